This design comes from an exercise in tuning for small area, a short achievable clock period and few clock cycles per item on the open sky130 flow, not from production work.
The RTL was checked by simulation tests, not by an equivalence proof against the original design.
Runs are listed by start time; runs that overlapped did not see each other's results, and the first one shown may already differ from the original design.
Some runs may be left out. An edit can pass the tests and still lose a function that they never use.

$ cat config.mk
export PLATFORM = sky130hd
export DESIGN_NAME = dge_sha512
export DESIGN_NICKNAME = dge_sha512
export VERILOG_FILES = /design/flow/design.v
export SDC_FILE = /design/flow/constraint.sdc
export NUM_CORES = 8
export LEC_CHECK = 0
export CAP_MARGIN = 20
export CORE_MARGIN = 2
export CORE_UTILIZATION = 30
export SLEW_MARGIN = 20
export SYNTH_MEMORY_MAX_BITS = 8192
$ cat constraint.sdc
create_clock -name core_clock -period 13.0 [get_ports {clk}]
set_input_delay 2.6000 -clock core_clock [delete_from_list [all_inputs] [get_ports {clk}]]
set_output_delay 2.6000 -clock core_clock [all_outputs]
set_load 0.01 [all_outputs]
$ cat design.v
module dge_sha512 (
    input  wire         clk,
    input  wire         rst,             
    input  wire         start,
    input  wire [7:0]   alg,             
    input  wire         resume,
    input  wire [511:0] resume_h,        
    input  wire [63:0]  resume_count,    
    input  wire         abort,
    input  wire         in_valid,
    output wire         in_ready,
    input  wire [63:0]  in_data,
    input  wire         in_last,
    input  wire [3:0]   in_nbytes,
    output wire         busy,
    output reg          done,
    output reg          err,
    output wire [511:0] digest
);
    localparam [2:0] S_IDLE = 3'd0,
                     S_LOAD = 3'd1,
                     S_COMP = 3'd2,
                     S_ADD  = 3'd3,
                     S_PAD  = 3'd4;
    localparam [7:0] ALG_SHA384 = 8'h02,
                     ALG_SHA512 = 8'h03;
    reg [2:0]  state;
    reg        is384;        
    reg [3:0]  beat;         
    reg [63:0] count;        
    reg        fin;          
    reg        pad_blk;      
    reg        pad_80;       
    reg [6:0]  rnd;
    reg [63:0] h0, h1, h2, h3, h4, h5, h6, h7;
    reg [63:0] a, b, c, d, e, f, g, h;
    reg [63:0] w [0:15];
    integer i;
    reg [63:0] k;
    always @(*) begin
        case (rnd)
            7'd0:  k = 64'h428a2f98d728ae22; 7'd1:  k = 64'h7137449123ef65cd;
            7'd2:  k = 64'hb5c0fbcfec4d3b2f; 7'd3:  k = 64'he9b5dba58189dbbc;
            7'd4:  k = 64'h3956c25bf348b538; 7'd5:  k = 64'h59f111f1b605d019;
            7'd6:  k = 64'h923f82a4af194f9b; 7'd7:  k = 64'hab1c5ed5da6d8118;
            7'd8:  k = 64'hd807aa98a3030242; 7'd9:  k = 64'h12835b0145706fbe;
            7'd10: k = 64'h243185be4ee4b28c; 7'd11: k = 64'h550c7dc3d5ffb4e2;
            7'd12: k = 64'h72be5d74f27b896f; 7'd13: k = 64'h80deb1fe3b1696b1;
            7'd14: k = 64'h9bdc06a725c71235; 7'd15: k = 64'hc19bf174cf692694;
            7'd16: k = 64'he49b69c19ef14ad2; 7'd17: k = 64'hefbe4786384f25e3;
            7'd18: k = 64'h0fc19dc68b8cd5b5; 7'd19: k = 64'h240ca1cc77ac9c65;
            7'd20: k = 64'h2de92c6f592b0275; 7'd21: k = 64'h4a7484aa6ea6e483;
            7'd22: k = 64'h5cb0a9dcbd41fbd4; 7'd23: k = 64'h76f988da831153b5;
            7'd24: k = 64'h983e5152ee66dfab; 7'd25: k = 64'ha831c66d2db43210;
            7'd26: k = 64'hb00327c898fb213f; 7'd27: k = 64'hbf597fc7beef0ee4;
            7'd28: k = 64'hc6e00bf33da88fc2; 7'd29: k = 64'hd5a79147930aa725;
            7'd30: k = 64'h06ca6351e003826f; 7'd31: k = 64'h142929670a0e6e70;
            7'd32: k = 64'h27b70a8546d22ffc; 7'd33: k = 64'h2e1b21385c26c926;
            7'd34: k = 64'h4d2c6dfc5ac42aed; 7'd35: k = 64'h53380d139d95b3df;
            7'd36: k = 64'h650a73548baf63de; 7'd37: k = 64'h766a0abb3c77b2a8;
            7'd38: k = 64'h81c2c92e47edaee6; 7'd39: k = 64'h92722c851482353b;
            7'd40: k = 64'ha2bfe8a14cf10364; 7'd41: k = 64'ha81a664bbc423001;
            7'd42: k = 64'hc24b8b70d0f89791; 7'd43: k = 64'hc76c51a30654be30;
            7'd44: k = 64'hd192e819d6ef5218; 7'd45: k = 64'hd69906245565a910;
            7'd46: k = 64'hf40e35855771202a; 7'd47: k = 64'h106aa07032bbd1b8;
            7'd48: k = 64'h19a4c116b8d2d0c8; 7'd49: k = 64'h1e376c085141ab53;
            7'd50: k = 64'h2748774cdf8eeb99; 7'd51: k = 64'h34b0bcb5e19b48a8;
            7'd52: k = 64'h391c0cb3c5c95a63; 7'd53: k = 64'h4ed8aa4ae3418acb;
            7'd54: k = 64'h5b9cca4f7763e373; 7'd55: k = 64'h682e6ff3d6b2b8a3;
            7'd56: k = 64'h748f82ee5defb2fc; 7'd57: k = 64'h78a5636f43172f60;
            7'd58: k = 64'h84c87814a1f0ab72; 7'd59: k = 64'h8cc702081a6439ec;
            7'd60: k = 64'h90befffa23631e28; 7'd61: k = 64'ha4506cebde82bde9;
            7'd62: k = 64'hbef9a3f7b2c67915; 7'd63: k = 64'hc67178f2e372532b;
            7'd64: k = 64'hca273eceea26619c; 7'd65: k = 64'hd186b8c721c0c207;
            7'd66: k = 64'heada7dd6cde0eb1e; 7'd67: k = 64'hf57d4f7fee6ed178;
            7'd68: k = 64'h06f067aa72176fba; 7'd69: k = 64'h0a637dc5a2c898a6;
            7'd70: k = 64'h113f9804bef90dae; 7'd71: k = 64'h1b710b35131c471b;
            7'd72: k = 64'h28db77f523047d84; 7'd73: k = 64'h32caab7b40c72493;
            7'd74: k = 64'h3c9ebe0a15c9bebc; 7'd75: k = 64'h431d67c49c100d4c;
            7'd76: k = 64'h4cc5d4becb3e42b6; 7'd77: k = 64'h597f299cfc657e2a;
            7'd78: k = 64'h5fcb6fab3ad6faec; default: k = 64'h6c44198c4a475817;
        endcase
    end
    wire [63:0] big_s0 = {a[27:0], a[63:28]} ^ {a[33:0], a[63:34]} ^ {a[38:0], a[63:39]};
    wire [63:0] big_s1 = {e[13:0], e[63:14]} ^ {e[17:0], e[63:18]} ^ {e[40:0], e[63:41]};
    wire [63:0] ch     = (e & f) ^ (~e & g);
    wire [63:0] maj    = (a & b) ^ (a & c) ^ (b & c);
    wire [63:0] t1     = h + big_s1 + ch + k + w[0];
    wire [63:0] t2     = big_s0 + maj;
    wire [63:0] w1  = w[1];
    wire [63:0] w14 = w[14];
    wire [63:0] sm_s0 = {w1[0], w1[63:1]} ^ {w1[7:0], w1[63:8]} ^ {7'd0, w1[63:7]};
    wire [63:0] sm_s1 = {w14[18:0], w14[63:19]} ^ {w14[60:0], w14[63:61]} ^ {6'd0, w14[63:6]};
    wire [63:0] w_new = sm_s1 + w[9] + sm_s0 + w[0];
    function [63:0] bswap64;
        input [63:0] x;
        integer j;
        begin
            for (j = 0; j < 8; j = j + 1)
                bswap64[63-8*j -: 8] = x[8*j +: 8];
        end
    endfunction
    wire         last_ok   = (in_nbytes <= 4'd8);
    wire [63:0]  total     = count + {60'd0, in_nbytes};
    wire [127:0] bit_len   = {61'd0, total, 3'b000};
    wire [127:0] bit_len_c = {61'd0, count, 3'b000};
    wire [7:0]   mark_pos  = {1'b0, beat, 3'b000} + {4'd0, in_nbytes};
    wire         len_fits  = (mark_pos <= 8'd111);
    wire         alg_ok    = (alg == ALG_SHA384) || (alg == ALG_SHA512);
    reg [63:0] last_beat;    
    always @(*) begin
        last_beat = 64'd0;
        for (i = 0; i < 8; i = i + 1) begin
            if (i < in_nbytes)
                last_beat[8*i +: 8] = in_data[8*i +: 8];
            else if (i == in_nbytes)
                last_beat[8*i +: 8] = 8'h80;
        end
    end
    assign busy     = (state != S_IDLE);
    assign in_ready = (state == S_LOAD);
    wire [511:0] h_cat = {h0, h1, h2, h3, h4, h5, h6, h7};
    genvar gi;
    generate
        for (gi = 0; gi < 64; gi = gi + 1) begin : g_dig
            if (gi < 48) begin : g_lo
                assign digest[8*gi +: 8] = (done && !err) ? h_cat[511-8*gi -: 8] : 8'd0;
            end else begin : g_hi
                assign digest[8*gi +: 8] = (done && !err && !is384) ? h_cat[511-8*gi -: 8] : 8'd0;
            end
        end
    endgenerate
    wire [511:0] rh;         
    generate
        for (gi = 0; gi < 64; gi = gi + 1) begin : g_rh
            assign rh[511-8*gi -: 8] = resume_h[8*gi +: 8];
        end
    endgenerate
    always @(posedge clk) begin
        if (rst) begin
            state   <= S_IDLE;
            done    <= 1'b0;
            err     <= 1'b0;
            beat    <= 4'd0;
            fin     <= 1'b0;
            pad_blk <= 1'b0;
            pad_80  <= 1'b0;
            rnd     <= 7'd0;
        end else if (abort) begin
            state   <= S_IDLE;
            done    <= 1'b0;
            err     <= 1'b0;
        end else begin
            case (state)
            S_IDLE: begin
                if (start) begin
                    done <= 1'b0;
                    err  <= 1'b0;
                    if (!alg_ok || (resume && resume_count[6:0] != 7'd0)) begin
                        done <= 1'b1;
                        err  <= 1'b1;
                    end else begin
                        is384 <= (alg == ALG_SHA384);
                        if (resume) begin
                            {h0, h1, h2, h3, h4, h5, h6, h7} <= rh;
                            count <= resume_count;
                        end else if (alg == ALG_SHA384) begin
                            h0 <= 64'hcbbb9d5dc1059ed8; h1 <= 64'h629a292a367cd507;
                            h2 <= 64'h9159015a3070dd17; h3 <= 64'h152fecd8f70e5939;
                            h4 <= 64'h67332667ffc00b31; h5 <= 64'h8eb44a8768581511;
                            h6 <= 64'hdb0c2e0d64f98fa7; h7 <= 64'h47b5481dbefa4fa4;
                            count <= 64'd0;
                        end else begin
                            h0 <= 64'h6a09e667f3bcc908; h1 <= 64'hbb67ae8584caa73b;
                            h2 <= 64'h3c6ef372fe94f82b; h3 <= 64'ha54ff53a5f1d36f1;
                            h4 <= 64'h510e527fade682d1; h5 <= 64'h9b05688c2b3e6c1f;
                            h6 <= 64'h1f83d9abfb41bd6b; h7 <= 64'h5be0cd19137e2179;
                            count <= 64'd0;
                        end
                        beat    <= 4'd0;
                        fin     <= 1'b0;
                        pad_blk <= 1'b0;
                        pad_80  <= 1'b0;
                        state   <= S_LOAD;
                    end
                end
            end
            S_LOAD: begin
                if (in_valid) begin
                    if (!in_last) begin
                        for (i = 0; i < 16; i = i + 1)
                            if (i == beat)
                                w[i] <= bswap64(in_data);
                        count <= count + 64'd8;
                        beat  <= beat + 4'd1;
                        if (beat == 4'd15) begin
                            state <= S_COMP;
                            rnd   <= 7'd0;
                            {a, b, c, d, e, f, g, h} <= {h0, h1, h2, h3, h4, h5, h6, h7};
                        end
                    end else if (!last_ok) begin
                        state <= S_IDLE;
                        done  <= 1'b1;
                        err   <= 1'b1;
                    end else begin
                        for (i = 0; i < 16; i = i + 1) begin
                            if (i == beat)
                                w[i] <= bswap64(last_beat);
                            else if (i > beat)
                                w[i] <= (in_nbytes == 4'd8 && i == beat + 1) ?
                                        {8'h80, 56'd0} : 64'd0;
                        end
                        if (len_fits)
                            {w[14], w[15]} <= bit_len;
                        count   <= total;
                        fin     <= 1'b1;
                        pad_blk <= !len_fits;
                        pad_80  <= (mark_pos == 8'd128);
                        state   <= S_COMP;
                        rnd     <= 7'd0;
                        {a, b, c, d, e, f, g, h} <= {h0, h1, h2, h3, h4, h5, h6, h7};
                    end
                end
            end
            S_COMP: begin
                h <= g;
                g <= f;
                f <= e;
                e <= d + t1;
                d <= c;
                c <= b;
                b <= a;
                a <= t1 + t2;
                for (i = 0; i < 15; i = i + 1)
                    w[i] <= w[i+1];
                w[15] <= w_new;
                rnd <= rnd + 7'd1;
                if (rnd == 7'd79)
                    state <= S_ADD;
            end
            S_ADD: begin
                h0 <= h0 + a; h1 <= h1 + b; h2 <= h2 + c; h3 <= h3 + d;
                h4 <= h4 + e; h5 <= h5 + f; h6 <= h6 + g; h7 <= h7 + h;
                if (!fin) begin
                    beat  <= 4'd0;
                    state <= S_LOAD;
                end else if (pad_blk) begin
                    state <= S_PAD;
                end else begin
                    state <= S_IDLE;
                    done  <= 1'b1;
                end
            end
            S_PAD: begin
                for (i = 0; i < 14; i = i + 1)
                    w[i] <= 64'd0;
                if (pad_80)
                    w[0] <= {8'h80, 56'd0};
                {w[14], w[15]} <= bit_len_c;
                pad_blk <= 1'b0;
                fin     <= 1'b1;
                state   <= S_COMP;
                rnd     <= 7'd0;
                {a, b, c, d, e, f, g, h} <= {h0, h1, h2, h3, h4, h5, h6, h7};
            end
            default: state <= S_IDLE;
            endcase
        end
    end
endmodule
$ cat run.sh
#!/bin/bash
# synth_recipe.tcl (not shown) runs the flow's synth.tcl, then flattens the netlist and writes it again
# the make line also repeats each setting of config.mk as NAME=value (left out here)
make -C /OpenROAD-flow-scripts/flow DESIGN_CONFIG=/design/flow/config.mk WORK_HOME=/design/flow/orfs CLKGATE_MAP_FILE= SYNTH_SCRIPT=/design/flow/synth_recipe.tcl finish
==> notes.md, run 1 <==
- Starting Density: 0.301
- Clock slew at reported path FFs: 0.06 ns
- Status: timing/DRC/antenna clean
- Clk buf depth: 4
- Per-cell routed wire length: 38.3 um
- Die width: 752 um
- Slew Limit Fails: 0
- Post-synth EDFFs: 2113
- Synth area leader: edfxtp_1
- Layout cell share with drive strength beyond 1: 0.0559
- Overall die height: 752 um
- Post-DP HPWL: 797000 um
- GRT met3 Usage: 0.100
- Max frequency: 98.2 MHz
- Busiest grt layer: met2
- Crit Path Max Fanout: 6
- Crit path DAT: 11.02 ns
- Net count after synthesis: 20.5k
- CP Launch Type: register
- Finished Layout Cells: 26.8k
- DP Worst Slack: 2.87 ns
- Yosys top cell area share: 0.378
- Area delta synth->final: 16.8%
- Post-route setup slack: 2.81 ns
- Hold_buf cts: 0
- Final worst-path cycle share: 0.784
- IO Count: 1175
- Post-Syn Area: 0.168 mm^2
- Worst Path Required: 13.83 ns
- Vias in the first global route: 151k
- H-tree Lvls: 5
- Fin nets: 20.9k
- Clock Tree Root: clkbuf_16
- Async SR Flop Fraction: 0
- Avg Cell Area, Syn: 8.99 um^2
- Global route overflow: 0
- CP max stage cell: o31ai_1
- Dpl cells: 26.2k
- Crit-path max cell delay: 0.68 ns
- Core box area: 0.557 mm^2
- Final Setup Violations: 0
- Routability cong.: 1.03
- Port bufs: 1174
- Vias: 163k
- Max_slew headroom: 0.0681
- Largest net degree at the start of global routing: 256
- TritonCTS clock tree: built
- Actual slew at the worst max-slew pin: 1.40 ns
- Min-delay worst type: reg2reg
- Die Footprint: 0.566 mm^2
- Min Clock Period, post-route: 10.19 ns
- Most frequent CP cell: fa_1
- Gr usage total: 0.345
- Synth unique cells: 120
- Skew final: 0.0739 ns
- WS Path Type: reg2reg
- Hold Vio Cnt, Final: 0
- Met1 Track Usage GR: 0.444
- Max Cap Violations: 0
- Max reg flops: 1024
- Yosys warnings: 2
- Register area share after synthesis: 0.388
- Count of clock tree sinks: 2196
- Largest cells by area after synthesis: edfxtp_1, o21ai_0, ha_1
- DRT iter0 DRCs: 26.4k
- CTS Buf Count: 283
- Clock Latency Late Sink: 1.01 ns
- Synthesis-stage register bit count: 2196
- Final wirelength: 1030000 um
- Unrepaired setup endpoints after global routing: false
- Pre-antenna DRT Iters: 8
- Setup tns final: 0 ns
- DRT antenna net count: 0
- Initial antenna violation count: 134
- Worst setup EP type: register
- First-pass GRT wire length: 1360000 um
- Post-CTS setup buffer count: 0
- Primary FF master, synth: edfxtp_1
- Final core occ: 0.352
- Drt drc: 0
- Via density: 6.09
- Most flop-heavy register: w
- # rows: 274
- # resized after CTS: 0
- Syn Inst Count: 18.7k
- GR Layer Usage met2: 0.510
-- critical path, delay by kind of cell (launching register included) --
family / cells / cell delay, ns
simple gates: 9 / 2.61
flops: 1 / 0.55
xor+xnor: 3 / 0.97
compound gates: 11 / 3.13
fa+ha+maj: 6 / 2.49
buf+inv: 3 / 0.25
-- cells in the mapped netlist, drive strengths merged (408+ instances only) --
master  count
clkbuf   1281
a21oi    1656
xor2      441
edfxtp   2113
and2      577
nand2    2601
a22o      537
inv       739
a21o      554
o21ai    2089
nand3     408
nor2      714
xnor2     864
ha        790
-- cells in the final DEF, fill, tap and decap left out, types with 64 or more instances in the layout --
cell / synthesis / layout
nor3_1: 279 / 265
a211oi_1: 204 / 196
nor2_1: 712 / 685
xor2_1: 441 / 438
nand3_1: 407 / 402
o21a_1: 102 / 102
clkdlybuf4s50_1: 0 / 1172
inv_1: 730 / 730
diode_2: 0 / 64
o211ai_1: 149 / 149
nand2b_1: 106 / 105
a22o_1: 537 / 537
a31oi_1: 192 / 192
a21o_1: 551 / 549
o21ai_0: 2050 / 2047
o22ai_1: 64 / 64
nand4_1: 185 / 185
fa_1: 390 / 390
o21bai_1: 137 / 136
edfxtp_1: 2113 / 2113
buf_4: 6 / 334
and3_1: 98 / 95
dfxtp_1: 83 / 83
xnor2_1: 864 / 857
nand2_1: 2601 / 2585
nor2b_1: 163 / 156
clkbuf_16: 0 / 286
mux2_2: 64 / 64
and2_1: 574 / 566
a221oi_1: 68 / 68
ha_1: 790 / 787
a21oi_1: 1655 / 1642
-- final timing paths --
path | startpoint | to | slack, ns | cells after the start
worst max register to register | e[44] | a[60] | 2.81 | 32
worst min register to register | w[8][18] | w[7][18] | 0.50 | 2
worst max-delay path | e[44] | a[60] | 2.81 | 32
worst min-delay path | w[8][18] | w[7][18] | 0.50 | 2
-- layer usage --
layer	up-vias	share of wire
met5	-	0.00056
met4	80	0.076
met3	2302	0.12
met2	11300	0.42
met1	81100	0.39
li1	68300	-
-- per-stage QoR --
stage               instance area, um^2  hold WS [ns]
floorplan                        168000         0.422
global placement                 187000         0.459
detailed placement               187000         0.462
CTS                              196000         0.494
global route                     196000         0.516
finish                           196000         0.503
-- logic make-up (layout without fill, tap and decap cells) --
family | Yosys count | in the layout | share of synthesized area
mux | 98 | 98 | 0.00632
buf+inv | 2208 | 2776 | 0.0504
other cells | 0 | 64 | 0
simple gates | 5364 | 5364 | 0.147
xor+xnor | 1305 | 1305 | 0.0680
flops | 2196 | 2196 | 0.388
compound gates | 6285 | 6285 | 0.233
fa+ha+maj | 1224 | 1224 | 0.108
-- layout make-up --
type / instances / area [um^2]
sequential: 2196 / 65100
clock inverter: 166 / 1660
antenna: 64 / 160
inverter: 741 / 2790
multi-input combinational: 14300 / 95100
tap: 7452 / 9320
clock buffer: 336 / 7390
timing repair buffer: 1533 / 14800
fill: 57600 / 361000
Testbench counts, summed over its fixed seeds: cycles 61,990, bytes 57,574.
Power of run 1 is not shown: the default activity estimate is doubtful for this run.
==> run 2: changes to the inputs <==
==> design.v (replaced) <==
module dge_sha512 (
    input  wire         clk,
    input  wire         rst,             
    input  wire         start,
    input  wire [7:0]   alg,             
    input  wire         resume,
    input  wire [511:0] resume_h,        
    input  wire [63:0]  resume_count,    
    input  wire         abort,
    input  wire         in_valid,
    output wire         in_ready,
    input  wire [63:0]  in_data,
    input  wire         in_last,
    input  wire [3:0]   in_nbytes,
    output wire         busy,
    output reg          done,
    output reg          err,
    output wire [511:0] digest
);
    localparam [1:0] S_IDLE = 2'd0,
                     S_PRE  = 2'd1,      
                     S_POST = 2'd2,      
                     S_RND  = 2'd3;      
    localparam [1:0] F_DATA = 2'd0,      
                     F_PAD  = 2'd1,      
                     F_END  = 2'd2;      
    localparam [7:0] ALG_SHA384 = 8'h02,
                     ALG_SHA512 = 8'h03;
    reg [1:0]  state;
    reg [6:0]  kidx;         
    reg        first;        
    reg        is384;
    reg [1:0]  fmode;
    reg [3:0]  fp;           
    reg        need80;       
    reg        lenfit;       
    reg [63:0] count;        
    reg [63:0] a, b, c, d, e, f, g, h;
    reg [63:0] hkw;          
    reg [63:0] w [0:15];     
    reg [63:0] ha [0:3];     
    reg [63:0] he [0:3];     
    integer i;
    reg [63:0] k;
    always @(*) begin
        case (kidx)
            7'd0:  k = 64'h428a2f98d728ae22; 7'd1:  k = 64'h7137449123ef65cd;
            7'd2:  k = 64'hb5c0fbcfec4d3b2f; 7'd3:  k = 64'he9b5dba58189dbbc;
            7'd4:  k = 64'h3956c25bf348b538; 7'd5:  k = 64'h59f111f1b605d019;
            7'd6:  k = 64'h923f82a4af194f9b; 7'd7:  k = 64'hab1c5ed5da6d8118;
            7'd8:  k = 64'hd807aa98a3030242; 7'd9:  k = 64'h12835b0145706fbe;
            7'd10: k = 64'h243185be4ee4b28c; 7'd11: k = 64'h550c7dc3d5ffb4e2;
            7'd12: k = 64'h72be5d74f27b896f; 7'd13: k = 64'h80deb1fe3b1696b1;
            7'd14: k = 64'h9bdc06a725c71235; 7'd15: k = 64'hc19bf174cf692694;
            7'd16: k = 64'he49b69c19ef14ad2; 7'd17: k = 64'hefbe4786384f25e3;
            7'd18: k = 64'h0fc19dc68b8cd5b5; 7'd19: k = 64'h240ca1cc77ac9c65;
            7'd20: k = 64'h2de92c6f592b0275; 7'd21: k = 64'h4a7484aa6ea6e483;
            7'd22: k = 64'h5cb0a9dcbd41fbd4; 7'd23: k = 64'h76f988da831153b5;
            7'd24: k = 64'h983e5152ee66dfab; 7'd25: k = 64'ha831c66d2db43210;
            7'd26: k = 64'hb00327c898fb213f; 7'd27: k = 64'hbf597fc7beef0ee4;
            7'd28: k = 64'hc6e00bf33da88fc2; 7'd29: k = 64'hd5a79147930aa725;
            7'd30: k = 64'h06ca6351e003826f; 7'd31: k = 64'h142929670a0e6e70;
            7'd32: k = 64'h27b70a8546d22ffc; 7'd33: k = 64'h2e1b21385c26c926;
            7'd34: k = 64'h4d2c6dfc5ac42aed; 7'd35: k = 64'h53380d139d95b3df;
            7'd36: k = 64'h650a73548baf63de; 7'd37: k = 64'h766a0abb3c77b2a8;
            7'd38: k = 64'h81c2c92e47edaee6; 7'd39: k = 64'h92722c851482353b;
            7'd40: k = 64'ha2bfe8a14cf10364; 7'd41: k = 64'ha81a664bbc423001;
            7'd42: k = 64'hc24b8b70d0f89791; 7'd43: k = 64'hc76c51a30654be30;
            7'd44: k = 64'hd192e819d6ef5218; 7'd45: k = 64'hd69906245565a910;
            7'd46: k = 64'hf40e35855771202a; 7'd47: k = 64'h106aa07032bbd1b8;
            7'd48: k = 64'h19a4c116b8d2d0c8; 7'd49: k = 64'h1e376c085141ab53;
            7'd50: k = 64'h2748774cdf8eeb99; 7'd51: k = 64'h34b0bcb5e19b48a8;
            7'd52: k = 64'h391c0cb3c5c95a63; 7'd53: k = 64'h4ed8aa4ae3418acb;
            7'd54: k = 64'h5b9cca4f7763e373; 7'd55: k = 64'h682e6ff3d6b2b8a3;
            7'd56: k = 64'h748f82ee5defb2fc; 7'd57: k = 64'h78a5636f43172f60;
            7'd58: k = 64'h84c87814a1f0ab72; 7'd59: k = 64'h8cc702081a6439ec;
            7'd60: k = 64'h90befffa23631e28; 7'd61: k = 64'ha4506cebde82bde9;
            7'd62: k = 64'hbef9a3f7b2c67915; 7'd63: k = 64'hc67178f2e372532b;
            7'd64: k = 64'hca273eceea26619c; 7'd65: k = 64'hd186b8c721c0c207;
            7'd66: k = 64'heada7dd6cde0eb1e; 7'd67: k = 64'hf57d4f7fee6ed178;
            7'd68: k = 64'h06f067aa72176fba; 7'd69: k = 64'h0a637dc5a2c898a6;
            7'd70: k = 64'h113f9804bef90dae; 7'd71: k = 64'h1b710b35131c471b;
            7'd72: k = 64'h28db77f523047d84; 7'd73: k = 64'h32caab7b40c72493;
            7'd74: k = 64'h3c9ebe0a15c9bebc; 7'd75: k = 64'h431d67c49c100d4c;
            7'd76: k = 64'h4cc5d4becb3e42b6; 7'd77: k = 64'h597f299cfc657e2a;
            7'd78: k = 64'h5fcb6fab3ad6faec; default: k = 64'h6c44198c4a475817;
        endcase
    end
    wire [63:0] big_s0 = {a[27:0], a[63:28]} ^ {a[33:0], a[63:34]} ^ {a[38:0], a[63:39]};
    wire [63:0] big_s1 = {e[13:0], e[63:14]} ^ {e[17:0], e[63:18]} ^ {e[40:0], e[63:41]};
    wire [63:0] ch     = (e & f) ^ (~e & g);
    wire [63:0] maj    = (a & b) ^ (a & c) ^ (b & c);
    wire [63:0] p_s = hkw ^ big_s1 ^ ch;
    wire [63:0] p_c = (hkw & big_s1) | (hkw & ch) | (big_s1 & ch);
    wire [63:0] p_cc = {p_c[62:0], 1'b0};
    wire [63:0] e_new = d + p_s + p_cc;
    wire [63:0] a_new = p_s + p_cc + big_s0 + maj;
    wire [63:0] w1  = w[1];
    wire [63:0] w14 = w[14];
    wire [63:0] sm_s0 = {w14[0], w14[63:1]} ^ {w14[7:0], w14[63:8]} ^ {7'd0, w14[63:7]};
    wire [63:0] sm_s1 = {w1[18:0], w1[63:19]} ^ {w1[60:0], w1[63:61]} ^ {6'd0, w1[63:6]};
    wire [63:0] sched = sm_s1 + w[6] + sm_s0 + w[15];
    function [63:0] bswap64;
        input [63:0] x;
        integer j;
        begin
            for (j = 0; j < 8; j = j + 1)
                bswap64[63-8*j -: 8] = x[8*j +: 8];
        end
    endfunction
    reg [63:0] last_beat;    
    always @(*) begin
        last_beat = 64'd0;
        for (i = 0; i < 8; i = i + 1) begin
            if (i < in_nbytes)
                last_beat[8*i +: 8] = in_data[8*i +: 8];
            else if (i == in_nbytes)
                last_beat[8*i +: 8] = 8'h80;
        end
    end
    wire         last_ok  = (in_nbytes <= 4'd8);
    wire [7:0]   mark_pos = {1'b0, fp, 3'b000} + {4'd0, in_nbytes};
    wire         alg_ok   = (alg == ALG_SHA384) || (alg == ALG_SHA512);
    wire feed_slot = (state == S_PRE) || (state == S_POST) ||
                     (state == S_RND && (kidx <= 7'd14 || kidx == 7'd80));
    wire feed_want = feed_slot && (fmode != F_END);
    assign in_ready = feed_want && (fmode == F_DATA);
    assign busy     = (state != S_IDLE);
    wire take = in_ready && in_valid;
    wire go   = !(in_ready && !in_valid);
    reg [63:0] pad_word;
    always @(*) begin
        if (need80)
            pad_word = {8'h80, 56'd0};
        else if (lenfit && fp == 4'd14)
            pad_word = {61'd0, count[63:61]};
        else if (lenfit && fp == 4'd15)
            pad_word = {count[60:0], 3'b000};
        else
            pad_word = 64'd0;
    end
    wire [63:0] feed_word = (fmode == F_DATA) ?
                            (in_last ? bswap64(last_beat) : bswap64(in_data)) : pad_word;
    wire rot = (state == S_POST) || (state == S_RND && kidx >= 7'd78);
    wire [63:0] sum_a = ha[3] + (first ? 64'd0 : a);
    wire [63:0] sum_e = he[3] + (first ? 64'd0 : e);
    wire [63:0] hsrc  = (state == S_POST) ? he[2] : g;
    wire [511:0] h_cat = {ha[0], ha[1], ha[2], ha[3], he[0], he[1], he[2], he[3]};
    genvar gi;
    generate
        for (gi = 0; gi < 64; gi = gi + 1) begin : g_dig
            if (gi < 48) begin : g_lo
                assign digest[8*gi +: 8] = h_cat[511-8*gi -: 8];
            end else begin : g_hi
                assign digest[8*gi +: 8] = is384 ? 8'd0 : h_cat[511-8*gi -: 8];
            end
        end
    endgenerate
    wire [511:0] rh;         
    generate
        for (gi = 0; gi < 64; gi = gi + 1) begin : g_rh
            assign rh[511-8*gi -: 8] = resume_h[8*gi +: 8];
        end
    endgenerate
    wire [511:0] iv = (alg == ALG_SHA384) ?
        {64'hcbbb9d5dc1059ed8, 64'h629a292a367cd507, 64'h9159015a3070dd17, 64'h152fecd8f70e5939,
         64'h67332667ffc00b31, 64'h8eb44a8768581511, 64'hdb0c2e0d64f98fa7, 64'h47b5481dbefa4fa4} :
        {64'h6a09e667f3bcc908, 64'hbb67ae8584caa73b, 64'h3c6ef372fe94f82b, 64'ha54ff53a5f1d36f1,
         64'h510e527fade682d1, 64'h9b05688c2b3e6c1f, 64'h1f83d9abfb41bd6b, 64'h5be0cd19137e2179};
    wire [511:0] h_init = resume ? rh : iv;
    wire idle = (state == S_IDLE);
    always @(posedge clk) begin
        if (rst) begin
            state <= S_IDLE;
            done  <= 1'b0;
            err   <= 1'b0;
        end else if (abort) begin
            state <= S_IDLE;
            done  <= 1'b0;
            err   <= 1'b0;
        end else if (idle) begin
            if (start) begin
                done <= 1'b0;
                err  <= 1'b0;
                if (!alg_ok || (resume && resume_count[6:0] != 7'd0)) begin
                    done <= 1'b1;
                    err  <= 1'b1;
                end else begin
                    state <= S_PRE;
                end
            end
        end else if (take && in_last && !last_ok) begin
            state <= S_IDLE;
            done  <= 1'b1;
            err   <= 1'b1;
        end else if (go) begin
            case (state)
            S_PRE:  state <= S_POST;
            S_POST: begin
                if (fmode == F_END) begin
                    state <= S_IDLE;
                    done  <= 1'b1;
                end else begin
                    state <= S_RND;
                end
            end
            default: if (kidx == 7'd80) state <= S_POST;
            endcase
        end
    end
    always @(posedge clk) begin
        if (idle) begin
            if (start) begin
                is384 <= (alg == ALG_SHA384);
                {ha[3], ha[0], ha[1], ha[2], he[3], he[0], he[1], he[2]} <= h_init;
            end
        end else if (go && rot) begin
            ha[0] <= sum_a; ha[1] <= ha[0]; ha[2] <= ha[1]; ha[3] <= ha[2];
            he[0] <= sum_e; he[1] <= he[0]; he[2] <= he[1]; he[3] <= he[2];
        end
    end
    always @(posedge clk) begin
        if (idle) begin
            first  <= 1'b1;
            fmode  <= F_DATA;
            fp     <= 4'd0;
            need80 <= 1'b0;
            count  <= resume ? resume_count : 64'd0;
        end else if (go) begin
            if (feed_want) begin
                fp <= fp + 4'd1;
                if (fmode == F_DATA) begin
                    if (in_last) begin
                        count  <= count + {60'd0, in_nbytes};
                        fmode  <= F_PAD;
                        need80 <= (in_nbytes == 4'd8);
                        lenfit <= (mark_pos <= 8'd111) || (fp == 4'd15);
                    end else begin
                        count  <= count + 64'd8;
                    end
                end else begin
                    need80 <= 1'b0;
                    if (fp == 4'd15) begin
                        if (lenfit)
                            fmode <= F_END;
                        lenfit <= 1'b1;
                    end
                end
            end
            case (state)
            S_PRE:  kidx <= 7'd0;
            S_POST: begin
                kidx  <= 7'd1;
                first <= 1'b0;
            end
            default: kidx <= (kidx == 7'd80) ? 7'd0 : kidx + 7'd1;
            endcase
        end
    end
    always @(posedge clk) begin
        if (go) begin
            w[0] <= feed_want ? feed_word : sched;
            for (i = 1; i < 16; i = i + 1)
                w[i] <= w[i-1];
            hkw <= hsrc + k + w[0];
            if (state == S_POST) begin
                {a, b, c, d} <= {sum_a, ha[0], ha[1], ha[2]};
                {e, f, g, h} <= {sum_e, he[0], he[1], he[2]};
            end else begin
                h <= g;
                g <= f;
                f <= e;
                e <= e_new;
                d <= c;
                c <= b;
                b <= a;
                a <= a_new;
            end
        end
    end
endmodule
==> run 2 against run 1 <==
Net effect:
- die area down 22%
- via count down 39%
- final cell count down 32%
- area after synthesis down 22%
- hold slack worse by 0.11 ns
- non-clock buffer count down 187
- clock skew down 0.011 ns
- critical path depth down 14
- sequential share of layout area up 8.8 points
- utilization up 0.31 points
==> notes.md, run 2 <==
- Max_slew headroom: 0.183
- Die width: 667 um
- Post-DP HPWL: 526000 um
- Final wirelength: 659000 um
- Clock Latency Late Sink: 0.93 ns
- Min-delay worst type: reg2reg
- DRT antenna net count: 0
- Most common cell after layout, fill and taps aside: edfxtp_1
- Vias in the first global route: 95.9k
- CP max stage cell: o41ai_2
- Largest cells by area after synthesis: edfxtp_1, fa_1, xnor2_1
- Slew Limit Fails: 0
- Worst Setup SP: state[0]
- Busiest grt layer: met2
- # rows: 243
- First-pass GRT wire length: 867000 um
- Largest net degree at the start of global routing: 186
- CP cell instances: inv_1, ha_4, buf_12, buf_4, mux2i_1, fa_1, inv_1, ha_1, nand4_1, or4_1, o41ai_2, nor3_2, o31ai_4, a211oi_1, o21ai_1, a41o_1, a21oi_1, xnor2_1
- Skew final: 0.0633 ns
- Cell with the most instances after synthesis: edfxtp_1
- Routability cong.: 1.01
- Overall die height: 667 um
- Per-cell routed wire length: 36.0 um
- Final Setup Violations: 0
- Count of clock tree sinks: 2197
- Synth unique cells: 119
- Most flop-heavy register: w
- GR Layer Usage met2: 0.456
- WS Path Type: reg2reg
- Setup tns final: 0 ns
- Final core occ: 0.355
- Async SR Flop Fraction: 0
- H-tree Lvls: 5
- DRT iter0 DRCs: 12.2k
- Max reg flops: 1024
- Yosys top cell area share: 0.484
- Crit-path max cell delay: 0.72 ns
- Initial antenna violation count: 167
- Net count after synthesis: 13.2k
- Hold_buf cts: 0
- Primary FF master, synth: edfxtp_1
- Die Footprint: 0.444 mm^2
- Layout cell share with drive strength beyond 1: 0.0831
- Clock slew at reported path FFs: 0.06 ns
- Top flop regs: w (1024), ha (256), he (256)
- GRT met3 Usage: 0.0553
- Synth area leader: edfxtp_1
- Buffers and inverters on the worst path: 4
- Port bufs: 1174
- Crit path DAT: 8.02 ns
- Pre-antenna DRT Iters: 9
- Fill cells: 43.5k
- Fin nets: 13.8k
- Hold slack: 0.393 ns
- Commonest non-fill, non-tap cells in the layout: edfxtp_1, clkdlybuf4s50_1, inv_1
- Via density: 5.46
- Worst Path Required: 13.67 ns
- IO Count: 1175
- Post-Syn Area: 0.132 mm^2
- Global route overflow: 0
- Final worst-path cycle share: 0.566
- Dpl cell area: 0.147 mm^2
- CTS Buf Count: 269
- Worst Hold Launch: w[4][23]
- Post-synth top cells: edfxtp_1, inv_1, a21oi_1
- Synthesis-stage register bit count: 2197
- Yosys warnings: 4
- Register area share after synthesis: 0.495
- Cell family with most CP delay: compound AO/OA/AOI/OAI gates
- Met1 Track Usage GR: 0.360
- Most frequent CP cell: inv_1
- Actual slew at the worst max-slew pin: 1.22 ns
- Hold Vio Cnt, Final: 0
- Final Cell Area: 0.155 mm^2
- Gr usage total: 0.287
- Worst setup EP type: register
- Syn Inst Count: 11.7k
- Drt drc: 0
- Area delta synth->final: 18.0%
- CP Launch Type: register
- TritonCTS clock tree: built
- Min Clock Period, post-route: 7.35 ns
- Unrepaired setup endpoints after global routing: false
- Vias: 99.9k
- Post-synth EDFFs: 2121
- Status: timing/DRC/antenna clean
- Crit Path Max Fanout: 80
- Worst r2r src: state[0]
- Post-CTS setup buffer count: 0
- Clock Tree Root: clkbuf_16
- Core box area: 0.438 mm^2
- Max Cap Violations: 0
- Avg Cell Area, Syn: 11.2 um^2
- Starting Density: 0.301
- Max frequency: 136 MHz
- Clk buf depth: 4
- # resized after CTS: 0
==> run 2: cell types whose count changed after synthesis, sizes merged, moves of 319 or more <==
cell | before | now
clkbuf | 1281 | 561
a21oi | 1656 | 859
ha | 790 | 471
o21ai | 2089 | 721
buf | 186 | 515
and2 | 577 | 30
nand2 | 2601 | 603
a22o | 537 | 75
==> run 2: final timing paths <==
path                    to  slack (ns)  cells after the start
setup / recovery   hkw[54]        5.65                     18
hold / removal    w[5][23]        0.39                      0
setup reg to reg   hkw[54]        5.65                     18
hold reg to reg   w[5][23]        0.39                      0
==> run 2: layer usage <==
metal / vias up / wire, um / part of all wire
li1: 42800 / - / -
met1: 50800 / 260000 / 0.40
met2: 5003 / 299000 / 0.45
met3: 1222 / 49700 / 0.075
met4: 28 / 50000 / 0.076
met5: - / 192 / 0.00029
==> run 2: metrics by stage <==
stage | worst slack [ns] | std cells
global placement | 4.84 | 17700
global route | 5.41 | 18300
finish | 5.65 | 18300
floorplan | -16.93 | 11700
detailed placement | 4.97 | 17700
CTS | 5.80 | 18200
==> run 2: layout make-up <==
type / instances / area [um^2] / share of cell area
Tap cell: 5757 / 7200 / 0.0463
Sequential cell: 2197 / 65200 / 0.420
Clock buffer: 324 / 7000 / 0.0450
Antenna cell: 80 / 200 / 0.00129
Timing Repair Buffer: 1346 / 13300 / 0.0855
Inverter: 1009 / 3810 / 0.0245
Clock inverter: 152 / 1440 / 0.00927
Multi-Input combinational cell: 7424 / 57300 / 0.368
==> run 2: logic make-up after synthesis <==
family	count (synthesis)	synth area share
adders and majority gates	907	0.107
DFF	2197	0.495
buffers and inverters	2085	0.0715
AOI/OAI and AO/OA	2935	0.143
and+or+nand+nor	2081	0.0751
xor gates and xnor gates	992	0.0660
muxes	509	0.0423
Testbench counts for the RTL of run 2, summed over its fixed seeds: cycles 55,230, bytes 57,574.
Power of run 2 is not shown: default switching activity piles up to over one toggle a cycle in this logic, so the estimate is an artifact.
==> run 3: changes to the inputs <==
--- a/design.v
+++ b/design.v
@@ -35,5 +35,11 @@
     reg        need80;       
     reg        lenfit;       
-    reg [63:0] count;        
+    reg [60:0] cnt_hi;       
+    reg [2:0]  cnt_lo;       
+    reg [63:0] ib_d;         
+    reg        ib_last;
+    reg [3:0]  ib_n;
+    reg        ib_v;
+    reg        got_last;     
     reg [63:0] a, b, c, d, e, f, g, h;
     reg [63:0] hkw;          
@@ -113,20 +119,22 @@
         last_beat = 64'd0;
         for (i = 0; i < 8; i = i + 1) begin
-            if (i < in_nbytes)
-                last_beat[8*i +: 8] = in_data[8*i +: 8];
-            else if (i == in_nbytes)
+            if (i < ib_n)
+                last_beat[8*i +: 8] = ib_d[8*i +: 8];
+            else if (i == ib_n)
                 last_beat[8*i +: 8] = 8'h80;
         end
     end
-    wire         last_ok  = (in_nbytes <= 4'd8);
-    wire [7:0]   mark_pos = {1'b0, fp, 3'b000} + {4'd0, in_nbytes};
+    wire         last_ok  = (ib_n <= 4'd8);
+    wire [7:0]   mark_pos = {1'b0, fp, 3'b000} + {4'd0, ib_n};
     wire         alg_ok   = (alg == ALG_SHA384) || (alg == ALG_SHA512);
     wire feed_slot = (state == S_PRE) || (state == S_POST) ||
                      (state == S_RND && (kidx <= 7'd14 || kidx == 7'd80));
     wire feed_want = feed_slot && (fmode != F_END);
-    assign in_ready = feed_want && (fmode == F_DATA);
+    wire feed_data = feed_want && (fmode == F_DATA);
+    wire go   = !(feed_data && !ib_v);
+    wire cons = feed_data && ib_v;       
     assign busy     = (state != S_IDLE);
+    assign in_ready = busy && !got_last && (!ib_v || cons);
     wire take = in_ready && in_valid;
-    wire go   = !(in_ready && !in_valid);
     reg [63:0] pad_word;
     always @(*) begin
@@ -134,16 +142,15 @@
             pad_word = {8'h80, 56'd0};
         else if (lenfit && fp == 4'd14)
-            pad_word = {61'd0, count[63:61]};
+            pad_word = {61'd0, cnt_hi[60:58]};
         else if (lenfit && fp == 4'd15)
-            pad_word = {count[60:0], 3'b000};
+            pad_word = {cnt_hi[57:0], cnt_lo, 3'b000};
         else
             pad_word = 64'd0;
     end
     wire [63:0] feed_word = (fmode == F_DATA) ?
-                            (in_last ? bswap64(last_beat) : bswap64(in_data)) : pad_word;
+                            (ib_last ? bswap64(last_beat) : bswap64(ib_d)) : pad_word;
     wire rot = (state == S_POST) || (state == S_RND && kidx >= 7'd78);
     wire [63:0] sum_a = ha[3] + (first ? 64'd0 : a);
     wire [63:0] sum_e = he[3] + (first ? 64'd0 : e);
-    wire [63:0] hsrc  = (state == S_POST) ? he[2] : g;
     wire [511:0] h_cat = {ha[0], ha[1], ha[2], ha[3], he[0], he[1], he[2], he[3]};
     genvar gi;
@@ -190,5 +197,5 @@
                 end
             end
-        end else if (take && in_last && !last_ok) begin
+        end else if (cons && ib_last && !last_ok) begin
             state <= S_IDLE;
             done  <= 1'b1;
@@ -226,16 +233,16 @@
             fp     <= 4'd0;
             need80 <= 1'b0;
-            count  <= resume ? resume_count : 64'd0;
+            cnt_hi <= resume ? resume_count[63:3] : 61'd0;
+            cnt_lo <= 3'd0;
         end else if (go) begin
             if (feed_want) begin
                 fp <= fp + 4'd1;
                 if (fmode == F_DATA) begin
-                    if (in_last) begin
-                        count  <= count + {60'd0, in_nbytes};
+                    cnt_hi <= cnt_hi + {60'd0, !ib_last || ib_n[3]};
+                    if (ib_last) begin
+                        cnt_lo <= ib_n[2:0];
                         fmode  <= F_PAD;
-                        need80 <= (in_nbytes == 4'd8);
+                        need80 <= (ib_n == 4'd8);
                         lenfit <= (mark_pos <= 8'd111) || (fp == 4'd15);
-                    end else begin
-                        count  <= count + 64'd8;
                     end
                 end else begin
@@ -259,15 +266,33 @@
     end
     always @(posedge clk) begin
-        if (go) begin
+        if (idle) begin
+            ib_v     <= 1'b0;
+            got_last <= 1'b0;
+        end else if (take) begin
+            ib_v     <= 1'b1;
+            got_last <= in_last;
+        end else if (cons) begin
+            ib_v     <= 1'b0;
+        end
+        if (take) begin
+            ib_d    <= in_data;
+            ib_last <= in_last;
+            ib_n    <= in_nbytes;
+        end
+    end
+    always @(posedge clk) begin
+        if (idle) begin
+            g <= h_init[63:0];       
+        end else if (go) begin
             w[0] <= feed_want ? feed_word : sched;
             for (i = 1; i < 16; i = i + 1)
                 w[i] <= w[i-1];
-            hkw <= hsrc + k + w[0];
+            hkw <= g + k + w[0];
             if (state == S_POST) begin
                 {a, b, c, d} <= {sum_a, ha[0], ha[1], ha[2]};
                 {e, f, g, h} <= {sum_e, he[0], he[1], he[2]};
-            end else begin
+            end else if (state == S_RND) begin
                 h <= g;
-                g <= f;
+                g <= (kidx == 7'd80) ? he[1] : f;
                 f <= e;
                 e <= e_new;
==> flow/run.sh (new file) <==
#!/bin/bash
# Standard synthesis, then the standard layout with repair_timing aiming
# at a setup margin below the clock period (the SDC is unchanged).
set -euo pipefail
MARGIN=$(cat flow/margin.txt)
bash standard.sh synth > synth.log 2>&1
bash standard.sh SETUP_SLACK_MARGIN=$MARGIN finish > layout.log 2>&1
==> flow/margin.txt (new file) <==
7
==> standard.sh (new file) <==
#!/bin/bash
# synth_recipe.tcl (not shown) runs the flow's synth.tcl, then flattens the netlist and writes it again
# the make line also repeats each setting of config.mk as NAME=value (left out here)
make -C /OpenROAD-flow-scripts/flow DESIGN_CONFIG=/design/flow/config.mk WORK_HOME=/design/flow/orfs CLKGATE_MAP_FILE= SYNTH_SCRIPT=/design/flow/synth_recipe.tcl "${@:-finish}"
removed: run.sh
==> run 3 against run 2 <==
Net effect:
- still clean on timing, DRC and antenna
- hold slack lost 0.00068 ns
- final area grew 1.9%
- routed wire length grew 1.8%
- worst setup slack gained 1.3 ns
- sequential cell count grew 71
- register-to-register slack gained 1.3 ns
- critical path depth shrank 3
- synthesized cell count shrank 0.43%
- clock-buffer cell count grew 18
- first-iteration DRC count grew 9.1%
- sequential share of layout area grew 0.55 points
- largest cell class unchanged
- highest routed layer unchanged
==> notes.md, run 3 <==
- Skew final: 0.0541 ns
- Synth area leader: edfxtp_1
- Final worst-path cycle share: 0.462
- Largest net degree at the start of global routing: 183
- Port bufs: 1174
- CTS Buf Count: 276
- Status: timing/DRC/antenna clean
- Yosys warnings: 4
- Hold Vio Cnt, Final: 0
- Setup tns final: 0 ns
- Post-synth EDFFs: 2187
- Avg Cell Area, Syn: 11.4 um^2
- Final wirelength: 671000 um
- Most flop-heavy register: w
- TritonCTS clock tree: built
- DRT antenna net count: 0
- Max reg flops: 1024
- IO Count: 1175
- Async SR Flop Fraction: 0
- Via density: 5.54
- Slew Limit Fails: 0
- Fin nets: 13.8k
- Die Footprint: 0.448 mm^2
- Synthesis-stage register bit count: 2268
- Fill cells: 43.7k
- Clk buf depth: 4
- First-pass GRT wire length: 885000 um
- Count of clock tree sinks: 2268
- Primary FF master, synth: edfxtp_1
- Actual slew at the worst max-slew pin: 1.22 ns
- Layout cell share with drive strength beyond 1: 0.0903
- CP max stage cell: a221oi_1
- Most common cell after layout, fill and taps aside: edfxtp_1
- Max Cap Violations: 0
- Clock Latency Late Sink: 0.94 ns
- Largest cells by area after synthesis: edfxtp_1, fa_1, xnor2_1
- CP cell instances: buf_4, buf_6, nor2b_1, ha_1, and4_1, nand4_1, nor4_1, buf_4, nor4_2, o21ai_1, a221oi_1, o21ai_0, xor2_1, nor2_1, a21oi_1
- Unrepaired setup endpoints after global routing: true
- WS Path Type: reg2reg
- Hold_buf cts: 0
- Crit path DAT: 6.77 ns
- Max frequency: 167 MHz
- Commonest non-fill, non-tap cells in the layout: edfxtp_1, clkdlybuf4s50_1, a21oi_1
- Min-delay worst type: reg2reg
- Clock Tree Root: clkbuf_16
- Vias: 102k
- Post-synth top cells: edfxtp_1, a21oi_1, inv_1
- Final Setup Violations: 0
- Per-cell routed wire length: 36.4 um
- Area delta synth->final: 19.2%
- Net count after synthesis: 13.2k
- Drt drc: 0
- Worst setup EP type: register
- Yosys top cell area share: 0.494
- Die width: 669 um
- Register area share after synthesis: 0.507
- Initial antenna violation count: 144
- DRT iter0 DRCs: 13.3k
- Crit-path max cell delay: 0.71 ns
- Starting Density: 0.301
- Overall die height: 669 um
- H-tree Lvls: 5
- Worst Path Required: 13.77 ns
- Clock slew at reported path FFs: 0.08 ns
- Synth unique cells: 113
- Syn Inst Count: 11.7k
- Top flop regs: w (1024), ha (256), he (256)
- Vias in the first global route: 97.6k
- Gr usage total: 0.288
- Cell with the most instances after synthesis: edfxtp_1
- Post-DP HPWL: 532000 um
- CP Launch Type: register
- Routability cong.: 1.06
- Post-Syn Area: 0.133 mm^2
- Min Clock Period, post-route: 6.01 ns
- Core box area: 0.441 mm^2
- Register cell area after layout: 0.0673 mm^2
- Most frequent CP cell: buf_4
- Global route overflow: 0
- # rows: 244
- Crit Path Max Fanout: 42
- Pre-antenna DRT Iters: 6
- Max_slew headroom: 0.181
- Multi-input logic area: 0.0576 mm^2
-- run 3: cell count changes in the layout (fill, tap and decap cells not counted), sizes merged, moves of 22 or more --
cell    delta
a21oi     -25
buf       +90
edfxtp    +66
inv      -221
mux2      -65
nand3     +24
nor2      +55
o211ai    +22
o21ai     +24
o22a      -22
-- run 3: worst paths after layout --
kind | start | to | slack, ns | cells past startpoint
worst min-delay path | w[13][57] | w[14][57] | 0.39 | 0
worst max-delay path | first | a[57] | 6.99 | 15
worst max register to register | first | a[57] | 6.99 | 15
worst min register to register | w[13][57] | w[14][57] | 0.39 | 0
-- run 3: area by class of cell --
class | instances | share of cell area
sequential | 2268 | 0.425
multi-input combinational | 7497 | 0.364
timing repair buffer | 1436 | 0.0884
tap | 5904 | 0.0467
clock buffer | 342 | 0.0462
inverter | 789 | 0.0188
clock inverter | 152 | 0.0103
antenna | 60 | 0.000948
-- run 3: layer usage --
metal	GRT usage	vias up	routed length (um)
li1	-	43000	-
met1	0.354	51900	253000
met2	0.463	5859	309000
met3	0.0544	1379	54800
met4	0.189	18	54000
met5	0	-	121
-- run 3: cell families (layout without fill, tap and decap cells) --
family                     count (synthesis)  count (layout)  synth area share
AOI/OAI and AO/OA                       2934            2934             0.141
DFF                                     2268            2268             0.507
and+or+nand+nor                         2230            2230            0.0801
buffers and inverters                   1891            2719            0.0653
xor gates and xnor gates                 980             980            0.0646
adders and majority gates                902             902             0.106
muxes                                    451             451            0.0370
other                                      0              60                 0
-- run 3: per-stage QoR --
step / util / hold WS (ns) / cells / instance area (um^2) / worst slack, ns
finish: 0.359 / 0.392 / 18400 / 158000 / 6.99
global route: 0.359 / 0.404 / 18400 / 158000 / 6.96
CTS: 0.357 / 0.394 / 18300 / 157000 / 6.85
detailed placement: 0.336 / 0.405 / 17800 / 148000 / 6.13
global placement: 0.336 / 0.400 / 17800 / 148000 / 6.24
floorplan: - / 0.400 / 11700 / 133000 / 4.85
-- run 3: worst max-delay path, delay by kind of cell (launching register included) --
kind | cells | cell delay [ns]
xor gates and xnor gates | 1 | 0.41
buffers and inverters | 3 | 1.28
and+or+nand+nor | 6 | 1.53
DFF | 1 | 0.65
adders and majority gates | 1 | 0.44
AOI/OAI and AO/OA | 4 | 1.36
-- run 3: repair_timing --
item / 4_1_cts / 5_1_grt
gates resized for setup: 39 / 39
endpoints found under the setup margin: 267 / 184
setup buffers: 31 / 53
pin swaps: 12 / 21
cloned: 0 / 1
Testbench counts for the RTL of run 3, summed over its fixed seeds: cycles 55,550, bytes 57,574.
Power of run 3 is not shown: the default activity estimate is doubtful for this run.
==> run 4: changes to the inputs <==
--- a/design.v
+++ b/design.v
@@ -9,9 +9,9 @@
     input  wire         abort,
     input  wire         in_valid,
-    output wire         in_ready,
+    output reg          in_ready,
     input  wire [63:0]  in_data,
     input  wire         in_last,
     input  wire [3:0]   in_nbytes,
-    output wire         busy,
+    output reg          busy,
     output reg          done,
     output reg          err,
@@ -134,6 +134,4 @@
     wire go   = !(feed_data && !ib_v);
     wire cons = feed_data && ib_v;       
-    assign busy     = (state != S_IDLE);
-    assign in_ready = busy && !got_last && (!ib_v || cons);
     wire take = in_ready && in_valid;
     reg [63:0] pad_word;
@@ -151,4 +149,5 @@
                             (ib_last ? bswap64(last_beat) : bswap64(ib_d)) : pad_word;
     wire rot = (state == S_POST) || (state == S_RND && kidx >= 7'd78);
+    wire clr67 = is384 && (state == S_POST) && (fmode == F_END);
     wire [63:0] sum_a = ha[3] + (first ? 64'd0 : a);
     wire [63:0] sum_e = he[3] + (first ? 64'd0 : e);
@@ -157,9 +156,5 @@
     generate
         for (gi = 0; gi < 64; gi = gi + 1) begin : g_dig
-            if (gi < 48) begin : g_lo
-                assign digest[8*gi +: 8] = h_cat[511-8*gi -: 8];
-            end else begin : g_hi
-                assign digest[8*gi +: 8] = is384 ? 8'd0 : h_cat[511-8*gi -: 8];
-            end
+            assign digest[8*gi +: 8] = h_cat[511-8*gi -: 8];
         end
     endgenerate
@@ -177,43 +172,95 @@
     wire [511:0] h_init = resume ? rh : iv;
     wire idle = (state == S_IDLE);
-    always @(posedge clk) begin
-        if (rst) begin
-            state <= S_IDLE;
-            done  <= 1'b0;
-            err   <= 1'b0;
-        end else if (abort) begin
-            state <= S_IDLE;
-            done  <= 1'b0;
-            err   <= 1'b0;
+    reg [1:0] state_n;
+    reg [6:0] kidx_n;
+    reg [1:0] fmode_n;
+    reg       ib_v_n, got_last_n, done_n, err_n;
+    always @(*) begin
+        state_n    = state;
+        kidx_n     = kidx;
+        fmode_n    = fmode;
+        done_n     = done;
+        err_n      = err;
+        ib_v_n     = ib_v;
+        got_last_n = got_last;
+        if (rst || abort) begin
+            state_n = S_IDLE;
+            done_n  = 1'b0;
+            err_n   = 1'b0;
         end else if (idle) begin
+            fmode_n    = F_DATA;
+            ib_v_n     = 1'b0;
+            got_last_n = 1'b0;
             if (start) begin
-                done <= 1'b0;
-                err  <= 1'b0;
+                done_n = 1'b0;
+                err_n  = 1'b0;
                 if (!alg_ok || (resume && resume_count[6:0] != 7'd0)) begin
-                    done <= 1'b1;
-                    err  <= 1'b1;
+                    done_n = 1'b1;
+                    err_n  = 1'b1;
                 end else begin
-                    state <= S_PRE;
+                    state_n = S_PRE;
                 end
             end
         end else if (cons && ib_last && !last_ok) begin
-            state <= S_IDLE;
-            done  <= 1'b1;
-            err   <= 1'b1;
-        end else if (go) begin
-            case (state)
-            S_PRE:  state <= S_POST;
-            S_POST: begin
-                if (fmode == F_END) begin
-                    state <= S_IDLE;
-                    done  <= 1'b1;
-                end else begin
-                    state <= S_RND;
+            state_n = S_IDLE;
+            done_n  = 1'b1;
+            err_n   = 1'b1;
+        end else begin
+            if (take) begin
+                ib_v_n     = 1'b1;
+                got_last_n = in_last;
+            end else if (cons) begin
+                ib_v_n     = 1'b0;
+            end
+            if (go) begin
+                case (state)
+                S_PRE: begin
+                    state_n = S_POST;
+                    kidx_n  = 7'd0;
+                end
+                S_POST: begin
+                    kidx_n = 7'd1;
+                    if (fmode == F_END) begin
+                        state_n = S_IDLE;
+                        done_n  = 1'b1;
+                    end else begin
+                        state_n = S_RND;
+                    end
+                end
+                default: begin
+                    if (kidx == 7'd80) begin
+                        state_n = S_POST;
+                        kidx_n  = 7'd0;
+                    end else begin
+                        kidx_n  = kidx + 7'd1;
+                    end
+                end
+                endcase
+                if (feed_want) begin
+                    if (fmode == F_DATA) begin
+                        if (ib_last)
+                            fmode_n = F_PAD;
+                    end else if (fp == 4'd15 && lenfit) begin
+                        fmode_n = F_END;
+                    end
                 end
             end
-            default: if (kidx == 7'd80) state <= S_POST;
-            endcase
         end
     end
+    wire feed_slot_n = (state_n == S_PRE) || (state_n == S_POST) ||
+                       (state_n == S_RND && (kidx_n <= 7'd14 || kidx_n == 7'd80));
+    wire busy_n      = (state_n != S_IDLE);
+    always @(posedge clk) begin
+        state    <= state_n;
+        kidx     <= kidx_n;
+        fmode    <= fmode_n;
+        done     <= done_n;
+        err      <= err_n;
+        ib_v     <= ib_v_n;
+        got_last <= got_last_n;
+        busy     <= busy_n;
+        in_ready <= busy_n && !got_last_n &&
+                    (!ib_v_n || (feed_slot_n && fmode_n == F_DATA));
+    end
     always @(posedge clk) begin
         if (idle) begin
@@ -224,5 +271,7 @@
         end else if (go && rot) begin
             ha[0] <= sum_a; ha[1] <= ha[0]; ha[2] <= ha[1]; ha[3] <= ha[2];
-            he[0] <= sum_e; he[1] <= he[0]; he[2] <= he[1]; he[3] <= he[2];
+            he[0] <= sum_e; he[1] <= he[0];
+            he[2] <= clr67 ? 64'd0 : he[1];
+            he[3] <= clr67 ? 64'd0 : he[2];
         end
     end
@@ -230,5 +279,4 @@
         if (idle) begin
             first  <= 1'b1;
-            fmode  <= F_DATA;
             fp     <= 4'd0;
             need80 <= 1'b0;
@@ -242,5 +290,4 @@
                     if (ib_last) begin
                         cnt_lo <= ib_n[2:0];
-                        fmode  <= F_PAD;
                         need80 <= (ib_n == 4'd8);
                         lenfit <= (mark_pos <= 8'd111) || (fp == 4'd15);
@@ -248,31 +295,13 @@
                 end else begin
                     need80 <= 1'b0;
-                    if (fp == 4'd15) begin
-                        if (lenfit)
-                            fmode <= F_END;
+                    if (fp == 4'd15)
                         lenfit <= 1'b1;
-                    end
                 end
             end
-            case (state)
-            S_PRE:  kidx <= 7'd0;
-            S_POST: begin
-                kidx  <= 7'd1;
+            if (state == S_POST)
                 first <= 1'b0;
-            end
-            default: kidx <= (kidx == 7'd80) ? 7'd0 : kidx + 7'd1;
-            endcase
         end
     end
     always @(posedge clk) begin
-        if (idle) begin
-            ib_v     <= 1'b0;
-            got_last <= 1'b0;
-        end else if (take) begin
-            ib_v     <= 1'b1;
-            got_last <= in_last;
-        end else if (cons) begin
-            ib_v     <= 1'b0;
-        end
         if (take) begin
             ib_d    <= in_data;
==> flow/margin.txt (replaced) <==
8
==> run 4 against run 3 <==
Net effect:
- still clean
- first-iteration DRC count shrank 8.4%
- non-clock buffer count grew 377
- via count shrank 0.95%
- sequential share of layout area shrank 1.6 points
- synthesized cell count shrank 7.5%
- register-to-register slack gained 0.30 ns
- fmax grew 5.3%
- final area grew 4.0%
==> notes.md, run 4 <==
- Synthesis-stage register bit count: 2270
- Unrepaired setup endpoints after global routing: true
- Worst Path Required: 13.66 ns
- Largest net degree at the start of global routing: 200
- Per-cell routed wire length: 36.5 um
- # rows: 239
- Avg Cell Area, Syn: 11.9 um^2
- Fin nets: 13.7k
- Most frequent CP cell: fa_1
- Core box area: 0.424 mm^2
- Starting Density: 0.302
- Final wirelength: 665000 um
- GRT met3 Usage: 0.0522
- Hold Vio Cnt, Final: 0
- Busiest grt layer: met2
- Port bufs: 1174
- Cell family with most CP delay: adder cells
- Buffers and inverters on the worst path: 3
- Layout cell share with drive strength beyond 1: 0.170
- Clock slew at reported path FFs: 0.07 ns
- Yosys top cell area share: 0.511
- Vias: 101k
- GR Layer Usage met2: 0.480
- Global route overflow: 0
- Clk buf depth: 4
- Die Footprint: 0.432 mm^2
- Hold_buf cts: 0
- Area delta synth->final: 28.6%
- Syn Inst Count: 10.8k
- Crit path DAT: 6.36 ns
- Die width: 657 um
- First-pass GRT wire length: 875000 um
- Hold slack: 0.395 ns
- CP Launch Type: register
- Worst setup EP type: register
- Routability cong.: 1.03
- Max_slew headroom: 0.180
- Max Cap Violations: 0
- Post-DP HPWL: 512000 um
- Status: timing/DRC/antenna clean
- Net count after synthesis: 12.3k
- CP cell instances: xor2_1, xnor2_2, fa_1, inv_2, fa_1, fa_1, ha_1, o21ai_4, nor3_4, nand4_1, a311oi_4, nor3b_2, buf_4, o41ai_4, buf_4, a31oi_4, o21ai_2, a21oi_2, xnor2_1, mux2i_1
- Post-Syn Area: 0.128 mm^2
- Max frequency: 175 MHz
- Gr usage total: 0.297
- Met1 Track Usage GR: 0.358
- Synth unique cells: 112
- IO Count: 1175
- WS Path Type: reg2reg
- Most common cell after layout, fill and taps aside: edfxtp_1
- Top flop regs: w (1024), ha (256), he (256)
- H-tree Lvls: 5
- Clock Latency Late Sink: 0.96 ns
- Synth area leader: edfxtp_1
- Crit-path max cell delay: 0.56 ns
- Clock Tree Root: clkbuf_16
- Post-synth top cells: edfxtp_1, a21oi_1, o21ai_0
- CP max stage cell: fa_1
- Yosys warnings: 4
- Largest cells by area after synthesis: edfxtp_1, fa_1, xnor2_1
- Via density: 5.55
- Drt drc: 0
- Overall die height: 657 um
- Min-delay worst type: reg2reg
- Primary FF master, synth: edfxtp_1
- Pre-antenna DRT Iters: 6
- Actual slew at the worst max-slew pin: 1.23 ns
- Cell with the most instances after synthesis: edfxtp_1
- Initial antenna violation count: 143
- Crit Path Max Fanout: 4
- Count of clock tree sinks: 2270
- DRT antenna net count: 0
- Most flop-heavy register: w
- Commonest non-fill, non-tap cells in the layout: edfxtp_1, clkdlybuf4s50_1, a21oi_1
- Async SR Flop Fraction: 0
- CTS Buf Count: 280
- TritonCTS clock tree: built
- Final worst-path cycle share: 0.439
- Vias in the first global route: 97.1k
- Skew final: 0.0563 ns
- DRT iter0 DRCs: 12.2k
- Final Setup Violations: 0
- Max reg flops: 1024
- Post-synth EDFFs: 2180
- Register area share after synthesis: 0.526
- Slew Limit Fails: 0
- Min Clock Period, post-route: 5.70 ns
==> run 4: cell count changes after synthesis, sizes merged, moves of 55 or more <==
cell   previous run  this run
a21oi           834       763
buf             503        97
fa              384       444
ha              468       410
inv             788       508
nand2           614       698
nor2            625       564
nor2b           266       185
xnor2           697       642
==> run 4: path summary, 6_finish.rpt <==
check	from	end	slack [ns]	cells past startpoint
worst max register to register	e[21]	a[63]	7.30	20
worst min-delay path	w[8][57]	w[9][57]	0.40	0
worst min register to register	w[8][57]	w[9][57]	0.40	0
worst max-delay path	e[21]	a[63]	7.30	20
==> run 4: layout make-up <==
class,count,area [um^2]
Antenna cell,159,398
Clock buffer,339,7370
Clock inverter,159,1710
Fill cell,40800,260000
Inverter,511,1970
Multi-Input combinational cell,7337,61300
Sequential cell,2270,67300
Tap cell,5663,7090
Timing Repair Buffer,1813,17600
==> run 4: per-layer routing <==
layer	up-vias	routed length [um]
li1	42700	-
met1	51800	250000
met2	5356	309000
met3	1438	48500
met4	8	57600
met5	-	58
==> run 4: kinds of logic (layout without fill, tap and decap cells) <==
| group | Yosys count | after routing | share of synthesized area |
|---|---|---|---|
| flops | 2270 | 2270 | 0.526 |
| other cells | 0 | 159 | 0 |
| mux | 457 | 457 | 0.0386 |
| xor+xnor | 915 | 915 | 0.0626 |
| buf+inv | 1180 | 2822 | 0.0357 |
| fa+ha+maj | 887 | 887 | 0.112 |
| simple gates | 2125 | 2127 | 0.0778 |
| compound gates | 2951 | 2951 | 0.148 |
==> run 4: per-stage QoR <==
stage	worst slack (ns)	std cells	area, um^2	utilization	TNS [ns]
2_1_floorplan	-5.19	10800	128000	-	-5647.91
3_3_place_gp	4.75	17200	146000	0.344	0
3_5_place_dp	4.77	17200	146000	0.344	0
4_1_cts	7.33	18000	162000	0.381	0
5_1_grt	7.18	18200	165000	0.388	0
6_report	7.30	18300	165000	0.388	0
==> run 4: timing repair <==
action,CTS,global route
endpoints found under the setup margin,346,269
gates cloned,5,1
setup buffers,312,121
resized for setup,773,312
pin swaps,245,220
Testbench counts for the RTL of run 4, summed over its fixed seeds: cycles 55,550, bytes 57,574.
Power of run 4 is not shown: the default activity estimate is doubtful for this run.
==> run 5: changes to the inputs <==
--- a/design.v
+++ b/design.v
@@ -93,18 +93,45 @@
         endcase
     end
+    function [127:0] csa;
+        input [63:0] x, y, z;
+        begin
+            csa[63:0]   = x ^ y ^ z;
+            csa[127:64] = {(x[62:0] & y[62:0]) | (x[62:0] & z[62:0]) | (y[62:0] & z[62:0]), 1'b0};
+        end
+    endfunction
+    function [63:0] add64;
+        input [63:0] x, y;
+        reg [63:0] gg, pp;
+        integer l, j, src;
+        begin
+            gg = x & y;
+            pp = x ^ y;
+            for (l = 0; l < 6; l = l + 1)
+                for (j = 0; j < 64; j = j + 1)
+                    if ((j >> l) & 1) begin
+                        src = ((j >> l) << l) - 1;
+                        gg[j] = gg[j] | (pp[j] & gg[src]);
+                        pp[j] = pp[j] & pp[src];
+                    end
+            add64 = (x ^ y) ^ {gg[62:0], 1'b0};
+        end
+    endfunction
     wire [63:0] big_s0 = {a[27:0], a[63:28]} ^ {a[33:0], a[63:34]} ^ {a[38:0], a[63:39]};
     wire [63:0] big_s1 = {e[13:0], e[63:14]} ^ {e[17:0], e[63:18]} ^ {e[40:0], e[63:41]};
     wire [63:0] ch     = (e & f) ^ (~e & g);
     wire [63:0] maj    = (a & b) ^ (a & c) ^ (b & c);
-    wire [63:0] p_s = hkw ^ big_s1 ^ ch;
-    wire [63:0] p_c = (hkw & big_s1) | (hkw & ch) | (big_s1 & ch);
-    wire [63:0] p_cc = {p_c[62:0], 1'b0};
-    wire [63:0] e_new = d + p_s + p_cc;
-    wire [63:0] a_new = p_s + p_cc + big_s0 + maj;
+    wire [127:0] t1_cs = csa(hkw, big_s1, ch);
+    wire [127:0] e_cs  = csa(t1_cs[63:0], t1_cs[127:64], d);
+    wire [127:0] a_cs1 = csa(big_s0, maj, t1_cs[63:0]);
+    wire [127:0] a_cs2 = csa(a_cs1[63:0], a_cs1[127:64], t1_cs[127:64]);
+    wire [63:0]  e_new = add64(e_cs[63:0], e_cs[127:64]);
+    wire [63:0]  a_new = add64(a_cs2[63:0], a_cs2[127:64]);
     wire [63:0] w1  = w[1];
     wire [63:0] w14 = w[14];
     wire [63:0] sm_s0 = {w14[0], w14[63:1]} ^ {w14[7:0], w14[63:8]} ^ {7'd0, w14[63:7]};
     wire [63:0] sm_s1 = {w1[18:0], w1[63:19]} ^ {w1[60:0], w1[63:61]} ^ {6'd0, w1[63:6]};
-    wire [63:0] sched = sm_s1 + w[6] + sm_s0 + w[15];
+    wire [127:0] s_cs1 = csa(sm_s1, w[6], sm_s0);
+    wire [127:0] s_cs2 = csa(s_cs1[63:0], s_cs1[127:64], w[15]);
+    wire [63:0]  sched = add64(s_cs2[63:0], s_cs2[127:64]);
     function [63:0] bswap64;
         input [63:0] x;
@@ -150,6 +177,7 @@
     wire rot = (state == S_POST) || (state == S_RND && kidx >= 7'd78);
     wire clr67 = is384 && (state == S_POST) && (fmode == F_END);
-    wire [63:0] sum_a = ha[3] + (first ? 64'd0 : a);
-    wire [63:0] sum_e = he[3] + (first ? 64'd0 : e);
+    wire [63:0] sum_a = add64(ha[3], first ? 64'd0 : a);
+    wire [63:0] sum_e = add64(he[3], first ? 64'd0 : e);
+    wire [127:0] hkw_cs = csa(g, k, w[0]);
     wire [511:0] h_cat = {ha[0], ha[1], ha[2], ha[3], he[0], he[1], he[2], he[3]};
     genvar gi;
@@ -317,5 +345,5 @@
             for (i = 1; i < 16; i = i + 1)
                 w[i] <= w[i-1];
-            hkw <= g + k + w[0];
+            hkw <= add64(hkw_cs[63:0], hkw_cs[127:64]);
             if (state == S_POST) begin
                 {a, b, c, d} <= {sum_a, ha[0], ha[1], ha[2]};
==> run 5 against run 4 <==
Net effect:
- fmax decreased by 1.0%
- critical path depth up 1
- largest cell class unchanged
- global-route usage down 0.81 points
- sequential cell count did not move
- final cell count is 7.5% lower
- clock-buffer cell count fell by 9
- synthesized cell count fell by 11%
- sequential share of layout area increased by 1.9 points
- die area down 5.2%
- worst setup slack lost 0.060 ns
- final area is 4.3% lower
- utilization up 0.32 points
==> notes.md, run 5 <==
- Multi-input logic area: 0.0546 mm^2
- Unrepaired setup endpoints after global routing: true
- Crit path DAT: 6.42 ns
- Clk buf depth: 4
- Avg Cell Area, Syn: 12.6 um^2
- Per-cell routed wire length: 36.2 um
- H-tree Lvls: 5
- GR Layer Usage met2: 0.459
- Count of clock tree sinks: 2270
- Global route overflow: 0
- Cell with the most instances after synthesis: edfxtp_1
- Post-route setup slack: 7.24 ns
- Worst Hold Launch: w[8][27]
- Worst setup EP type: register
- Max reg flops: 1024
- Synth area leader: edfxtp_1
- Status: timing/DRC/antenna clean
- Area delta synth->final: 29.8%
- Top flop regs: w (1024), ha (256), he (256)
- Largest cells by area after synthesis: edfxtp_1, fa_1, ha_1
- Worst Setup SP: e[20]
- Post-synth top cells: edfxtp_1, o21ai_0, a21oi_1
- Crit Path Max Fanout: 4
- Register area share after synthesis: 0.555
- Pre-antenna DRT Iters: 5
- Slew Limit Fails: 0
- Primary FF master, synth: edfxtp_1
- Post-DP HPWL: 464000 um
- Met1 Track Usage GR: 0.356
- DP Worst Slack: 4.88 ns
- Final Setup Violations: 0
- Die width: 640 um
- Post-Syn Area: 0.121 mm^2
- Busiest grt layer: met2
- Hold Vio Cnt, Final: 0
- Overall die height: 640 um
- Clock Latency Late Sink: 0.96 ns
- Skew final: 0.0445 ns
- Routability cong.: 1.00
- Core box area: 0.403 mm^2
- Max_slew headroom: 0.136
- Register cell area after layout: 0.0673 mm^2
- WS Path Type: reg2reg
- Drt drc: 0
- # rows: 233
- Worst r2r src: e[20]
- Net count after synthesis: 11.2k
- Max frequency: 174 MHz
- Fill cells: 38.3k
- Clock Tree Root: clkbuf_16
- Min-delay worst type: reg2reg
- IO Count: 1175
- Finished Layout Cells: 16.9k
- GRT met3 Usage: 0.0597
- Via density: 5.46
- Yosys warnings: 4
- Layout cell share with drive strength beyond 1: 0.176
- Synthesis-stage register bit count: 2270
- Worst Path Required: 13.65 ns
- Gr usage total: 0.289
- DRT iter0 DRCs: 11.4k
- Yosys top cell area share: 0.540
- Port bufs: 1174
- Hold_buf cts: 0
- Dpl cells: 15.8k
- Clock slew at reported path FFs: 0.06 ns
- CP Launch Type: register
- Final wirelength: 612000 um
- Final worst-path cycle share: 0.443
- Post-synth EDFFs: 2180
- Async SR Flop Fraction: 0
- Fin nets: 12.7k
- Vias: 92.2k
- Most common cell after layout, fill and taps aside: edfxtp_1
- DRT antenna net count: 0
- Largest net degree at the start of global routing: 161
- Starting Density: 0.301
- Min Clock Period, post-route: 5.76 ns
- CTS Buf Count: 276
- Die Footprint: 0.409 mm^2
- Syn Inst Count: 9647
- Synth unique cells: 100
- Actual slew at the worst max-slew pin: 1.29 ns
- Max Cap Violations: 0
- TritonCTS clock tree: built
- Initial antenna violation count: 149
- First-pass GRT wire length: 799000 um
- Vias in the first global route: 88.3k
- Commonest non-fill, non-tap cells in the layout: edfxtp_1, clkdlybuf4s50_1, o21ai_0
- Most flop-heavy register: w
==> run 5: cell types whose count changed after synthesis, sizes merged, moves of 28 or more <==
cell    change
a21oi     -155
a21o      -143
nand2     -127
clkbuf    -115
xnor2      -98
o21ai      -87
nand3      -78
xor2       +57
a31oi      -50
nand4      -39
o21bai     -34
maj3       -30
mux2       -30
nor2b      -28
==> run 5: area by class of cell <==
type,count,area share
multi-input combinational,6312,0.347
inverter,517,0.0127
clock inverter,163,0.00984
clock buffer,330,0.0460
timing repair inverter,1,0.0000318
timing repair buffer,1789,0.113
tap,5405,0.0429
sequential,2270,0.427
antenna,98,0.00156
==> run 5: worst paths after layout <==
kind              end  slack, ns  cells past startpoint
max             a[43]       7.24                     21
min          w[9][27]       0.39                      0
max reg2reg     a[43]       7.24                     21
min reg2reg  w[9][27]       0.39                      0
==> run 5: stage by stage <==
step / hold WS, ns / TNS [ns] / area [um^2] / util
finish: 0.395 / 0 / 157000 / 0.391
global route: 0.416 / 0 / 157000 / 0.391
CTS: 0.396 / 0 / 155000 / 0.385
detailed placement: 0.405 / 0 / 139000 / 0.346
global placement: 0.400 / 0 / 139000 / 0.346
floorplan: 0.400 / -7472.16 / 121000 / -
==> run 5: kinds of logic (layout without fill, tap and decap cells) <==
| family | count (synthesis) | in the layout | share of synthesized area |
|---|---|---|---|
| xor+xnor | 874 | 874 | 0.0631 |
| flops | 2270 | 2270 | 0.555 |
| buf+inv | 1068 | 2800 | 0.0340 |
| simple gates | 1759 | 1762 | 0.0663 |
| compound gates | 2350 | 2350 | 0.123 |
| other cells | 0 | 98 | 0 |
| mux | 446 | 446 | 0.0396 |
| fa+ha+maj | 880 | 880 | 0.120 |
==> run 5: timing repair <==
action                     4_1_cts  5_1_grt
cloned                           9        0
pin swaps                      227      241
setup buffers                  353      100
setup endpoints to repair     1299      838
gates resized for setup        774      312
hold endpoints to repair         0        0
==> run 5: per-layer routing <==
metal | part of all wire | wire, um
met1 | 0.38 | 231000
met2 | 0.46 | 279000
met3 | 0.084 | 51600
met4 | 0.080 | 49200
met5 | 0.00020 | 121
==> run 5: critical path: stages, from the launching register on <==
cell	delay [ns]
edfxtp_1	0.48
buf_6	0.17
buf_8	0.12
buf_4	0.14
mux2i_2	0.35
fa_2	0.59
fa_1	0.49
fa_1	0.52
inv_1	0.05
ha_1	0.33
a21o_1	0.18
a21o_1	0.20
a21oi_4	0.22
nor2_1	0.12
a211oi_4	0.26
a211oi_2	0.13
o31a_1	0.37
buf_6	0.14
o21a_4	0.20
nor2_2	0.09
xor2_1	0.21
o21ai_0	0.10
Testbench counts for the RTL of run 5, summed over its fixed seeds: cycles 55,550, bytes 57,574.
Power of run 5 is not shown: the default activity estimate is doubtful for this run.
==> run 6: changes to the inputs <==
--- a/design.v
+++ b/design.v
@@ -204,12 +204,9 @@
     reg [1:0] fmode_n;
     reg       ib_v_n, got_last_n, done_n, err_n;
+    wire      bad_last = cons && ib_last && !last_ok;
     always @(*) begin
         state_n    = state;
-        kidx_n     = kidx;
-        fmode_n    = fmode;
         done_n     = done;
         err_n      = err;
-        ib_v_n     = ib_v;
-        got_last_n = got_last;
         if (rst || abort) begin
             state_n = S_IDLE;
@@ -217,7 +214,4 @@
             err_n   = 1'b0;
         end else if (idle) begin
-            fmode_n    = F_DATA;
-            ib_v_n     = 1'b0;
-            got_last_n = 1'b0;
             if (start) begin
                 done_n = 1'b0;
@@ -230,8 +224,32 @@
                 end
             end
-        end else if (cons && ib_last && !last_ok) begin
+        end else if (bad_last) begin
             state_n = S_IDLE;
             done_n  = 1'b1;
             err_n   = 1'b1;
+        end else if (go) begin
+            case (state)
+            S_PRE:  state_n = S_POST;
+            S_POST: begin
+                if (fmode == F_END) begin
+                    state_n = S_IDLE;
+                    done_n  = 1'b1;
+                end else begin
+                    state_n = S_RND;
+                end
+            end
+            default: if (kidx == 7'd80) state_n = S_POST;
+            endcase
+        end
+    end
+    always @(*) begin
+        kidx_n     = kidx;
+        fmode_n    = fmode;
+        ib_v_n     = ib_v;
+        got_last_n = got_last;
+        if (idle) begin
+            fmode_n    = F_DATA;
+            ib_v_n     = 1'b0;
+            got_last_n = 1'b0;
         end else begin
             if (take) begin
@@ -243,25 +261,7 @@
             if (go) begin
                 case (state)
-                S_PRE: begin
-                    state_n = S_POST;
-                    kidx_n  = 7'd0;
-                end
-                S_POST: begin
-                    kidx_n = 7'd1;
-                    if (fmode == F_END) begin
-                        state_n = S_IDLE;
-                        done_n  = 1'b1;
-                    end else begin
-                        state_n = S_RND;
-                    end
-                end
-                default: begin
-                    if (kidx == 7'd80) begin
-                        state_n = S_POST;
-                        kidx_n  = 7'd0;
-                    end else begin
-                        kidx_n  = kidx + 7'd1;
-                    end
-                end
+                S_PRE:   kidx_n = 7'd0;
+                S_POST:  kidx_n = 7'd1;
+                default: kidx_n = (kidx == 7'd80) ? 7'd0 : kidx + 7'd1;
                 endcase
                 if (feed_want) begin
==> flow/run.sh (replaced) <==
#!/bin/bash
# Standard synthesis, then the standard layout with: repair_timing aiming at
# a setup margin below the clock period (the SDC is unchanged), and a plain
# buffer (flow/port_buffer.txt) on every port.
set -euo pipefail
MARGIN=$(cat flow/margin.txt)
PORTBUF=$(cat flow/port_buffer.txt)
bash standard.sh synth > synth.log 2>&1
bash standard.sh SETUP_SLACK_MARGIN=$MARGIN "BUFFER_PORTS_ARGS=-buffer_cell $PORTBUF" finish > layout.log 2>&1
==> flow/margin.txt (replaced) <==
8.5
==> flow/port_buffer.txt (new file) <==
sky130_fd_sc_hd__buf_2
--- a/config.mk
+++ b/config.mk
@@ -8,5 +8,6 @@
 export CAP_MARGIN = 20
 export CORE_MARGIN = 2
-export CORE_UTILIZATION = 30
+export CORE_UTILIZATION = 45
+export PLACE_DENSITY = 0.7
 export SLEW_MARGIN = 20
 export SYNTH_MEMORY_MAX_BITS = 8192
==> run 6 against run 5 <==
Net effect:
- area after synthesis barely moved
- fmax increased by 0.34%
- final cell count fell by 11%
- register-to-register slack gained 0.02 ns
- clock skew increased by 0.053 ns
- worst setup slack better by 0.019 ns
- critical path depth did not move
- non-clock buffer count increased by 33
- sequential cell count unchanged
- clock-buffer cell count decreased by 31
- sequential share of layout area increased by 2.5 points
- final area decreased by 5.5%
==> notes.md, run 6 <==
- Dpl cells: 14.0k
- Final Setup Violations: 0
- Core box area: 0.268 mm^2
- TritonCTS clock tree: built
- Finished Layout Cells: 14.9k
- Max Cap Violations: 0
- Vias: 93.2k
- DRT antenna net count: 0
- Crit Path Max Fanout: 4
- Fin nets: 12.7k
- Post-Syn Area: 0.121 mm^2
- Largest net degree at the start of global routing: 198
- Clk buf depth: 4
- Min-delay worst type: reg2reg
- Hold_buf cts: 0
- Synthesis-stage register bit count: 2270
- Count of clock tree sinks: 2270
- Per-cell routed wire length: 39.5 um
- Vias in the first global route: 89.2k
- Top flop regs: w (1024), ha (256), he (256)
- Net count after synthesis: 11.2k
- Async SR Flop Fraction: 0
- Crit path DAT: 6.40 ns
- Most common cell after layout, fill and taps aside: edfxtp_1
- Yosys warnings: 4
- Post-synth top cells: edfxtp_1, o21ai_0, a21oi_1
- Worst Path Required: 13.66 ns
- Synth unique cells: 107
- Unrepaired setup endpoints after global routing: true
- Layout cell share with drive strength beyond 1: 0.284
- Min Clock Period, post-route: 5.74 ns
- Via density: 6.24
- Die Footprint: 0.274 mm^2
- Final worst-path cycle share: 0.442
- Port bufs: 1174
- Synth area leader: edfxtp_1
- CP Launch Type: register
- Post-synth EDFFs: 2180
- Routability cong.: 1.01
- Status: timing/DRC/antenna clean
- Pre-antenna DRT Iters: 6
- Cell with the most instances after synthesis: edfxtp_1
- Global route overflow: 0
- Syn Inst Count: 9614
- Overall die height: 523 um
- Die width: 523 um
- H-tree Lvls: 4
- Max reg flops: 1024
- Final core occ: 0.555
- Fill cells: 22.1k
- Actual slew at the worst max-slew pin: 1.30 ns
- Drt drc: 0
- Clock slew at reported path FFs: 0.07 ns
- Initial antenna violation count: 59
- Avg Cell Area, Syn: 12.6 um^2
- Yosys top cell area share: 0.539
- First-pass GRT wire length: 771000 um
- Max_slew headroom: 0.134
- Gr usage total: 0.418
- Slew Limit Fails: 0
- Skew final: 0.0976 ns
- Most flop-heavy register: w
- Largest cells by area after synthesis: edfxtp_1, fa_1, xnor2_1
- Clock Latency Late Sink: 1.00 ns
- Clock Tree Root: clkbuf_16
- Hold Vio Cnt, Final: 0
- Worst setup EP type: register
- Commonest non-fill, non-tap cells in the layout: edfxtp_1, buf_2, o21ai_0
- CTS Buf Count: 242
- Final wirelength: 591000 um
- Primary FF master, synth: edfxtp_1
- # rows: 190
- DRT iter0 DRCs: 12.5k
- IO Count: 1175
- Area delta synth->final: 22.6%
- Post-DP HPWL: 452000 um
- Max frequency: 174 MHz
- Register area share after synthesis: 0.554
- Hold slack: 0.399 ns
- Starting Density: 0.453
- WS Path Type: reg2reg
## run 6: changes by cell type in the layout (fill, tap and decap cells not counted), moves of 22 or more
cell             delta
buf_2            +1169
clkdlybuf4s50_1  -1159
xor2_1             -44
a21oi_1            -41
diode_2            -39
clkbuf_16          -32
nor2_1             -28
buf_4              +27
o21ai_0            -25
buf_6              +24
xnor2_1            +24
mux2i_1            +22
nor3_1             -22
## run 6: layer usage
| metal | part of all wire | vias up | GRT usage |
|---|---|---|---|
| li1 | - | 38200 | - |
| met3 | 0.092 | 1456 | 0.0816 |
| met5 | 0.00023 | - | 0 |
| met4 | 0.097 | 20 | 0.326 |
| met2 | 0.44 | 6328 | 0.640 |
| met1 | 0.37 | 47200 | 0.523 |
## run 6: stage by stage
step / setup slack [ns] / TNS, ns / instance area (um^2)
after floorplan: -5.33 / -5797.48 / 121000
after detailed placement: 5.96 / 0 / 131000
final: 7.26 / 0 / 149000
after CTS: 7.39 / 0 / 146000
after global routing: 7.15 / 0 / 149000
after global placement: 5.90 / 0 / 131000
## run 6: final cells by class
class,count,area (um^2),area share
Clock inverter,136,1350,0.00909
Timing Repair Buffer,1822,12100,0.0810
Tap cell,3552,4440,0.0299
Antenna cell,59,148,0.000992
Clock buffer,299,6460,0.0434
Sequential cell,2270,67300,0.452
Inverter,524,2020,0.0136
Multi-Input combinational cell,6286,55100,0.370
## run 6: final timing paths
kind,startpoint,to,cells after the start,slack [ns]
worst min-delay path,w[4][2],w[5][2],0,0.40
worst max register to register,e[24],a[52],21,7.26
worst min register to register,w[4][2],w[5][2],0,0.40
worst max-delay path,e[24],a[52],21,7.26
## run 6: kinds of logic after synthesis
logic type / after synthesis / share of synthesized area
buffers and inverters: 1059 / 0.0339
DFF: 2270 / 0.554
AOI/OAI and AO/OA: 2332 / 0.122
muxes: 455 / 0.0403
adders and majority gates: 885 / 0.120
and+or+nand+nor: 1738 / 0.0661
xor gates and xnor gates: 875 / 0.0631
## run 6: worst max-delay path, cell delays in order, from the launching register on
cell and delay, ns:
edfxtp_1 0.42, buf_4 0.19, xor2_1 0.16, xnor2_2 0.32
fa_1 0.58, fa_1 0.53, fa_1 0.50, inv_1 0.05
ha_1 0.36, nand2_1 0.08, o21ai_1 0.31, a22oi_2 0.11
buf_6 0.16, a21oi_4 0.29, buf_12 0.15, o31ai_4 0.09
o31a_1 0.30, o31ai_4 0.26, a41o_1 0.26, a21oi_2 0.07
xor2_1 0.18, mux2i_1 0.09
## run 6: what timing repair did
item                                    in CTS  in global routing
gates cloned                                 4                  2
gates resized for setup                    760                382
endpoints found under the setup margin     990                804
pin swaps                                  282                282
setup buffers                              338                129
Testbench counts for the RTL of run 6, summed over its fixed seeds: cycles 55,550, bytes 57,574.
Power of run 6 is not shown: the default activity estimate is doubtful for this run.
==> run 7: changes to the inputs <==
--- a/config.mk
+++ b/config.mk
@@ -9,4 +9,5 @@
 export CORE_MARGIN = 2
 export CORE_UTILIZATION = 45
+export CTS_BUF_LIST = sky130_fd_sc_hd__clkbuf_8
 export PLACE_DENSITY = 0.7
 export SLEW_MARGIN = 20
==> run 7 against run 6 <==
Net effect:
- fmax increased by 0.84%
- sequential cell count is the same
- final cell count grew 3.2%
- via count rose by 2.5%
- routed wire length grew 1.2%
- critical path depth shrank 2
- synthesized cell count unchanged
- clock-buffer cell count up 98
- die area stayed put
- global-route usage grew 0.55 points
- highest routed layer unchanged
- clock skew rose by 0.012 ns
- still clean on timing, DRC and antenna
- non-clock buffer count is 204 higher
==> notes.md, run 7 <==
- Final Cell Area: 0.150 mm^2
- Hold Crit Endpoint: w[4][13]
- Commonest non-fill, non-tap cells in the layout: edfxtp_1, buf_2, buf_4
- Cell family with most CP delay: adder cells
- Max Cap Violations: 0
- Per-cell routed wire length: 38.7 um
- IO Count: 1175
- Reg2Reg Depth: 19
- Clock slew at reported path FFs: 0.06 ns
- Synthesis-stage register bit count: 2270
- R2R Setup Slk: 7.30 ns
- Final worst-path cycle share: 0.438
- Post-Syn Area: 0.121 mm^2
- Async SR Flop Fraction: 0
- Die width: 523 um
- Fin nets: 13.0k
- Final wirelength: 598000 um
- Post-DP HPWL: 452000 um
- Net count after synthesis: 11.2k
- Via density: 6.20
- Worst r2r src: e[2]
- Yosys warnings: 4
- Post-synth EDFFs: 2180
- Largest cells by area after synthesis: edfxtp_1, fa_1, xnor2_1
- Starting Density: 0.453
- CP max stage cell: fa_1
- H-tree Lvls: 5
- Setup tns final: 0 ns
- Cell with the most instances after synthesis: edfxtp_1
- Hold slack: 0.393 ns
- Crit path DAT: 6.51 ns
- Max_slew headroom: 0.118
- Top flop regs: w (1024), ha (256), he (256)
- Most common cell after layout, fill and taps aside: edfxtp_1
- CTS Buf Count: 388
- Primary FF master, synth: edfxtp_1
- CP Launch Type: register
- Crit Path Max Fanout: 5
- Count of clock tree sinks: 2270
- Most frequent CP cell: a21o_1
- Worst setup EP type: register
- Final Setup Violations: 0
- Clk buf depth: 4
- Hold Crit Depth: 0
- Area delta synth->final: 23.4%
- Gr usage total: 0.424
- Worst Path Required: 13.82 ns
- Global route overflow: 0
- Overall die height: 523 um
- DRT iter0 DRCs: 12.8k
- Synth unique cells: 107
- WS Path Type: reg2reg
- Vias in the first global route: 91.9k
- Status: timing/DRC/antenna clean
- Die Footprint: 0.274 mm^2
- Fill cells: 22.2k
- Routability cong.: 1.01
- Post-synth top cells: edfxtp_1, o21ai_0, a21oi_1
- Synth area leader: edfxtp_1
- Max frequency: 176 MHz
- Clock Tree Root: clkbuf_8
- Register area share after synthesis: 0.554
- Min-delay worst type: reg2reg
- Largest net degree at the start of global routing: 198
- First-pass GRT wire length: 781000 um
- Clock Latency Late Sink: 1.16 ns
- Layout cell share with drive strength beyond 1: 0.304
- Vias: 95.6k
- Pre-antenna DRT Iters: 6
- DRT antenna net count: 0
- Drt drc: 0
- Syn Inst Count: 9614
- Initial antenna violation count: 64
- Max reg flops: 1024
- Yosys top cell area share: 0.539
- Avg Cell Area, Syn: 12.6 um^2
- TritonCTS clock tree: built
- Multi-input logic area: 0.0550 mm^2
- Unrepaired setup endpoints after global routing: true
- Skew final: 0.110 ns
- # rows: 190
- Hold Vio Cnt, Final: 0
- Worst Hold Launch: w[3][13]
- Register cell area after layout: 0.0673 mm^2
- Core box area: 0.268 mm^2
- CP cell instances: buf_4, xor2_2, xnor2_1, fa_1, fa_1, fa_1, inv_1, ha_1, a21o_1, a21o_1, a21o_1, a21o_1, a2bb2oi_4, nand3_4, a21oi_4, o211ai_1, a31oi_1, xnor2_1, mux2_2
- Actual slew at the worst max-slew pin: 1.31 ns
- Most flop-heavy register: w
- Reg-to-Reg End: a[63]
- Dpl cell area: 0.131 mm^2
- Slew Limit Fails: 0
- Buffers and inverters on the worst path: 2
- Min Clock Period, post-route: 5.70 ns
- Port bufs: 1174
- Crit-path max cell delay: 0.60 ns
-- run 7: worst reg2reg max path, stage by stage (launching register included) --
cell and delay [ns]:
edfxtp_1 0.45, buf_4 0.19, xor2_2 0.44, xnor2_1 0.21, fa_1 0.60, fa_1 0.51
fa_1 0.52, inv_1 0.04, ha_1 0.34, a21o_1 0.19, a21o_1 0.20, a21o_1 0.19
a21o_1 0.22, a2bb2oi_4 0.27, nand3_4 0.11, a21oi_4 0.19, o211ai_1 0.16, a31oi_1 0.23
xnor2_1 0.09, mux2_2 0.27
-- run 7: through the flow --
step,std cells,utilization,worst slack (ns)
global placement,14000,0.490,5.90
floorplan,9614,-,-5.33
global route,15400,0.559,7.20
detailed placement,14000,0.490,5.96
finish,15400,0.559,7.30
CTS,15200,0.546,7.33
-- run 7: metal layers --
metal | share of wire | GRT usage
met1 | 0.36 | 0.526
met2 | 0.44 | 0.644
met3 | 0.094 | 0.0838
met4 | 0.10 | 0.349
met5 | 0.00025 | 0
-- run 7: how the worst max path moves through the flow --
stage                     depth (start not counted)  endpoint  startpoint
final                                            19     a[63]        e[2]
after global routing                             21     a[63]       e[16]
after CTS                                        18     a[63]       e[40]
after detailed placement                         19     a[63]       e[16]
after global placement                           19     a[63]       e[16]
after floorplan                                   7    hkw[0]     kidx[5]
-- run 7: area by class of cell --
class | instances | area share
Sequential cell | 2270 | 0.449
Multi-Input combinational cell | 6286 | 0.367
Timing Repair Buffer | 2026 | 0.0913
Clock buffer | 397 | 0.0365
Tap cell | 3552 | 0.0297
Inverter | 524 | 0.0135
Clock inverter | 307 | 0.0123
Antenna cell | 59 | 0.000985
Timing Repair inverter | 1 | 0.0000334
-- run 7: cell families after synthesis --
| kind of cell | count (synthesis) | share of synthesized area |
|---|---|---|
| AND/OR/NAND/NOR | 1738 | 0.0661 |
| XOR/XNOR | 875 | 0.0631 |
| flip-flops | 2270 | 0.554 |
| buffers and inverters | 1059 | 0.0339 |
| multiplexers | 455 | 0.0403 |
| adder cells (fa/ha/maj) | 885 | 0.120 |
| AO/OA/AOI/OAI | 2332 | 0.122 |
-- run 7: repair_timing --
item | CTS | global route
setup buffers | 518 | 152
pin swaps | 245 | 259
setup endpoints to repair | 1132 | 1081
resized for setup | 777 | 391
hold buffers | 0 | 0
cloned | 3 | 4
Power of run 7 is not shown: the default activity estimate is doubtful for this run.
==> run 8: changes to the inputs <==
==> flow/margin.txt (replaced) <==
7.5
--- a/config.mk
+++ b/config.mk
@@ -9,5 +9,4 @@
 export CORE_MARGIN = 2
 export CORE_UTILIZATION = 45
-export CTS_BUF_LIST = sky130_fd_sc_hd__clkbuf_8
 export PLACE_DENSITY = 0.7
 export SLEW_MARGIN = 20
==> run 8 against run 7 <==
Net effect:
- still clean on timing, DRC and antenna
- final area shrank 4.8%
- critical endpoint is now a[52]
- synthesized cell count is the same
- register-to-register slack lost 0.03 ns
- fmax shrank 0.48%
- largest cell class unchanged
- hold slack gained 0.011 ns
- critical path type unchanged
==> notes.md, run 8 <==
- Status: timing/DRC/antenna clean
- Net count after synthesis: 11.2k
- Top flop regs: w (1024), ha (256), he (256)
- Most common cell after layout, fill and taps aside: edfxtp_1
- Fill cells: 22.8k
- Overall die height: 523 um
- Crit path DAT: 6.36 ns
- Min-delay worst type: reg2reg
- Max_slew headroom: 0.177
- Via density: 6.24
- Count of clock tree sinks: 2270
- Max reg flops: 1024
- Min Clock Period, post-route: 5.72 ns
- Commonest non-fill, non-tap cells in the layout: edfxtp_1, buf_2, o21ai_0
- Port bufs: 1174
- GRT met3 Usage: 0.0718
- Fin nets: 12.4k
- GR Layer Usage met2: 0.633
- Reg-to-Reg End: a[52]
- IO Count: 1175
- Die width: 523 um
- Hold_buf cts: 0
- Clock Tree Root: clkbuf_16
- DRT antenna net count: 0
- CP Launch Type: register
- Max frequency: 175 MHz
- Async SR Flop Fraction: 0
- Synthesis-stage register bit count: 2270
- Max Cap Violations: 0
- Busiest grt layer: met2
- Worst setup EP type: register
- Worst r2r src: e[53]
- Vias: 91.6k
- First-pass GRT wire length: 759000 um
- Simple-gate share of the synthesized area: 0.0661
- R2R Setup Slk: 7.28 ns
- Worst Setup SP: e[53]
- Routability cong.: 1.01
- Drt drc: 0
- Die Footprint: 0.274 mm^2
- Met1 Track Usage GR: 0.525
- CTS Buf Count: 242
- Adder-Cell Fraction of Synth Area: 0.120
- Worst Path Required: 13.64 ns
- CP Depth: 20
- Reg2Reg Depth: 20
- Initial antenna violation count: 57
- TritonCTS clock tree: built
- Crit-path max cell delay: 0.56 ns
- Largest cells by area after synthesis: edfxtp_1, fa_1, xnor2_1
- CP max stage cell: fa_1
- Post-route setup slack: 7.28 ns
- Post-synth EDFFs: 2180
- Compound-gate portion of the synthesized area: 0.122
- Buffers and inverters on the worst path: 4
- WS Path Type: reg2reg
- Primary FF master, synth: edfxtp_1
- Multi-input logic area: 0.0519 mm^2
- Unrepaired setup endpoints after global routing: true
- XOR/XNOR Fraction of Synth Area: 0.0631
- Cell family with most CP delay: adder cells
- Post-synthesis mux area share: 0.0403
- Most flop-heavy register: w
- Yosys warnings: 4
- Skew final: 0.104 ns
- Hold Vio Cnt, Final: 0
- Synth area leader: edfxtp_1
- Register area share after synthesis: 0.554
- Clock slew at reported path FFs: 0.07 ns
- DP Worst Slack: 5.96 ns
- Clock Latency Late Sink: 0.99 ns
- Final worst-path cycle share: 0.440
- Yosys top cell area share: 0.539
- Pre-antenna DRT Iters: 6
- H-tree Lvls: 4
- Core box area: 0.268 mm^2
- Global route overflow: 0
- Area delta synth->final: 17.5%
- Starting Density: 0.453
- # rows: 190
- Final Setup Violations: 0
- Register cell area after layout: 0.0673 mm^2
- Syn Inst Count: 9614
- Gr usage total: 0.412
- Cell with the most instances after synthesis: edfxtp_1
- Largest net degree at the start of global routing: 198
- Post-synth top cells: edfxtp_1, o21ai_0, a21oi_1
- Final wirelength: 579000 um
- Avg Cell Area, Syn: 12.6 um^2
- Synth unique cells: 107
- Post-Syn Area: 0.121 mm^2
- Layout cell share with drive strength beyond 1: 0.229
- CP cell instances: buf_12, buf_4, xnor2_1, fa_1, fa_1, fa_1, inv_1, ha_1, nand4_1, nor2_2, nand4b_1, a21oi_4, buf_12, o31ai_4, o31a_1, o31ai_4, a41o_1, a21oi_2, xor2_1, mux2i_1
- Actual slew at the worst max-slew pin: 1.23 ns
- Most frequent CP cell: fa_1
- Crit path capture: a[52]
- Clk buf depth: 4
- Slew Limit Fails: 0
- Per-cell routed wire length: 39.4 um
- Crit Path Max Fanout: 4
- Vias in the first global route: 87.6k
- Largest family of logic cells by synthesized area: compound AO/OA/AOI/OAI gates
- DRT iter0 DRCs: 12.3k
- Post-DP HPWL: 452000 um
## run 8: cell types whose count changed in the layout (fill, tap and decap cells not counted), moves of 41 or more
cell / before / now
clkbuf_16: 3 / 247
o21ai_0: 584 / 653
xnor2_2: 85 / 41
inv_1: 610 / 507
clkbuf_8: 397 / 8
buf_6: 145 / 17
a21oi_2: 55 / 14
clkbuf_1: 0 / 44
clkinv_1: 96 / 40
a21oi_1: 516 / 568
buf_4: 665 / 334
xnor2_1: 485 / 536
## run 8: layer usage
metal / up-vias / routed length [um]
met5: - / 161
met4: 22 / 53500
met3: 1284 / 51100
met2: 6107 / 258000
met1: 46600 / 216000
li1: 37700 / -
## run 8: worst min-delay path by stage
| stage | start | endpoint | slack (ns) | cells past startpoint |
|---|---|---|---|---|
| 6_report | w[9][0] | w[10][0] | 0.40 | 0 |
| 5_1_grt | w[4][59] | w[5][59] | 0.40 | 0 |
| 4_1_cts | w[4][2] | w[5][2] | 0.40 | 0 |
| 3_5_place_dp | w[9][54] | w[10][54] | 0.40 | 0 |
| 3_3_place_gp | w[9][59] | w[10][59] | 0.40 | 0 |
| 2_1_floorplan | w[9][0] | w[10][0] | 0.40 | 0 |
## run 8: what timing repair did
action | CTS | global route
endpoints found under the setup margin | 135 | 84
gates resized for setup | 190 | 135
endpoints found under the hold margin | 0 | 0
setup buffers | 142 | 56
pin swaps | 94 | 82
## run 8: logic make-up after synthesis
family | after synthesis
AO/OA/AOI/OAI | 2332
XOR/XNOR | 875
adder cells (fa/ha/maj) | 885
buffers and inverters | 1059
flip-flops | 2270
multiplexers | 455
AND/OR/NAND/NOR | 1738
## run 8: worst reg2reg max path, delay by kind of cell, from the launching register on
kind | cells | cell delay [ns]
DFF | 1 | 0.43
AOI/OAI and AO/OA | 6 | 1.36
muxes | 1 | 0.09
and+or+nand+nor | 3 | 0.63
buffers and inverters | 4 | 0.53
xor gates and xnor gates | 2 | 0.41
adders and majority gates | 4 | 2.00
## run 8: area by class of cell
| cell class | instances | area share |
|---|---|---|
| Sequential cell | 2270 | 0.472 |
| Timing Repair Buffer | 1548 | 0.0634 |
| Multi-Input combinational cell | 6285 | 0.364 |
| Antenna cell | 65 | 0.00114 |
| Clock buffer | 299 | 0.0453 |
| Inverter | 524 | 0.0140 |
| Clock inverter | 136 | 0.00948 |
| Tap cell | 3552 | 0.0312 |
## run 8: per-stage QoR
step	setup TNS (ns)	cells	cell area [um^2]	utilization	hold WS [ns]
2_1_floorplan	-5797.48	9614	121000	-	0.400
3_3_place_gp	0	14000	131000	0.490	0.400
3_5_place_dp	0	14000	131000	0.490	0.405
4_1_cts	0	14600	141000	0.527	0.395
5_1_grt	0	14700	143000	0.532	0.405
6_report	0	14700	143000	0.532	0.404
Power of run 8 is not shown: the default activity estimate is doubtful for this run.
==> run 9: changes to the inputs <==
==> flow/margin.txt (replaced) <==
7.0
==> run 9 against run 8 <==
Net effect:
- final area decreased by 1.6%
- worst setup slack got worse by 0.23 ns
- still clean
- sequential share of layout area grew 0.77 points
- synthesized cell count unchanged
- first-iteration DRC count decreased by 2.7%
- final cell count shrank 0.97%
- critical path type unchanged
- clock skew is 0.0032 ns higher
- non-clock buffer count shrank 131
- utilization shrank 0.85 points
==> notes.md, run 9 <==
- Status: timing/DRC/antenna clean
- Post-DP HPWL: 452000 um
- Area delta synth->final: 15.6%
- Most frequent CP cell: buf_4
- Per-cell routed wire length: 39.6 um
- Dpl cell area: 0.131 mm^2
- Core box area: 0.268 mm^2
- Final Setup Violations: 0
- Syn Inst Count: 9614
- Worst Hold Launch: w[4][59]
- Post-synth top cells: edfxtp_1, o21ai_0, a21oi_1
- Clock Tree Root: clkbuf_16
- Routability cong.: 1.01
- # rows: 190
- Max reg flops: 1024
- Dpl cells: 14.0k
- Min-delay worst type: reg2reg
- Cell with the most instances after synthesis: edfxtp_1
- Slew Limit Fails: 0
- Vias in the first global route: 86.8k
- Clock Latency Late Sink: 0.98 ns
- Post-Syn Area: 0.121 mm^2
- Gr usage total: 0.410
- CP cell instances: inv_1, ha_1, nand4b_1, o2bb2ai_4, a21oi_4, o21ai_4, a22o_2, buf_4, inv_2, ha_2, buf_4, inv_1, buf_4, o21ai_2, nor2_1, a211oi_1, a311oi_1, nor4_2, a31oi_1
- Worst Path Required: 13.73 ns
- Synthesis-stage register bit count: 2270
- CP max stage cell: o21ai_2
- Avg Cell Area, Syn: 12.6 um^2
- Most common cell after layout, fill and taps aside: edfxtp_1
- Die Footprint: 0.274 mm^2
- Finished Layout Cells: 14.5k
- DRT antenna net count: 0
- Met2 WL: 257000 um
- IO Count: 1175
- Pre-antenna DRT Iters: 6
- Setup tns final: 0 ns
- Clk buf depth: 4
- Yosys warnings: 4
- Largest cells by area after synthesis: edfxtp_1, fa_1, xnor2_1
- Skew final: 0.107 ns
- Final wirelength: 575000 um
- H-tree Lvls: 4
- Post-route setup slack: 7.04 ns
- DP Worst Slack: 5.96 ns
- First-pass GRT wire length: 754000 um
- Vias: 90.8k
- Hold Vio Cnt, Final: 0
- Most flop-heavy register: w
- Synth area leader: edfxtp_1
- Max layer used: met5
- Global route overflow: 0
- Metal-1 WL: 215000 um
- Starting Density: 0.453
- Overall die height: 523 um
- Clock slew at reported path FFs: 0.06 ns
- Register area share after synthesis: 0.554
- Via density: 6.25
- Worst r2r src: kidx[0]
- DRT iter0 DRCs: 12.0k
- Hold_buf cts: 0
- Top flop regs: w (1024), ha (256), he (256)
- TritonCTS clock tree: built
- Crit-path max cell delay: 0.62 ns
- Drt drc: 0
- WS Path Type: reg2reg
- Net count after synthesis: 11.2k
- CP Launch Type: register
- Synth unique cells: 107
- Max Cap Violations: 0
- Crit path DAT: 6.69 ns
- Count of clock tree sinks: 2270
- Actual slew at the worst max-slew pin: 1.31 ns
- CTS Buf Count: 242
- Final Cell Area: 0.140 mm^2
- Largest net degree at the start of global routing: 198
- Async SR Flop Fraction: 0
- Primary FF master, synth: edfxtp_1
- Post-synth EDFFs: 2180
- Die width: 523 um
- Port bufs: 1174
- Fin nets: 12.3k
- Unrepaired setup endpoints after global routing: false
- Commonest non-fill, non-tap cells in the layout: edfxtp_1, buf_2, o21ai_0
- Min Clock Period, post-route: 5.96 ns
- Crit Path Max Fanout: 19
- Max frequency: 168 MHz
- Worst Setup SP: kidx[0]
- Final worst-path cycle share: 0.458
- Metal3 WL: 51400 um
- Fill cells: 23.0k
- Yosys top cell area share: 0.539
- Layout cell share with drive strength beyond 1: 0.204
- Max_slew headroom: 0.121
- Worst setup EP type: register
- Initial antenna violation count: 59
run 9: timing repair:
item	CTS	global route
setup buffers	10	57
pin swaps	1	30
setup endpoints to repair	56	40
gates resized for setup	35	50
run 9: final cells by class:
cell class / count / area [um^2] / share of cell area
Clock inverter: 136 / 1350 / 0.00964
Tap cell: 3552 / 4440 / 0.0317
Timing Repair Buffer: 1417 / 7930 / 0.0565
Antenna cell: 54 / 135 / 0.000963
Multi-Input combinational cell: 6285 / 50700 / 0.362
Sequential cell: 2270 / 67300 / 0.479
Clock buffer: 299 / 6460 / 0.0460
Inverter: 524 / 1990 / 0.0142
run 9: logic make-up after synthesis:
family,after synthesis,synth area share
AO/OA/AOI/OAI,2332,0.122
flip-flops,2270,0.554
AND/OR/NAND/NOR,1738,0.0661
buffers and inverters,1059,0.0339
adder cells (fa/ha/maj),885,0.120
XOR/XNOR,875,0.0631
multiplexers,455,0.0403
run 9: final timing paths:
path               to  slack, ns  cells past startpoint
min reg2reg  w[5][59]       0.41                      0
max reg2reg     k[27]       7.04                     19
max             k[27]       7.04                     19
min          w[5][59]       0.41                      0
run 9: metal layers:
metal | global-route usage | vias up
li1 | - | 37400
met1 | 0.521 | 46100
met2 | 0.629 | 6031
met3 | 0.0733 | 1268
met4 | 0.304 | 26
met5 | 0 | -
run 9: through the flow:
step	utilization	hold WS (ns)
after floorplan	-	0.400
after global placement	0.490	0.400
after detailed placement	0.490	0.405
after CTS	0.520	0.395
after global routing	0.523	0.405
final	0.523	0.407
run 9: critical path, delay by kind of cell (launching register included):
kind	cells	cell delay, ns
flops	1	0.42
buf+inv	6	1.56
compound gates	8	2.24
fa+ha+maj	2	0.47
simple gates	3	0.99
Power of run 9 is not shown: the default activity estimate is doubtful for this run.
==> run 10: changes to the inputs <==
==> flow/margin.txt (replaced) <==
6.0
==> run 10 against run 9 <==
Net effect:
- still clean on timing, DRC and antenna
- utilization shrank 0.37 points
- via count grew 0.22%
- global-route usage is essentially flat
- worst setup slack lost 0.94 ns
- routed wire length shrank 0.15%
- final area shrank 0.72%
- sequential share of layout area grew 0.35 points
- critical path depth shrank 1
- critical path type unchanged
==> notes.md, run 10 <==
- Commonest non-fill, non-tap cells in the layout: edfxtp_1, buf_2, o21ai_0
- # resized after CTS: 1
- Crit path DAT: 7.57 ns
- Core box area: 0.268 mm^2
- TritonCTS clock tree: built
- Fin nets: 12.2k
- Initial antenna violation count: 58
- Area delta synth->final: 14.8%
- Synthesis-stage register bit count: 2270
- Multi-input logic area: 0.0503 mm^2
- Max_slew headroom: 0.134
- Net count after synthesis: 11.2k
- Yosys warnings: 4
- Final Cell Area: 0.139 mm^2
- Per-cell routed wire length: 39.7 um
- Top flop regs: w (1024), ha (256), he (256)
- Largest cells by area after synthesis: edfxtp_1, fa_1, xnor2_1
- Most flop-heavy register: w
- Gr usage total: 0.409
- Vias: 91.0k
- DRT iter0 DRCs: 12.3k
- Slew Limit Fails: 0
- Routability cong.: 1.01
- Worst Path Required: 13.67 ns
- Die Footprint: 0.274 mm^2
- IO Count: 1175
- CP Launch Type: register
- Register cell area after layout: 0.0673 mm^2
- Hold_buf cts: 0
- Actual slew at the worst max-slew pin: 1.29 ns
- Max reg flops: 1024
- Post-CTS setup buffer count: 0
- Via density: 6.29
- Final Setup Violations: 0
- First-pass GRT wire length: 754000 um
- Overall die height: 523 um
- Final worst-path cycle share: 0.530
- Clk buf depth: 4
- Post-Syn Area: 0.121 mm^2
- Post-synth EDFFs: 2180
- Cell with the most instances after synthesis: edfxtp_1
- Post-DP HPWL: 452000 um
- Register area share after synthesis: 0.554
- DRT antenna net count: 0
- H-tree Lvls: 4
- Largest net degree at the start of global routing: 198
- Dpl cell area: 0.131 mm^2
- Synth unique cells: 107
- Final wirelength: 574000 um
- Clock Latency Late Sink: 0.98 ns
- Die width: 523 um
- Crit Path Max Fanout: 6
- Most common cell after layout, fill and taps aside: edfxtp_1
- Layout cell share with drive strength beyond 1: 0.194
- Max frequency: 145 MHz
- Clock slew at reported path FFs: 0.06 ns
- Fill cells: 23.0k
- Max Cap Violations: 0
- Syn Inst Count: 9614
- Hold Vio Cnt, Final: 0
- Synth area leader: edfxtp_1
- Min Clock Period, post-route: 6.90 ns
- Status: timing/DRC/antenna clean
- Async SR Flop Fraction: 0
- Drt drc: 0
- Count of clock tree sinks: 2270
- Pre-antenna DRT Iters: 7
- Post-synth top cells: edfxtp_1, o21ai_0, a21oi_1
- Port bufs: 1174
- Primary FF master, synth: edfxtp_1
- Clock Tree Root: clkbuf_16
- Hold slack: 0.403 ns
- WS Path Type: reg2reg
- # rows: 190
- Worst setup EP type: register
- Starting Density: 0.453
- Skew final: 0.0928 ns
- Setup tns final: 0 ns
- Unrepaired setup endpoints after global routing: false
- Min-delay worst type: reg2reg
- Global route overflow: 0
- Vias in the first global route: 86.7k
- Yosys top cell area share: 0.539
- Avg Cell Area, Syn: 12.6 um^2
- CTS Buf Count: 242
## run 10: cell counts after synthesis
No cell type changed its count.
## run 10: path summary, 6_finish.rpt
check                           slack, ns        to  cells past startpoint     start
worst max-delay path                 6.10     a[63]                     18     e[32]
worst min register to register       0.40  w[5][59]                      0  w[4][59]
worst max register to register       6.10     a[63]                     18     e[32]
worst min-delay path                 0.40  w[5][59]                      0  w[4][59]
## run 10: through the flow
step / setup WS [ns] / utilization / std cells
final: 6.10 / 0.520 / 14500
after global routing: 6.04 / 0.519 / 14500
after CTS: 6.12 / 0.519 / 14400
after detailed placement: 5.96 / 0.490 / 14000
after global placement: 5.90 / 0.490 / 14000
after floorplan: -5.33 / - / 9614
## run 10: cell type report
type,count,share of cell area
Antenna cell,57,0.00102
Clock buffer,299,0.0463
Sequential cell,2270,0.483
Multi-Input combinational cell,6285,0.361
Clock inverter,136,0.00971
Inverter,524,0.0143
Timing Repair Buffer,1350,0.0527
Tap cell,3552,0.0319
## run 10: metal layers
layer | vias up | track usage | wire [um]
met1 | 46400 | 0.522 | 215000
met4 | 32 | 0.299 | 50700
li1 | 37300 | - | -
met5 | - | 0 | 245
met2 | 6065 | 0.630 | 257000
met3 | 1289 | 0.0718 | 51000
## run 10: worst max-delay path, stage by stage, from the launching register on
cell and delay [ns]:
edfxtp_1 0.55, xor2_1 0.24, xnor2_1 0.57, fa_1 0.63, fa_1 0.53, fa_1 0.50, inv_1 0.04, ha_1 0.33
o21ai_0 0.28, o21ai_0 0.14, a22oi_1 0.54, a21oi_1 0.41, o311ai_2 0.57, nand3_1 0.13, a21oi_1 0.39, o211ai_1 0.21
a31oi_1 0.23, xnor2_1 0.08, mux2_2 0.27
## run 10: cells by family after synthesis
kind of cell / count (synthesis) / share of synthesized area
buffers and inverters: 1059 / 0.0339
DFF: 2270 / 0.554
adders and majority gates: 885 / 0.120
and+or+nand+nor: 1738 / 0.0661
AOI/OAI and AO/OA: 2332 / 0.122
muxes: 455 / 0.0403
xor gates and xnor gates: 875 / 0.0631
Power of run 10 is not shown: the default activity estimate is doubtful for this run.
==> run 11: changes to the inputs <==
--- a/design.v
+++ b/design.v
@@ -44,4 +44,5 @@
     reg [63:0] a, b, c, d, e, f, g, h;
     reg [63:0] hkw;          
+    reg [63:0] s1r, chr;     
     reg [63:0] w [0:15];     
     reg [63:0] ha [0:3];     
@@ -117,7 +118,33 @@
         end
     endfunction
+    function [63:0] add64bk;
+        input [63:0] x, y;
+        reg [63:0] gg, pp;
+        integer l, j, st;
+        begin
+            gg = x & y;
+            pp = x ^ y;
+            for (l = 0; l < 6; l = l + 1) begin
+                st = 1 << l;
+                for (j = 0; j < 64; j = j + 1)
+                    if (((j + 1) % (2*st)) == 0) begin
+                        gg[j] = gg[j] | (pp[j] & gg[j-st]);
+                        pp[j] = pp[j] & pp[j-st];
+                    end
+            end
+            for (l = 4; l >= 0; l = l - 1) begin
+                st = 1 << l;
+                for (j = 0; j < 64; j = j + 1)
+                    if (j >= 3*st-1 && ((j + 1 - st) % (2*st)) == 0) begin
+                        gg[j] = gg[j] | (pp[j] & gg[j-st]);
+                        pp[j] = pp[j] & pp[j-st];
+                    end
+            end
+            add64bk = (x ^ y) ^ {gg[62:0], 1'b0};
+        end
+    endfunction
     wire [63:0] big_s0 = {a[27:0], a[63:28]} ^ {a[33:0], a[63:34]} ^ {a[38:0], a[63:39]};
-    wire [63:0] big_s1 = {e[13:0], e[63:14]} ^ {e[17:0], e[63:18]} ^ {e[40:0], e[63:41]};
-    wire [63:0] ch     = (e & f) ^ (~e & g);
+    wire [63:0] big_s1 = s1r;
+    wire [63:0] ch     = chr;
     wire [63:0] maj    = (a & b) ^ (a & c) ^ (b & c);
     wire [127:0] t1_cs = csa(hkw, big_s1, ch);
@@ -133,5 +160,5 @@
     wire [127:0] s_cs1 = csa(sm_s1, w[6], sm_s0);
     wire [127:0] s_cs2 = csa(s_cs1[63:0], s_cs1[127:64], w[15]);
-    wire [63:0]  sched = add64(s_cs2[63:0], s_cs2[127:64]);
+    wire [63:0]  sched = add64bk(s_cs2[63:0], s_cs2[127:64]);
     function [63:0] bswap64;
         input [63:0] x;
@@ -177,6 +204,6 @@
     wire rot = (state == S_POST) || (state == S_RND && kidx >= 7'd78);
     wire clr67 = is384 && (state == S_POST) && (fmode == F_END);
-    wire [63:0] sum_a = add64(ha[3], first ? 64'd0 : a);
-    wire [63:0] sum_e = add64(he[3], first ? 64'd0 : e);
+    wire [63:0] sum_a = add64bk(ha[3], first ? 64'd0 : a);
+    wire [63:0] sum_e = add64bk(he[3], first ? 64'd0 : e);
     wire [127:0] hkw_cs = csa(g, k, w[0]);
     wire [511:0] h_cat = {ha[0], ha[1], ha[2], ha[3], he[0], he[1], he[2], he[3]};
@@ -338,20 +365,41 @@
         end
     end
-    always @(posedge clk) begin
+    reg [63:0] e_d, f_d, g_d;
+    always @(*) begin
+        e_d = e;
+        f_d = f;
+        g_d = g;
         if (idle) begin
-            g <= h_init[63:0];       
+            g_d = h_init[63:0];      
         end else if (go) begin
+            if (state == S_POST) begin
+                e_d = sum_e;
+                f_d = he[0];
+                g_d = he[1];
+            end else if (state == S_RND) begin
+                e_d = e_new;
+                f_d = e;
+                g_d = (kidx == 7'd80) ? he[1] : f;
+            end
+        end
+    end
+    always @(posedge clk) begin
+        e   <= e_d;
+        f   <= f_d;
+        g   <= g_d;
+        s1r <= {e_d[13:0], e_d[63:14]} ^ {e_d[17:0], e_d[63:18]} ^ {e_d[40:0], e_d[63:41]};
+        chr <= (e_d & f_d) ^ (~e_d & g_d);
+    end
+    always @(posedge clk) begin
+        if (!idle && go) begin
             w[0] <= feed_want ? feed_word : sched;
             for (i = 1; i < 16; i = i + 1)
                 w[i] <= w[i-1];
-            hkw <= add64(hkw_cs[63:0], hkw_cs[127:64]);
+            hkw <= add64bk(hkw_cs[63:0], hkw_cs[127:64]);
             if (state == S_POST) begin
                 {a, b, c, d} <= {sum_a, ha[0], ha[1], ha[2]};
-                {e, f, g, h} <= {sum_e, he[0], he[1], he[2]};
+                h <= he[2];
             end else if (state == S_RND) begin
                 h <= g;
-                g <= (kidx == 7'd80) ? he[1] : f;
-                f <= e;
-                e <= e_new;
                 d <= c;
                 c <= b;
==> flow/margin.txt (replaced) <==
7.5
--- a/config.mk
+++ b/config.mk
@@ -6,4 +6,5 @@
 export NUM_CORES = 8
 export LEC_CHECK = 0
+export ABC_AREA = 1
 export CAP_MARGIN = 20
 export CORE_MARGIN = 2
==> run 11 against run 10 <==
Net effect:
- routed wire length is 9.3% higher
- hold slack got worse by 0.017 ns
- final area is 5.6% higher
- die area increased by 4.7%
- final cell count is 20% higher
- via count grew 19%
- register-to-register slack improved by 1.2 ns
- non-clock buffer count shrank 7
- sequential share of layout area down 2.1 points
- critical path depth shrank 4
==> notes.md, run 11 <==
- Final worst-path cycle share: 0.434
- Crit path DAT: 6.38 ns
- Synthesis-stage register bit count: 2398
- Via density: 6.22
- Hold Vio Cnt, Final: 0
- Met1 Track Usage GR: 0.513
- Simple-gate share of the synthesized area: 0.138
- Worst setup EP type: register
- Setup tns final: 0 ns
- CTS Buf Count: 272
- First-pass GRT wire length: 829000 um
- Area delta synth->final: 15.6%
- Slew Limit Fails: 0
- Routability cong.: 1.14
- Post-DP HPWL: 486000 um
- CP Launch Type: register
- XOR/XNOR Fraction of Synth Area: 0.0422
- H-tree Lvls: 5
- Synth area leader: edfxtp_1
- Yosys top cell area share: 0.469
- Initial antenna violation count: 124
- Clock Tree Root: clkbuf_16
- Min Clock Period, post-route: 5.65 ns
- Register area share after synthesis: 0.534
- Global route overflow: 0
- Pre-antenna DRT Iters: 10
- Most flop-heavy register: w
- # rows: 195
- Max_slew headroom: 0.0551
- Count of clock tree sinks: 2398
- Post-synth EDFFs: 1988
- Busiest grt layer: met2
- WS Path Type: reg2reg
- Overall die height: 536 um
- IO Count: 1175
- DRT iter0 DRCs: 18.1k
- Yosys warnings: 4
- Clock Latency Late Sink: 0.97 ns
- Largest family of logic cells by synthesized area: simple AND/OR/NAND/NOR gates
- Vias: 108k
- Post-Syn Area: 0.127 mm^2
- Die Footprint: 0.287 mm^2
- Commonest non-fill, non-tap cells in the layout: nand2_1, edfxtp_1, inv_1
- Primary FF master, synth: edfxtp_1
- Final wirelength: 628000 um
- Gr usage total: 0.426
- Adder-Cell Fraction of Synth Area: 0.130
- Die width: 536 um
- Cell with the most instances after synthesis: nand2_1
- Per-cell routed wire length: 36.1 um
- Final Setup Violations: 0
- Post-synth top cells: nand2_1, edfxtp_1, inv_1
- Clk buf depth: 4
- Actual slew at the worst max-slew pin: 1.40 ns
- Status: timing/DRC/antenna clean
- Starting Density: 0.451
- Top flop regs: w (1024), ha (256), he (256)
- Crit Path Max Fanout: 13
- TritonCTS clock tree: built
- Clock slew at reported path FFs: 0.06 ns
- Synth unique cells: 70
- Max frequency: 177 MHz
- GR Layer Usage met2: 0.615
- Worst Path Required: 13.74 ns
- Min-delay worst type: reg2reg
- Unrepaired setup endpoints after global routing: true
- Largest cells by area after synthesis: edfxtp_1, fa_1, nand2_1
- Avg Cell Area, Syn: 10.4 um^2
- Most common cell after layout, fill and taps aside: nand2_1
- Compound-gate portion of the synthesized area: 0.101
- Largest net degree at the start of global routing: 248
- GRT met3 Usage: 0.152
- Drt drc: 0
- DRT antenna net count: 0
- Skew final: 0.106 ns
- Async SR Flop Fraction: 0
- Syn Inst Count: 12.2k
- Max Cap Violations: 0
- Layout cell share with drive strength beyond 1: 0.143
- Core box area: 0.282 mm^2
- Net count after synthesis: 13.8k
- Post-synthesis mux area share: 0.0000787
- Fill cells: 25.2k
- Max reg flops: 1024
- Port bufs: 1174
- Vias in the first global route: 98.9k
- Fin nets: 15.0k
- R2R Setup Slk: 7.35 ns
## run 11: cell count changes after synthesis, moves of 274 or more
cell and delta:
nand3_1 +656, inv_1 +751, o21ai_0 +341, xnor2_1 -343, dfxtp_1 +320, mux2_2 -274
nand2_1 +1959
## run 11: worst max-delay path, stage by stage (launching register included)
cell	delay, ns
dfxtp_1	0.67
fa_1	0.59
fa_1	0.43
ha_1	0.33
a21oi_1	0.20
nor2_1	0.06
nor2_1	0.08
nand2_1	0.14
nand2_1	0.11
nand2_2	0.20
nand3_1	0.14
nand3_1	0.09
o21ai_0	0.95
a21oi_1	0.63
xnor2_1	0.79
## run 11: repair_timing
item	CTS	global route
resized for setup	25	73
endpoints found under the setup margin	1097	854
pin swaps	3	12
setup buffers	11	42
hold buffers	0	0
hold endpoints to repair	0	0
gates cloned	2	1
## run 11: layout make-up
| type | count | area [um^2] | share of cell area |
|---|---|---|---|
| clock inverters | 127 | 1410 | 0.00960 |
| inverters | 1287 | 4890 | 0.0333 |
| multi-input cells | 8031 | 53000 | 0.361 |
| diodes | 120 | 300 | 0.00204 |
| well taps | 3743 | 4680 | 0.0318 |
| repair buffers | 1343 | 7410 | 0.0504 |
| clock buffers | 362 | 7420 | 0.0504 |
| flip-flops and latches | 2398 | 67900 | 0.462 |
## run 11: cells by family after synthesis
| family | after synthesis |
|---|---|
| xor+xnor | 613 |
| mux | 1 |
| compound gates | 2178 |
| fa+ha+maj | 980 |
| simple gates | 4256 |
| flops | 2398 |
| buf+inv | 1771 |
## run 11: metrics by stage
step | instance area (um^2) | hold slack [ns] | cells | util | worst slack [ns]
after floorplan | 127000 | 0.400 | 12200 | - | 2.70
after global placement | 137000 | 0.400 | 16700 | 0.486 | 6.57
after detailed placement | 137000 | 0.405 | 16700 | 0.486 | 6.61
after CTS | 146000 | 0.378 | 17200 | 0.518 | 7.50
after global routing | 147000 | 0.392 | 17300 | 0.521 | 7.24
final | 147000 | 0.386 | 17400 | 0.522 | 7.35
## run 11: path summary, 6_finish.rpt
path,cells after the start,start,to
hold reg to reg,0,w[12][13],w[13][13]
setup reg to reg,14,chr[4],s1r[52]
hold / removal,0,w[12][13],w[13][13]
setup / recovery,14,chr[4],s1r[52]
## run 11: metal layers
metal | vias up | routed length [um]
met3 | 2240 | 85800
li1 | 44100 | -
met4 | 46 | 63900
met5 | - | 411
met2 | 9118 | 264000
met1 | 52800 | 214000
Testbench counts for the RTL of run 11, summed over its fixed seeds: cycles 55,550, bytes 57,574.
Power of run 11 is not shown: the default activity estimate is doubtful for this run.
==> run 12: changes to the inputs <==
--- a/design.v
+++ b/design.v
@@ -19,5 +19,4 @@
 );
     localparam [1:0] S_IDLE = 2'd0,
-                     S_PRE  = 2'd1,      
                      S_POST = 2'd2,      
                      S_RND  = 2'd3;      
@@ -37,9 +36,5 @@
     reg [60:0] cnt_hi;       
     reg [2:0]  cnt_lo;       
-    reg [63:0] ib_d;         
-    reg        ib_last;
-    reg [3:0]  ib_n;
-    reg        ib_v;
-    reg        got_last;     
+    reg        hv;           
     reg [63:0] a, b, c, d, e, f, g, h;
     reg [63:0] hkw;          
@@ -173,20 +168,19 @@
         last_beat = 64'd0;
         for (i = 0; i < 8; i = i + 1) begin
-            if (i < ib_n)
-                last_beat[8*i +: 8] = ib_d[8*i +: 8];
-            else if (i == ib_n)
+            if (i < in_nbytes)
+                last_beat[8*i +: 8] = in_data[8*i +: 8];
+            else if (i == in_nbytes)
                 last_beat[8*i +: 8] = 8'h80;
         end
     end
-    wire         last_ok  = (ib_n <= 4'd8);
-    wire [7:0]   mark_pos = {1'b0, fp, 3'b000} + {4'd0, ib_n};
+    wire         last_ok  = (in_nbytes <= 4'd8);
+    wire [7:0]   mark_pos = {1'b0, fp, 3'b000} + {4'd0, in_nbytes};
     wire         alg_ok   = (alg == ALG_SHA384) || (alg == ALG_SHA512);
-    wire feed_slot = (state == S_PRE) || (state == S_POST) ||
+    wire feed_slot = (state == S_POST) ||
                      (state == S_RND && (kidx <= 7'd14 || kidx == 7'd80));
-    wire feed_want = feed_slot && (fmode != F_END);
-    wire feed_data = feed_want && (fmode == F_DATA);
-    wire go   = !(feed_data && !ib_v);
-    wire cons = feed_data && ib_v;       
-    wire take = in_ready && in_valid;
+    wire go   = hv;
+    wire need = (go && feed_slot && fmode != F_END) || !hv;    
+    wire take = in_ready && in_valid;    
+    wire fw   = need && (fmode == F_PAD || take);    
     reg [63:0] pad_word;
     always @(*) begin
@@ -201,5 +195,5 @@
     end
     wire [63:0] feed_word = (fmode == F_DATA) ?
-                            (ib_last ? bswap64(last_beat) : bswap64(ib_d)) : pad_word;
+                            (in_last ? bswap64(last_beat) : bswap64(in_data)) : pad_word;
     wire rot = (state == S_POST) || (state == S_RND && kidx >= 7'd78);
     wire clr67 = is384 && (state == S_POST) && (fmode == F_END);
@@ -230,6 +224,6 @@
     reg [6:0] kidx_n;
     reg [1:0] fmode_n;
-    reg       ib_v_n, got_last_n, done_n, err_n;
-    wire      bad_last = cons && ib_last && !last_ok;
+    reg       hv_n, done_n, err_n;
+    wire      bad_last = take && in_last && !last_ok;
     always @(*) begin
         state_n    = state;
@@ -248,5 +242,5 @@
                     err_n  = 1'b1;
                 end else begin
-                    state_n = S_PRE;
+                    state_n = S_POST;
                 end
             end
@@ -256,7 +250,5 @@
             err_n   = 1'b1;
         end else if (go) begin
-            case (state)
-            S_PRE:  state_n = S_POST;
-            S_POST: begin
+            if (state == S_POST) begin
                 if (fmode == F_END) begin
                     state_n = S_IDLE;
@@ -265,43 +257,39 @@
                     state_n = S_RND;
                 end
+            end else if (kidx == 7'd80) begin
+                state_n = S_POST;
             end
-            default: if (kidx == 7'd80) state_n = S_POST;
-            endcase
         end
     end
     always @(*) begin
-        kidx_n     = kidx;
-        fmode_n    = fmode;
-        ib_v_n     = ib_v;
-        got_last_n = got_last;
+        kidx_n  = kidx;
+        fmode_n = fmode;
+        hv_n    = hv;
         if (idle) begin
-            fmode_n    = F_DATA;
-            ib_v_n     = 1'b0;
-            got_last_n = 1'b0;
+            kidx_n  = 7'd0;
+            fmode_n = F_DATA;
+            hv_n    = 1'b0;
         end else begin
-            if (take) begin
-                ib_v_n     = 1'b1;
-                got_last_n = in_last;
-            end else if (cons) begin
-                ib_v_n     = 1'b0;
-            end
+            if (need && fmode == F_DATA)
+                hv_n = take;
+            else
+                hv_n = 1'b1;
             if (go) begin
-                case (state)
-                S_PRE:   kidx_n = 7'd0;
-                S_POST:  kidx_n = 7'd1;
-                default: kidx_n = (kidx == 7'd80) ? 7'd0 : kidx + 7'd1;
-                endcase
-                if (feed_want) begin
-                    if (fmode == F_DATA) begin
-                        if (ib_last)
-                            fmode_n = F_PAD;
-                    end else if (fp == 4'd15 && lenfit) begin
-                        fmode_n = F_END;
-                    end
+                if (state == S_POST)
+                    kidx_n = 7'd1;
+                else
+                    kidx_n = (kidx == 7'd80) ? 7'd0 : kidx + 7'd1;
+            end
+            if (fw) begin
+                if (fmode == F_DATA) begin
+                    if (in_last)
+                        fmode_n = F_PAD;
+                end else if (fp == 4'd15 && lenfit) begin
+                    fmode_n = F_END;
                 end
             end
         end
     end
-    wire feed_slot_n = (state_n == S_PRE) || (state_n == S_POST) ||
+    wire feed_slot_n = (state_n == S_POST) ||
                        (state_n == S_RND && (kidx_n <= 7'd14 || kidx_n == 7'd80));
     wire busy_n      = (state_n != S_IDLE);
@@ -312,9 +300,8 @@
         done     <= done_n;
         err      <= err_n;
-        ib_v     <= ib_v_n;
-        got_last <= got_last_n;
+        hv       <= hv_n;
         busy     <= busy_n;
-        in_ready <= busy_n && !got_last_n &&
-                    (!ib_v_n || (feed_slot_n && fmode_n == F_DATA));
+        in_ready <= busy_n && fmode_n == F_DATA &&
+                    ((hv_n && feed_slot_n) || !hv_n);
     end
     always @(posedge clk) begin
@@ -338,12 +325,12 @@
             cnt_hi <= resume ? resume_count[63:3] : 61'd0;
             cnt_lo <= 3'd0;
-        end else if (go) begin
-            if (feed_want) begin
+        end else begin
+            if (fw) begin
                 fp <= fp + 4'd1;
                 if (fmode == F_DATA) begin
-                    cnt_hi <= cnt_hi + {60'd0, !ib_last || ib_n[3]};
-                    if (ib_last) begin
-                        cnt_lo <= ib_n[2:0];
-                        need80 <= (ib_n == 4'd8);
+                    cnt_hi <= cnt_hi + {60'd0, !in_last || in_nbytes[3]};
+                    if (in_last) begin
+                        cnt_lo <= in_nbytes[2:0];
+                        need80 <= (in_nbytes == 4'd8);
                         lenfit <= (mark_pos <= 8'd111) || (fp == 4'd15);
                     end
@@ -354,15 +341,8 @@
                 end
             end
-            if (state == S_POST)
+            if (go && state == S_POST)
                 first <= 1'b0;
         end
     end
-    always @(posedge clk) begin
-        if (take) begin
-            ib_d    <= in_data;
-            ib_last <= in_last;
-            ib_n    <= in_nbytes;
-        end
-    end
     reg [63:0] e_d, f_d, g_d;
     always @(*) begin
@@ -392,6 +372,11 @@
     end
     always @(posedge clk) begin
+        if (fw)
+            w[0] <= feed_word;
+        else if (go)
+            w[0] <= sched;
+    end
+    always @(posedge clk) begin
         if (!idle && go) begin
-            w[0] <= feed_want ? feed_word : sched;
             for (i = 1; i < 16; i = i + 1)
                 w[i] <= w[i-1];
==> run 12 against run 11 <==
Net effect:
- still clean on timing, DRC and antenna
- area after synthesis decreased by 1.6%
- die area fell by 1.6%
- clock-buffer cell count down 29
- sequential share of layout area is 0.74 points lower
- hold slack lost 0.0025 ns
- synthesized cell count up 0.48%
- clock skew is 0.059 ns lower
- final cell count is essentially flat
- sequential cell count down 70
- non-clock buffer count is 21 higher
- highest routed layer unchanged
==> notes.md, run 12 <==
- Largest cells by area after synthesis: edfxtp_1, fa_1, nand2_1
- Actual slew at the worst max-slew pin: 1.22 ns
- Final worst-path cycle share: 0.432
- Final Setup Violations: 0
- Clk buf depth: 4
- Worst Path Required: 13.73 ns
- Most common cell after layout, fill and taps aside: nand2_1
- Skew final: 0.0467 ns
- TritonCTS clock tree: built
- Die width: 531 um
- Max_slew headroom: 0.187
- Post-Syn Area: 0.125 mm^2
- Port bufs: 1174
- Async SR Flop Fraction: 0
- Clock Latency Late Sink: 0.94 ns
- Hold Crit Depth: 0
- Slew Limit Fails: 0
- Post-synth top cells: nand2_1, edfxtp_1, inv_1
- Max Cap Violations: 0
- Via density: 5.92
- Fin nets: 15.1k
- Clock slew at reported path FFs: 0.06 ns
- Max frequency: 178 MHz
- DRT iter0 DRCs: 14.7k
- CP Launch Type: register
- Hold Vio Cnt, Final: 0
- Post-DP HPWL: 461000 um
- Starting Density: 0.453
- Worst r2r src: kidx[0]
- Area delta synth->final: 15.8%
- Drt drc: 0
- Most frequent CP cell: inv_1
- Reg2Reg Depth: 19
- Cell with the most instances after synthesis: nand2_1
- Primary FF master, synth: edfxtp_1
- Synthesis-stage register bit count: 2328
- Hold Crit Endpoint: w[4][44]
- CP cell instances: inv_1, ha_1, nand2_1, nor3_2, nand2_4, inv_1, o21ai_0, nand2_1, nand2_2, buf_4, inv_1, buf_4, ha_1, inv_1, nor2_2, nand2_1, nand3_1, nand3_1, a31oi_1
- Per-cell routed wire length: 33.7 um
- Unrepaired setup endpoints after global routing: false
- Core box area: 0.276 mm^2
- Net count after synthesis: 13.9k
- Min-delay worst type: reg2reg
- First-pass GRT wire length: 789000 um
- Register area share after synthesis: 0.526
- Top flop regs: w (1024), ha (256), he (256)
- Reg-to-Reg End: k[2]
- Fill cells: 25.0k
- Clock Tree Root: clkbuf_16
- Post-synth EDFFs: 1919
- DRT antenna net count: 0
- Worst Setup SP: kidx[0]
- Crit-path max cell delay: 0.75 ns
- Die Footprint: 0.282 mm^2
- Min Clock Period, post-route: 5.62 ns
- Status: timing/DRC/antenna clean
- # rows: 193
- Yosys warnings: 4
- Vias: 103k
- Most flop-heavy register: w
- CTS Buf Count: 265
- Synth area leader: edfxtp_1
- Crit path DAT: 6.35 ns
- Overall die height: 531 um
- Avg Cell Area, Syn: 10.2 um^2
- Yosys top cell area share: 0.461
- Initial antenna violation count: 91
- Layout cell share with drive strength beyond 1: 0.144
- R2R Setup Slk: 7.38 ns
- IO Count: 1175
- Syn Inst Count: 12.3k
- Vias in the first global route: 97.3k
- Hold_buf cts: 0
- Worst setup EP type: register
- Global route overflow: 0
- Count of clock tree sinks: 2328
- Worst Hold Launch: w[3][44]
- Pre-antenna DRT Iters: 6
- Setup tns final: 0 ns
- Gr usage total: 0.403
- Final wirelength: 586000 um
- Routability cong.: 1.10
- Largest net degree at the start of global routing: 192
- Commonest non-fill, non-tap cells in the layout: nand2_1, edfxtp_1, inv_1
- Max reg flops: 1024
- Crit Path Max Fanout: 53
- WS Path Type: reg2reg
- H-tree Lvls: 5
- Final core occ: 0.524
- Synth unique cells: 73
- CP max stage cell: a31oi_1
run 12: cell types whose count changed after synthesis, moves of 31 or more:
cell      previous run  this run
nand3_1            781       585
o21ai_0           1020      1176
nand2_1           2534      2682
inv_1             1266      1369
o22a_1              85        12
edfxtp_1          1988      1919
o22ai_1            120        62
a22o_1              95        51
o31ai_1             36        78
a21oi_1            408       447
nor2_1             720       684
buf_2               80        49
run 12: through the flow:
stage / setup slack (ns) / std cells / hold slack [ns] / area, um^2
after floorplan: 4.97 / 12300 / 0.400 / 125000
after global placement: 6.96 / 16800 / 0.400 / 135000
after detailed placement: 6.89 / 16800 / 0.405 / 135000
after CTS: 7.43 / 17300 / 0.395 / 144000
after global routing: 7.47 / 17400 / 0.396 / 145000
final: 7.38 / 17400 / 0.384 / 145000
run 12: worst max-delay path: cells and delay by family (launching register included):
kind,cells,cell delay [ns]
DFF,1,0.37
buffers and inverters,6,1.32
and+or+nand+nor,9,2.14
AOI/OAI and AO/OA,2,0.85
adders and majority gates,2,0.65
run 12: worst max-delay path by stage:
stage | endpoint | slack [ns]
after floorplan | ha[0][0] | 4.97
after global placement | s1r[11] | 6.96
after detailed placement | s1r[11] | 6.89
after CTS | s1r[11] | 7.43
after global routing | w[0][63] | 7.47
final | k[2] | 7.38
run 12: cell type report:
class	instances	area, um^2	share of cell area
Antenna cell	68	170	0.00117
Clock buffer	333	7180	0.0496
Clock inverter	145	1450	0.0100
Inverter	1402	5310	0.0366
Multi-Input combinational cell	8071	52700	0.364
Sequential cell	2328	65800	0.454
Tap cell	3705	4640	0.0320
Timing Repair Buffer	1364	7560	0.0522
run 12: layer usage:
layer,track usage,wire [um],up-vias
li1,-,-,43900
met1,0.506,215000,51100
met2,0.614,257000,6653
met3,0.0855,59100,1487
met4,0.302,54500,30
met5,0,204,-
run 12: cell families (layout without fill, tap and decap cells):
kind of cell               after synthesis  after routing  synth area share
xor gates and xnor gates               622            622            0.0435
and+or+nand+nor                       4216           4216             0.138
AOI/OAI and AO/OA                     2256           2256             0.104
adders and majority gates              975            975             0.132
DFF                                   2328           2328             0.526
muxes                                    2              2          0.000170
other                                    0             68                 0
buffers and inverters                 1857           3244            0.0570
run 12: what timing repair did:
item	CTS	global route
setup buffers	9	41
resized for setup	26	66
cloned	0	1
pin swaps	3	16
setup endpoints to repair	215	237
Testbench counts for the RTL of run 12, summed over its fixed seeds: cycles 55,230, bytes 57,574.
Power of run 12 is not shown: the default activity estimate is doubtful for this run.
==> run 13: changes to the inputs <==
==> flow/margin.txt (replaced) <==
8.5
==> flow/port_buffer.txt (replaced) <==
sky130_fd_sc_hd__buf_1
==> run 13 against run 12 <==
Net effect:
- final area grew 3.3%
- global-route usage grew 1.2 points
- register-to-register slack gained 0.48 ns
==> notes.md, run 13 <==
- Status: timing/DRC/antenna clean
- Drt drc: 0
- Actual slew at the worst max-slew pin: 1.30 ns
- Count of clock tree sinks: 2328
- Largest cells by area after synthesis: edfxtp_1, fa_1, nand2_1
- Core box area: 0.276 mm^2
- IO Count: 1175
- Synth unique cells: 73
- TritonCTS clock tree: built
- Max_slew headroom: 0.123
- Vias in the first global route: 99.3k
- Top flop regs: w (1024), ha (256), he (256)
- Via density: 5.96
- Final wirelength: 606000 um
- CTS Buf Count: 266
- Final worst-path cycle share: 0.395
- Max frequency: 195 MHz
- Min-delay worst type: reg2reg
- Post-synth top cells: nand2_1, edfxtp_1, inv_1
- First-pass GRT wire length: 811000 um
- Die width: 531 um
- Min Clock Period, post-route: 5.14 ns
- Final Cell Area: 0.150 mm^2
- Worst setup EP type: register
- Per-cell routed wire length: 34.3 um
- CP Launch Type: register
- H-tree Lvls: 5
- Post-Syn Area: 0.125 mm^2
- DRT antenna net count: 0
- Dpl cell area: 0.134 mm^2
- Async SR Flop Fraction: 0
- # rows: 193
- Crit Path Max Fanout: 4
- Vias: 105k
- Routability cong.: 1.12
- Clock Latency Late Sink: 0.95 ns
- DP Worst Slack: 6.88 ns
- Setup tns final: 0 ns
- Largest net degree at the start of global routing: 198
- Post-DP HPWL: 467000 um
- Avg Cell Area, Syn: 10.2 um^2
- Adder-Cell Fraction of Synth Area: 0.132
- Post-route setup slack: 7.86 ns
- Yosys warnings: 4
- XOR/XNOR Fraction of Synth Area: 0.0435
- Max Cap Violations: 0
- Net count after synthesis: 13.9k
- Area delta synth->final: 19.6%
- Skew final: 0.0648 ns
- Overall die height: 531 um
- Synth area leader: edfxtp_1
- Final Setup Violations: 0
- Cell with the most instances after synthesis: nand2_1
- Pre-antenna DRT Iters: 6
- Largest family of logic cells by synthesized area: simple AND/OR/NAND/NOR gates
- Starting Density: 0.453
- Die Footprint: 0.282 mm^2
- Simple-gate share of the synthesized area: 0.138
- Primary FF master, synth: edfxtp_1
- DRT iter0 DRCs: 14.7k
- Initial antenna violation count: 85
- Most common cell after layout, fill and taps aside: nand2_1
- Fill cells: 24.4k
- Hold slack: 0.406 ns
- Most flop-heavy register: w
- Post-synth EDFFs: 1919
- Compound-gate portion of the synthesized area: 0.104
- Clk buf depth: 4
- Clock Tree Root: clkbuf_16
- Worst Path Required: 13.66 ns
- Crit path DAT: 5.79 ns
- Hold Vio Cnt, Final: 0
- Clock slew at reported path FFs: 0.06 ns
- Yosys top cell area share: 0.461
- Unrepaired setup endpoints after global routing: true
- Syn Inst Count: 12.3k
- Gr usage total: 0.415
- Layout cell share with drive strength beyond 1: 0.117
- Commonest non-fill, non-tap cells in the layout: nand2_1, edfxtp_1, inv_1
- Synthesis-stage register bit count: 2328
- Slew Limit Fails: 0
- Global route overflow: 0
- Register area share after synthesis: 0.526
- Port bufs: 1174
- WS Path Type: reg2reg
- Max reg flops: 1024
- Post-synthesis mux area share: 0.000170
- Fin nets: 15.3k
-- run 13: cell types whose count changed in the layout (fill, tap and decap cells not counted), moves of 77 or more --
cell     previous run  this run
nand2_2            36       113
buf_4             164       361
buf_1               0      1168
nand2_1          2668      2550
buf_2            1174         5
-- run 13: logic make-up after synthesis --
| group | Yosys count |
|---|---|
| AO/OA/AOI/OAI | 2256 |
| XOR/XNOR | 622 |
| adder cells (fa/ha/maj) | 975 |
| buffers and inverters | 1857 |
| flip-flops | 2328 |
| multiplexers | 2 |
| AND/OR/NAND/NOR | 4216 |
-- run 13: area by class of cell --
type,instances,area (um^2),share of cell area
repair buffers,1631,8830,0.0590
well taps,3705,4640,0.0310
flip-flops and latches,2328,65800,0.440
multi-input cells,8073,56100,0.375
diodes,54,135,0.000903
clock inverters,138,1590,0.0106
inverters,1402,5370,0.0359
clock buffers,340,7120,0.0476
-- run 13: worst max-delay path: stages (launching register included) --
cell      delay, ns
edfxtp_1       0.85
xor2_1         0.24
inv_1          0.09
fa_1           0.57
fa_1           0.44
ha_1           0.40
nand4_1        0.18
inv_1          0.07
nand2_1        0.14
nand3_4        0.12
a211oi_4       0.31
nand2_4        0.12
nand2_4        0.08
nand2_4        0.06
nand2_2        0.06
nand2_2        0.06
nand2_1        0.06
nand2_1        0.06
fa_2           0.36
xor2_2         0.15
xor2_1         0.18
xor2_1         0.17
o21ai_1        0.07
-- run 13: metal layers --
metal	vias to the layer above	wire length [um]	global-route usage	share of wire
li1	44500	-	-	-
met1	52000	218000	0.516	0.36
met2	7217	266000	0.631	0.44
met3	1630	63200	0.0911	0.10
met4	26	58400	0.320	0.096
met5	-	226	0.00152	0.00037
-- run 13: final timing paths --
check | startpoint | endpoint | slack (ns) | cells past startpoint
worst max-delay path | w[1][56] | w[0][63] | 7.86 | 22
worst min-delay path | w[4][61] | w[5][61] | 0.41 | 0
worst max register to register | w[1][56] | w[0][63] | 7.86 | 22
worst min register to register | w[4][61] | w[5][61] | 0.41 | 0
-- run 13: stage by stage --
| step | cells | util |
|---|---|---|
| detailed placement | 16800 | 0.483 |
| CTS | 17500 | 0.530 |
| finish | 17700 | 0.541 |
| floorplan | 12300 | - |
| global route | 17600 | 0.541 |
| global placement | 16800 | 0.483 |
-- run 13: repair_timing --
item | CTS | global route
pin swaps | 146 | 164
cloned | 6 | 5
hold buffers | 0 | 0
endpoints found under the setup margin | 1228 | 588
resized for setup | 542 | 393
setup buffers | 186 | 121
Power of run 13 is not shown: the default activity estimate is doubtful for this run.
==> run 14: changes to the inputs <==
--- a/design.v
+++ b/design.v
@@ -44,49 +44,50 @@
     reg [63:0] he [0:3];     
     integer i;
-    reg [63:0] k;
-    always @(*) begin
-        case (kidx)
-            7'd0:  k = 64'h428a2f98d728ae22; 7'd1:  k = 64'h7137449123ef65cd;
-            7'd2:  k = 64'hb5c0fbcfec4d3b2f; 7'd3:  k = 64'he9b5dba58189dbbc;
-            7'd4:  k = 64'h3956c25bf348b538; 7'd5:  k = 64'h59f111f1b605d019;
-            7'd6:  k = 64'h923f82a4af194f9b; 7'd7:  k = 64'hab1c5ed5da6d8118;
-            7'd8:  k = 64'hd807aa98a3030242; 7'd9:  k = 64'h12835b0145706fbe;
-            7'd10: k = 64'h243185be4ee4b28c; 7'd11: k = 64'h550c7dc3d5ffb4e2;
-            7'd12: k = 64'h72be5d74f27b896f; 7'd13: k = 64'h80deb1fe3b1696b1;
-            7'd14: k = 64'h9bdc06a725c71235; 7'd15: k = 64'hc19bf174cf692694;
-            7'd16: k = 64'he49b69c19ef14ad2; 7'd17: k = 64'hefbe4786384f25e3;
-            7'd18: k = 64'h0fc19dc68b8cd5b5; 7'd19: k = 64'h240ca1cc77ac9c65;
-            7'd20: k = 64'h2de92c6f592b0275; 7'd21: k = 64'h4a7484aa6ea6e483;
-            7'd22: k = 64'h5cb0a9dcbd41fbd4; 7'd23: k = 64'h76f988da831153b5;
-            7'd24: k = 64'h983e5152ee66dfab; 7'd25: k = 64'ha831c66d2db43210;
-            7'd26: k = 64'hb00327c898fb213f; 7'd27: k = 64'hbf597fc7beef0ee4;
-            7'd28: k = 64'hc6e00bf33da88fc2; 7'd29: k = 64'hd5a79147930aa725;
-            7'd30: k = 64'h06ca6351e003826f; 7'd31: k = 64'h142929670a0e6e70;
-            7'd32: k = 64'h27b70a8546d22ffc; 7'd33: k = 64'h2e1b21385c26c926;
-            7'd34: k = 64'h4d2c6dfc5ac42aed; 7'd35: k = 64'h53380d139d95b3df;
-            7'd36: k = 64'h650a73548baf63de; 7'd37: k = 64'h766a0abb3c77b2a8;
-            7'd38: k = 64'h81c2c92e47edaee6; 7'd39: k = 64'h92722c851482353b;
-            7'd40: k = 64'ha2bfe8a14cf10364; 7'd41: k = 64'ha81a664bbc423001;
-            7'd42: k = 64'hc24b8b70d0f89791; 7'd43: k = 64'hc76c51a30654be30;
-            7'd44: k = 64'hd192e819d6ef5218; 7'd45: k = 64'hd69906245565a910;
-            7'd46: k = 64'hf40e35855771202a; 7'd47: k = 64'h106aa07032bbd1b8;
-            7'd48: k = 64'h19a4c116b8d2d0c8; 7'd49: k = 64'h1e376c085141ab53;
-            7'd50: k = 64'h2748774cdf8eeb99; 7'd51: k = 64'h34b0bcb5e19b48a8;
-            7'd52: k = 64'h391c0cb3c5c95a63; 7'd53: k = 64'h4ed8aa4ae3418acb;
-            7'd54: k = 64'h5b9cca4f7763e373; 7'd55: k = 64'h682e6ff3d6b2b8a3;
-            7'd56: k = 64'h748f82ee5defb2fc; 7'd57: k = 64'h78a5636f43172f60;
-            7'd58: k = 64'h84c87814a1f0ab72; 7'd59: k = 64'h8cc702081a6439ec;
-            7'd60: k = 64'h90befffa23631e28; 7'd61: k = 64'ha4506cebde82bde9;
-            7'd62: k = 64'hbef9a3f7b2c67915; 7'd63: k = 64'hc67178f2e372532b;
-            7'd64: k = 64'hca273eceea26619c; 7'd65: k = 64'hd186b8c721c0c207;
-            7'd66: k = 64'heada7dd6cde0eb1e; 7'd67: k = 64'hf57d4f7fee6ed178;
-            7'd68: k = 64'h06f067aa72176fba; 7'd69: k = 64'h0a637dc5a2c898a6;
-            7'd70: k = 64'h113f9804bef90dae; 7'd71: k = 64'h1b710b35131c471b;
-            7'd72: k = 64'h28db77f523047d84; 7'd73: k = 64'h32caab7b40c72493;
-            7'd74: k = 64'h3c9ebe0a15c9bebc; 7'd75: k = 64'h431d67c49c100d4c;
-            7'd76: k = 64'h4cc5d4becb3e42b6; 7'd77: k = 64'h597f299cfc657e2a;
-            7'd78: k = 64'h5fcb6fab3ad6faec; default: k = 64'h6c44198c4a475817;
+    function [63:0] kconst;
+        input [6:0] t;
+        case (t)
+            7'd0:  kconst = 64'h428a2f98d728ae22; 7'd1:  kconst = 64'h7137449123ef65cd;
+            7'd2:  kconst = 64'hb5c0fbcfec4d3b2f; 7'd3:  kconst = 64'he9b5dba58189dbbc;
+            7'd4:  kconst = 64'h3956c25bf348b538; 7'd5:  kconst = 64'h59f111f1b605d019;
+            7'd6:  kconst = 64'h923f82a4af194f9b; 7'd7:  kconst = 64'hab1c5ed5da6d8118;
+            7'd8:  kconst = 64'hd807aa98a3030242; 7'd9:  kconst = 64'h12835b0145706fbe;
+            7'd10: kconst = 64'h243185be4ee4b28c; 7'd11: kconst = 64'h550c7dc3d5ffb4e2;
+            7'd12: kconst = 64'h72be5d74f27b896f; 7'd13: kconst = 64'h80deb1fe3b1696b1;
+            7'd14: kconst = 64'h9bdc06a725c71235; 7'd15: kconst = 64'hc19bf174cf692694;
+            7'd16: kconst = 64'he49b69c19ef14ad2; 7'd17: kconst = 64'hefbe4786384f25e3;
+            7'd18: kconst = 64'h0fc19dc68b8cd5b5; 7'd19: kconst = 64'h240ca1cc77ac9c65;
+            7'd20: kconst = 64'h2de92c6f592b0275; 7'd21: kconst = 64'h4a7484aa6ea6e483;
+            7'd22: kconst = 64'h5cb0a9dcbd41fbd4; 7'd23: kconst = 64'h76f988da831153b5;
+            7'd24: kconst = 64'h983e5152ee66dfab; 7'd25: kconst = 64'ha831c66d2db43210;
+            7'd26: kconst = 64'hb00327c898fb213f; 7'd27: kconst = 64'hbf597fc7beef0ee4;
+            7'd28: kconst = 64'hc6e00bf33da88fc2; 7'd29: kconst = 64'hd5a79147930aa725;
+            7'd30: kconst = 64'h06ca6351e003826f; 7'd31: kconst = 64'h142929670a0e6e70;
+            7'd32: kconst = 64'h27b70a8546d22ffc; 7'd33: kconst = 64'h2e1b21385c26c926;
+            7'd34: kconst = 64'h4d2c6dfc5ac42aed; 7'd35: kconst = 64'h53380d139d95b3df;
+            7'd36: kconst = 64'h650a73548baf63de; 7'd37: kconst = 64'h766a0abb3c77b2a8;
+            7'd38: kconst = 64'h81c2c92e47edaee6; 7'd39: kconst = 64'h92722c851482353b;
+            7'd40: kconst = 64'ha2bfe8a14cf10364; 7'd41: kconst = 64'ha81a664bbc423001;
+            7'd42: kconst = 64'hc24b8b70d0f89791; 7'd43: kconst = 64'hc76c51a30654be30;
+            7'd44: kconst = 64'hd192e819d6ef5218; 7'd45: kconst = 64'hd69906245565a910;
+            7'd46: kconst = 64'hf40e35855771202a; 7'd47: kconst = 64'h106aa07032bbd1b8;
+            7'd48: kconst = 64'h19a4c116b8d2d0c8; 7'd49: kconst = 64'h1e376c085141ab53;
+            7'd50: kconst = 64'h2748774cdf8eeb99; 7'd51: kconst = 64'h34b0bcb5e19b48a8;
+            7'd52: kconst = 64'h391c0cb3c5c95a63; 7'd53: kconst = 64'h4ed8aa4ae3418acb;
+            7'd54: kconst = 64'h5b9cca4f7763e373; 7'd55: kconst = 64'h682e6ff3d6b2b8a3;
+            7'd56: kconst = 64'h748f82ee5defb2fc; 7'd57: kconst = 64'h78a5636f43172f60;
+            7'd58: kconst = 64'h84c87814a1f0ab72; 7'd59: kconst = 64'h8cc702081a6439ec;
+            7'd60: kconst = 64'h90befffa23631e28; 7'd61: kconst = 64'ha4506cebde82bde9;
+            7'd62: kconst = 64'hbef9a3f7b2c67915; 7'd63: kconst = 64'hc67178f2e372532b;
+            7'd64: kconst = 64'hca273eceea26619c; 7'd65: kconst = 64'hd186b8c721c0c207;
+            7'd66: kconst = 64'heada7dd6cde0eb1e; 7'd67: kconst = 64'hf57d4f7fee6ed178;
+            7'd68: kconst = 64'h06f067aa72176fba; 7'd69: kconst = 64'h0a637dc5a2c898a6;
+            7'd70: kconst = 64'h113f9804bef90dae; 7'd71: kconst = 64'h1b710b35131c471b;
+            7'd72: kconst = 64'h28db77f523047d84; 7'd73: kconst = 64'h32caab7b40c72493;
+            7'd74: kconst = 64'h3c9ebe0a15c9bebc; 7'd75: kconst = 64'h431d67c49c100d4c;
+            7'd76: kconst = 64'h4cc5d4becb3e42b6; 7'd77: kconst = 64'h597f299cfc657e2a;
+            7'd78: kconst = 64'h5fcb6fab3ad6faec; default: kconst = 64'h6c44198c4a475817;
         endcase
-    end
+    endfunction
+    reg [63:0] k;            
     function [127:0] csa;
         input [63:0] x, y, z;
@@ -155,5 +156,5 @@
     wire [127:0] s_cs1 = csa(sm_s1, w[6], sm_s0);
     wire [127:0] s_cs2 = csa(s_cs1[63:0], s_cs1[127:64], w[15]);
-    wire [63:0]  sched = add64bk(s_cs2[63:0], s_cs2[127:64]);
+    wire [63:0]  sched = add64(s_cs2[63:0], s_cs2[127:64]);
     function [63:0] bswap64;
         input [63:0] x;
@@ -183,4 +184,5 @@
     wire take = in_ready && in_valid;    
     wire fw   = need && (fmode == F_PAD || take);    
+    wire [60:0] cnt_inc = cnt_hi + 61'd1;
     reg [63:0] pad_word;
     always @(*) begin
@@ -226,4 +228,6 @@
     reg       hv_n, done_n, err_n;
     wire      bad_last = take && in_last && !last_ok;
+    wire [6:0] knext   = (state == S_POST) ? 7'd1 :
+                         (kidx == 7'd80) ? 7'd0 : kidx + 7'd1;
     always @(*) begin
         state_n    = state;
@@ -275,10 +279,6 @@
             else
                 hv_n = 1'b1;
-            if (go) begin
-                if (state == S_POST)
-                    kidx_n = 7'd1;
-                else
-                    kidx_n = (kidx == 7'd80) ? 7'd0 : kidx + 7'd1;
-            end
+            if (go)
+                kidx_n = knext;
             if (fw) begin
                 if (fmode == F_DATA) begin
@@ -291,4 +291,10 @@
         end
     end
+    always @(posedge clk) begin
+        if (idle)
+            k <= kconst(7'd0);
+        else if (go)
+            k <= kconst(knext);
+    end
     wire feed_slot_n = (state_n == S_POST) ||
                        (state_n == S_RND && (kidx_n <= 7'd14 || kidx_n == 7'd80));
@@ -329,5 +335,6 @@
                 fp <= fp + 4'd1;
                 if (fmode == F_DATA) begin
-                    cnt_hi <= cnt_hi + {60'd0, !in_last || in_nbytes[3]};
+                    if (!in_last || in_nbytes[3])
+                        cnt_hi <= cnt_inc;
                     if (in_last) begin
                         cnt_lo <= in_nbytes[2:0];
==> run 14 against run 13 <==
Net effect:
- hold slack got worse by 0.049 ns
- first-iteration DRC count increased by 15%
- area after synthesis increased by 1.1%
- still clean on timing, DRC and antenna
- highest routed layer unchanged
- critical endpoint is now he[0][44]
- synthesized cell count increased by 3.7%
- worst setup slack improved by 0.20 ns
- critical path depth decreased by 15
==> notes.md, run 14 <==
- Status: timing/DRC/antenna clean
- Post-Syn Area: 0.126 mm^2
- CP Launch Type: input pin
- Largest net degree at the start of global routing: 192
- Gr usage total: 0.443
- Fin nets: 15.7k
- Dpl cells: 17.3k
- Commonest non-fill, non-tap cells in the layout: nand2_1, edfxtp_1, inv_1
- Actual slew at the worst max-slew pin: 1.43 ns
- CP cell instances: buf_1, bufinv_16, nor2_4, buf_16, buf_6, nand2_1, o21ai_0
- Min Clock Period, post-route: 4.94 ns
- Largest cells by area after synthesis: edfxtp_1, fa_1, nand2_1
- Setup tns final: 0 ns
- Via density: 6.12
- Port bufs: 1174
- Post-synth top cells: nand2_1, edfxtp_1, inv_1
- TritonCTS clock tree: built
- Layout cell share with drive strength beyond 1: 0.111
- Synth area leader: edfxtp_1
- Cell with the most instances after synthesis: nand2_1
- Most common cell after layout, fill and taps aside: nand2_1
- Die Footprint: 0.285 mm^2
- Post-DP HPWL: 500000 um
- Core box area: 0.279 mm^2
- Starting Density: 0.453
- Hold_buf cts: 0
- CP max stage cell: buf_6
- Top flop regs: w (1024), ha (256), he (256)
- Cell family with most CP delay: buffers and inverters
- First-pass GRT wire length: 860000 um
- Clock slew at reported path FFs: 0.06 ns
- Buffers and inverters on the worst path: 4
- # rows: 194
- Worst setup EP type: register
- Clock Tree Root: clkbuf_16
- Async SR Flop Fraction: 0
- Syn Inst Count: 12.7k
- Vias: 111k
- Hold Vio Cnt, Final: 0
- Dpl cell area: 0.135 mm^2
- DRT iter0 DRCs: 16.9k
- Synthesis-stage register bit count: 2328
- Die width: 534 um
- Worst Path Required: 13.66 ns
- Finished Layout Cells: 18.1k
- Register cell area after layout: 0.0658 mm^2
- Primary FF master, synth: edfxtp_1
- Global route overflow: 0
- Max frequency: 203 MHz
- Crit Path Max Fanout: 131
- Post-synth EDFFs: 1919
- Fill cells: 25.0k
- Yosys warnings: 4
- Crit-path max cell delay: 0.49 ns
- Multi-input logic area: 0.0569 mm^2
- Slew Limit Fails: 0
- Net count after synthesis: 14.3k
- Max reg flops: 1024
- WS Path Type: in2reg
- Per-cell routed wire length: 36.1 um
- Final worst-path cycle share: 0.380
- Routability cong.: 1.11
- Final Setup Violations: 0
- Drt drc: 0
- Max_slew headroom: 0.0473
- Yosys top cell area share: 0.456
- Overall die height: 534 um
- Clk buf depth: 4
- Synth unique cells: 69
- Count of clock tree sinks: 2328
- IO Count: 1175
- DRT antenna net count: 0
- Crit path DAT: 5.60 ns
- Most flop-heavy register: w
- Vias in the first global route: 102k
- Area delta synth->final: 18.8%
- Max Cap Violations: 0
- Final Cell Area: 0.150 mm^2
- Unrepaired setup endpoints after global routing: true
- Clock Latency Late Sink: 0.90 ns
- Min-delay worst type: reg2reg
- Avg Cell Area, Syn: 9.95 um^2
- Final wirelength: 653000 um
- H-tree Lvls: 5
- Register area share after synthesis: 0.520
- Initial antenna violation count: 94
- Pre-antenna DRT Iters: 7
- Skew final: 0.0700 ns
- CTS Buf Count: 268
[run 14: cell types whose count changed after synthesis, moves of 16 or more]
cell | previous run | this run
nand4_1 | 84 | 64
a21oi_1 | 447 | 503
nand3_1 | 585 | 638
fa_1 | 576 | 550
o22ai_1 | 62 | 78
xor2_1 | 382 | 358
o21ai_0 | 1176 | 1158
buf_2 | 49 | 75
inv_1 | 1369 | 1436
o21ai_1 | 22 | 62
nor2_1 | 684 | 758
nand2_1 | 2682 | 2908
[run 14: path summary, 6_finish.rpt]
kind                            startpoint        end  slack, ns  depth (start not counted)
worst max register to register      hkw[2]      a[59]       8.27                         24
worst min-delay path              w[3][58]   w[4][58]       0.36                          0
worst max-delay path                resume  he[0][44]       8.06                          7
worst min register to register    w[3][58]   w[4][58]       0.36                          0
[run 14: final cells by class]
type,count,area share
clock inverters,147,0.0103
flip-flops and latches,2328,0.438
repair buffers,1575,0.0549
clock buffers,333,0.0482
inverters,1469,0.0374
multi-input cells,8452,0.379
well taps,3724,0.0310
diodes,63,0.00105
[run 14: worst register-to-register path, delay by kind of cell (launching register included)]
kind,cells,cell delay (ns)
buffers and inverters,8,0.79
flip-flops,1,0.41
AND/OR/NAND/NOR,7,0.49
adder cells (fa/ha/maj),5,2.21
AO/OA/AOI/OAI,4,0.61
[run 14: logic make-up (layout without fill, tap and decap cells)]
group / after synthesis / in the layout / synth area share
AO/OA/AOI/OAI: 2349 / 2351 / 0.107
other: 0 / 63 / 0
XOR/XNOR: 598 / 598 / 0.0414
AND/OR/NAND/NOR: 4546 / 4553 / 0.146
buffers and inverters: 1944 / 3524 / 0.0587
multiplexers: 1 / 1 / 0.0000792
adder cells (fa/ha/maj): 949 / 949 / 0.127
flip-flops: 2328 / 2328 / 0.520
[run 14: routing by layer]
layer  share of wire  up-vias  global-route usage
met5         0.00032        -                   0
met4            0.10       32               0.370
met3            0.12     2142               0.116
met2            0.43     8245               0.657
met1            0.35    54500               0.541
li1                -    45800                   -
[run 14: stage by stage]
| step | setup WS, ns | hold slack (ns) | util |
|---|---|---|---|
| 4_1_cts | 8.18 | 0.344 | 0.526 |
| 2_1_floorplan | 4.97 | 0.400 | - |
| 6_report | 8.06 | 0.357 | 0.538 |
| 3_3_place_gp | 6.76 | 0.400 | 0.483 |
| 3_5_place_dp | 6.72 | 0.405 | 0.483 |
| 5_1_grt | 8.10 | 0.381 | 0.537 |
[run 14: repair_timing]
| action | in CTS | in global routing |
|---|---|---|
| setup buffers | 124 | 132 |
| gates resized for setup | 445 | 489 |
| setup endpoints to repair | 1021 | 666 |
| pin swaps | 83 | 176 |
| cloned | 13 | 5 |
Testbench counts for the RTL of run 14, summed over its fixed seeds: cycles 55,230, bytes 57,574.
Power of run 14 is not shown: the default activity estimate is doubtful for this run.
==> run 15: changes to the inputs <==
--- a/config.mk
+++ b/config.mk
@@ -9,6 +9,6 @@
 export CAP_MARGIN = 20
 export CORE_MARGIN = 2
-export CORE_UTILIZATION = 45
-export PLACE_DENSITY = 0.7
+export CORE_UTILIZATION = 60
+export PLACE_DENSITY = 0.75
 export SLEW_MARGIN = 20
 export SYNTH_MEMORY_MAX_BITS = 8192
==> run 15 against run 14 <==
Net effect:
- the run now fails in global routing
- synthesized cell count did not move
- area after synthesis did not move
==> notes.md, run 15 <==
- Status: stopped before the end
- Halt point of the flow: global routing
- Err: [ERROR GRT-0116] Global routing finished with congestion. Check the congestion regions in the DRC Viewer.
- Clk buf depth: 3
- Die width: 463 um
- Overall die height: 463 um
- Hold_buf cts: 0
- Yosys warnings: 4
- Syn Inst Count: 12.7k
- Dpl cells: 16.3k
- CTS Buf Count: 234
- Port bufs: 1174
- Synth area leader: edfxtp_1
- Primary FF master, synth: edfxtp_1
- Post-DP HPWL: 474000 um
- Post-Syn Area: 0.126 mm^2
- Count of clock tree sinks: 2328
- Avg Cell Area, Syn: 9.95 um^2
- Gr usage total: 0.672
- # rows: 168
- Yosys top cell area share: 0.456
- Synthesis-stage register bit count: 2328
- Async SR Flop Fraction: 0
- Net count after synthesis: 14.3k
- Vias in the first global route: 123k
- Routability cong.: 1.17
- Cell with the most instances after synthesis: nand2_1
- Clock Tree Root: clkbuf_16
- Post-synth EDFFs: 1919
- IO Count: 1175
- Post-synth top cells: nand2_1, edfxtp_1, inv_1
- Global route overflow: 2
- Synth unique cells: 69
- Starting Density: 0.603
- Register area share after synthesis: 0.520
- Largest net degree at the start of global routing: 235
- H-tree Lvls: 4
- Largest cells by area after synthesis: edfxtp_1, fa_1, nand2_1
- First-pass GRT wire length: 990000 um
## run 15: cell counts after synthesis
No cell type changed its count.
## run 15: per-layer routing
| metal | track usage | GRT overflow |
|---|---|---|
| met5 | 0.201 | 0 |
| met4 | 0.695 | 1 |
| met3 | 0.451 | 0 |
| met2 | 0.881 | 0 |
| met1 | 0.670 | 1 |
## run 15: cells by family after synthesis
logic type | after synthesis | synth area share
buffers and inverters | 1944 | 0.0587
muxes | 1 | 0.0000792
and+or+nand+nor | 4546 | 0.146
xor gates and xnor gates | 598 | 0.0414
adders and majority gates | 949 | 0.127
DFF | 2328 | 0.520
AOI/OAI and AO/OA | 2349 | 0.107
## run 15: worst min path at each step
| stage | startpoint | to | slack, ns | cells after the start |
|---|---|---|---|---|
| after floorplan | w[9][0] | w[10][0] | 0.40 | 0 |
| after global placement | w[4][40] | w[5][40] | 0.40 | 0 |
| after detailed placement | w[9][12] | w[10][12] | 0.40 | 0 |
| after CTS | w[7][47] | w[8][47] | 0.34 | 0 |
## run 15: what timing repair did
| action | in CTS |
|---|---|
| gates cloned | 9 |
| pin swaps | 113 |
| setup buffers | 175 |
| setup endpoints to repair | 799 |
| gates resized for setup | 502 |
| endpoints found under the hold margin | 0 |
## run 15: metrics by stage
step | setup WS, ns | cell area [um^2]
4_1_cts | 8.30 | 146000
3_5_place_dp | 7.08 | 134000
3_3_place_gp | 7.17 | 134000
2_1_floorplan | 4.97 | 127000
==> run 16: changes to the inputs <==
==> flow/margin.txt (replaced) <==
9.0
--- a/config.mk
+++ b/config.mk
@@ -9,6 +9,6 @@
 export CAP_MARGIN = 20
 export CORE_MARGIN = 2
-export CORE_UTILIZATION = 60
-export PLACE_DENSITY = 0.75
+export CORE_UTILIZATION = 45
+export PLACE_DENSITY = 0.7
 export SLEW_MARGIN = 20
 export SYNTH_MEMORY_MAX_BITS = 8192
==> run 16 against run 15 <==
Net effect:
- now clean on timing, DRC and antenna
- area after synthesis stayed put
- synthesized cell count did not move
==> notes.md, run 16 <==
- Status: timing/DRC/antenna clean
- Primary FF master, synth: edfxtp_1
- Min Clock Period, post-route: 4.81 ns
- Vias in the first global route: 108k
- Post-Syn Area: 0.126 mm^2
- Synth unique cells: 69
- Clock slew at reported path FFs: 0.07 ns
- XOR/XNOR Fraction of Synth Area: 0.0414
- Die width: 534 um
- Max reg flops: 1024
- Worst Hold Launch: w[7][42]
- Yosys warnings: 4
- Post-synth EDFFs: 1919
- Compound-gate portion of the synthesized area: 0.107
- Yosys top cell area share: 0.456
- Cell with the most instances after synthesis: nand2_1
- Min-delay worst type: reg2reg
- Max_slew headroom: 0.105
- Largest family of logic cells by synthesized area: simple AND/OR/NAND/NOR gates
- Clock Latency Late Sink: 0.95 ns
- First-pass GRT wire length: 897000 um
- Skew final: 0.0906 ns
- Hold Crit Depth: 0
- Slew Limit Fails: 0
- Clock Tree Root: clkbuf_16
- Port bufs: 1174
- Actual slew at the worst max-slew pin: 1.33 ns
- R2R Setup Slk: 8.19 ns
- Global route overflow: 0
- TritonCTS clock tree: built
- Hold_buf cts: 0
- Area delta synth->final: 30.5%
- WS Path Type: reg2reg
- Reg2Reg Depth: 16
- Simple-gate share of the synthesized area: 0.146
- Final Setup Violations: 0
- Per-cell routed wire length: 36.5 um
- Synth area leader: edfxtp_1
- IO Count: 1175
- Worst r2r src: hkw[8]
- Register area share after synthesis: 0.520
- Async SR Flop Fraction: 0
- Fin nets: 16.6k
- Reg-to-Reg End: a[32]
- Final worst-path cycle share: 0.370
- Setup tns final: 0 ns
- Worst setup EP type: register
- Routability cong.: 1.13
- Net count after synthesis: 14.3k
- Overall die height: 534 um
- Initial antenna violation count: 75
- Layout cell share with drive strength beyond 1: 0.251
- DRT antenna net count: 0
- Post-synth top cells: nand2_1, edfxtp_1, inv_1
- Worst Path Required: 13.60 ns
- Gr usage total: 0.461
- Starting Density: 0.453
- Top flop regs: w (1024), ha (256), he (256)
- Post-DP HPWL: 504000 um
- Count of clock tree sinks: 2328
- Crit Path Max Fanout: 3
- CTS Buf Count: 268
- Synthesis-stage register bit count: 2328
- Pre-antenna DRT Iters: 9
- Core box area: 0.279 mm^2
- Post-synthesis mux area share: 0.0000791
- Crit path DAT: 5.42 ns
- # rows: 194
- Max Cap Violations: 0
- Syn Inst Count: 12.7k
- DRT iter0 DRCs: 18.0k
- Commonest non-fill, non-tap cells in the layout: nand2_1, edfxtp_1, inv_1
- Vias: 117k
- Most flop-heavy register: w
- Avg Cell Area, Syn: 9.95 um^2
- Die Footprint: 0.285 mm^2
- H-tree Lvls: 5
- Final wirelength: 690000 um
- Most common cell after layout, fill and taps aside: nand2_1
- Hold Vio Cnt, Final: 0
- Adder-Cell Fraction of Synth Area: 0.127
- Via density: 6.18
- Clk buf depth: 4
- Max frequency: 208 MHz
- CP Launch Type: register
- Hold Crit Endpoint: w[8][42]
- Largest net degree at the start of global routing: 178
- Largest cells by area after synthesis: edfxtp_1, fa_1, nand2_1
- Unrepaired setup endpoints after global routing: true
- Drt drc: 0
run 16: cell counts after synthesis:
No cell type changed its count.
run 16: metal layers:
layer / vias up / global-route usage / part of all wire
met5: - / 0.000500 / 0.00025
met4: 28 / 0.418 / 0.12
met3: 2858 / 0.129 / 0.12
met2: 9384 / 0.679 / 0.42
met1: 57200 / 0.548 / 0.34
li1: 47500 / - / -
run 16: worst max-delay path by stage:
stage / from / endpoint / slack [ns] / cells after the start
CTS: hkw[2] / a[32] / 8.32 / 19
finish: hkw[8] / a[32] / 8.19 / 16
floorplan: start / ha[0][0] / 4.97 / 2
detailed placement: first / s1r[34] / 6.82 / 24
global route: hkw[14] / s1r[63] / 8.03 / 20
global placement: first / s1r[34] / 6.86 / 24
run 16: critical path, cell delays in order, from the launching register on:
cell	delay, ns
edfxtp_1	0.56
fa_2	0.70
inv_2	0.08
fa_1	0.56
inv_2	0.06
fa_1	0.49
ha_4	0.35
nand2_4	0.06
nor3_2	0.14
inv_1	0.09
o21ai_4	0.21
a21oi_4	0.11
o211ai_1	0.27
buf_6	0.17
inv_2	0.04
fa_2	0.55
o21ai_1	0.06
run 16: final cells by class:
type / count / area [um^2]
tap: 3724 / 4660
sequential: 2328 / 65900
timing repair buffer: 2434 / 17500
timing repair inverter: 2 / 13.8
clock inverter: 127 / 1220
clock buffer: 348 / 7250
antenna: 55 / 138
inverter: 1469 / 5770
fill: 23300 / 114000
multi-input combinational: 8449 / 62600
run 16: timing repair:
action,4_1_cts,5_1_grt
gates resized for setup,1914,1390
gates cloned,22,7
setup endpoints to repair,1922,1501
setup buffers,780,319
pin swaps,404,544
run 16: per-stage QoR:
stage / setup slack [ns] / hold WS (ns) / util / cell area, um^2 / std cells
2_1_floorplan: 4.97 / 0.400 / - / 127000 / 12700
3_3_place_gp: 6.86 / 0.400 / 0.483 / 135000 / 17300
3_5_place_dp: 6.82 / 0.405 / 0.483 / 135000 / 17300
4_1_cts: 8.32 / 0.376 / 0.563 / 157000 / 18600
5_1_grt: 8.03 / 0.401 / 0.590 / 165000 / 18900
6_report: 8.19 / 0.356 / 0.591 / 165000 / 18900
run 16: cell families after synthesis:
family | count (synthesis)
AND/OR/NAND/NOR | 4546
buffers and inverters | 1944
multiplexers | 1
flip-flops | 2328
XOR/XNOR | 598
adder cells (fa/ha/maj) | 949
AO/OA/AOI/OAI | 2349
Power of run 16 is not shown: the default activity estimate is doubtful for this run.
==> run 17: changes to the inputs <==
==> flow/margin.txt (replaced) <==
8.5
--- a/config.mk
+++ b/config.mk
@@ -10,4 +10,6 @@
 export CORE_MARGIN = 2
 export CORE_UTILIZATION = 45
+export CTS_CLUSTER_DIAMETER = 60
+export CTS_CLUSTER_SIZE = 20
 export PLACE_DENSITY = 0.7
 export SLEW_MARGIN = 20
==> run 17 against run 16 <==
Net effect:
- the layout now fails its checks (max-slew violations)
- hold slack improved by 0.033 ns
- sequential cell count stayed put
- non-clock buffer count shrank 871
- critical path type unchanged
- largest cell class unchanged
- highest routed layer unchanged
==> notes.md, run 17 <==
- Status: complete, but fails checks
- SO Viols: max-slew violations
- Vias in the first global route: 101k
- First-pass GRT wire length: 853000 um
- Slew Limit Fails: 47
- Hold Vio Cnt, Final: 0
- Max Cap Violations: 0
- Max reg flops: 1024
- Top flop regs: w (1024), ha (256), he (256)
- Starting Density: 0.453
- Met2 WL: 279000 um
- CP max stage cell: nand2_1
- Most frequent CP cell: nand2_1
- Max frequency: 208 MHz
- Register area share after synthesis: 0.520
- Synthesis-stage register bit count: 2328
- Routability cong.: 1.11
- Final worst-path cycle share: 0.369
- Layout cell share with drive strength beyond 1: 0.107
- Min-delay worst type: reg2reg
- Most common cell after layout, fill and taps aside: nand2_1
- DP Worst Slack: 6.72 ns
- Commonest non-fill, non-tap cells in the layout: nand2_1, edfxtp_1, inv_1
- Dpl cells: 17.3k
- H-tree Lvls: 4
- Metal3 WL: 75800 um
- # rows: 194
- Port bufs: 1174
- Vias: 110k
- Yosys top cell area share: 0.456
- Cell family with most CP delay: simple AND/OR/NAND/NOR gates
- Worst setup EP type: register
- Max layer used: met5
- Crit path DAT: 5.59 ns
- Pre-antenna DRT Iters: 8
- Die Footprint: 0.285 mm^2
- DRT antenna net count: 0
- Clock Latency Late Sink: 0.95 ns
- Post-synth EDFFs: 1919
- Synth area leader: edfxtp_1
- Fin nets: 15.6k
- Global route overflow: 0
- Setup tns final: 0 ns
- Most flop-heavy register: w
- Post-synth top cells: nand2_1, edfxtp_1, inv_1
- CP Launch Type: register
- Hold_buf cts: 0
- Post-Syn Area: 0.126 mm^2
- Clock slew at reported path FFs: 0.08 ns
- DRT iter0 DRCs: 16.4k
- TritonCTS clock tree: built
- Drt drc: 0
- Buffers and inverters on the worst path: 3
- Per-cell routed wire length: 36.1 um
- Unrepaired setup endpoints after global routing: true
- Largest cells by area after synthesis: edfxtp_1, fa_1, nand2_1
- Clk buf depth: 4
- Net count after synthesis: 14.3k
- Final wirelength: 649000 um
- Overall die height: 534 um
- Fill cells: 25.3k
- Skew final: 0.0913 ns
- Yosys warnings: 4
- CTS Buf Count: 208
- Avg Cell Area, Syn: 9.95 um^2
- Min Clock Period, post-route: 4.80 ns
- Post-route setup slack: 8.20 ns
- Crit-path max cell delay: 0.46 ns
- Async SR Flop Fraction: 0
- Count of clock tree sinks: 2328
- Clock Tree Root: clkbuf_16
- Actual slew at the worst max-slew pin: 1.56 ns
- WS Path Type: reg2reg
- Post-DP HPWL: 500000 um
- Final Setup Violations: 0
- Die width: 534 um
- Finished Layout Cells: 18.0k
- Initial antenna violation count: 91
- Syn Inst Count: 12.7k
- Synth unique cells: 69
- IO Count: 1175
- Core box area: 0.279 mm^2
- CP cell instances: inv_2, ha_1, nand4_1, nand2b_4, a21oi_2, clkinvlp_4, ha_1, nand2_1, nand2_1, inv_1, nand2_1, nand2_1, a21oi_1, nand3_2, o211ai_1, nand2_1
- Via density: 6.12
- Gr usage total: 0.440
- Max_slew headroom: -0.0402
- Largest net degree at the start of global routing: 192
- Worst Path Required: 13.79 ns
- Metal-1 WL: 227000 um
- Cell with the most instances after synthesis: nand2_1
- Primary FF master, synth: edfxtp_1
- Crit Path Max Fanout: 12
- Area delta synth->final: 17.5%
==> run 17: cell counts after synthesis <==
No cell type changed its count.
==> run 17: final timing paths <==
| check | start | end | slack, ns | cells past startpoint |
|---|---|---|---|---|
| hold reg to reg | w[11][15] | w[12][15] | 0.39 | 0 |
| hold / removal | w[11][15] | w[12][15] | 0.39 | 0 |
| setup reg to reg | kidx[0] | k[59] | 8.20 | 16 |
| setup / recovery | kidx[0] | k[59] | 8.20 | 16 |
==> run 17: what timing repair did <==
item,CTS,global route
gates resized for setup,427,503
pin swaps,77,152
setup endpoints to repair,1091,695
gates cloned,13,4
setup buffers,112,133
==> run 17: kinds of logic (layout without fill, tap and decap cells) <==
logic type / after synthesis / in the layout / share of synthesized area
fa+ha+maj: 949 / 949 / 0.127
other cells: 0 / 69 / 0
mux: 1 / 1 / 0.0000792
simple gates: 4546 / 4553 / 0.146
compound gates: 2349 / 2350 / 0.107
buf+inv: 1944 / 3412 / 0.0587
xor+xnor: 598 / 598 / 0.0414
flops: 2328 / 2328 / 0.520
==> run 17: area by class of cell <==
cell class | instances | area [um^2] | share of cell area
diodes | 69 | 173 | 0.00116
clock buffers | 242 | 5520 | 0.0372
clock inverters | 138 | 1620 | 0.0109
inverters | 1469 | 5600 | 0.0377
multi-input cells | 8451 | 57000 | 0.383
flip-flops and latches | 2328 | 65900 | 0.443
well taps | 3724 | 4660 | 0.0313
repair buffers | 1563 | 8240 | 0.0554
==> run 17: through the flow <==
stage	cell area, um^2	util	hold slack [ns]
2_1_floorplan	127000	-	0.400
3_3_place_gp	135000	0.483	0.400
3_5_place_dp	135000	0.483	0.405
4_1_cts	145000	0.519	0.406
5_1_grt	149000	0.532	0.409
6_report	149000	0.532	0.390
==> run 17: routing by layer <==
layer | up-vias | GRT usage
met3 | 2014 | 0.121
met2 | 8006 | 0.657
li1 | 45600 | -
met1 | 54300 | 0.533
met5 | - | 0
met4 | 26 | 0.360
Power of run 17 is not shown: the default activity estimate is doubtful for this run.
==> run 18: changes to the inputs <==
--- a/design.v
+++ b/design.v
@@ -38,6 +38,5 @@
     reg        hv;           
     reg [63:0] a, b, c, d, e, f, g, h;
-    reg [63:0] hkw;          
-    reg [63:0] s1r, chr;     
+    reg [63:0] t1s, t1c;     
     reg [63:0] w [0:15];     
     reg [63:0] ha [0:3];     
@@ -141,11 +140,8 @@
     endfunction
     wire [63:0] big_s0 = {a[27:0], a[63:28]} ^ {a[33:0], a[63:34]} ^ {a[38:0], a[63:39]};
-    wire [63:0] big_s1 = s1r;
-    wire [63:0] ch     = chr;
     wire [63:0] maj    = (a & b) ^ (a & c) ^ (b & c);
-    wire [127:0] t1_cs = csa(hkw, big_s1, ch);
-    wire [127:0] e_cs  = csa(t1_cs[63:0], t1_cs[127:64], d);
-    wire [127:0] a_cs1 = csa(big_s0, maj, t1_cs[63:0]);
-    wire [127:0] a_cs2 = csa(a_cs1[63:0], a_cs1[127:64], t1_cs[127:64]);
+    wire [127:0] e_cs  = csa(t1s, t1c, d);
+    wire [127:0] a_cs1 = csa(t1s, t1c, maj);
+    wire [127:0] a_cs2 = csa(a_cs1[63:0], a_cs1[127:64], big_s0);
     wire [63:0]  e_new = add64(e_cs[63:0], e_cs[127:64]);
     wire [63:0]  a_new = add64(a_cs2[63:0], a_cs2[127:64]);
@@ -375,7 +371,9 @@
         f   <= f_d;
         g   <= g_d;
-        s1r <= {e_d[13:0], e_d[63:14]} ^ {e_d[17:0], e_d[63:18]} ^ {e_d[40:0], e_d[63:41]};
-        chr <= (e_d & f_d) ^ (~e_d & g_d);
     end
+    wire [63:0]  hkw_n  = add64(hkw_cs[63:0], hkw_cs[127:64]);    
+    wire [63:0]  s1_n   = {e_d[13:0], e_d[63:14]} ^ {e_d[17:0], e_d[63:18]} ^ {e_d[40:0], e_d[63:41]};
+    wire [63:0]  ch_n   = (e_d & f_d) ^ (~e_d & g_d);
+    wire [127:0] t1_n   = csa(hkw_n, s1_n, ch_n);
     always @(posedge clk) begin
         if (fw)
@@ -388,5 +386,6 @@
             for (i = 1; i < 16; i = i + 1)
                 w[i] <= w[i-1];
-            hkw <= add64bk(hkw_cs[63:0], hkw_cs[127:64]);
+            t1s <= t1_n[63:0];
+            t1c <= t1_n[127:64];
             if (state == S_POST) begin
                 {a, b, c, d} <= {sum_a, ha[0], ha[1], ha[2]};
--- a/config.mk
+++ b/config.mk
@@ -10,6 +10,4 @@
 export CORE_MARGIN = 2
 export CORE_UTILIZATION = 45
-export CTS_CLUSTER_DIAMETER = 60
-export CTS_CLUSTER_SIZE = 20
 export PLACE_DENSITY = 0.7
 export SLEW_MARGIN = 20
==> run 18 against run 17 <==
Net effect:
- now clean on timing, DRC and antenna
- clock-buffer cell count is 95 higher
- clock skew is 0.017 ns lower
- non-clock buffer count is 205 higher
- sequential share of layout area is 1.9 points lower
- area after synthesis is 0.48% lower
- first-iteration DRC count is 0.36% higher
- fmax is 3.3% lower
- sequential cell count is 65 lower
==> notes.md, run 18 <==
- Vias in the first global route: 102k
- Synth area leader: edfxtp_1
- Min Clock Period, post-route: 4.96 ns
- Commonest non-fill, non-tap cells in the layout: nand2_1, edfxtp_1, inv_1
- Via density: 6.08
- Vias: 110k
- Area delta synth->final: 22.1%
- Pre-antenna DRT Iters: 12
- Net count after synthesis: 14.1k
- Count of clock tree sinks: 2263
- Multi-input logic area: 0.0586 mm^2
- Yosys top cell area share: 0.473
- Syn Inst Count: 12.6k
- Layout cell share with drive strength beyond 1: 0.147
- Max_slew headroom: 0.0681
- Die Footprint: 0.284 mm^2
- TritonCTS clock tree: built
- CTS Buf Count: 262
- Max Cap Violations: 0
- Final Setup Violations: 0
- Avg Cell Area, Syn: 10.0 um^2
- First-pass GRT wire length: 843000 um
- Final worst-path cycle share: 0.382
- Post-DP HPWL: 493000 um
- Drt drc: 0
- Largest net degree at the start of global routing: 189
- Hold Vio Cnt, Final: 0
- Unrepaired setup endpoints after global routing: true
- Setup tns final: 0 ns
- Crit Path Max Fanout: 6
- Register cell area after layout: 0.0652 mm^2
- Primary FF master, synth: edfxtp_1
- Synthesis-stage register bit count: 2263
- Top flop regs: w (1024), ha (256), he (256)
- Clock Latency Late Sink: 0.93 ns
- Fill cells: 24.6k
- Slew Limit Fails: 0
- Synth unique cells: 84
- Starting Density: 0.451
- Post-Syn Area: 0.126 mm^2
- Hold Crit Depth: 0
- Die width: 533 um
- Max frequency: 201 MHz
- Cell with the most instances after synthesis: nand2_1
- Per-cell routed wire length: 35.4 um
- Worst setup EP type: register
- Actual slew at the worst max-slew pin: 1.40 ns
- Clock Tree Root: clkbuf_16
- Min-delay worst type: reg2reg
- Max reg flops: 1024
- Post-synth EDFFs: 1982
- IO Count: 1175
- Async SR Flop Fraction: 0
- Gr usage total: 0.434
- Largest cells by area after synthesis: edfxtp_1, fa_1, nand2_1
- WS Path Type: reg2reg
- H-tree Lvls: 5
- Final wirelength: 642000 um
- Routability cong.: 1.08
- Port bufs: 1174
- # rows: 194
- Clk buf depth: 4
- Status: timing/DRC/antenna clean
- Most common cell after layout, fill and taps aside: nand2_1
- CP Launch Type: register
- DRT iter0 DRCs: 16.4k
- DRT antenna net count: 0
- Fin nets: 15.7k
- Yosys warnings: 4
- Most flop-heavy register: w
- Overall die height: 533 um
- Initial antenna violation count: 130
- Global route overflow: 0
- Core box area: 0.279 mm^2
- Worst Path Required: 13.65 ns
- Reg2Reg Depth: 23
- Register area share after synthesis: 0.518
- Clock slew at reported path FFs: 0.06 ns
- Crit path DAT: 5.61 ns
- Skew final: 0.0747 ns
- Post-synth top cells: nand2_1, edfxtp_1, inv_1
-- run 18: cells by family (layout without fill, tap and decap cells) --
| family | after synthesis | after routing | share of synthesized area |
|---|---|---|---|
| AOI/OAI and AO/OA | 2387 | 2388 | 0.112 |
| and+or+nand+nor | 4375 | 4379 | 0.142 |
| xor gates and xnor gates | 629 | 629 | 0.0438 |
| muxes | 2 | 2 | 0.000179 |
| buffers and inverters | 1979 | 3756 | 0.0608 |
| DFF | 2263 | 2263 | 0.518 |
| other | 0 | 89 | 0 |
| adders and majority gates | 926 | 926 | 0.123 |
-- run 18: metrics by stage --
| step | setup WS [ns] | util | hold slack [ns] | instance area (um^2) | std cells |
|---|---|---|---|---|---|
| 5_1_grt | 7.96 | 0.551 | 0.407 | 154000 | 18100 |
| 2_1_floorplan | 3.44 | - | 0.400 | 126000 | 12600 |
| 3_3_place_gp | 6.47 | 0.481 | 0.400 | 134000 | 17100 |
| 3_5_place_dp | 6.39 | 0.481 | 0.405 | 134000 | 17100 |
| 6_report | 8.04 | 0.551 | 0.387 | 154000 | 18200 |
| 4_1_cts | 8.06 | 0.536 | 0.393 | 149000 | 17900 |
-- run 18: path summary, 6_finish.rpt --
check | from | end | slack (ns)
hold reg to reg | w[8][16] | w[9][16] | 0.39
setup reg to reg | first | t1s[49] | 8.04
hold / removal | w[8][16] | w[9][16] | 0.39
setup / recovery | first | t1s[49] | 8.04
-- run 18: what timing repair did --
item                        CTS  global route
gates cloned                 13            11
resized for setup           916           591
setup endpoints to repair  1840           613
hold buffers                  0             0
setup buffers               289           152
pin swaps                   263           310
-- run 18: layout make-up --
type,instances,area share
diodes,89,0.00145
clock buffers,337,0.0458
clock inverters,138,0.0104
inverters,1513,0.0384
multi-input cells,8324,0.382
flip-flops and latches,2263,0.424
well taps,3724,0.0303
repair buffers,1768,0.0681
-- run 18: worst max-delay path, cell delays in order, from the launching register on --
cell	delay (ns)
dfxtp_4	0.43
buf_16	0.17
nor2_4	0.10
ha_4	0.13
inv_2	0.03
fa_2	0.33
nand3b_1	0.16
o211ai_1	0.12
nand2_1	0.09
o211ai_1	0.16
nand3_1	0.18
nand2_4	0.15
nand3_4	0.11
nand2_4	0.14
nand2_4	0.08
nand2_8	0.12
inv_6	0.05
fa_2	0.36
xor2_2	0.17
a221oi_4	0.46
nand2_2	0.16
nand2_4	0.13
mux2_2	0.36
fa_1	0.46
-- run 18: layer usage --
| layer | GRT usage | wire (um) |
|---|---|---|
| met1 | 0.550 | 230000 |
| met2 | 0.631 | 269000 |
| met3 | 0.117 | 79600 |
| met4 | 0.337 | 63300 |
| met5 | 0 | 324 |
Testbench counts for the RTL of run 18, summed over its fixed seeds: cycles 55,230, bytes 57,574.
Power of run 18 is not shown: the default activity estimate is doubtful for this run.
==> run 19: changes to the inputs <==
--- a/design.v
+++ b/design.v
@@ -30,4 +30,5 @@
     reg        first;        
     reg        is384;
+    reg        ivload;       
     reg [1:0]  fmode;
     reg [3:0]  fp;           
@@ -38,5 +39,6 @@
     reg        hv;           
     reg [63:0] a, b, c, d, e, f, g, h;
-    reg [63:0] t1s, t1c;     
+    reg [63:0] hkw;          
+    reg [63:0] s1r, chr;     
     reg [63:0] w [0:15];     
     reg [63:0] ha [0:3];     
@@ -140,8 +142,11 @@
     endfunction
     wire [63:0] big_s0 = {a[27:0], a[63:28]} ^ {a[33:0], a[63:34]} ^ {a[38:0], a[63:39]};
+    wire [63:0] big_s1 = s1r;
+    wire [63:0] ch     = chr;
     wire [63:0] maj    = (a & b) ^ (a & c) ^ (b & c);
-    wire [127:0] e_cs  = csa(t1s, t1c, d);
-    wire [127:0] a_cs1 = csa(t1s, t1c, maj);
-    wire [127:0] a_cs2 = csa(a_cs1[63:0], a_cs1[127:64], big_s0);
+    wire [127:0] t1_cs = csa(hkw, big_s1, ch);
+    wire [127:0] e_cs  = csa(t1_cs[63:0], t1_cs[127:64], d);
+    wire [127:0] a_cs1 = csa(big_s0, maj, t1_cs[63:0]);
+    wire [127:0] a_cs2 = csa(a_cs1[63:0], a_cs1[127:64], t1_cs[127:64]);
     wire [63:0]  e_new = add64(e_cs[63:0], e_cs[127:64]);
     wire [63:0]  a_new = add64(a_cs2[63:0], a_cs2[127:64]);
@@ -212,10 +217,9 @@
         end
     endgenerate
-    wire [511:0] iv = (alg == ALG_SHA384) ?
+    wire [511:0] iv = is384 ?
         {64'hcbbb9d5dc1059ed8, 64'h629a292a367cd507, 64'h9159015a3070dd17, 64'h152fecd8f70e5939,
          64'h67332667ffc00b31, 64'h8eb44a8768581511, 64'hdb0c2e0d64f98fa7, 64'h47b5481dbefa4fa4} :
         {64'h6a09e667f3bcc908, 64'hbb67ae8584caa73b, 64'h3c6ef372fe94f82b, 64'ha54ff53a5f1d36f1,
          64'h510e527fade682d1, 64'h9b05688c2b3e6c1f, 64'h1f83d9abfb41bd6b, 64'h5be0cd19137e2179};
-    wire [511:0] h_init = resume ? rh : iv;
     wire idle = (state == S_IDLE);
     reg [1:0] state_n;
@@ -309,8 +313,12 @@
     always @(posedge clk) begin
         if (idle) begin
+            ivload <= start && !resume;
             if (start) begin
                 is384 <= (alg == ALG_SHA384);
-                {ha[3], ha[0], ha[1], ha[2], he[3], he[0], he[1], he[2]} <= h_init;
+                {ha[3], ha[0], ha[1], ha[2], he[3], he[0], he[1], he[2]} <= rh;
             end
+        end else if (ivload) begin
+            ivload <= 1'b0;
+            {ha[3], ha[0], ha[1], ha[2], he[3], he[0], he[1], he[2]} <= iv;
         end else if (go && rot) begin
             ha[0] <= sum_a; ha[1] <= ha[0]; ha[2] <= ha[1]; ha[3] <= ha[2];
@@ -354,5 +362,7 @@
         g_d = g;
         if (idle) begin
-            g_d = h_init[63:0];      
+            g_d = rh[63:0];          
+        end else if (ivload) begin
+            g_d = iv[63:0];
         end else if (go) begin
             if (state == S_POST) begin
@@ -371,9 +381,7 @@
         f   <= f_d;
         g   <= g_d;
+        s1r <= {e_d[13:0], e_d[63:14]} ^ {e_d[17:0], e_d[63:18]} ^ {e_d[40:0], e_d[63:41]};
+        chr <= (e_d & f_d) ^ (~e_d & g_d);
     end
-    wire [63:0]  hkw_n  = add64(hkw_cs[63:0], hkw_cs[127:64]);    
-    wire [63:0]  s1_n   = {e_d[13:0], e_d[63:14]} ^ {e_d[17:0], e_d[63:18]} ^ {e_d[40:0], e_d[63:41]};
-    wire [63:0]  ch_n   = (e_d & f_d) ^ (~e_d & g_d);
-    wire [127:0] t1_n   = csa(hkw_n, s1_n, ch_n);
     always @(posedge clk) begin
         if (fw)
@@ -386,6 +394,5 @@
             for (i = 1; i < 16; i = i + 1)
                 w[i] <= w[i-1];
-            t1s <= t1_n[63:0];
-            t1c <= t1_n[127:64];
+            hkw <= add64bk(hkw_cs[63:0], hkw_cs[127:64]);
             if (state == S_POST) begin
                 {a, b, c, d} <= {sum_a, ha[0], ha[1], ha[2]};
==> run 19 against run 18 <==
Net effect:
- area after synthesis shrank 0.12%
- still clean on timing, DRC and antenna
- die area shrank 0.11%
- critical path type unchanged
- critical path depth shrank 13
- first-iteration DRC count decreased by 3.5%
- clock skew is 0.0020 ns higher
- fmax grew 2.9%
- sequential cell count increased by 66
- via count decreased by 2.6%
- final cell count fell by 1.4%
- worst setup slack better by 0.14 ns
==> notes.md, run 19 <==
- Status: timing/DRC/antenna clean
- First-pass GRT wire length: 820000 um
- DRT antenna net count: 0
- Largest cells by area after synthesis: edfxtp_1, fa_1, nand2_1
- Vias in the first global route: 99.5k
- Clock slew at reported path FFs: 0.06 ns
- Net count after synthesis: 14.2k
- Setup tns final: 0 ns
- H-tree Lvls: 5
- Final wirelength: 619000 um
- Primary FF master, synth: edfxtp_1
- Per-cell routed wire length: 34.6 um
- Core box area: 0.279 mm^2
- Dpl cell area: 0.134 mm^2
- Crit path DAT: 5.56 ns
- DRT iter0 DRCs: 15.8k
- Final worst-path cycle share: 0.371
- Post-synth EDFFs: 1919
- Top flop regs: w (1024), ha (256), he (256)
- Cell with the most instances after synthesis: nand2_1
- Commonest non-fill, non-tap cells in the layout: nand2_1, edfxtp_1, inv_1
- Avg Cell Area, Syn: 10.0 um^2
- Final core occ: 0.532
- Reg-to-Reg End: chr[6]
- Min Clock Period, post-route: 4.82 ns
- Overall die height: 533 um
- Final Cell Area: 0.148 mm^2
- Busiest grt layer: met2
- Clock Tree Root: clkbuf_16
- GRT met3 Usage: 0.125
- Min-delay worst type: reg2reg
- Synthesis-stage register bit count: 2329
- Via density: 6.01
- Vias: 108k
- Gr usage total: 0.422
- Final Setup Violations: 0
- Clk buf depth: 4
- Async SR Flop Fraction: 0
- Worst Path Required: 13.73 ns
- Die Footprint: 0.284 mm^2
- Syn Inst Count: 12.5k
- Hold_buf cts: 0
- Slew Limit Fails: 0
- Register area share after synthesis: 0.524
- Post-synth top cells: nand2_1, edfxtp_1, inv_1
- Clock Latency Late Sink: 0.93 ns
- Crit Path Max Fanout: 36
- Hold Vio Cnt, Final: 0
- Actual slew at the worst max-slew pin: 1.34 ns
- Count of clock tree sinks: 2329
- Max Cap Violations: 0
- Synth area leader: edfxtp_1
- CTS Buf Count: 266
- Initial antenna violation count: 110
- R2R Setup Slk: 8.18 ns
- Yosys top cell area share: 0.458
- Max reg flops: 1024
- Worst Setup SP: state[1]
- Area delta synth->final: 17.8%
- TritonCTS clock tree: built
- Drt drc: 0
- Yosys warnings: 4
- Worst r2r src: state[1]
- Layout cell share with drive strength beyond 1: 0.103
- Unrepaired setup endpoints after global routing: true
- Hold slack: 0.379 ns
- Routability cong.: 1.09
- GR Layer Usage met2: 0.622
- Largest net degree at the start of global routing: 207
- Met1 Track Usage GR: 0.521
- Starting Density: 0.451
- Max_slew headroom: 0.0957
- Post-DP HPWL: 478000 um
- Crit path capture: chr[6]
- Global route overflow: 0
- Most common cell after layout, fill and taps aside: nand2_1
- CP Launch Type: register
- Port bufs: 1174
- WS Path Type: reg2reg
- Worst setup EP type: register
- Hold Crit Depth: 0
- Most flop-heavy register: w
- Synth unique cells: 78
- Fin nets: 15.5k
- Pre-antenna DRT Iters: 9
- IO Count: 1175
- Skew final: 0.0767 ns
- Max frequency: 207 MHz
- Reg2Reg Depth: 10
- Post-Syn Area: 0.126 mm^2
- Die width: 533 um
- # rows: 194
-- run 19: layout make-up --
type | instances | area [um^2]
inverters | 1409 | 5360
flip-flops and latches | 2329 | 65900
repair buffers | 1527 | 7950
well taps | 3724 | 4660
multi-input cells | 8359 | 55600
clock inverters | 141 | 1350
diodes | 74 | 185
fillers | 25400 | 131000
clock buffers | 334 | 7180
-- run 19: worst min path at each step --
stage | startpoint | end | slack [ns]
2_1_floorplan | w[9][0] | w[10][0] | 0.40
3_3_place_gp | w[7][42] | w[8][42] | 0.40
3_5_place_dp | w[9][27] | w[10][27] | 0.40
4_1_cts | w[7][8] | w[8][8] | 0.39
5_1_grt | w[7][8] | w[8][8] | 0.40
6_report | w[7][8] | w[8][8] | 0.38
-- run 19: critical path, cell delays in order (launching register included) --
cell and delay, ns:
dfxtp_4 0.50, buf_6 0.45, nand2_4 0.42, inv_4 0.60
buf_4 0.56, nand2_1 0.42, o211ai_1 0.23, o21ai_2 0.29
inv_1 0.51, nand2_1 0.12, nand2_1 0.38
-- run 19: timing repair --
item / 4_1_cts / 5_1_grt
setup endpoints to repair: 1390 / 531
setup buffers: 95 / 118
gates cloned: 9 / 7
gates resized for setup: 276 / 473
pin swaps: 59 / 124
-- run 19: routing by layer --
layer	up-vias	routed length, um
met2	7847	264000
met3	1941	76400
met1	52700	218000
met4	36	60000
met5	-	228
li1	45100	-
-- run 19: cells by family after synthesis --
family / count (synthesis) / synth area share
adder cells (fa/ha/maj): 948 / 0.127
XOR/XNOR: 607 / 0.0424
buffers and inverters: 1864 / 0.0573
multiplexers: 2 / 0.000159
AO/OA/AOI/OAI: 2199 / 0.101
flip-flops: 2329 / 0.524
AND/OR/NAND/NOR: 4600 / 0.149
-- run 19: through the flow --
stage / worst slack, ns / instances
after detailed placement: 7.12 / 17100
after CTS: 8.38 / 17700
after global placement: 7.11 / 17100
after floorplan: 1.15 / 12500
final: 8.18 / 17900
after global routing: 8.24 / 17900
Testbench counts for the RTL of run 19, summed over its fixed seeds: cycles 55,230, bytes 57,574.
Power of run 19 is not shown: the default activity estimate is doubtful for this run.
==> run 20: changes to the inputs <==
--- a/design.v
+++ b/design.v
@@ -30,5 +30,4 @@
     reg        first;        
     reg        is384;
-    reg        ivload;       
     reg [1:0]  fmode;
     reg [3:0]  fp;           
@@ -217,9 +216,10 @@
         end
     endgenerate
-    wire [511:0] iv = is384 ?
+    wire [511:0] iv = (alg == ALG_SHA384) ?
         {64'hcbbb9d5dc1059ed8, 64'h629a292a367cd507, 64'h9159015a3070dd17, 64'h152fecd8f70e5939,
          64'h67332667ffc00b31, 64'h8eb44a8768581511, 64'hdb0c2e0d64f98fa7, 64'h47b5481dbefa4fa4} :
         {64'h6a09e667f3bcc908, 64'hbb67ae8584caa73b, 64'h3c6ef372fe94f82b, 64'ha54ff53a5f1d36f1,
          64'h510e527fade682d1, 64'h9b05688c2b3e6c1f, 64'h1f83d9abfb41bd6b, 64'h5be0cd19137e2179};
+    wire [511:0] h_init = resume ? rh : iv;
     wire idle = (state == S_IDLE);
     reg [1:0] state_n;
@@ -313,12 +313,8 @@
     always @(posedge clk) begin
         if (idle) begin
-            ivload <= start && !resume;
             if (start) begin
                 is384 <= (alg == ALG_SHA384);
-                {ha[3], ha[0], ha[1], ha[2], he[3], he[0], he[1], he[2]} <= rh;
+                {ha[3], ha[0], ha[1], ha[2], he[3], he[0], he[1], he[2]} <= h_init;
             end
-        end else if (ivload) begin
-            ivload <= 1'b0;
-            {ha[3], ha[0], ha[1], ha[2], he[3], he[0], he[1], he[2]} <= iv;
         end else if (go && rot) begin
             ha[0] <= sum_a; ha[1] <= ha[0]; ha[2] <= ha[1]; ha[3] <= ha[2];
@@ -362,7 +358,5 @@
         g_d = g;
         if (idle) begin
-            g_d = rh[63:0];          
-        end else if (ivload) begin
-            g_d = iv[63:0];
+            g_d = h_init[63:0];      
         end else if (go) begin
             if (state == S_POST) begin
--- a/config.mk
+++ b/config.mk
@@ -9,5 +9,5 @@
 export CAP_MARGIN = 20
 export CORE_MARGIN = 2
-export CORE_UTILIZATION = 45
+export CORE_UTILIZATION = 50
 export PLACE_DENSITY = 0.7
 export SLEW_MARGIN = 20
==> run 20 against run 19 <==
Net effect:
- worst setup slack better by 0.10 ns
- routed wire length up 6.1%
- global-route usage increased by 7.0 points
- critical path type unchanged
- first-iteration DRC count rose by 9.0%
- fmax up 2.2%
- still clean
- final area grew 1.8%
==> notes.md, run 20 <==
- Via density: 6.33
- Synth area leader: edfxtp_1
- Initial antenna violation count: 90
- Status: timing/DRC/antenna clean
- Clock Latency Late Sink: 1.02 ns
- Commonest non-fill, non-tap cells in the layout: nand2_1, edfxtp_1, inv_1
- Pre-antenna DRT Iters: 10
- Min-delay worst type: reg2reg
- Port bufs: 1174
- Post-DP HPWL: 493000 um
- Avg Cell Area, Syn: 9.95 um^2
- Setup tns final: 0 ns
- Routability cong.: 1.09
- Die width: 507 um
- Hold_buf cts: 0
- Final wirelength: 656000 um
- IO Count: 1175
- Count of clock tree sinks: 2328
- Vias in the first global route: 103k
- Clock slew at reported path FFs: 0.09 ns
- Fill cells: 21.3k
- Skew final: 0.138 ns
- First-pass GRT wire length: 858000 um
- Primary FF master, synth: edfxtp_1
- DRT antenna net count: 0
- Clock Tree Root: clkbuf_16
- Synth unique cells: 69
- Post-synth top cells: nand2_1, edfxtp_1, inv_1
- DRT iter0 DRCs: 17.3k
- Most flop-heavy register: w
- Largest net degree at the start of global routing: 244
- Max frequency: 212 MHz
- Overall die height: 507 um
- Final worst-path cycle share: 0.363
- Synthesis-stage register bit count: 2328
- Yosys top cell area share: 0.456
- Max reg flops: 1024
- Drt drc: 0
- Post-synth EDFFs: 1919
- Area delta synth->final: 19.2%
- Slew Limit Fails: 0
- TritonCTS clock tree: built
- Async SR Flop Fraction: 0
- Starting Density: 0.503
- Largest cells by area after synthesis: edfxtp_1, fa_1, nand2_1
- Most common cell after layout, fill and taps aside: nand2_1
- Per-cell routed wire length: 37.0 um
- Crit Path Max Fanout: 5
- Crit path DAT: 5.49 ns
- Worst setup EP type: register
- Top flop regs: w (1024), ha (256), he (256)
- Post-Syn Area: 0.126 mm^2
- WS Path Type: reg2reg
- Unrepaired setup endpoints after global routing: true
- Yosys warnings: 4
- Syn Inst Count: 12.7k
- Core box area: 0.251 mm^2
- Min Clock Period, post-route: 4.72 ns
- H-tree Lvls: 5
- Die Footprint: 0.257 mm^2
- Clk buf depth: 4
- Gr usage total: 0.491
- Fin nets: 15.8k
- Cell with the most instances after synthesis: nand2_1
- Register area share after synthesis: 0.520
- Final core occ: 0.600
- # rows: 184
- Global route overflow: 0
- Worst Path Required: 13.77 ns
- Actual slew at the worst max-slew pin: 1.34 ns
- CTS Buf Count: 276
- Hold Vio Cnt, Final: 0
- Final Setup Violations: 0
- Max_slew headroom: 0.0973
- Max Cap Violations: 0
- Net count after synthesis: 14.3k
- Layout cell share with drive strength beyond 1: 0.119
- CP Launch Type: register
- R2R Setup Slk: 8.28 ns
- Vias: 112k
==> run 20: changes by cell type in the layout (fill, tap and decap cells not counted), moves of 31 or more <==
cell / before / now
nand2_1: 2657 / 2689
nand2_2: 125 / 156
nand2_4: 43 / 74
nor2_1: 891 / 725
a21oi_1: 484 / 445
buf_4: 276 / 373
inv_1: 1329 / 1400
o22ai_1: 113 / 77
o31ai_1: 20 / 61
o21ai_0: 992 / 1107
o21ai_1: 46 / 87
==> run 20: final cells by class <==
| class | instances | area, um^2 | share of cell area |
|---|---|---|---|
| diodes | 44 | 110 | 0.000730 |
| clock buffers | 339 | 7430 | 0.0493 |
| clock inverters | 127 | 1230 | 0.00815 |
| inverters | 1469 | 5600 | 0.0372 |
| multi-input cells | 8450 | 57400 | 0.381 |
| flip-flops and latches | 2328 | 65900 | 0.437 |
| well taps | 3348 | 4190 | 0.0278 |
| repair buffers | 1643 | 8940 | 0.0593 |
==> run 20: timing repair <==
action | 4_1_cts | 5_1_grt
gates resized for setup | 360 | 629
gates cloned | 11 | 11
setup buffers | 161 | 156
endpoints found under the setup margin | 630 | 636
pin swaps | 90 | 203
==> run 20: final timing paths <==
| kind | start | endpoint | cells past startpoint |
|---|---|---|---|
| worst min register to register | w[12][32] | w[13][32] | 0 |
| worst max register to register | he[3][0] | chr[6] | 15 |
| worst max-delay path | he[3][0] | chr[6] | 15 |
| worst min-delay path | w[12][32] | w[13][32] | 0 |
==> run 20: through the flow <==
| stage | hold WS (ns) | worst slack [ns] | instance area [um^2] | std cells |
|---|---|---|---|---|
| after floorplan | 0.400 | 4.97 | 127000 | 12700 |
| after global placement | 0.400 | 6.78 | 135000 | 16900 |
| after detailed placement | 0.405 | 6.78 | 135000 | 16900 |
| after CTS | 0.345 | 8.43 | 146000 | 17500 |
| after global routing | 0.360 | 8.20 | 151000 | 17700 |
| final | 0.353 | 8.28 | 151000 | 17700 |
==> run 20: worst max-delay path, cell delays in order, from the launching register on <==
cell and delay, ns:
edfxtp_1 0.64, ha_2 0.32, inv_1 0.07, fa_2 0.37, o21a_4 0.29, buf_4 0.15, buf_4 0.13, o21bai_1 0.12
inv_1 0.07, fa_1 0.74, a221oi_1 0.17, nand2_1 0.13, nand2_1 0.27, inv_1 0.53, nor2_1 0.15, a31oi_4 0.40
==> run 20: metal layers <==
metal  track usage  vias up  share of wire  wire length (um)
met5             0        -        0.00038               250
met4         0.419       42           0.11             73600
met2         0.729     8977           0.43            280000
met3         0.150     2515           0.12             82000
met1         0.585    55000           0.34            220000
li1              -    45900              -                 -
==> run 20: kinds of logic (layout without fill, tap and decap cells) <==
logic type | after synthesis | count (layout) | synth area share
AOI/OAI and AO/OA | 2349 | 2349 | 0.107
DFF | 2328 | 2328 | 0.520
buffers and inverters | 1944 | 3578 | 0.0587
other | 0 | 44 | 0
adders and majority gates | 949 | 949 | 0.127
muxes | 1 | 1 | 0.0000792
and+or+nand+nor | 4546 | 4553 | 0.146
xor gates and xnor gates | 598 | 598 | 0.0414
Testbench counts for the RTL of run 20, summed over its fixed seeds: cycles 55,230, bytes 57,574.
Power of run 20 is not shown: the default activity estimate is doubtful for this run.
==> run 21: changes to the inputs <==
--- a/config.mk
+++ b/config.mk
@@ -10,4 +10,5 @@
 export CORE_MARGIN = 2
 export CORE_UTILIZATION = 50
+export CTS_BUF_LIST = sky130_fd_sc_hd__clkbuf_8
 export PLACE_DENSITY = 0.7
 export SLEW_MARGIN = 20
==> run 21 against run 20 <==
Net effect:
- sequential share of layout area grew 0.67 points
- fmax fell by 1.9%
- register-to-register slack lost 0.09 ns
- utilization fell by 0.89 points
- first-iteration DRC count decreased by 1.1%
- largest cell class unchanged
- highest routed layer unchanged
==> notes.md, run 21 <==
- Status: timing/DRC/antenna clean
- Final worst-path cycle share: 0.370
- Top flop regs: w (1024), ha (256), he (256)
- Final Setup Violations: 0
- Post-Syn Area: 0.126 mm^2
- Crit path DAT: 5.53 ns
- Post-DP HPWL: 493000 um
- First-pass GRT wire length: 851000 um
- Max reg flops: 1024
- Most common cell after layout, fill and taps aside: nand2_1
- R2R Setup Slk: 8.19 ns
- Hold Vio Cnt, Final: 0
- Syn Inst Count: 12.7k
- Fill cells: 21.8k
- Vias: 112k
- Synth unique cells: 69
- Worst Setup SP: a[44]
- DRT antenna net count: 0
- Metal3 WL: 80000 um
- IO Count: 1175
- Async SR Flop Fraction: 0
- Worst r2r src: a[44]
- Min Clock Period, post-route: 4.81 ns
- Final wirelength: 649000 um
- Vias in the first global route: 103k
- Max frequency: 208 MHz
- Initial antenna violation count: 89
- Net count after synthesis: 14.3k
- Reg2Reg Depth: 18
- Clock Latency Late Sink: 1.10 ns
- Most flop-heavy register: w
- Routability cong.: 1.09
- Primary FF master, synth: edfxtp_1
- CP Launch Type: register
- Global route overflow: 0
- Via density: 6.23
- DRT iter0 DRCs: 17.1k
- Worst Path Required: 13.71 ns
- Worst Hold Launch: w[3][48]
- Yosys warnings: 4
- Post-synth top cells: nand2_1, edfxtp_1, inv_1
- Port bufs: 1174
- Unrepaired setup endpoints after global routing: true
- Multi-input logic area: 0.0567 mm^2
- Register area share after synthesis: 0.520
- H-tree Lvls: 5
- Post-synth EDFFs: 1919
- Clock slew at reported path FFs: 0.07 ns
- Reg-to-Reg End: a[33]
- Actual slew at the worst max-slew pin: 1.42 ns
- Starting Density: 0.503
- TritonCTS clock tree: built
- Max layer used: met5
- Commonest non-fill, non-tap cells in the layout: nand2_1, edfxtp_1, inv_1
- Hold Crit Endpoint: w[4][48]
- Final Cell Area: 0.149 mm^2
- Worst setup EP type: register
- Metal-1 WL: 220000 um
- Met2 WL: 278000 um
- Largest cells by area after synthesis: edfxtp_1, fa_1, nand2_1
- Min-delay worst type: reg2reg
- Synth area leader: edfxtp_1
- Dpl cell area: 0.135 mm^2
- Gr usage total: 0.487
- Slew Limit Fails: 0
- Per-cell routed wire length: 36.1 um
- Crit Path Max Fanout: 3
- # rows: 184
- Fin nets: 15.9k
- Die width: 507 um
- Count of clock tree sinks: 2328
- Die Footprint: 0.257 mm^2
- Largest net degree at the start of global routing: 244
- Hold Crit Depth: 0
- Max_slew headroom: 0.0492
- Skew final: 0.140 ns
- Clk buf depth: 4
- Core box area: 0.251 mm^2
- Layout cell share with drive strength beyond 1: 0.114
- WS Path Type: reg2reg
- Synthesis-stage register bit count: 2328
- Register cell area after layout: 0.0659 mm^2
- Pre-antenna DRT Iters: 7
- Setup tns final: 0 ns
- Max Cap Violations: 0
- Clock Tree Root: clkbuf_8
- Avg Cell Area, Syn: 9.95 um^2
- Cell with the most instances after synthesis: nand2_1
- Yosys top cell area share: 0.456
- Area delta synth->final: 17.4%
- CTS Buf Count: 396
- Overall die height: 507 um
- Drt drc: 0
==> run 21: cell type report <==
class	count	share of cell area
flip-flops and latches	2328	0.444
multi-input cells	8452	0.382
repair buffers	1604	0.0578
clock buffers	417	0.0386
inverters	1469	0.0378
well taps	3348	0.0282
clock inverters	293	0.0115
diodes	54	0.000910
==> run 21: worst max-delay path by stage <==
stage / to / slack (ns) / cells after the start
detailed placement: chr[10] / 6.78 / 6
finish: a[33] / 8.19 / 18
global route: a[33] / 8.16 / 21
floorplan: ha[0][0] / 4.97 / 2
CTS: a[33] / 8.32 / 21
global placement: chr[10] / 6.78 / 6
==> run 21: kinds of logic (layout without fill, tap and decap cells) <==
group | Yosys count | after routing | synth area share
other cells | 0 | 54 | 0
flops | 2328 | 2328 | 0.520
simple gates | 4546 | 4555 | 0.146
mux | 1 | 1 | 0.0000792
xor+xnor | 598 | 598 | 0.0414
fa+ha+maj | 949 | 949 | 0.127
buf+inv | 1944 | 3783 | 0.0587
compound gates | 2349 | 2349 | 0.107
==> run 21: layer usage <==
layer  track usage  vias up
met5      0.000185        -
met4         0.415       52
met3         0.151     2337
met2         0.720     8606
met1         0.580    54700
li1              -    46100
==> run 21: metrics by stage <==
step	instances	utilization	hold WS (ns)	setup WS (ns)
floorplan	12700	-	0.400	4.97
CTS	17800	0.576	0.323	8.32
finish	18000	0.591	0.336	8.19
detailed placement	16900	0.535	0.405	6.78
global route	17900	0.590	0.333	8.16
global placement	16900	0.535	0.400	6.78
==> run 21: critical path, cell delays in order (launching register included) <==
cell and delay [ns]:
edfxtp_1 0.53, xnor2_2 0.29, xor2_2 0.42, fa_1 0.51
inv_1 0.09, fa_1 0.40, ha_1 0.35, inv_1 0.06
nor3_1 0.20, inv_1 0.10, o21ai_4 0.24, a21oi_4 0.11
o211ai_1 0.27, buf_6 0.17, inv_2 0.04, fa_2 0.33
xnor2_1 0.14, nand2_1 0.08, o21ai_1 0.09
==> run 21: repair_timing <==
item	in CTS	in global routing
pin swaps	72	136
gates resized for setup	342	487
cloned	11	9
setup buffers	145	136
setup endpoints to repair	643	655
hold buffers	0	0
Power of run 21 is not shown: the default activity estimate is doubtful for this run.
==> run 22: changes to the inputs <==
--- a/design.v
+++ b/design.v
@@ -30,4 +30,5 @@
     reg        first;        
     reg        is384;
+    reg        ivload;       
     reg [1:0]  fmode;
     reg [3:0]  fp;           
@@ -216,10 +217,9 @@
         end
     endgenerate
-    wire [511:0] iv = (alg == ALG_SHA384) ?
+    wire [511:0] iv = is384 ?
         {64'hcbbb9d5dc1059ed8, 64'h629a292a367cd507, 64'h9159015a3070dd17, 64'h152fecd8f70e5939,
          64'h67332667ffc00b31, 64'h8eb44a8768581511, 64'hdb0c2e0d64f98fa7, 64'h47b5481dbefa4fa4} :
         {64'h6a09e667f3bcc908, 64'hbb67ae8584caa73b, 64'h3c6ef372fe94f82b, 64'ha54ff53a5f1d36f1,
          64'h510e527fade682d1, 64'h9b05688c2b3e6c1f, 64'h1f83d9abfb41bd6b, 64'h5be0cd19137e2179};
-    wire [511:0] h_init = resume ? rh : iv;
     wire idle = (state == S_IDLE);
     reg [1:0] state_n;
@@ -313,8 +313,12 @@
     always @(posedge clk) begin
         if (idle) begin
+            ivload <= start && !resume;
             if (start) begin
                 is384 <= (alg == ALG_SHA384);
-                {ha[3], ha[0], ha[1], ha[2], he[3], he[0], he[1], he[2]} <= h_init;
+                {ha[3], ha[0], ha[1], ha[2], he[3], he[0], he[1], he[2]} <= rh;
             end
+        end else if (ivload) begin
+            ivload <= 1'b0;
+            {ha[3], ha[0], ha[1], ha[2], he[3], he[0], he[1], he[2]} <= iv;
         end else if (go && rot) begin
             ha[0] <= sum_a; ha[1] <= ha[0]; ha[2] <= ha[1]; ha[3] <= ha[2];
@@ -358,5 +362,7 @@
         g_d = g;
         if (idle) begin
-            g_d = h_init[63:0];      
+            g_d = rh[63:0];          
+        end else if (ivload) begin
+            g_d = iv[63:0];
         end else if (go) begin
             if (state == S_POST) begin
--- a/config.mk
+++ b/config.mk
@@ -10,5 +10,4 @@
 export CORE_MARGIN = 2
 export CORE_UTILIZATION = 50
-export CTS_BUF_LIST = sky130_fd_sc_hd__clkbuf_8
 export PLACE_DENSITY = 0.7
 export SLEW_MARGIN = 20
==> run 22 against run 21 <==
Net effect:
- the layout now fails its checks (max-capacitance violations, max-slew violations)
- routed wire length fell by 4.7%
- area after synthesis fell by 0.60%
- clock-buffer cell count fell by 130
- sequential share of layout area barely moved
- die area fell by 0.59%
- clock skew fell by 0.029 ns
- final area barely moved
- first-iteration DRC count rose by 8.2%
- register-to-register slack improved by 0.13 ns
- critical path depth fell by 8
- critical path type unchanged
- critical endpoint is now chr[0]
- largest cell class unchanged
==> notes.md, run 22 <==
- Status: complete, but fails checks
- SO Viols: max-capacitance violations, max-slew violations
- Post-synth EDFFs: 1919
- Yosys warnings: 4
- TritonCTS clock tree: built
- Min Clock Period, post-route: 4.69 ns
- Avg Cell Area, Syn: 10.0 um^2
- Finished Layout Cells: 17.6k
- Slew Limit Fails: 3
- Post-synth top cells: nand2_1, edfxtp_1, inv_1
- Reg2Reg Depth: 10
- IO Count: 1175
- Reg-to-Reg End: chr[0]
- H-tree Lvls: 4
- Fin nets: 15.5k
- Register area share after synthesis: 0.524
- Overall die height: 505 um
- Clk buf depth: 3
- Commonest non-fill, non-tap cells in the layout: nand2_1, edfxtp_1, inv_1
- Hold_buf cts: 0
- Crit path DAT: 5.32 ns
- Starting Density: 0.501
- Port bufs: 1174
- Fill cells: 21.3k
- Yosys top cell area share: 0.458
- Pre-antenna DRT Iters: 9
- Via density: 6.32
- Worst Setup SP: state[1]
- Most frequent CP cell: buf_4
- Crit Path Max Fanout: 35
- Synthesis-stage register bit count: 2329
- Top flop regs: w (1024), ha (256), he (256)
- Clock slew at reported path FFs: 0.07 ns
- Min-delay worst type: reg2reg
- Largest cells by area after synthesis: edfxtp_1, fa_1, nand2_1
- Post-Syn Area: 0.126 mm^2
- Max layer used: met5
- Skew final: 0.111 ns
- Async SR Flop Fraction: 0
- Global route overflow: 0
- Die width: 505 um
- Hold Vio Cnt, Final: 0
- # rows: 184
- Net count after synthesis: 14.2k
- R2R Setup Slk: 8.31 ns
- CTS Buf Count: 239
- Clock Latency Late Sink: 0.98 ns
- Count of clock tree sinks: 2329
- CP cell instances: buf_4, buf_4, nand2_2, buf_4, nor2_4, inv_2, a22oi_1, inv_1, nand2_1, nand2_1
- Multi-input logic area: 0.0563 mm^2
- Vias in the first global route: 100k
- Final wirelength: 618000 um
- Syn Inst Count: 12.5k
- Primary FF master, synth: edfxtp_1
- CP Launch Type: register
- Cell with the most instances after synthesis: nand2_1
- Synth unique cells: 78
- Drt drc: 0
- Max_slew headroom: -0.0381
- Synth area leader: edfxtp_1
- WS Path Type: reg2reg
- Largest net degree at the start of global routing: 226
- Final Setup Violations: 0
- Max reg flops: 1024
- Routability cong.: 1.19
- Post-DP HPWL: 468000 um
- Worst Path Required: 13.63 ns
- Most common cell after layout, fill and taps aside: nand2_1
- Per-cell routed wire length: 35.2 um
- Met2 WL: 261000 um
- Core box area: 0.251 mm^2
- Vias: 111k
- Register cell area after layout: 0.0659 mm^2
- Unrepaired setup endpoints after global routing: true
- Dpl cells: 16.7k
- DRT iter0 DRCs: 18.5k
- Crit path capture: chr[0]
- Metal3 WL: 84500 um
- Clock Tree Root: clkbuf_16
- Layout cell share with drive strength beyond 1: 0.109
- Worst setup EP type: register
- Final worst-path cycle share: 0.361
- CP max stage cell: a22oi_1
- Worst r2r src: state[1]
- Initial antenna violation count: 99
- Crit-path max cell delay: 0.86 ns
- Area delta synth->final: 18.2%
- Max frequency: 213 MHz
- Die Footprint: 0.255 mm^2
- DRT antenna net count: 0
- Gr usage total: 0.467
- Actual slew at the worst max-slew pin: 1.55 ns
- Max Cap Violations: 1
- Metal-1 WL: 207000 um
- First-pass GRT wire length: 818000 um
- Setup tns final: 0 ns
- Most flop-heavy register: w
## run 22: changes by cell type in the layout (fill, tap and decap cells not counted), moves of 37 or more
cell / change
clkbuf_8: -411
clkbuf_16: +243
inv_1: -194
nor2_1: +166
nand2_1: -126
o21ai_0: -115
nand3_1: -48
clkinv_1: -44
o31ai_1: -42
clkbuf_1: +38
buf_4: -37
## run 22: through the flow
stage / cell area (um^2) / util / hold WS (ns) / setup WS (ns)
2_1_floorplan: 126000 / - / 0.400 / 1.15
3_3_place_gp: 134000 / 0.533 / 0.400 / 7.09
3_5_place_dp: 134000 / 0.533 / 0.405 / 7.02
4_1_cts: 144000 / 0.576 / 0.325 / 8.39
5_1_grt: 148000 / 0.592 / 0.344 / 8.23
6_report: 149000 / 0.593 / 0.338 / 8.31
## run 22: how the worst min path moves through the flow
| stage | startpoint | cells after the start | to | slack [ns] |
|---|---|---|---|---|
| global route | w[10][53] | 0 | w[11][53] | 0.34 |
| finish | w[12][48] | 0 | w[13][48] | 0.34 |
| global placement | w[9][37] | 0 | w[10][37] | 0.40 |
| CTS | w[12][48] | 0 | w[13][48] | 0.32 |
| floorplan | w[9][0] | 0 | w[10][0] | 0.40 |
| detailed placement | w[9][11] | 0 | w[10][11] | 0.40 |
## run 22: logic make-up (layout without fill, tap and decap cells)
group                      count (synthesis)  after routing  share of synthesized area
buffers and inverters                   1864           3432                     0.0573
other                                      0             87                          0
xor gates and xnor gates                 607            607                     0.0424
adders and majority gates                948            948                      0.127
AOI/OAI and AO/OA                       2199           2199                      0.101
DFF                                     2329           2329                      0.524
and+or+nand+nor                         4600           4603                      0.149
muxes                                      2              2                   0.000159
## run 22: layer usage
layer | vias to the layer above | global-route usage
met5 | - | 0.00507
met3 | 2530 | 0.165
li1 | 45200 | -
met1 | 53800 | 0.560
met2 | 9365 | 0.676
met4 | 42 | 0.385
## run 22: worst max-delay path: cells and delay by family, from the launching register on
family	cells	cell delay (ns)
simple gates	4	1.16
buf+inv	5	2.03
flops	1	0.31
compound gates	1	0.86
## run 22: area by class of cell
class                      count  share of cell area
antenna                       87             0.00147
tap                         3348              0.0282
sequential                  2329               0.443
clock inverter               168              0.0141
multi-input combinational   8359               0.379
inverter                    1409              0.0360
timing repair buffer        1568              0.0560
clock buffer                 287              0.0423
## run 22: what timing repair did
item,in CTS,in global routing
pin swaps,75,216
gates resized for setup,269,575
setup buffers,122,138
endpoints found under the setup margin,1012,467
cloned,10,6
Testbench counts for the RTL of run 22, summed over its fixed seeds: cycles 55,230, bytes 57,574.
Power of run 22 is not shown: the default activity estimate is doubtful for this run.
==> run 23: changes to the inputs <==
--- a/config.mk
+++ b/config.mk
@@ -9,5 +9,5 @@
 export CAP_MARGIN = 20
 export CORE_MARGIN = 2
-export CORE_UTILIZATION = 50
+export CORE_UTILIZATION = 55
 export PLACE_DENSITY = 0.7
 export SLEW_MARGIN = 20
==> run 23 against run 22 <==
Net effect:
- synthesized cell count stayed put
- the flow now stops in global routing
- area after synthesis unchanged
==> notes.md, run 23 <==
- Routability cong.: 1.11
- Worst_ep grt: w[0][17]$_DFFE_PP_/D
- Global route overflow: 95
- CTS Buf Count: 234
- Synth unique cells: 78
- Clock Tree Root: clkbuf_16
- Adder-Cell Fraction of Synth Area: 0.127
- Err: [ERROR GRT-0232] Routing congestion too high. Check the congestion heatmap in the GUI.
- Synth area leader: edfxtp_1
- Yosys top cell area share: 0.458
- Post-synth EDFFs: 1919
- Avg Cell Area, Syn: 10.0 um^2
- Compound-gate portion of the synthesized area: 0.101
- Yosys warnings: 4
- # rows: 175
- Hold_buf cts: 0
- Post-Syn Area: 0.126 mm^2
- Syn Inst Count: 12.5k
- Simple-gate share of the synthesized area: 0.149
- Primary FF master, synth: edfxtp_1
- Post-synthesis mux area share: 0.000159
- Post-synth top cells: nand2_1, edfxtp_1, inv_1
- Worst endpoint type: register input
- Async SR Flop Fraction: 0
- Clk buf depth: 3
- Post-DP HPWL: 481000 um
- Count of clock tree sinks: 2329
- Gr usage total: 0.626
- Synthesis-stage register bit count: 2329
- Overall die height: 482 um
- Halt point of the flow: global routing
- Net count after synthesis: 14.2k
- Port bufs: 1174
- H-tree Lvls: 4
- Largest family of logic cells by synthesized area: simple AND/OR/NAND/NOR gates
- Largest net degree at the start of global routing: 209
- Register area share after synthesis: 0.524
- Starting Density: 0.553
- Status: stopped before the end
- Die width: 482 um
- XOR/XNOR Fraction of Synth Area: 0.0424
- IO Count: 1175
- Largest cells by area after synthesis: edfxtp_1, fa_1, nand2_1
- Cell with the most instances after synthesis: nand2_1
==> run 23: how the worst max path moves through the flow <==
| stage | cells after the start | startpoint | slack [ns] | to |
|---|---|---|---|---|
| 2_1_floorplan | 2 | start | 1.15 | ha[0][0] |
| 4_1_cts | 26 | first | 8.39 | ha[0][63] |
| 3_3_place_gp | 24 | first | 6.94 | s1r[34] |
| 3_5_place_dp | 23 | first | 6.92 | s1r[34] |
==> run 23: cell families after synthesis <==
kind of cell | after synthesis
compound gates | 2199
xor+xnor | 607
fa+ha+maj | 948
buf+inv | 1864
flops | 2329
mux | 2
simple gates | 4600
==> run 23: timing repair <==
| item | in CTS |
|---|---|
| resized for setup | 564 |
| pin swaps | 174 |
| setup endpoints to repair | 1128 |
| setup buffers | 249 |
| endpoints found under the hold margin | 0 |
| cloned | 11 |
==> run 23: metrics by stage <==
| stage | hold WS [ns] | area [um^2] | util | worst slack (ns) | instances |
|---|---|---|---|---|---|
| 4_1_cts | 0.297 | 146000 | 0.644 | 8.39 | 17100 |
| 2_1_floorplan | 0.400 | 126000 | - | 1.15 | 12500 |
| 3_5_place_dp | 0.405 | 133000 | 0.586 | 6.92 | 16400 |
| 3_3_place_gp | 0.400 | 133000 | 0.586 | 6.94 | 16400 |
==> run 23: layer usage <==
| metal | global-route usage | GRT overflow |
|---|---|---|
| met5 | 0.127 | 0 |
| met4 | 0.612 | 36 |
| met3 | 0.368 | 6 |
| met2 | 0.841 | 38 |
| met1 | 0.661 | 15 |
==> run 24: changes to the inputs <==
--- a/config.mk
+++ b/config.mk
@@ -7,8 +7,8 @@
 export LEC_CHECK = 0
 export ABC_AREA = 1
-export CAP_MARGIN = 20
+export CAP_MARGIN = 25
 export CORE_MARGIN = 2
-export CORE_UTILIZATION = 55
+export CORE_UTILIZATION = 50
 export PLACE_DENSITY = 0.7
-export SLEW_MARGIN = 20
+export SLEW_MARGIN = 25
 export SYNTH_MEMORY_MAX_BITS = 8192
==> run 24 against run 23 <==
Net effect:
- the run now finishes clean
- synthesized cell count stayed put
- area after synthesis stayed put
==> notes.md, run 24 <==
- Status: timing/DRC/antenna clean
- Overall die height: 505 um
- Max Cap Violations: 0
- Max_slew headroom: 0.128
- Crit-path max cell delay: 0.92 ns
- Starting Density: 0.501
- DP Worst Slack: 7.01 ns
- Post-Syn Area: 0.126 mm^2
- Crit path DAT: 2.18 ns
- Final Setup Violations: 0
- Buffers and inverters on the worst path: 1
- Fin nets: 15.6k
- Final Cell Area: 0.150 mm^2
- Layout cell share with drive strength beyond 1: 0.121
- Final wirelength: 619000 um
- Global route overflow: 0
- Initial antenna violation count: 91
- Most common cell after layout, fill and taps aside: nand2_1
- Vias in the first global route: 100k
- H-tree Lvls: 4
- Clk buf depth: 3
- Cell family with most CP delay: flip-flops
- Compound-gate portion of the synthesized area: 0.101
- Clock Tree Root: clkbuf_16
- Actual slew at the worst max-slew pin: 1.30 ns
- Count of clock tree sinks: 2329
- Clock slew at reported path FFs: 0.07 ns
- Syn Inst Count: 12.5k
- DRT antenna net count: 0
- Per-cell routed wire length: 35.1 um
- Gr usage total: 0.468
- TritonCTS clock tree: built
- Largest cells by area after synthesis: edfxtp_1, fa_1, nand2_1
- Dpl cells: 16.7k
- Post-synth EDFFs: 1919
- CP Launch Type: register
- Worst setup EP type: output port
- Synthesis-stage register bit count: 2329
- Post-route setup slack: 8.22 ns
- Synth area leader: edfxtp_1
- Clock Latency Late Sink: 0.98 ns
- Hold Vio Cnt, Final: 0
- Unrepaired setup endpoints after global routing: true
- Primary FF master, synth: edfxtp_1
- Simple-gate share of the synthesized area: 0.149
- Cell with the most instances after synthesis: nand2_1
- Register area share after synthesis: 0.524
- Dpl cell area: 0.134 mm^2
- Async SR Flop Fraction: 0
- Slew Limit Fails: 0
- Port bufs: 1174
- Die width: 505 um
- Top flop regs: w (1024), ha (256), he (256)
- Post-synth top cells: nand2_1, edfxtp_1, inv_1
- First-pass GRT wire length: 817000 um
- Worst Path Required: 10.40 ns
- Most flop-heavy register: w
- Adder-Cell Fraction of Synth Area: 0.127
- CP max stage cell: edfxtp_1
- # rows: 184
- Setup tns final: 0 ns
- Vias: 111k
- WS Path Type: reg2out
- Largest family of logic cells by synthesized area: simple AND/OR/NAND/NOR gates
- Avg Cell Area, Syn: 10.0 um^2
- Min-delay worst type: reg2reg
- Skew final: 0.119 ns
- CTS Buf Count: 241
- Commonest non-fill, non-tap cells in the layout: nand2_1, edfxtp_1, inv_1
- Core box area: 0.251 mm^2
- Area delta synth->final: 19.3%
- Yosys top cell area share: 0.458
- Min Clock Period, post-route: 4.78 ns
- Net count after synthesis: 14.2k
- DRT iter0 DRCs: 18.8k
- Post-synthesis mux area share: 0.000159
- CP cell instances: buf_1
- Finished Layout Cells: 17.6k
- Crit Path Max Fanout: 3
- Die Footprint: 0.255 mm^2
- Max frequency: 209 MHz
- Final worst-path cycle share: 0.368
- IO Count: 1175
- XOR/XNOR Fraction of Synth Area: 0.0424
- Post-DP HPWL: 468000 um
- Via density: 6.30
- Pre-antenna DRT Iters: 9
- Synth unique cells: 78
- Max reg flops: 1024
- Routability cong.: 1.19
- Largest net degree at the start of global routing: 226
- Drt drc: 0
- Yosys warnings: 4
run 24: metrics by stage:
stage	utilization	hold slack, ns
final	0.598	0.340
after global routing	0.597	0.344
after CTS	0.577	0.334
after detailed placement	0.533	0.405
after global placement	0.533	0.400
after floorplan	-	0.400
run 24: path summary, 6_finish.rpt:
kind / startpoint / end / cells after the start / slack (ns)
worst min register to register: w[3][51] / w[4][51] / 0 / 0.34
worst max register to register: hkw[48] / a[61] / 19 / 8.26
worst min-delay path: w[3][51] / w[4][51] / 0 / 0.34
worst max-delay path: he[3][36] / digest[476] / 1 / 8.22
run 24: logic make-up (layout without fill, tap and decap cells):
kind of cell | count (synthesis) | in the layout
simple gates | 4600 | 4603
flops | 2329 | 2329
compound gates | 2199 | 2199
buf+inv | 1864 | 3507
fa+ha+maj | 948 | 948
xor+xnor | 607 | 607
mux | 2 | 2
other cells | 0 | 86
run 24: layout make-up:
type / count / area [um^2]
inverter: 1409 / 5380
clock inverter: 156 / 2090
timing repair buffer: 1648 / 9090
tap: 3348 / 4190
multi-input combinational: 8359 / 56700
fill: 21200 / 101000
antenna: 86 / 215
clock buffer: 294 / 6380
sequential: 2329 / 65900
run 24: metal layers:
layer,global-route usage,vias up,wire length (um)
met2,0.676,9415,261000
met3,0.176,2558,85600
met5,0.00507,-,575
li1,-,45300,-
met4,0.383,38,65800
met1,0.554,53800,206000
run 24: timing repair:
item	CTS	global route
setup endpoints to repair	1224	659
cloned	12	4
pin swaps	75	246
hold buffers	0	0
resized for setup	265	721
setup buffers	144	193
Power of run 24 is not shown: the default activity estimate is doubtful for this run.
==> run 25: changes to the inputs <==
--- a/config.mk
+++ b/config.mk
@@ -7,8 +7,8 @@
 export LEC_CHECK = 0
 export ABC_AREA = 1
-export CAP_MARGIN = 25
+export CAP_MARGIN = 20
 export CORE_MARGIN = 2
-export CORE_UTILIZATION = 50
+export CORE_UTILIZATION = 48
 export PLACE_DENSITY = 0.7
-export SLEW_MARGIN = 25
+export SLEW_MARGIN = 20
 export SYNTH_MEMORY_MAX_BITS = 8192
==> run 25 against run 24 <==
Net effect:
- final cell count increased by 0.49%
- global-route usage shrank 0.87 points
- still clean on timing, DRC and antenna
- via count is 1.3% lower
- routed wire length increased by 2.0%
- die area increased by 4.1%
- sequential cell count unchanged
- hold slack gained 0.041 ns
- area after synthesis unchanged
- final area shrank 0.85%
- worst setup slack better by 0.054 ns
==> notes.md, run 25 <==
- Status: timing/DRC/antenna clean
- Post-synth top cells: nand2_1, edfxtp_1, inv_1
- Net count after synthesis: 14.2k
- Hold_buf cts: 0
- Pre-antenna DRT Iters: 9
- Most frequent CP cell: nor2_4
- Max_slew headroom: 0.103
- Hold Vio Cnt, Final: 0
- Worst setup EP type: register
- Buffers and inverters on the worst path: 5
- Unrepaired setup endpoints after global routing: true
- First-pass GRT wire length: 828000 um
- Hold Crit Depth: 0
- CTS Buf Count: 270
- Async SR Flop Fraction: 0
- Crit path DAT: 5.49 ns
- Finished Layout Cells: 17.7k
- R2R Setup Slk: 8.28 ns
- Cell with the most instances after synthesis: nand2_1
- Area delta synth->final: 18.2%
- Actual slew at the worst max-slew pin: 1.34 ns
- CP cell instances: nor2_4, nor2_4, inv_6, nor2_4, inv_2, buf_4, buf_4, a221oi_1, a21boi_1, inv_1, o21ai_0
- Per-cell routed wire length: 35.6 um
- Min-delay worst type: reg2reg
- Largest cells by area after synthesis: edfxtp_1, fa_1, nand2_1
- Cell family with most CP delay: buffers and inverters
- Syn Inst Count: 12.5k
- Most common cell after layout, fill and taps aside: nand2_1
- H-tree Lvls: 5
- Synth unique cells: 78
- Die width: 516 um
- Post-DP HPWL: 485000 um
- Max frequency: 212 MHz
- Clock slew at reported path FFs: 0.06 ns
- Clock Tree Root: clkbuf_16
- Vias: 110k
- Dpl cells: 16.9k
- Final worst-path cycle share: 0.363
- CP max stage cell: buf_4
- Layout cell share with drive strength beyond 1: 0.111
- Initial antenna violation count: 113
- Synthesis-stage register bit count: 2329
- Count of clock tree sinks: 2329
- Largest net degree at the start of global routing: 194
- Reg2Reg Depth: 11
- Max reg flops: 1024
- Fin nets: 15.6k
- Crit Path Max Fanout: 51
- IO Count: 1175
- Yosys top cell area share: 0.458
- Max Cap Violations: 0
- Top flop regs: w (1024), ha (256), he (256)
- TritonCTS clock tree: built
- Global route overflow: 0
- Clock Latency Late Sink: 0.91 ns
- Drt drc: 0
- Primary FF master, synth: edfxtp_1
- Overall die height: 516 um
- Most flop-heavy register: w
- Via density: 6.19
- Skew final: 0.0829 ns
- Yosys warnings: 4
- Starting Density: 0.484
- Clk buf depth: 4
- Avg Cell Area, Syn: 10.0 um^2
- Worst Hold Launch: w[2][56]
- Gr usage total: 0.459
- Synth area leader: edfxtp_1
- Hold Crit Endpoint: w[3][56]
- Final Setup Violations: 0
- Routability cong.: 1.16
- Worst r2r src: state[0]
- WS Path Type: reg2reg
- Commonest non-fill, non-tap cells in the layout: nand2_1, edfxtp_1, inv_1
- Post-Syn Area: 0.126 mm^2
- Crit-path max cell delay: 0.76 ns
- Worst Path Required: 13.76 ns
- Slew Limit Fails: 0
- Vias in the first global route: 100k
- Setup tns final: 0 ns
- Register area share after synthesis: 0.524
- Die Footprint: 0.266 mm^2
- Port bufs: 1174
- Post-synth EDFFs: 1919
- Final wirelength: 631000 um
- Hold slack: 0.380 ns
- Core box area: 0.260 mm^2
- CP Launch Type: register
- Min Clock Period, post-route: 4.72 ns
- # rows: 187
- DRT antenna net count: 0
- DRT iter0 DRCs: 16.8k
- Reg-to-Reg End: chr[10]
run 25: changes by cell type in the layout (fill, tap and decap cells not counted), sizes merged:
cell and change:
clkinvlp -5, nand2 -1, diode -14, inv +5
clkbuf +45, nor2 +2, buf -65, o21ai +1
nand3 +1, bufbuf -1, bufinv -19, clkinv -10
run 25: area by class of cell:
class                           instances  area [um^2]
Timing Repair Buffer                 1583         8300
Inverter                             1409         5380
Tap cell                             3496         4370
Clock inverter                        127         1180
Clock buffer                          338         7280
Sequential cell                      2329        65900
Multi-Input combinational cell       8362        56100
Fill cell                           22700       111000
Antenna cell                           72          180
run 25: metal layers:
layer	GRT usage	share of wire	up-vias
li1	-	-	45200
met1	0.555	0.35	53800
met2	0.679	0.43	8359
met3	0.142	0.12	2171
met4	0.364	0.098	48
met5	0	0.00052	-
run 25: how the worst max path moves through the flow:
stage	startpoint	to	slack [ns]	depth (start not counted)
floorplan	start	ha[0][0]	1.15	2
global placement	first	s1r[36]	6.86	23
detailed placement	first	s1r[40]	6.81	23
CTS	hkw[35]	s1r[21]	8.33	21
global route	hkw[38]	a[54]	8.22	20
finish	state[0]	chr[10]	8.28	11
run 25: kinds of logic (layout without fill, tap and decap cells):
logic type | count (synthesis) | after routing | synth area share
AND/OR/NAND/NOR | 4600 | 4605 | 0.149
flip-flops | 2329 | 2329 | 0.524
AO/OA/AOI/OAI | 2199 | 2200 | 0.101
XOR/XNOR | 607 | 607 | 0.0424
adder cells (fa/ha/maj) | 948 | 948 | 0.127
buffers and inverters | 1864 | 3457 | 0.0573
multiplexers | 2 | 2 | 0.000159
other | 0 | 72 | 0
run 25: per-stage QoR:
stage / setup WS, ns / cell area (um^2) / util
finish: 8.28 / 149000 / 0.572
global route: 8.22 / 149000 / 0.571
CTS: 8.33 / 145000 / 0.557
detailed placement: 6.81 / 134000 / 0.515
global placement: 6.86 / 134000 / 0.515
floorplan: 1.15 / 126000 / -
run 25: worst reg2reg max path: stages (launching register included):
cell      delay [ns]
dfxtp_2         0.49
nor2_4          0.32
nor2_4          0.07
inv_6           0.41
nor2_4          0.28
inv_2           0.09
buf_4           0.53
buf_4           0.77
a221oi_1        0.18
a21boi_1        0.67
inv_1           0.46
o21ai_0         0.33
run 25: timing repair:
action                                  4_1_cts  5_1_grt
setup buffers                               119      144
gates cloned                                 10       10
hold endpoints to repair                      0        0
pin swaps                                    72      180
resized for setup                           321      508
endpoints found under the setup margin      787      514
Power of run 25 is not shown: the default activity estimate is doubtful for this run.
==> run 26: changes to the inputs <==
--- a/design.v
+++ b/design.v
@@ -31,4 +31,8 @@
     reg        is384;
     reg        ivload;       
+    reg        in_post;      
+    reg        in_rnd;       
+    reg        k80;          
+    reg        rot;          
     reg [1:0]  fmode;
     reg [3:0]  fp;           
@@ -179,6 +183,5 @@
     wire [7:0]   mark_pos = {1'b0, fp, 3'b000} + {4'd0, in_nbytes};
     wire         alg_ok   = (alg == ALG_SHA384) || (alg == ALG_SHA512);
-    wire feed_slot = (state == S_POST) ||
-                     (state == S_RND && (kidx <= 7'd14 || kidx == 7'd80));
+    wire feed_slot = in_post || (in_rnd && (kidx <= 7'd14 || k80));
     wire go   = hv;
     wire need = (go && feed_slot && fmode != F_END) || !hv;    
@@ -199,6 +202,5 @@
     wire [63:0] feed_word = (fmode == F_DATA) ?
                             (in_last ? bswap64(last_beat) : bswap64(in_data)) : pad_word;
-    wire rot = (state == S_POST) || (state == S_RND && kidx >= 7'd78);
-    wire clr67 = is384 && (state == S_POST) && (fmode == F_END);
+    wire clr67 = is384 && in_post && (fmode == F_END);
     wire [63:0] sum_a = add64bk(ha[3], first ? 64'd0 : a);
     wire [63:0] sum_e = add64bk(he[3], first ? 64'd0 : e);
@@ -228,6 +230,6 @@
     reg       hv_n, done_n, err_n;
     wire      bad_last = take && in_last && !last_ok;
-    wire [6:0] knext   = (state == S_POST) ? 7'd1 :
-                         (kidx == 7'd80) ? 7'd0 : kidx + 7'd1;
+    wire [6:0] knext   = in_post ? 7'd1 :
+                         k80 ? 7'd0 : kidx + 7'd1;
     always @(*) begin
         state_n    = state;
@@ -308,4 +310,8 @@
         hv       <= hv_n;
         busy     <= busy_n;
+        in_post  <= (state_n == S_POST);
+        in_rnd   <= (state_n == S_RND);
+        k80      <= (kidx_n == 7'd80);
+        rot      <= (state_n == S_POST) || (state_n == S_RND && kidx_n >= 7'd78);
         in_ready <= busy_n && fmode_n == F_DATA &&
                     ((hv_n && feed_slot_n) || !hv_n);
@@ -352,5 +358,5 @@
                 end
             end
-            if (go && state == S_POST)
+            if (go && in_post)
                 first <= 1'b0;
         end
@@ -366,12 +372,12 @@
             g_d = iv[63:0];
         end else if (go) begin
-            if (state == S_POST) begin
+            if (in_post) begin
                 e_d = sum_e;
                 f_d = he[0];
                 g_d = he[1];
-            end else if (state == S_RND) begin
+            end else if (in_rnd) begin
                 e_d = e_new;
                 f_d = e;
-                g_d = (kidx == 7'd80) ? he[1] : f;
+                g_d = k80 ? he[1] : f;
             end
         end
@@ -395,8 +401,8 @@
                 w[i] <= w[i-1];
             hkw <= add64bk(hkw_cs[63:0], hkw_cs[127:64]);
-            if (state == S_POST) begin
+            if (in_post) begin
                 {a, b, c, d} <= {sum_a, ha[0], ha[1], ha[2]};
                 h <= he[2];
-            end else if (state == S_RND) begin
+            end else if (in_rnd) begin
                 h <= g;
                 d <= c;
--- a/config.mk
+++ b/config.mk
@@ -9,5 +9,5 @@
 export CAP_MARGIN = 20
 export CORE_MARGIN = 2
-export CORE_UTILIZATION = 48
+export CORE_UTILIZATION = 45
 export PLACE_DENSITY = 0.7
 export SLEW_MARGIN = 20
==> run 26 against run 25 <==
Net effect:
- non-clock buffer count is 1 higher
- clock-buffer cell count is 2 higher
- worst setup slack worse by 0.12 ns
- critical path type unchanged
- critical endpoint is now chr[6]
==> notes.md, run 26 <==
- Worst Path Required: 13.73 ns
- DRT iter0 DRCs: 14.4k
- Most flop-heavy register: w
- Net count after synthesis: 14.0k
- Commonest non-fill, non-tap cells in the layout: nand2_1, edfxtp_1, inv_1
- Clk buf depth: 4
- Max Cap Violations: 0
- Core box area: 0.279 mm^2
- TritonCTS clock tree: built
- Hold Vio Cnt, Final: 0
- Yosys warnings: 4
- Fill cells: 24.9k
- Max frequency: 206 MHz
- Vias in the first global route: 100k
- Adder-Cell Fraction of Synth Area: 0.127
- Post-synth EDFFs: 1919
- IO Count: 1175
- Final worst-path cycle share: 0.373
- Die Footprint: 0.283 mm^2
- Synth area leader: edfxtp_1
- Slew Limit Fails: 0
- Worst setup EP type: register
- Reg2Reg Depth: 15
- Worst Setup SP: hkw[3]
- Largest family of logic cells by synthesized area: simple AND/OR/NAND/NOR gates
- Avg Cell Area, Syn: 10.2 um^2
- Synthesis-stage register bit count: 2333
- Fin nets: 15.4k
- Die width: 532 um
- H-tree Lvls: 5
- Min-delay worst type: reg2reg
- Primary FF master, synth: edfxtp_1
- Area delta synth->final: 19.0%
- Min Clock Period, post-route: 4.85 ns
- Post-DP HPWL: 481000 um
- Crit path capture: chr[6]
- Status: timing/DRC/antenna clean
- Starting Density: 0.451
- Final Setup Violations: 0
- Max reg flops: 1024
- Final wirelength: 623000 um
- Layout cell share with drive strength beyond 1: 0.114
- Compound-gate portion of the synthesized area: 0.109
- Post-synthesis mux area share: 0.0000797
- Hold_buf cts: 0
- Clock Tree Root: clkbuf_16
- Actual slew at the worst max-slew pin: 1.23 ns
- Pre-antenna DRT Iters: 6
- Crit Path Max Fanout: 4
- Register area share after synthesis: 0.525
- Largest cells by area after synthesis: edfxtp_1, fa_1, nand2_1
- Largest net degree at the start of global routing: 199
- Worst r2r src: hkw[3]
- Syn Inst Count: 12.3k
- Clock Latency Late Sink: 0.94 ns
- Port bufs: 1174
- First-pass GRT wire length: 826000 um
- CP Launch Type: register
- Skew final: 0.0465 ns
- Initial antenna violation count: 69
- Post-Syn Area: 0.126 mm^2
- Max_slew headroom: 0.169
- CTS Buf Count: 270
- Post-synth top cells: nand2_1, edfxtp_1, inv_1
- DRT antenna net count: 0
- Top flop regs: w (1024), ha (256), he (256)
- Routability cong.: 1.07
- Drt drc: 0
- Most common cell after layout, fill and taps aside: nand2_1
- Unrepaired setup endpoints after global routing: true
- Vias: 107k
- Gr usage total: 0.425
- XOR/XNOR Fraction of Synth Area: 0.0412
- R2R Setup Slk: 8.15 ns
- Yosys top cell area share: 0.459
- Count of clock tree sinks: 2333
- Per-cell routed wire length: 35.1 um
- WS Path Type: reg2reg
- Simple-gate share of the synthesized area: 0.139
- Cell with the most instances after synthesis: nand2_1
- Overall die height: 532 um
- Reg-to-Reg End: chr[6]
- Clock slew at reported path FFs: 0.06 ns
- # rows: 194
- Async SR Flop Fraction: 0
- Setup tns final: 0 ns
- Global route overflow: 0
- Via density: 6.00
- Synth unique cells: 76
- Crit path DAT: 5.57 ns
[run 26: through the flow]
step | cell area (um^2) | utilization | hold slack, ns | std cells | worst slack (ns)
after floorplan | 126000 | - | 0.400 | 12300 | 2.20
final | 149000 | 0.536 | 0.394 | 17700 | 8.15
after global placement | 134000 | 0.482 | 0.400 | 16900 | 7.29
after global routing | 149000 | 0.536 | 0.397 | 17700 | 8.22
after detailed placement | 134000 | 0.482 | 0.405 | 16900 | 7.25
after CTS | 146000 | 0.523 | 0.390 | 17500 | 8.41
[run 26: layout make-up]
class	count	area (um^2)	share of cell area
diodes	51	128	0.000854
clock inverters	153	1790	0.0120
multi-input cells	8111	55800	0.373
inverters	1451	5520	0.0369
well taps	3724	4660	0.0312
clock buffers	340	7220	0.0483
flip-flops and latches	2333	66000	0.441
repair buffers	1584	8460	0.0566
[run 26: worst min path at each step]
stage | start | endpoint | slack, ns | cells after the start
6_report | w[4][40] | w[5][40] | 0.39 | 0
5_1_grt | w[3][41] | w[4][41] | 0.40 | 0
4_1_cts | w[4][40] | w[5][40] | 0.39 | 0
3_5_place_dp | w[9][14] | w[10][14] | 0.40 | 0
3_3_place_gp | w[7][10] | w[8][10] | 0.40 | 0
2_1_floorplan | w[9][0] | w[10][0] | 0.40 | 0
[run 26: critical path, stage by stage (launching register included)]
cell	delay, ns
edfxtp_1	0.40
fa_2	0.52
buf_4	0.16
fa_1	0.59
ha_4	0.23
nand2_1	0.08
nand3_2	0.10
buf_4	0.15
nand3_1	0.08
a21boi_0	0.14
o21ai_0	0.71
o211ai_1	0.18
o21ai_1	0.16
buf_4	0.22
inv_1	0.18
o21ai_0	0.73
[run 26: routing by layer]
metal  share of wire  track usage  vias to the layer above
met4            0.11        0.382                       46
met5         0.00047            0                        -
met2            0.44        0.640                     7118
li1                -            -                    44800
met1            0.36        0.516                    52700
met3           0.095       0.0894                     1870
[run 26: timing repair]
item                       4_1_cts  5_1_grt
pin swaps                       76      166
setup buffers                  105      143
resized for setup              328      504
cloned                           9        7
setup endpoints to repair      739      708
[run 26: cells by family (layout without fill, tap and decap cells)]
family,count (synthesis),after routing
DFF,2333,2333
other,0,51
and+or+nand+nor,4252,4258
xor gates and xnor gates,591,591
AOI/OAI and AO/OA,2315,2315
muxes,1,1
buffers and inverters,1907,3528
adders and majority gates,946,946
Testbench counts for the RTL of run 26, summed over its fixed seeds: cycles 55,230, bytes 57,574.
Power of run 26 is not shown: the default activity estimate is doubtful for this run.
==> run 27: changes to the inputs <==
--- a/design.v
+++ b/design.v
@@ -203,6 +203,6 @@
                             (in_last ? bswap64(last_beat) : bswap64(in_data)) : pad_word;
     wire clr67 = is384 && in_post && (fmode == F_END);
-    wire [63:0] sum_a = add64bk(ha[3], first ? 64'd0 : a);
-    wire [63:0] sum_e = add64bk(he[3], first ? 64'd0 : e);
+    wire [63:0] sum_a = add64(ha[3], first ? 64'd0 : a);
+    wire [63:0] sum_e = add64(he[3], first ? 64'd0 : e);
     wire [127:0] hkw_cs = csa(g, k, w[0]);
     wire [511:0] h_cat = {ha[0], ha[1], ha[2], ha[3], he[0], he[1], he[2], he[3]};
==> run 27 against run 26 <==
Net effect:
- still clean on timing, DRC and antenna
- non-clock buffer count shrank 11
- worst setup slack better by 0.18 ns
- critical path depth grew 6
- clock skew is 0.015 ns higher
- routed wire length rose by 5.1%
- clock-buffer cell count is 11 lower
- hold slack improved by 0.0043 ns
- sequential cell count unchanged
- fmax grew 3.9%
- critical path type unchanged
- largest cell class unchanged
==> notes.md, run 27 <==
- CP Launch Type: register
- Vias: 111k
- Vias in the first global route: 102k
- Crit path DAT: 5.33 ns
- IO Count: 1175
- DRT iter0 DRCs: 15.2k
- Multi-input logic area: 0.0560 mm^2
- Hold Crit Endpoint: w[13][8]
- Worst setup EP type: register
- Final Setup Violations: 0
- First-pass GRT wire length: 860000 um
- Actual slew at the worst max-slew pin: 1.21 ns
- Status: timing/DRC/antenna clean
- Synth area leader: edfxtp_1
- Clock Tree Root: clkbuf_16
- Die width: 536 um
- Worst r2r src: hkw[33]
- Crit Path Max Fanout: 8
- Final wirelength: 655000 um
- Reg2Reg Depth: 21
- Routability cong.: 1.13
- Yosys top cell area share: 0.452
- Async SR Flop Fraction: 0
- Hold Vio Cnt, Final: 0
- Post-DP HPWL: 514000 um
- Fin nets: 15.8k
- Primary FF master, synth: edfxtp_1
- Layout cell share with drive strength beyond 1: 0.0995
- Largest net degree at the start of global routing: 206
- Min-delay worst type: reg2reg
- Synthesis-stage register bit count: 2333
- R2R Setup Slk: 8.34 ns
- Die Footprint: 0.287 mm^2
- Post-synth EDFFs: 1919
- Clock slew at reported path FFs: 0.06 ns
- Hold Crit Depth: 0
- Cell with the most instances after synthesis: nand2_1
- Metal3 WL: 74200 um
- Top flop regs: w (1024), ha (256), he (256)
- TritonCTS clock tree: built
- Setup tns final: 0 ns
- Core box area: 0.282 mm^2
- Clock Latency Late Sink: 0.92 ns
- CTS Buf Count: 267
- Reg-to-Reg End: a[57]
- Metal-1 WL: 229000 um
- Post-synth top cells: nand2_1, edfxtp_1, inv_1
- Final worst-path cycle share: 0.359
- Slew Limit Fails: 0
- Via density: 6.07
- Commonest non-fill, non-tap cells in the layout: nand2_1, edfxtp_1, inv_1
- Drt drc: 0
- # rows: 195
- Hold_buf cts: 0
- Max_slew headroom: 0.192
- Max Cap Violations: 0
- Area delta synth->final: 17.8%
- Register area share after synthesis: 0.517
- Gr usage total: 0.442
- Synth unique cells: 78
- Final core occ: 0.532
- Pre-antenna DRT Iters: 9
- Avg Cell Area, Syn: 9.87 um^2
- Starting Density: 0.452
- Net count after synthesis: 14.5k
- Initial antenna violation count: 143
- Max layer used: met5
- Clk buf depth: 4
- Overall die height: 536 um
- Most common cell after layout, fill and taps aside: nand2_1
- Unrepaired setup endpoints after global routing: true
- Register cell area after layout: 0.0659 mm^2
- Post-Syn Area: 0.127 mm^2
- Global route overflow: 0
- Count of clock tree sinks: 2333
- Per-cell routed wire length: 35.7 um
- Fill cells: 25.5k
- H-tree Lvls: 5
- Port bufs: 1174
- Max reg flops: 1024
- WS Path Type: reg2reg
- Largest cells by area after synthesis: edfxtp_1, nand2_1, fa_1
- Skew final: 0.0618 ns
- Most flop-heavy register: w
- Min Clock Period, post-route: 4.66 ns
- Met2 WL: 279000 um
- Yosys warnings: 4
- Max frequency: 214 MHz
- Worst Path Required: 13.67 ns
- Worst Hold Launch: w[12][8]
- DRT antenna net count: 0
- Syn Inst Count: 12.9k
## run 27: cell count changes after synthesis, moves of 15 or more
cell	before	now
fa_1	550	498
inv_1	1405	1556
nand2_1	2703	2718
a21oi_1	582	692
clkbuf_1	302	287
a32oi_1	7	26
nor3_1	71	90
xor2_1	354	319
nand3_1	632	852
nor2_1	632	750
a221oi_1	32	8
nand3b_1	15	39
o21ai_0	924	868
a22o_1	71	108
## run 27: final cells by class
cell class / instances / area share
Multi-Input combinational cell: 8500 / 0.373
Clock inverter: 154 / 0.0104
Sequential cell: 2333 / 0.439
Inverter: 1613 / 0.0416
Tap cell: 3743 / 0.0312
Antenna cell: 104 / 0.00173
Timing Repair inverter: 1 / 0.0000334
Clock buffer: 329 / 0.0479
Timing Repair Buffer: 1573 / 0.0548
## run 27: metrics by stage
stage / hold WS [ns] / std cells / area [um^2] / worst slack (ns)
after floorplan: 0.400 / 12900 / 127000 / 2.14
after global placement: 0.400 / 17500 / 136000 / 7.17
after detailed placement: 0.405 / 17500 / 136000 / 7.12
after CTS: 0.398 / 18100 / 146000 / 8.50
after global routing: 0.402 / 18300 / 150000 / 8.20
final: 0.398 / 18400 / 150000 / 8.34
## run 27: worst max-delay path by stage
stage / depth (start not counted) / endpoint / from / slack [ns]
after floorplan: 4 / ha[0][0] / start / 2.14
after global placement: 8 / ha[2][10] / start / 7.17
after detailed placement: 8 / ha[2][10] / start / 7.12
after CTS: 17 / w[0][32] / w[1][19] / 8.50
after global routing: 19 / a[61] / hkw[49] / 8.20
final: 21 / a[57] / hkw[33] / 8.34
## run 27: repair_timing
item / CTS / global route
resized for setup: 216 / 394
setup buffers: 100 / 148
pin swaps: 36 / 120
endpoints found under the setup margin: 724 / 746
cloned: 1 / 8
hold endpoints to repair: 0 / 0
## run 27: critical path, cell delays in order (launching register included)
cell	delay (ns)
edfxtp_1	0.48
fa_2	0.66
buf_6	0.14
inv_4	0.03
fa_1	0.52
inv_2	0.05
fa_1	0.59
ha_4	0.22
a21o_1	0.20
a21oi_2	0.18
o21bai_2	0.13
a21oi_2	0.15
nand2_1	0.10
nand2_1	0.07
nand3b_1	0.11
buf_6	0.17
buf_12	0.15
buf_12	0.13
a21oi_4	0.14
nand3_2	0.08
nand3_2	0.06
nand2_1	0.05
## run 27: kinds of logic after synthesis
family          after synthesis  share of synthesized area
xor+xnor                    551                     0.0379
buf+inv                    2076                     0.0632
simple gates               4658                      0.153
compound gates             2392                      0.111
fa+ha+maj                   896                      0.117
flops                      2333                      0.517
## run 27: routing by layer
metal | global-route usage | vias to the layer above
met5 | 0.00650 | -
met4 | 0.393 | 64
met3 | 0.116 | 2071
met2 | 0.651 | 8008
met1 | 0.533 | 54400
li1 | - | 46700
Testbench counts for the RTL of run 27, summed over its fixed seeds: cycles 55,230, bytes 57,574.
Power of run 27 is not shown: the default activity estimate is doubtful for this run.
==> run 28: changes to the inputs <==
--- a/design.v
+++ b/design.v
@@ -203,6 +203,6 @@
                             (in_last ? bswap64(last_beat) : bswap64(in_data)) : pad_word;
     wire clr67 = is384 && in_post && (fmode == F_END);
-    wire [63:0] sum_a = add64(ha[3], first ? 64'd0 : a);
-    wire [63:0] sum_e = add64(he[3], first ? 64'd0 : e);
+    wire [63:0] sum_a = add64bk(ha[3], first ? 64'd0 : a);
+    wire [63:0] sum_e = add64bk(he[3], first ? 64'd0 : e);
     wire [127:0] hkw_cs = csa(g, k, w[0]);
     wire [511:0] h_cat = {ha[0], ha[1], ha[2], ha[3], he[0], he[1], he[2], he[3]};
--- a/config.mk
+++ b/config.mk
@@ -9,5 +9,5 @@
 export CAP_MARGIN = 20
 export CORE_MARGIN = 2
-export CORE_UTILIZATION = 45
+export CORE_UTILIZATION = 50
 export PLACE_DENSITY = 0.7
 export SLEW_MARGIN = 20
==> run 28 against run 27 <==
Net effect:
- clock-buffer cell count is 26 lower
- register-to-register slack about the same
- synthesized cell count decreased by 4.3%
- first-iteration DRC count grew 7.9%
- critical path depth down 6
- utilization up 5.5 points
- area after synthesis shrank 1.4%
- global-route usage is 1.1 points higher
- non-clock buffer count decreased by 27
- highest routed layer unchanged
==> notes.md, run 28 <==
- DRT antenna net count: 0
- Skew final: 0.120 ns
- CP max stage cell: dfxtp_1
- Crit Path Max Fanout: 34
- Starting Density: 0.501
- Max Cap Violations: 0
- Worst Path Required: 13.83 ns
- Largest cells by area after synthesis: edfxtp_1, fa_1, nand2_1
- Clk buf depth: 3
- Clock Tree Root: clkbuf_16
- IO Count: 1175
- Worst setup EP type: register
- Post-synth EDFFs: 1919
- Layout cell share with drive strength beyond 1: 0.107
- Yosys warnings: 4
- Synth area leader: edfxtp_1
- Global route overflow: 0
- Max reg flops: 1024
- Syn Inst Count: 12.3k
- Vias: 107k
- Min Clock Period, post-route: 4.67 ns
- Top flop regs: w (1024), ha (256), he (256)
- Cell with the most instances after synthesis: nand2_1
- Register cell area after layout: 0.0660 mm^2
- Largest net degree at the start of global routing: 176
- Final wirelength: 595000 um
- Post-DP HPWL: 459000 um
- Most flop-heavy register: w
- Pre-antenna DRT Iters: 9
- Cell family with most CP delay: simple AND/OR/NAND/NOR gates
- Clock slew at reported path FFs: 0.06 ns
- Drt drc: 0
- Final worst-path cycle share: 0.359
- Async SR Flop Fraction: 0
- H-tree Lvls: 4
- # rows: 184
- Synthesis-stage register bit count: 2333
- Hold_buf cts: 0
- Multi-input logic area: 0.0551 mm^2
- Slew Limit Fails: 0
- Post-synth top cells: nand2_1, edfxtp_1, inv_1
- Avg Cell Area, Syn: 10.2 um^2
- Setup tns final: 0 ns
- Commonest non-fill, non-tap cells in the layout: nand2_1, edfxtp_1, inv_1
- Count of clock tree sinks: 2333
- Fin nets: 15.3k
- First-pass GRT wire length: 796000 um
- Primary FF master, synth: edfxtp_1
- TritonCTS clock tree: built
- Hold Vio Cnt, Final: 0
- Initial antenna violation count: 78
- Max frequency: 214 MHz
- Min-delay worst type: reg2reg
- Die width: 505 um
- Area delta synth->final: 17.2%
- DRT iter0 DRCs: 16.4k
- Register area share after synthesis: 0.525
- Net count after synthesis: 14.0k
- Fill cells: 21.6k
- Core box area: 0.251 mm^2
- Synth unique cells: 76
- Per-cell routed wire length: 34.4 um
- Actual slew at the worst max-slew pin: 1.20 ns
- Clock Latency Late Sink: 0.96 ns
- WS Path Type: reg2reg
- Buffers and inverters on the worst path: 5
- Port bufs: 1174
- Vias in the first global route: 99.1k
- Post-Syn Area: 0.126 mm^2
- Crit-path max cell delay: 0.53 ns
- Final Setup Violations: 0
- Die Footprint: 0.255 mm^2
- Max_slew headroom: 0.189
- Most common cell after layout, fill and taps aside: nand2_1
- Unrepaired setup endpoints after global routing: true
- Overall die height: 505 um
- CP cell instances: nand4_1, nor2_1, nand2_1, nand2_1, nor2_4, buf_4, inv_4, buf_4, nand2_2, nor2_2, nand2_1, buf_4, inv_1, o21ai_0, nand3_1
- CP Launch Type: register
- Via density: 6.19
- Routability cong.: 1.12
- Yosys top cell area share: 0.459
- Gr usage total: 0.453
- Status: timing/DRC/antenna clean
- Crit path DAT: 5.49 ns
- CTS Buf Count: 241
[run 28: changes by cell type in the layout (fill, tap and decap cells not counted), sizes merged, moves of 53 or more]
cell / delta
nand3: -222
inv: -155
nor2: -118
a21oi: -101
diode: -55
o21ai: +53
[run 28: final cells by class]
type / instances / share of cell area
multi-input cells: 8109 / 0.374
flip-flops and latches: 2333 / 0.448
well taps: 3348 / 0.0285
inverters: 1451 / 0.0376
repair inverters: 1 / 0.0000340
repair buffers: 1546 / 0.0540
clock buffers: 303 / 0.0435
clock inverters: 155 / 0.0131
diodes: 49 / 0.000833
[run 28: routing by layer]
layer / share of wire / global-route usage / up-vias
met1: 0.34 / 0.539 / 52300
li1: - / - / 44700
met2: 0.43 / 0.668 / 7876
met4: 0.11 / 0.390 / 28
met5: 0.00031 / 0 / -
met3: 0.12 / 0.139 / 2192
[run 28: repair_timing]
action	4_1_cts	5_1_grt
cloned	9	5
endpoints found under the setup margin	637	454
setup buffers	105	126
gates resized for setup	225	514
pin swaps	55	155
[run 28: final timing paths]
check | depth (start not counted) | end | slack [ns] | from
worst max-delay path | 15 | k[6] | 8.33 | kidx[0]
worst min-delay path | 0 | w[9][43] | 0.36 | w[8][43]
worst max register to register | 15 | k[6] | 8.33 | kidx[0]
worst min register to register | 0 | w[9][43] | 0.36 | w[8][43]
[run 28: kinds of logic (layout without fill, tap and decap cells)]
group                    after synthesis  count (layout)  share of synthesized area
AO/OA/AOI/OAI                       2315            2315                      0.109
XOR/XNOR                             591             591                     0.0412
adder cells (fa/ha/maj)              946             946                      0.127
buffers and inverters               1907            3456                     0.0586
flip-flops                          2333            2333                      0.525
multiplexers                           1               1                  0.0000797
other                                  0              49                          0
AND/OR/NAND/NOR                     4252            4256                      0.139
[run 28: stage by stage]
step	instance area [um^2]	std cells	utilization	hold WS [ns]	setup slack [ns]
6_report	147000	17300	0.587	0.359	8.33
5_1_grt	147000	17300	0.587	0.346	8.21
4_1_cts	144000	17100	0.574	0.348	8.39
3_5_place_dp	134000	16500	0.533	0.405	7.01
3_3_place_gp	134000	16500	0.533	0.400	6.84
2_1_floorplan	126000	12300	-	0.400	2.20
Testbench counts for the RTL of run 28, summed over its fixed seeds: cycles 55,230, bytes 57,574.
Power of run 28 is not shown: the default activity estimate is doubtful for this run.
==> run 29: changes to the inputs <==
--- a/design.v
+++ b/design.v
@@ -203,6 +203,6 @@
                             (in_last ? bswap64(last_beat) : bswap64(in_data)) : pad_word;
     wire clr67 = is384 && in_post && (fmode == F_END);
-    wire [63:0] sum_a = add64bk(ha[3], first ? 64'd0 : a);
-    wire [63:0] sum_e = add64bk(he[3], first ? 64'd0 : e);
+    wire [63:0] sum_a = add64(ha[3], first ? 64'd0 : a);
+    wire [63:0] sum_e = add64(he[3], first ? 64'd0 : e);
     wire [127:0] hkw_cs = csa(g, k, w[0]);
     wire [511:0] h_cat = {ha[0], ha[1], ha[2], ha[3], he[0], he[1], he[2], he[3]};
==> run 29 against run 28 <==
Net effect:
- final cell count rose by 4.3%
- via count increased by 7.9%
- first-iteration DRC count rose by 11%
- hold slack better by 0.017 ns
- highest routed layer unchanged
==> notes.md, run 29 <==
- Status: timing/DRC/antenna clean
- Net count after synthesis: 14.5k
- Largest net degree at the start of global routing: 204
- Dpl cell area: 0.135 mm^2
- Primary FF master, synth: edfxtp_1
- Commonest non-fill, non-tap cells in the layout: nand2_1, edfxtp_1, inv_1
- Register area share after synthesis: 0.517
- Die Footprint: 0.259 mm^2
- Crit path DAT: 6.55 ns
- Max Cap Violations: 0
- Actual slew at the worst max-slew pin: 1.44 ns
- Slew Limit Fails: 0
- CP Launch Type: register
- Top flop regs: w (1024), ha (256), he (256)
- Final wirelength: 689000 um
- Per-cell routed wire length: 38.2 um
- Final Setup Violations: 0
- Hold Vio Cnt, Final: 0
- Worst Path Required: 13.63 ns
- H-tree Lvls: 5
- Worst Hold Launch: w[8][19]
- Min-delay worst type: reg2reg
- Routability cong.: 1.11
- Yosys warnings: 4
- Post-DP HPWL: 508000 um
- Synth area leader: edfxtp_1
- Synthesis-stage register bit count: 2333
- Count of clock tree sinks: 2333
- Post-Syn Area: 0.127 mm^2
- CP cell instances: buf_6, buf_4, xnor2_1, xor2_1, inv_1, fa_1, fa_1, ha_1, inv_1, nor3_1, nand3_2, nand2_4, nand2_1, nand2_2, nand2_1, a21oi_1, o21ai_0
- Clock slew at reported path FFs: 0.07 ns
- Yosys top cell area share: 0.452
- Global route overflow: 0
- Syn Inst Count: 12.9k
- Gr usage total: 0.500
- Synth unique cells: 78
- Overall die height: 509 um
- Hold slack: 0.376 ns
- Vias in the first global route: 105k
- Skew final: 0.0922 ns
- Buffers and inverters on the worst path: 4
- Crit-path max cell delay: 1.10 ns
- R2R Setup Slk: 7.09 ns
- Reg2Reg Depth: 17
- Cell with the most instances after synthesis: nand2_1
- IO Count: 1175
- Max_slew headroom: 0.0432
- Clock Latency Late Sink: 0.94 ns
- Final worst-path cycle share: 0.455
- Fin nets: 15.9k
- Drt drc: 0
- Pre-antenna DRT Iters: 14
- Area delta synth->final: 19.3%
- Clk buf depth: 4
- Worst r2r src: w[1][30]
- CP max stage cell: a21oi_1
- Most common cell after layout, fill and taps aside: nand2_1
- Layout cell share with drive strength beyond 1: 0.119
- Hold_buf cts: 0
- CTS Buf Count: 268
- Worst setup EP type: register
- Most flop-heavy register: w
- Hold Crit Endpoint: w[9][19]
- Async SR Flop Fraction: 0
- Starting Density: 0.502
- Port bufs: 1174
- Clock Tree Root: clkbuf_16
- Post-synth top cells: nand2_1, edfxtp_1, inv_1
- Largest cells by area after synthesis: edfxtp_1, nand2_1, fa_1
- Avg Cell Area, Syn: 9.87 um^2
- Hold Crit Depth: 0
- Reg-to-Reg End: w[0][26]
- Max frequency: 169 MHz
- Crit Path Max Fanout: 8
- Die width: 509 um
- TritonCTS clock tree: built
- Via density: 6.41
- First-pass GRT wire length: 875000 um
- Final Cell Area: 0.152 mm^2
- DRT iter0 DRCs: 18.2k
- Unrepaired setup endpoints after global routing: true
- Initial antenna violation count: 111
- Setup tns final: 0 ns
- DRT antenna net count: 0
- # rows: 185
- Cell family with most CP delay: adder cells
- Post-synth EDFFs: 1919
- WS Path Type: reg2reg
- Core box area: 0.254 mm^2
- Min Clock Period, post-route: 5.91 ns
- Max reg flops: 1024
- Vias: 116k
==> run 29: per-stage QoR <==
| stage | cells | utilization | setup slack, ns |
|---|---|---|---|
| final | 18000 | 0.599 | 7.09 |
| after floorplan | 12900 | - | 2.14 |
| after global routing | 18000 | 0.598 | 7.29 |
| after global placement | 17100 | 0.534 | 6.95 |
| after detailed placement | 17100 | 0.534 | 6.90 |
| after CTS | 17800 | 0.582 | 8.47 |
==> run 29: cells by family after synthesis <==
kind of cell	share of synthesized area
xor gates and xnor gates	0.0379
DFF	0.517
buffers and inverters	0.0632
adders and majority gates	0.117
and+or+nand+nor	0.153
AOI/OAI and AO/OA	0.111
==> run 29: metal layers <==
metal / vias up / routed length, um / global-route usage
met4: 67 / 89000 / 0.501
met5: - / 927 / 0
li1: 46800 / - / -
met1: 55700 / 222000 / 0.577
met2: 9994 / 290000 / 0.738
met3: 2947 / 87200 / 0.138
==> run 29: worst register-to-register path, delay by kind of cell (launching register included) <==
family / cells / cell delay (ns)
compound gates: 2 / 1.32
fa+ha+maj: 3 / 1.38
xor+xnor: 2 / 0.59
simple gates: 6 / 1.29
buf+inv: 4 / 0.53
flops: 1 / 0.52
==> run 29: layout make-up <==
class                   count  area [um^2]
well taps                3366         4210
inverters                1613         6210
clock inverters           129         1520
multi-input cells        8505        57700
flip-flops and latches   2333        65900
repair inverters            1         5.00
repair buffers           1635         8810
diodes                    104          260
clock buffers             345         7300
fillers                 20900       102000
==> run 29: worst max-delay path by stage <==
stage                     startpoint          to  slack (ns)  cells past startpoint
final                       w[1][30]    w[0][26]        7.09                     17
after CTS                    hkw[24]     s1r[14]        8.47                     19
after floorplan                start    ha[0][0]        2.14                      4
after global placement      in_valid  cnt_hi[47]        6.95                      9
after global routing        w[1][34]    w[0][35]        7.29                     19
after detailed placement    in_valid  cnt_hi[42]        6.90                      9
==> run 29: timing repair <==
item | CTS | global route
setup endpoints to repair | 718 | 503
gates cloned | 6 | 7
setup buffers | 174 | 145
resized for setup | 369 | 585
pin swaps | 69 | 178
Testbench counts for the RTL of run 29, summed over its fixed seeds: cycles 55,230, bytes 57,574.
Power of run 29 is not shown: the default activity estimate is doubtful for this run.
==> run 30: changes to the inputs <==
==> flow/margin.txt (replaced) <==
8.8
--- a/config.mk
+++ b/config.mk
@@ -9,5 +9,5 @@
 export CAP_MARGIN = 20
 export CORE_MARGIN = 2
-export CORE_UTILIZATION = 50
+export CORE_UTILIZATION = 45
 export PLACE_DENSITY = 0.7
 export SLEW_MARGIN = 20
==> run 30 against run 29 <==
Net effect:
- worst setup slack improved by 1.4 ns
- critical endpoint is now w[0][63]
- register-to-register slack improved by 1.4 ns
- final area increased by 3.3%
- non-clock buffer count rose by 344
- fmax grew 30%
- final cell count is 4.1% higher
- synthesized cell count unchanged
- largest cell class unchanged
- clock skew fell by 0.018 ns
==> notes.md, run 30 <==
- Overall die height: 536 um
- Largest net degree at the start of global routing: 189
- Most flop-heavy register: w
- Primary FF master, synth: edfxtp_1
- Max Cap Violations: 0
- Area delta synth->final: 23.3%
- Min Clock Period, post-route: 4.54 ns
- Port bufs: 1174
- R2R Setup Slk: 8.46 ns
- Fill cells: 24.3k
- Clock Latency Late Sink: 0.95 ns
- First-pass GRT wire length: 852000 um
- Hold Vio Cnt, Final: 0
- DRT antenna net count: 0
- Status: timing/DRC/antenna clean
- Clk buf depth: 4
- Dpl cell area: 0.136 mm^2
- Core box area: 0.282 mm^2
- Crit Path Max Fanout: 7
- Clock Tree Root: clkbuf_16
- DRT iter0 DRCs: 18.1k
- Fin nets: 16.3k
- Post-route setup slack: 8.46 ns
- # rows: 195
- Layout cell share with drive strength beyond 1: 0.163
- Final worst-path cycle share: 0.349
- Largest cells by area after synthesis: edfxtp_1, nand2_1, fa_1
- Setup tns final: 0 ns
- Cell family with most CP delay: adder cells
- Max reg flops: 1024
- Per-cell routed wire length: 34.8 um
- Buffers and inverters on the worst path: 8
- Initial antenna violation count: 147
- Max frequency: 220 MHz
- Async SR Flop Fraction: 0
- Min-delay worst type: reg2reg
- Syn Inst Count: 12.9k
- Die Footprint: 0.287 mm^2
- WS Path Type: reg2reg
- Pre-antenna DRT Iters: 7
- Register area share after synthesis: 0.517
- Final Cell Area: 0.157 mm^2
- Final Setup Violations: 0
- CP max stage cell: edfxtp_1
- Starting Density: 0.452
- Synthesis-stage register bit count: 2333
- Vias in the first global route: 105k
- Final core occ: 0.557
- IO Count: 1175
- Top flop regs: w (1024), ha (256), he (256)
- Simple-gate share of the synthesized area: 0.153
- Drt drc: 0
- Cell with the most instances after synthesis: nand2_1
- Avg Cell Area, Syn: 9.87 um^2
- Gr usage total: 0.435
- Via density: 6.13
- Post-synth EDFFs: 1919
- Adder-Cell Fraction of Synth Area: 0.117
- Synth area leader: edfxtp_1
- Slew Limit Fails: 0
- Global route overflow: 0
- Clock slew at reported path FFs: 0.07 ns
- XOR/XNOR Fraction of Synth Area: 0.0379
- Post-synthesis mux area share: 0
- Synth unique cells: 78
- Commonest non-fill, non-tap cells in the layout: nand2_1, edfxtp_1, inv_1
- Max_slew headroom: 0.190
- DP Worst Slack: 7.11 ns
- CP Launch Type: register
- Actual slew at the worst max-slew pin: 1.21 ns
- Yosys top cell area share: 0.452
- Largest family of logic cells by synthesized area: simple AND/OR/NAND/NOR gates
- Worst setup EP type: register
- Routability cong.: 1.10
- Vias: 115k
- Yosys warnings: 4
- Unrepaired setup endpoints after global routing: true
- Post-DP HPWL: 492000 um
- Most common cell after layout, fill and taps aside: nand2_1
- Crit path DAT: 5.20 ns
- Final wirelength: 653000 um
- Crit-path max cell delay: 0.53 ns
- Die width: 536 um
- Compound-gate portion of the synthesized area: 0.111
- Post-synth top cells: nand2_1, edfxtp_1, inv_1
- Post-Syn Area: 0.127 mm^2
- Net count after synthesis: 14.5k
- TritonCTS clock tree: built
- H-tree Lvls: 5
- Skew final: 0.0746 ns
- CTS Buf Count: 264
- Count of clock tree sinks: 2333
- Worst Path Required: 13.65 ns
## run 30: layout make-up
class | count | area (um^2) | area share
Inverter | 1613 | 6290 | 0.0400
Timing Repair Buffer | 1979 | 12500 | 0.0795
Tap cell | 3743 | 4680 | 0.0298
Clock buffer | 326 | 7190 | 0.0458
Clock inverter | 148 | 1510 | 0.00959
Sequential cell | 2333 | 65900 | 0.420
Antenna cell | 127 | 318 | 0.00202
Multi-Input combinational cell | 8502 | 58600 | 0.373
Timing Repair inverter | 3 | 17.5 | 0.000112
## run 30: cell families after synthesis
| logic type | Yosys count |
|---|---|
| flip-flops | 2333 |
| buffers and inverters | 2076 |
| AO/OA/AOI/OAI | 2392 |
| adder cells (fa/ha/maj) | 896 |
| AND/OR/NAND/NOR | 4658 |
| XOR/XNOR | 551 |
## run 30: repair_timing
action,CTS,global route
gates resized for setup,871,725
setup endpoints to repair,1644,1002
pin swaps,194,270
setup buffers,514,147
gates cloned,15,6
hold buffers,0,0
endpoints found under the hold margin,0,0
## run 30: path summary, 6_finish.rpt
| kind | from | to | depth (start not counted) |
|---|---|---|---|
| worst max-delay path | w[1][39] | w[0][63] | 25 |
| worst min-delay path | w[7][3] | w[8][3] | 0 |
| worst max register to register | w[1][39] | w[0][63] | 25 |
| worst min register to register | w[7][3] | w[8][3] | 0 |
## run 30: layer usage
| metal | vias to the layer above | track usage | part of all wire | wire length [um] |
|---|---|---|---|---|
| met5 | - | 0.000666 | 0.0014 | 900 |
| met4 | 64 | 0.384 | 0.11 | 72900 |
| met3 | 2387 | 0.140 | 0.14 | 88800 |
| met2 | 9345 | 0.624 | 0.41 | 270000 |
| met1 | 55600 | 0.525 | 0.34 | 220000 |
| li1 | 47600 | - | - | - |
## run 30: worst reg2reg max path, delay by kind of cell, from the launching register on
| family | cells | cell delay, ns |
|---|---|---|
| adders and majority gates | 3 | 1.34 |
| DFF | 1 | 0.53 |
| xor gates and xnor gates | 2 | 0.36 |
| and+or+nand+nor | 11 | 1.09 |
| buffers and inverters | 8 | 0.92 |
| AOI/OAI and AO/OA | 1 | 0.05 |
## run 30: per-stage QoR
step           hold slack (ns)  instances
2_1_floorplan            0.400      12900
3_3_place_gp             0.400      17500
3_5_place_dp             0.405      17500
4_1_cts                  0.402      18500
5_1_grt                  0.408      18700
6_report                 0.393      18800
Power of run 30 is not shown: the default activity estimate is doubtful for this run.

[afterwards: timing with drivers on the ports]
The flow's constraints put no driver on any port. The routed layouts listed below were extracted and timed again, unchanged, in two steps.
Step 1, drivers: a clkbuf_16 drives clk and a buf_2 each remaining input, both assumed.
Step 2 also shifts input and output timing later by t, the mid clock arrival at the registers, as if the neighbouring blocks saw the same clock.
a / b / c = no drivers / after step 1 / after step 2; a / b = the first two.
| run | t (ns) | setup WS [ns] | latest minus earliest clock arrival (ns) | worst data-port slew with drivers (ns) | cell pins on the clock port's net |
|---|---|---|---|---|---|
| run 1 | 1.107 | 2.812 / 2.812 / 2.812 | 0.091 / 0.091 | 0.43 | 1 |
| run 2 | 1.038 | 5.646 / 5.646 / 4.732 | 0.072 / 0.072 | 0.37 | 1 |
| run 3 | 1.042 | 6.995 / 6.889 / 6.414 | 0.056 / 0.055 | 0.41 | 1 |
| run 4 | 1.073 | 7.297 / 7.297 / 6.741 | 0.068 / 0.067 | 0.53 | 1 |
| run 5 | 1.064 | 7.237 / 7.237 / 6.960 | 0.052 / 0.052 | 0.46 | 1 |
| run 6 | 1.065 | 7.256 / 7.256 / 7.256 | 0.103 / 0.103 | 0.50 | 1 |
| run 7 | 1.215 | 7.304 / 7.304 / 7.304 | 0.111 / 0.111 | 0.48 | 1 |
| run 8 | 1.048 | 7.277 / 7.277 / 6.727 | 0.105 / 0.105 | 0.51 | 1 |
| run 9 | 1.042 | 7.044 / 7.044 / 6.745 | 0.112 / 0.112 | 0.47 | 1 |
| run 10 | 1.050 | 6.104 / 6.104 / 6.104 | 0.101 / 0.101 | 0.47 | 1 |
| run 11 | 1.022 | 7.354 / 7.354 / 6.702 | 0.108 / 0.107 | 0.46 | 1 |
| run 12 | 1.026 | 7.381 / 7.381 / 6.769 | 0.049 / 0.049 | 0.50 | 1 |
| run 13 | 1.044 | 7.863 / 7.863 / 7.527 | 0.067 / 0.067 | 0.43 | 1 |
| run 14 | 0.975 | 8.062 / 8.132 / 7.157 | 0.076 / 0.075 | 0.27 | 1 |
| run 16 | 1.003 | 8.186 / 8.186 / 7.801 | 0.099 / 0.099 | 0.30 | 1 |
| run 17 | 1.014 | 8.199 / 8.199 / 7.435 | 0.102 / 0.102 | 0.25 | 1 |
| run 18 | 0.995 | 8.036 / 8.036 / 7.198 | 0.080 / 0.079 | 0.43 | 1 |
| run 19 | 0.996 | 8.175 / 8.175 / 7.557 | 0.078 / 0.078 | 0.26 | 1 |
| run 20 | 1.061 | 8.278 / 8.278 / 7.323 | 0.141 / 0.141 | 0.24 | 1 |
| run 21 | 1.146 | 8.185 / 8.185 / 7.294 | 0.143 / 0.143 | 0.23 | 1 |
| run 22 | 1.030 | 8.313 / 8.241 / 7.625 | 0.111 / 0.112 | 0.33 | 1 |
| run 24 | 1.021 | 8.222 / 8.117 / 7.714 | 0.120 / 0.120 | 0.31 | 1 |
| run 25 | 0.971 | 8.276 / 8.276 / 7.613 | 0.083 / 0.083 | 0.24 | 1 |
| run 26 | 1.040 | 8.155 / 8.155 / 7.565 | 0.050 / 0.050 | 0.44 | 1 |
| run 27 | 1.022 | 8.338 / 8.338 / 7.377 | 0.068 / 0.067 | 0.44 | 1 |
| run 28 | 1.006 | 8.333 / 8.333 / 7.579 | 0.125 / 0.125 | 0.26 | 1 |
| run 29 | 1.006 | 7.086 / 7.086 / 7.086 | 0.100 / 0.100 | 0.46 | 1 |
| run 30 | 1.044 | 8.459 / 8.459 / 7.749 | 0.079 / 0.079 | 0.42 | 1 |
For run 27, which loses most, drivers alone change the setup slack by 0.000 ns; drivers and shift together by -0.961 ns.
